What follows belongs to an exercise in optimizing a design on an open flow for small area; a production flow would make more cautious choices.
Only simulation tests tie the RTL to the original design; equivalence was not proved.
Runs are listed by start time; runs that overlapped did not see each other's results, and the first one shown may already differ from the original design.
The series may have gaps, and a smaller design here may also do less where the tests do not look.

File: design.v
module zaend_mdu (
    input  wire        clk,
    input  wire        rst,         
    input  wire        issue,       
    input  wire [3:0]  func,        
    input  wire [31:0] a,           
    input  wire [31:0] b,           
    input  wire        mts_we,      
    input  wire [1:0]  mts_sel,     
    input  wire [31:0] mts_data,
    output wire        stall,       
    output wire        mul_busy,    
    output wire        div_busy,    
    output reg  [31:0] mh,
    output reg  [31:0] ml,
    output reg  [31:0] dq,
    output reg  [31:0] dr
);
    localparam [3:0] F_MUL   = 4'h0;
    localparam [3:0] F_MULH  = 4'h1;
    localparam [3:0] F_MULHU = 4'h2;
    localparam [3:0] F_CLMUL = 4'h3;
    localparam [3:0] F_DIV   = 4'h8;
    localparam [3:0] F_DIVU  = 4'h9;
    wire is_mul   = (func == F_MUL) || (func == F_MULH) || (func == F_MULHU);
    wire is_clmul = (func == F_CLMUL);
    wire is_div   = (func == F_DIV) || (func == F_DIVU);
    reg last_was_mul;    
    reg d_busy;
    wire hold_clmul = is_clmul && last_was_mul;
    wire hold_div   = is_div && d_busy;
    assign stall = issue && (hold_clmul || hold_div);
    wire accept     = issue && !stall;
    wire acc_mul    = accept && (is_mul || is_clmul);
    wire acc_div    = accept && is_div;
    wire mts_mul = mts_we && !mts_sel[1];
    wire mts_div = mts_we &&  mts_sel[1];
    reg        m1_v;
    reg        m1_clmul;
    reg        m1_sa;       
    reg        m1_sb;       
    reg [31:0] m1_a;
    reg [31:0] m1_b;
    reg        m2_v;
    reg [63:0] m2_p;
    always @(posedge clk) begin
        if (acc_mul) begin
            m1_clmul <= is_clmul;
            m1_sa    <= (func == F_MUL) || (func == F_MULH);
            m1_sb    <= (func == F_MUL);
            m1_a     <= a;
            m1_b     <= b;
        end
    end
    wire signed [32:0] prod_a = {m1_sa & m1_a[31], m1_a};
    wire signed [32:0] prod_b = {m1_sb & m1_b[31], m1_b};
    wire signed [65:0] prod   = prod_a * prod_b;
    reg [62:0] clprod;
    integer i;
    always @(*) begin
        clprod = 63'd0;
        for (i = 0; i < 32; i = i + 1)
            if (m1_b[i])
                clprod = clprod ^ ({31'd0, m1_a} << i);
    end
    always @(posedge clk) begin
        if (m1_v && !m1_clmul)
            m2_p <= prod[63:0];
    end
    always @(posedge clk) begin
        if (rst) begin
            last_was_mul <= 1'b0;
            m1_v         <= 1'b0;
            m2_v         <= 1'b0;
            mh           <= 32'd0;
            ml           <= 32'd0;
        end else begin
            last_was_mul <= accept && is_mul;
            if (mts_mul) begin
                m1_v <= 1'b0;
                m2_v <= 1'b0;
                if (mts_sel[0]) ml <= mts_data;
                else            mh <= mts_data;
            end else begin
                m1_v <= acc_mul;
                m2_v <= m1_v && !m1_clmul;
                if (m2_v) begin
                    mh <= m2_p[63:32];
                    ml <= m2_p[31:0];
                end else if (m1_v && m1_clmul) begin
                    mh <= {1'b0, clprod[62:32]};
                    ml <= clprod[31:0];
                end
            end
        end
    end
    assign mul_busy = m1_v || m2_v;
    reg  [4:0]  d_step;      
    reg  [31:0] d_quo;       
    reg  [32:0] d_rem;
    reg  [31:0] d_den;
    reg  [31:0] d_num;       
    reg         d_neg_q;
    reg         d_neg_r;
    reg         d_zero;
    wire        sgn   = (func == F_DIV);
    wire [31:0] abs_a = (sgn && a[31]) ? (~a + 32'd1) : a;
    wire [31:0] abs_b = (sgn && b[31]) ? (~b + 32'd1) : b;
    wire [32:0] r1   = {d_rem[31:0], d_quo[31]};
    wire        ge1  = (r1 >= {1'b0, d_den});
    wire [32:0] r1n  = ge1 ? (r1 - {1'b0, d_den}) : r1;
    wire [32:0] r2   = {r1n[31:0], d_quo[30]};
    wire        ge2  = (r2 >= {1'b0, d_den});
    wire [32:0] r2n  = ge2 ? (r2 - {1'b0, d_den}) : r2;
    wire [31:0] q_fix = d_neg_q ? (~d_quo + 32'd1) : d_quo;
    wire [31:0] r_fix = d_neg_r ? (~d_rem[31:0] + 32'd1) : d_rem[31:0];
    always @(posedge clk) begin
        if (acc_div) begin
            d_quo   <= abs_a;
            d_rem   <= 33'd0;
            d_den   <= abs_b;
            d_num   <= a;
            d_neg_q <= sgn && (a[31] ^ b[31]);
            d_neg_r <= sgn && a[31];
            d_zero  <= (b == 32'd0);
            d_step  <= 5'd0;
        end else if (d_busy && d_step != 5'd16) begin
            d_quo   <= {d_quo[29:0], ge1, ge2};
            d_rem   <= r2n;
            d_step  <= d_step + 5'd1;
        end
    end
    always @(posedge clk) begin
        if (rst) begin
            d_busy <= 1'b0;
            dq     <= 32'd0;
            dr     <= 32'd0;
        end else if (mts_div) begin
            d_busy <= 1'b0;
            if (mts_sel[0]) dr <= mts_data;
            else            dq <= mts_data;
        end else if (acc_div) begin
            d_busy <= 1'b1;
        end else if (d_busy && d_step == 5'd16) begin
            d_busy <= 1'b0;
            if (d_zero) begin
                dq <= 32'hFFFF_FFFF;    
                dr <= d_num;
            end else begin
                dq <= q_fix;
                dr <= r_fix;
            end
        end
    end
    assign div_busy = d_busy;
endmodule
File: run.sh
#!/bin/bash
# synth_recipe.tcl (not shown) runs the flow's synth.tcl, then flattens the netlist and writes it again
# the make line also repeats each setting of config.mk as NAME=value (left out here)
make -C /OpenROAD-flow-scripts/flow DESIGN_CONFIG=/design/flow/config.mk WORK_HOME=/design/flow/orfs CLKGATE_MAP_FILE= SYNTH_SCRIPT=/design/flow/synth_recipe.tcl finish
File: config.mk
export PLATFORM = sky130hd
export DESIGN_NAME = zaend_mdu
export DESIGN_NICKNAME = zaend_mdu
export VERILOG_FILES = /design/flow/design.v
export SDC_FILE = /design/flow/constraint.sdc
export NUM_CORES = 4
export LEC_CHECK = 0
export CAP_MARGIN = 20
export CORE_MARGIN = 2
export CORE_UTILIZATION = 40
export PLACE_DENSITY = 0.6
export SLEW_MARGIN = 20
File: constraint.sdc
create_clock -name core_clock -period 12.0 [get_ports {clk}]
set_input_delay 2.4000 -clock core_clock [delete_from_list [all_inputs] [get_ports {clk}]]
set_output_delay 2.4000 -clock core_clock [all_outputs]
set_load 0.01 [all_outputs]
==> results of run 1 <==
==> metrics by stage <==
step	worst slack [ps]	instance area [um2]	instances	utilization
2_1_floorplan	2990	67160	7201	-
3_3_place_gp	2525	71940	9426	0.4307
3_5_place_dp	2423	72010	9429	0.4311
4_1_cts	2394	73740	9523	0.4415
5_1_grt	1890	73820	9528	0.4419
6_report	2144	73880	9551	0.4423
==> worst paths after layout <==
| check | start | endpoint | slack, ps |
|---|---|---|---|
| worst min-delay path | mh[8]$_SDFFE_PP0P_ | mh[8]$_SDFFE_PP0P_ | 450 |
| worst min register to register | mh[8]$_SDFFE_PP0P_ | mh[8]$_SDFFE_PP0P_ | 450 |
| worst max-delay path | m1_a[20]$_DFFE_PP_ | m2_p[57]$_DFFE_PP_ | 2140 |
| worst max register to register | m1_a[20]$_DFFE_PP_ | m2_p[57]$_DFFE_PP_ | 2140 |
==> synthesized netlist by cell type (all sizes together), types with 20 or more instances <==
cell and n:
fa 1127, nand2 1124, inv 1054, xnor2 947, and2 311, clkbuf 302, ha 282, xor2 245
edfxtp 230, a21oi 201, o21ai 179, nor2 172, dfxtp 169, o211ai 93, a311oi 57, nand3 53
a21o 51, nand2b 43, nor3 43, or2 43, buf 35, o221ai 33, o31ai 31, and3 30
mux2 30, mux2i 23, o21a 22, a31oi 21, or3 20
==> cells in the final DEF, fill, tap and decap left out, types with 28 or more instances in the layout <==
cell type	count
fa_1	1127
nand2_1	1122
inv_1	1053
xnor2_1	947
and2_1	309
ha_1	282
xor2_1	245
clkdlybuf4s50_1	235
edfxtp_1	230
a21oi_1	201
nor2_1	172
dfxtp_1	168
o21ai_0	158
buf_4	123
o211ai_1	93
a311oi_1	57
nand3_1	52
clkbuf_16	52
a21o_1	51
nor3_1	43
nand2b_1	42
or2_2	40
o221ai_1	33
and3_1	30
o31ai_1	28
mux2_2	28
==> final cells by class <==
cell class | count | area share
Multi-Input combinational cell | 5409 | 0.6991
Sequential cell | 399 | 0.1393
Inverter | 1056 | 0.05365
Timing Repair Buffer | 365 | 0.04634
Tap cell | 2204 | 0.03733
Clock buffer | 70 | 0.01893
Clock inverter | 24 | 0.004488
Antenna cell | 24 | 0.0008129
==> worst max-delay path, cell delays in order, from the launching register on <==
cell and delay (ps):
edfxtp_1 600, buf_4 660, nand2_1 240, fa_1 490
fa_1 520, inv_1 50, fa_1 480, fa_1 560
inv_1 50, fa_1 500, inv_1 60, fa_1 520
inv_1 50, fa_1 470, inv_1 50, fa_1 430
ha_1 390, o21ai_0 120, a2111oi_0 710, o21ai_0 450
a31oi_1 700, o21a_1 260, a211oi_1 80, o21ai_1 430
a31oi_1 280, a311o_1 370
==> routing by layer <==
layer	up-vias	global-route usage	routed length [um]
li1	22870	-	-
met1	26980	0.3892	99910
met2	2974	0.4604	112800
met3	680	0.06403	25380
met4	4	0.1519	14920
met5	-	0	23
==> cells by family after synthesis <==
| group | Yosys count | synth area share |
|---|---|---|
| xor gates and xnor gates | 1200 | 0.1581 |
| AOI/OAI and AO/OA | 821 | 0.08197 |
| muxes | 53 | 0.008458 |
| adders and majority gates | 1409 | 0.3885 |
| buffers and inverters | 1393 | 0.07828 |
| DFF | 399 | 0.1532 |
| and+or+nand+nor | 1926 | 0.1315 |
==> impl_results.md, run 1 <==
* Status: complete, no violations
* Unrepaired setup endpoints after global routing: false
* EDFF count, synth at between 200 and 250
* Layout Nets at 8796
* Worst Setup Path Type: flop to flop
* Data arrival time of the worst path at 10230 ps
* Clock latency (worst-skew pair) at a little under 700 ps
* Worst Reg-to-Reg Cells at 25
* Critical path launch point type: flop
* IO Port Bufs at about 240
* Fraction of layout instances using a drive strength above 1 at 0.04274
* Vias in the first global route at ~55000
* Post-CTS setup buffer count at 0
* Max Buffers Root-to-Sink at 3
* Synth Register Bits at between 300 and 400
* Initial antenna violation count at 28
* IO Pins at between 200 and 250
* Minimum clock period at 9856 ps
* Synth top area share at 0.3359
* Least-Margin Pin Slew at around 1200 ps
* Row count at 150
* Gpl congestion at around 1
* WHS Path Cells at 2
* Starting density of the core at 0.4021
* Detail Route Antenna Nets at 0
* Remaining global-route overflow at 0
* Synth area leader: fa_1
* Ys flop type: edfxtp_1
* WL/cell at ~26 um
* Reg with most FFs: m2_p
* All-Layer GR Usage at 0.2965
* Syn_area_per_cell at between 9 and 10 um2
* CTS tree: built
* Drt first pass iters at 6
* Unique masters post-synth at 88
* DPL Wire Length at ~200 mm
* Worst setup EP type: flop
* Crit Path Max Fanout at 30
* Max Cap Viol at 0
* Async SR Flop Fraction at 0
* Cells after synthesis at 7201
* Reg clk slew, reported paths at roughly 70 ps
* DIE HEIGHT at between 400 and 500 um
* Via count at around 54000
* Max FFs per register at 64
* Seq/Total Area, Yosys at 0.1532
* Min Hold Slack at approximately 450 ps
* Final hold violation count at 0
* Crit path required time at around 12000 ps
* DRT iter0 DRCs at 5942
* Core Box Area at ~170000 um2
* Clock sinks at ~400
* # setup viols final at 0
* Die X at ~410 um
* DRC violations left at 0
* Slew Viols, Final at 0
* Fill cells at 16210
* YS warnings at 1
* CTS Hold Bufs at 0
* Area Growth Syn to Fin at 10.00%
* Ranking of synthesized cells by area: fa_1, xnor2_1, edfxtp_1
* Clock skew at 56.64 ps
* Final cycle utilization of the critical path at 0.8214
* Die area at between 150000 and 200000 um2
* Final setup TNS at 0 ps
* Post-cts resize count at 0
* Vias per std cell at ~5.6
* Fmax at ~0.10 GHz
* Global-route wire length before repair at ~370 mm
* Cts bufs inserted at 50
* H-tree depth at 2
* Hold crit path type: flop to flop
* FF/Latch Area at 10290 um2
* Post-synth design cell area at 67160 um2
* Multi-input gate area at 51650 um2
* Max_slew headroom at 0.2144
* CTS Root Cell: clkbuf_16
* Final WL at between 200 and 300 mm
* Largest net degree at the start of global routing at 77
Power of run 1 is not shown: the default activity estimate is doubtful for this run.
==> run 2: too many edits to list; what changed since run 1 <==
design.v: 156 -> 3472 lines; modules unchanged: 0
  zaend_mdu: edited, 156 -> 3464 lines, shown in part
  zaend_fa: new, 4 lines
  zaend_ha: new, 4 lines
==> module zaend_mdu, changes in run 2, first 55 of 3454 lines <==
@@ -27,4 +27,6 @@
     wire is_div   = (func == F_DIV) || (func == F_DIVU);
-    reg last_was_mul;    
-    reg d_busy;
+    reg        m1_v;        
+    reg        m1_clmul;
+    reg        d_busy;
+    wire last_was_mul = m1_v && !m1_clmul;
     wire hold_clmul = is_clmul && last_was_mul;
@@ -37,4 +39,2 @@
     wire mts_div = mts_we &&  mts_sel[1];
-    reg        m1_v;
-    reg        m1_clmul;
     reg        m1_sa;       
@@ -46,34 +46,3351 @@
     always @(posedge clk) begin
-        if (acc_mul) begin
-            m1_clmul <= is_clmul;
-            m1_sa    <= (func == F_MUL) || (func == F_MULH);
-            m1_sb    <= (func == F_MUL);
-            m1_a     <= a;
-            m1_b     <= b;
-        end
-    end
-    wire signed [32:0] prod_a = {m1_sa & m1_a[31], m1_a};
-    wire signed [32:0] prod_b = {m1_sb & m1_b[31], m1_b};
-    wire signed [65:0] prod   = prod_a * prod_b;
-    reg [62:0] clprod;
-    integer i;
-    always @(*) begin
-        clprod = 63'd0;
-        for (i = 0; i < 32; i = i + 1)
-            if (m1_b[i])
-                clprod = clprod ^ ({31'd0, m1_a} << i);
-    end
-    always @(posedge clk) begin
-        if (m1_v && !m1_clmul)
-            m2_p <= prod[63:0];
+        m1_clmul <= is_clmul;
+        m1_sa    <= (func == F_MUL) || (func == F_MULH);
+        m1_sb    <= (func == F_MUL);
+        m1_a     <= a;
+        m1_b     <= b;
     end
+    wire a33 = m1_sa & m1_a[31];
+    wire b33 = m1_sb & m1_b[31];
+    wire [63:0] rowa, rowb;
+    wire [62:0] clp;
+    wire pp_0_0 = m1_a[0] & m1_b[0];
+    wire pp_0_1 = m1_a[0] & m1_b[1];
+    wire pp_0_2 = m1_a[0] & m1_b[2];
+    wire pp_0_3 = m1_a[0] & m1_b[3];
+    wire pp_0_4 = m1_a[0] & m1_b[4];
+    wire pp_0_5 = m1_a[0] & m1_b[5];
+    wire pp_0_6 = m1_a[0] & m1_b[6];
==> module zaend_fa as of run 2 <==
module zaend_fa (input wire x, input wire y, input wire z, output wire s, output wire c);
    assign s = x ^ y ^ z;
    assign c = (x & y) | (x & z) | (y & z);
endmodule
==> module zaend_ha as of run 2 <==
module zaend_ha (input wire x, input wire y, output wire s, output wire c);
    assign s = x ^ y;
    assign c = x & y;
endmodule
--- a/config.mk
+++ b/config.mk
@@ -12 +12,2 @@
 export SLEW_MARGIN = 20
+export SYNTH_HIERARCHICAL = 1
==> run 2 against run 1 <==
Count of clock-buffer cells in the layout down 7. Clock skew down 18 ps. Cell count down 32%. First-iteration DRC count down 33%. Die area down 27%. Via count down 29%. Critical endpoint is now m2_p[61]$_DFF_P_.
==> impl_results.md, run 2 <==
* Gpl congestion at ~0.94
* Unrepaired setup endpoints after global routing: false
* YS warnings at 7
* DPL Wire Length at between 100 and 150 mm
* CP delay by family, top: adder cells
* CTS Root Cell: clkbuf_16
* Final setup TNS at 0 ps
* Synth area leader: fa_1
* Cells after DPL at between 6000 and 7000
* Least-Margin Pin Slew at roughly 1200 ps
* Data arrival time of the worst path at ~9800 ps
* Reg clk slew, reported paths at around 70 ps
* Unique masters post-synth at 77
* IO Pins at approximately 240
* Worst Setup SP: m1_b[17]$_DFF_P_
* Cell with the most instances after synthesis: and2_1
* Syn_area_per_cell at 10.24 um2
* Clock skew at just under 40 ps
* Max Cap Viol at 0
* DRT iter0 DRCs at 3975
* # setup viols final at 0
* Cells after synthesis at around 4800
* Layout Nets at roughly 6100
* Fin cells at roughly 6500
* Most Frequent Cell on Critical Path: fa_1
* Via count at approximately 38000
* Minimum clock period at around 9300 ps
* Global-route wire length before repair at 274.7 mm
* Critical path launch point type: flop
* Fill cells at approximately 11000
* Final core occ at 0.4472
* Most common cell after layout, fill and taps aside: and2_1
* Hold Crit Start: m1_clmul$_DFF_P_
* Vias in the first global route at roughly 39000
* Final WL at approximately 190 mm
* DRC violations left at 0
* Slew Viols, Final at 0
* Worst setup EP type: flop
* H-tree depth at 2
* Die area at approximately 120000 um2
* Detail Route Antenna Nets at 0
* Max FFs per register at between 60 and 70
* Largest net degree at the start of global routing at 90
* CTS Hold Bufs at 0
* Max Buffers Root-to-Sink at 3
* Seq/Total Area, Yosys at 0.1630
* Min Hold Slack at ~440 ps
* Clock latency (worst-skew pair) at about 630 ps
* Post-synth design cell area at between 40000 and 50000 um2
* Remaining global-route overflow at 0
* Starting density of the core at 0.4020
* Synth top cells by count: and2_1, fa_1, nor2_1
* Fraction of layout instances using a drive strength above 1 at 0.04709
* Crit-path max cell delay at roughly 1100 ps
* Area Growth Syn to Fin at 11.25%
* WL/cell at 29.04 um
* Async SR Flop Fraction at 0
* Reg with most FFs: m2_p
* Ys flop type: dfxtp_1
* Hold crit path type: flop to flop
* Core Box Area at between 100000 and 150000 um2
* All-Layer GR Usage at 0.3009
* Vias per std cell at between 5 and 6
* Initial antenna violation count at 15
* IO Port Bufs at 236
* Row count at roughly 130
* Critical-path cell list: and2_1 > fa_1 > fa_1 > fa_1 > fa_1 > fa_1 > fa_1 > fa_1 > fa_1 > fa_1 > fa_1 > fa_1 > ha_1 > nand4_1 > nor2_1 > and2_1 > o21a_1 > a21oi_1 > o21bai_1 > o21ai_0 > o21ba_2 > o311ai_0
* Fmax at about 0.11 GHz
* Slowest cell on crit path: dfxtp_1
* Crit Path Max Fanout at 22
* CTS tree: built
* Worst Setup Path Type: flop to flop
* Synth top area share at 0.4080
* Post-CTS setup buffer count at 0
* Synth Register Bits at between 300 and 400
* Status: complete, no violations
* RR Startpoint: m1_b[17]$_DFF_P_
* FF/Latch Area at roughly 8000 um2
* Clock sinks at 365
* DIE HEIGHT at roughly 350 um
* Crit path required time at between 10000 and 15000 ps
* Final cycle utilization of the critical path at 0.7738
* Post-cts resize count at 0
* EDFF count, synth at 66
* Max_slew headroom at 0.2227
* Drt first pass iters at 5
* Die X at about 350 um
* Multi-input gate area at roughly 39000 um2
* CP Buf/Inv Count at 0
* Ranking of synthesized cells by area: fa_1, and2_1, dfxtp_1
* Most frequent cells in the layout: and2_1, fa_1, nor2_1
* Final hold violation count at 0
* Cts bufs inserted at 44
run 2: cell families after synthesis:
logic type,share of synthesized area
AO/OA/AOI/OAI,0.09527
XOR/XNOR,0.04104
adder cells (fa/ha/maj),0.4418
buffers and inverters,0.03172
flip-flops,0.1630
multiplexers,0.02583
AND/OR/NAND/NOR,0.2013
run 2: layout make-up:
class	instances	area share
Clock inverter	18	0.004672
Inverter	87	0.006007
Multi-Input combinational cell	4009	0.7256
Clock buffer	63	0.02403
Timing Repair Buffer	321	0.05514
Sequential cell	365	0.1467
Tap cell	1625	0.03740
Antenna cell	11	0.0005063
run 2: final timing paths:
path,end,slack [ps],cells past startpoint
setup / recovery,m2_p[61]$_DFF_P_,2710,22
hold / removal,m2_v$_SDFF_PP0_,440,1
setup reg to reg,m2_p[61]$_DFF_P_,2710,22
hold reg to reg,m2_v$_SDFF_PP0_,440,1
run 2: metal layers:
metal	track usage	part of all wire	up-vias
met5	0	0.000064	-
met4	0.1448	0.055	2
met3	0.05845	0.090	374
met2	0.4579	0.44	1984
met1	0.4128	0.41	19780
li1	-	-	15820
run 2: Yosys stat by module (local to each module, per instance):
module	copies in the design	cell area, um2
zaend_ha	32	12.51
zaend_mdu	1	28590
zaend_fa	993	20.02
run 2: through the flow:
| stage | cell area (um2) | worst slack [ps] |
|---|---|---|
| after floorplan | 48870 | 4305 |
| after global placement | 52780 | 2737 |
| after detailed placement | 52780 | 2678 |
| after global routing | 54360 | 2400 |
| final | 54370 | 2714 |
| after CTS | 54340 | 2617 |
Power of run 2 is not shown: default switching activity piles up to over one toggle a cycle in this logic, so the estimate is an artifact.
==> run 3: too many edits to list; what changed since run 2 <==
design.v: 3472 -> 3142 lines; modules unchanged: 2
  zaend_mdu: edited, 3464 -> 3117 lines, shown in part
  zaend_pp3: new, 4 lines
  zaend_pp2: new, 3 lines
  zaend_ao3: new, 4 lines
  zaend_aoi21: new, 3 lines
  zaend_oai21: new, 3 lines
==> module zaend_mdu, changes in run 3, first 43 of 5871 lines <==
@@ -39,1249 +39,973 @@
     wire mts_div = mts_we &&  mts_sel[1];
-    reg        m1_sa;       
-    reg        m1_sb;       
+    reg        m1_a33;      
+    reg        m1_b33;      
     reg [31:0] m1_a;
     reg [31:0] m1_b;
+    reg [34:0] m1_t;        
     reg        m2_v;
     reg [63:0] m2_p;
+    wire        a_sgn = ((func == F_MUL) || (func == F_MULH)) && a[31];
+    wire [34:0] a_ext = {{3{a_sgn}}, a};
+    wire [34:0] t_in;       
+    wire ta_p1 = a_ext[1] ^ a_ext[0];
+    wire ta_g2 = a_ext[1] & a_ext[0] & ~is_clmul;
+    wire ta_p3 = a_ext[2] ^ a_ext[1];
+    wire ta_g4 = a_ext[2] & a_ext[1] & ~is_clmul;
+    wire ta_p5 = a_ext[3] ^ a_ext[2];
+    wire ta_g6 = a_ext[3] & a_ext[2] & ~is_clmul;
+    wire ta_p7 = a_ext[4] ^ a_ext[3];
+    wire ta_g8 = a_ext[4] & a_ext[3] & ~is_clmul;
+    wire ta_p9 = a_ext[5] ^ a_ext[4];
+    wire ta_g10 = a_ext[5] & a_ext[4] & ~is_clmul;
+    wire ta_p11 = a_ext[6] ^ a_ext[5];
+    wire ta_g12 = a_ext[6] & a_ext[5] & ~is_clmul;
+    wire ta_p13 = a_ext[7] ^ a_ext[6];
+    wire ta_g14 = a_ext[7] & a_ext[6] & ~is_clmul;
+    wire ta_p15 = a_ext[8] ^ a_ext[7];
+    wire ta_g16 = a_ext[8] & a_ext[7] & ~is_clmul;
+    wire ta_p17 = a_ext[9] ^ a_ext[8];
+    wire ta_g18 = a_ext[9] & a_ext[8] & ~is_clmul;
+    wire ta_p19 = a_ext[10] ^ a_ext[9];
+    wire ta_g20 = a_ext[10] & a_ext[9] & ~is_clmul;
+    wire ta_p21 = a_ext[11] ^ a_ext[10];
+    wire ta_g22 = a_ext[11] & a_ext[10] & ~is_clmul;
+    wire ta_p23 = a_ext[12] ^ a_ext[11];
+    wire ta_g24 = a_ext[12] & a_ext[11] & ~is_clmul;
+    wire ta_p25 = a_ext[13] ^ a_ext[12];
+    wire ta_g26 = a_ext[13] & a_ext[12] & ~is_clmul;
+    wire ta_p27 = a_ext[14] ^ a_ext[13];
+    wire ta_g28 = a_ext[14] & a_ext[13] & ~is_clmul;
+    wire ta_p29 = a_ext[15] ^ a_ext[14];
==> module zaend_pp3 as of run 3 <==
module zaend_pp3 (input wire s1, input wire x1, input wire s2, input wire x2,
                  input wire s3, input wire x3, output wire y);
    assign y = ~((s1 & x1) | (s2 & x2) | (s3 & x3));
endmodule
==> module zaend_pp2 as of run 3 <==
module zaend_pp2 (input wire s1, input wire x1, input wire s3, input wire x3, output wire y);
    assign y = ~((s1 & x1) | (s3 & x3));
endmodule
==> module zaend_ao3 as of run 3 <==
module zaend_ao3 (input wire s1, input wire x1, input wire s2, input wire x2,
                  input wire s3, input wire x3, output wire y);
    assign y = (s1 & x1) | (s2 & x2) | (s3 & x3);
endmodule
==> module zaend_aoi21 as of run 3 <==
module zaend_aoi21 (input wire g, input wire p, input wire c, output wire y);
    assign y = ~(g | (p & c));
endmodule
==> module zaend_oai21 as of run 3 <==
module zaend_oai21 (input wire g, input wire p, input wire c, output wire y);
    assign y = ~(g & (p | c));
endmodule
--- a/config.mk
+++ b/config.mk
@@ -8,5 +8,7 @@
 export CAP_MARGIN = 20
+export CELL_PAD_IN_SITES_DETAIL_PLACEMENT = 1
+export CELL_PAD_IN_SITES_GLOBAL_PLACEMENT = 1
 export CORE_MARGIN = 2
 export CORE_UTILIZATION = 40
-export PLACE_DENSITY = 0.6
+export PLACE_DENSITY = 0.5
 export SLEW_MARGIN = 20
==> run 3 against run 2 <==
Die area fell by 22%. Cell count fell by 19%. Synthesized area fell by 22%. Synthesized cell count fell by 23%. Critical path depth did not move. Register-to-register slack improved by 210 ps. Final area fell by 18%. Critical endpoint is now m2_p[63]$_DFF_P_.
==> impl_results.md, run 3 <==
* Status: complete, no violations
* Vias per std cell at ~7.3
* Via count at between 30000 and 40000
* # setup viols final at 0
* Minimum clock period at 9080 ps
* Final setup TNS at 0 ps
* Syn_area_per_cell at around 10 um2
* Drt first pass iters at 17
* Reg clk slew, reported paths at 60 ps
* Fraction of layout instances using a drive strength above 1 at 0.1171
* Unique masters post-synth at 68
* Max Cap Viol at 0
* Ys flop type: dfxtp_1
* Grt met2 use at 0.5991
* Cell with the most instances after synthesis: a222oi_1
* Pre-CTS setup slack at approximately 2400 ps
* Fmax at about 0.11 GHz
* Largest net degree at the start of global routing at 62
* Cts bufs inserted at between 50 and 60
* Critical path launch point type: flop
* Core Box Area at 93610 um2
* Async SR Flop Fraction at 0
* EDFF count, synth at 35
* Synth Register Bits at 400
* IO Pins at about 240
* Detail Route Antenna Nets at 0
* Clock latency (worst-skew pair) at just under 700 ps
* Gpl congestion at about 0.95
* Crit path setup slack, layout at just under 3000 ps
* Final hold violation count at 0
* DRT iter0 DRCs at 8386
* Worst setup EP type: flop
* Crit path required time at 12540 ps
* Area Growth Syn to Fin at 17.19%
* Worst Setup Path Type: flop to flop
* Dpl cell area at around 43000 um2
* Row count at between 100 and 150
* Slew Viols, Final at 0
* All-Layer GR Usage at 0.4028
* Post-synth design cell area at between 30000 and 40000 um2
* Layout Nets at roughly 4700
* Remaining global-route overflow at 0
* Unrepaired setup endpoints after global routing: false
* DPL Wire Length at 133.4 mm
* Seq/Total Area, Yosys at 0.2206
* Post-CTS setup buffer count at 0
* Met1 GRT Util at 0.5044
* Max FFs per register at 64
* Final WL at about 200 mm
* Die area at a little under 100000 um2
* YS warnings at 7
* Least-Margin Pin Slew at roughly 1300 ps
* Final core occ at 0.4744
* IO Port Bufs at about 240
* Most frequent cells in the layout: a222oi_1, fa_1, dfxtp_1
* Crit Path Max Fanout at 19
* Max Buffers Root-to-Sink at 3
* Hold crit path type: flop to flop
* CTS Root Cell: clkbuf_16
* Clock sinks at 400
* DIE HEIGHT at between 300 and 400 um
* Cells after synthesis at about 3700
* Ranking of synthesized cells by area: fa_1, dfxtp_1, a222oi_1
* Starting density of the core at 0.4048
* CTS tree: built
* Initial antenna violation count at 13
* Max_slew headroom at 0.1451
* Reg with most FFs: m2_p
* DRC violations left at 0
* Synth area leader: fa_1
* Clock skew at roughly 35 ps
* H-tree depth at 2
* Vias in the first global route at between 40000 and 50000
* Synth top area share at 0.2620
* Data arrival time of the worst path at slightly below 10000 ps
* GR Util met3 at 0.1404
* Largest regs: m2_p: 64 flops, m1_t: 35 flops
* Global-route wire length before repair at slightly below 300 mm
* Synth top cells by count: a222oi_1, fa_1, dfxtp_1
* Post-cts resize count at 0
* Die X at between 300 and 400 um
* Final cycle utilization of the critical path at 0.7566
* Design area at 44410 um2
* Most common cell after layout, fill and taps aside: a222oi_1
* WL/cell at around 38 um
* GRT busiest layer: met2
* CTS Hold Bufs at 0
## run 3: cell count changes after synthesis, moves of 39 or more
cell	delta
o21ai_1	+108
a21oi_1	-100
fa_1	-500
and2_1	-995
clkbuf_1	-186
a222oi_1	+544
nor2_1	-149
a21oi_2	+150
a211oi_1	-91
nand2_1	+134
xor2_1	+39
mux2i_1	-49
dfxtp_1	+66
inv_1	+55
## run 3: kinds of logic (layout without fill, tap and decap cells)
family | count (synthesis) | in the layout | synth area share
muxes | 56 | 56 | 0.01502
adders and majority gates | 639 | 639 | 0.3093
xor gates and xnor gates | 274 | 274 | 0.06333
DFF | 400 | 400 | 0.2206
buffers and inverters | 271 | 612 | 0.02704
and+or+nand+nor | 773 | 773 | 0.09381
other | 1 | 3 | 0.00009896
AOI/OAI and AO/OA | 1274 | 1274 | 0.2709
## run 3: Yosys stat by module (local to each module, per instance)
module | flops+latches | cells | copies in the design | area [um2]
zaend_ao3 | 0 | 2 | 15 | 13.76
zaend_aoi21 | 0 | 1 | 151 | 8.758
zaend_fa | 0 | 1 | 494 | 20.02
zaend_ha | 0 | 1 | 16 | 12.51
zaend_mdu | 400 | 2344 | 1 | 20240
zaend_oai21 | 0 | 1 | 109 | 5.005
zaend_pp2 | 0 | 1 | 16 | 12.51
zaend_pp3 | 0 | 1 | 528 | 10.01
## run 3: area by class of cell
type	instances	area, um2
inverters	142	534.3
multi-input cells	3018	28680
diodes	1	2.502
fillers	10360	49200
flip-flops and latches	400	8381
well taps	1254	1569
clock inverters	23	349.1
repair buffers	375	3407
clock buffers	72	1488
## run 3: final timing paths
| check | slack [ps] | depth (start not counted) | to | from |
|---|---|---|---|---|
| max reg2reg | 2920 | 22 | m2_p[63]$_DFF_P_ | m1_b[2]$_DFF_P_ |
| max | 2920 | 22 | m2_p[63]$_DFF_P_ | m1_b[2]$_DFF_P_ |
| min | 450 | 1 | m2_v$_SDFF_PP0_ | m1_clmul$_DFF_P_ |
| min reg2reg | 450 | 1 | m2_v$_SDFF_PP0_ | m1_clmul$_DFF_P_ |
## run 3: metrics by stage
stage	hold WS [ps]	cells
after floorplan	422.1	3689
after global placement	432.6	5188
after detailed placement	440.1	5189
after CTS	450.1	5284
after global routing	486.2	5284
final	452.6	5285
## run 3: layer usage
metal / wire length, um / share of wire
met4: 13910 / 0.069
met3: 26340 / 0.13
met1: 75530 / 0.37
met2: 85890 / 0.43
met5: 98 / 0.00049
## run 3: critical path, cell delays in order, from the launching register on
cell and delay (ps):
dfxtp_1 360, nor2b_2 1010, buf_4 430, a222oi_1 190
fa_1 580, fa_1 450, fa_1 480, fa_1 450
fa_1 490, fa_1 430, fa_1 470, fa_1 420
ha_1 360, nand2_1 120, or3_1 380, or2_2 290
o21ai_1 590, inv_1 140, o21ai_1 560, a21oi_2 180
o21ai_1 330, a21oi_2 100, xnor2_1 130
Power of run 3 is left out for the same reason.
==> run 4, diff against run 3 <==
--- a/design.v
+++ b/design.v
@@ -2893,119 +2893,61 @@
     wire cg558;
-    zaend_aoi21 ucg558 (dv2_g499, dv2_p498, dv2_g497, cg558);
+    zaend_oai21 ucg558 (~dv2_g497, ~dv2_p496, cg557, cg558);
     wire cg559;
-    zaend_aoi21 ucg559 (dv2_g503, dv2_p502, dv2_g501, cg559);
+    zaend_aoi21 ucg559 (dv2_g499, dv2_p498, cg558, cg559);
     wire cg560;
-    zaend_aoi21 ucg560 (dv2_g507, dv2_p506, dv2_g505, cg560);
+    zaend_oai21 ucg560 (~dv2_g501, ~dv2_p500, cg559, cg560);
     wire cg561;
-    zaend_aoi21 ucg561 (dv2_g511, dv2_p510, dv2_g509, cg561);
+    zaend_aoi21 ucg561 (dv2_g503, dv2_p502, cg560, cg561);
     wire cg562;
-    zaend_aoi21 ucg562 (dv2_g515, dv2_p514, dv2_g513, cg562);
+    zaend_oai21 ucg562 (~dv2_g505, ~dv2_p504, cg561, cg562);
     wire cg563;
-    zaend_aoi21 ucg563 (dv2_g519, dv2_p518, dv2_g517, cg563);
+    zaend_aoi21 ucg563 (dv2_g507, dv2_p506, cg562, cg563);
     wire cg564;
-    zaend_aoi21 ucg564 (dv2_g523, dv2_p522, dv2_g521, cg564);
+    zaend_oai21 ucg564 (~dv2_g509, ~dv2_p508, cg563, cg564);
     wire cg565;
-    zaend_aoi21 ucg565 (dv2_g527, dv2_p526, dv2_g525, cg565);
+    zaend_aoi21 ucg565 (dv2_g511, dv2_p510, cg564, cg565);
     wire cg566;
-    zaend_aoi21 ucg566 (dv2_g531, dv2_p530, dv2_g529, cg566);
+    zaend_oai21 ucg566 (~dv2_g513, ~dv2_p512, cg565, cg566);
     wire cg567;
-    zaend_aoi21 ucg567 (dv2_g535, dv2_p534, dv2_g533, cg567);
+    zaend_aoi21 ucg567 (dv2_g515, dv2_p514, cg566, cg567);
     wire cg568;
-    zaend_aoi21 ucg568 (dv2_g539, dv2_p538, dv2_g537, cg568);
+    zaend_oai21 ucg568 (~dv2_g517, ~dv2_p516, cg567, cg568);
     wire cg569;
-    zaend_aoi21 ucg569 (dv2_g543, dv2_p542, dv2_g541, cg569);
+    zaend_aoi21 ucg569 (dv2_g519, dv2_p518, cg568, cg569);
     wire cg570;
-    zaend_aoi21 ucg570 (dv2_g547, dv2_p546, dv2_g545, cg570);
+    zaend_oai21 ucg570 (~dv2_g521, ~dv2_p520, cg569, cg570);
     wire cg571;
-    zaend_aoi21 ucg571 (dv2_g551, dv2_p550, dv2_g549, cg571);
+    zaend_aoi21 ucg571 (dv2_g523, dv2_p522, cg570, cg571);
     wire cg572;
-    zaend_aoi21 ucg572 (dv2_g555, dv2_p554, dv2_g553, cg572);
+    zaend_oai21 ucg572 (~dv2_g525, ~dv2_p524, cg571, cg572);
     wire cg573;
-    zaend_oai21 ucg573 (cg558, ~(dv2_p498 & dv2_p496), cg557, cg573);
+    zaend_aoi21 ucg573 (dv2_g527, dv2_p526, cg572, cg573);
     wire cg574;
-    zaend_oai21 ucg574 (cg560, ~(dv2_p506 & dv2_p504), cg559, cg574);
+    zaend_oai21 ucg574 (~dv2_g529, ~dv2_p528, cg573, cg574);
     wire cg575;
-    zaend_oai21 ucg575 (cg562, ~(dv2_p514 & dv2_p512), cg561, cg575);
+    zaend_aoi21 ucg575 (dv2_g531, dv2_p530, cg574, cg575);
     wire cg576;
-    zaend_oai21 ucg576 (cg564, ~(dv2_p522 & dv2_p520), cg563, cg576);
+    zaend_oai21 ucg576 (~dv2_g533, ~dv2_p532, cg575, cg576);
     wire cg577;
-    zaend_oai21 ucg577 (cg566, ~(dv2_p530 & dv2_p528), cg565, cg577);
+    zaend_aoi21 ucg577 (dv2_g535, dv2_p534, cg576, cg577);
     wire cg578;
-    zaend_oai21 ucg578 (cg568, ~(dv2_p538 & dv2_p536), cg567, cg578);
+    zaend_oai21 ucg578 (~dv2_g537, ~dv2_p536, cg577, cg578);
     wire cg579;
-    zaend_oai21 ucg579 (cg570, ~(dv2_p546 & dv2_p544), cg569, cg579);
+    zaend_aoi21 ucg579 (dv2_g539, dv2_p538, cg578, cg579);
     wire cg580;
-    zaend_oai21 ucg580 (cg572, ~(dv2_p554 & dv2_p552), cg571, cg580);
+    zaend_oai21 ucg580 (~dv2_g541, ~dv2_p540, cg579, cg580);
     wire cg581;
-    zaend_aoi21 ucg581 (cg574, (dv2_p506 & dv2_p504) & (dv2_p502 & dv2_p500), cg573, cg581);
+    zaend_aoi21 ucg581 (dv2_g543, dv2_p542, cg580, cg581);
     wire cg582;
-    zaend_aoi21 ucg582 (cg576, (dv2_p522 & dv2_p520) & (dv2_p518 & dv2_p516), cg575, cg582);
+    zaend_oai21 ucg582 (~dv2_g545, ~dv2_p544, cg581, cg582);
     wire cg583;
-    zaend_aoi21 ucg583 (cg578, (dv2_p538 & dv2_p536) & (dv2_p534 & dv2_p532), cg577, cg583);
+    zaend_aoi21 ucg583 (dv2_g547, dv2_p546, cg582, cg583);
     wire cg584;
-    zaend_aoi21 ucg584 (cg580, (dv2_p554 & dv2_p552) & (dv2_p550 & dv2_p548), cg579, cg584);
+    zaend_oai21 ucg584 (~dv2_g549, ~dv2_p548, cg583, cg584);
     wire cg585;
-    zaend_oai21 ucg585 (cg582, ~(((dv2_p522 & dv2_p520) & (dv2_p518 & dv2_p516)) & ((dv2_p514 & dv2_p512) & (dv2_p510 & dv2_p508))), cg581, cg585);
+    zaend_aoi21 ucg585 (dv2_g551, dv2_p550, cg584, cg585);
     wire cg586;
-    zaend_oai21 ucg586 (cg584, ~(((dv2_p554 & dv2_p552) & (dv2_p550 & dv2_p548)) & ((dv2_p546 & dv2_p544) & (dv2_p542 & dv2_p540))), cg583, cg586);
+    zaend_oai21 ucg586 (~dv2_g553, ~dv2_p552, cg585, cg586);
     wire cg587;
-    zaend_aoi21 ucg587 (cg586, (((dv2_p554 & dv2_p552) & (dv2_p550 & dv2_p548)) & ((dv2_p546 & dv2_p544) & (dv2_p542 & dv2_p540))) & (((dv2_p538 & dv2_p536) & (dv2_p534 & dv2_p532)) & ((dv2_p530 & dv2_p528) & (dv2_p526 & dv2_p524))), cg585, cg587);
-    wire ni588 = ~cg585;
-    wire cg589;
-    zaend_oai21 ucg589 (cg583, ~(((dv2_p538 & dv2_p536) & (dv2_p534 & dv2_p532)) & ((dv2_p530 & dv2_p528) & (dv2_p526 & dv2_p524))), ni588, cg589);
-    wire ni590 = ~cg575;
-    wire cg591;
-    zaend_oai21 ucg591 (ni590, ~((dv2_p514 & dv2_p512) & (dv2_p510 & dv2_p508)), cg581, cg591);
-    wire cg592;
-    zaend_aoi21 ucg592 (cg577, (dv2_p530 & dv2_p528) & (dv2_p526 & dv2_p524), cg585, cg592);
-    wire cg593;
-    zaend_aoi21 ucg593 (cg579, (dv2_p546 & dv2_p544) & (dv2_p542 & dv2_p540), cg589, cg593);
-    wire ni594 = ~cg573;
-    wire cg595;
-    zaend_oai21 ucg595 (cg559, ~(dv2_p502 & dv2_p500), ni594, cg595);
-    wire cg596;
-    zaend_oai21 ucg596 (cg561, ~(dv2_p510 & dv2_p508), cg581, cg596);
-    wire ni597 = ~cg591;
-    wire cg598;
-    zaend_oai21 ucg598 (cg563, ~(dv2_p518 & dv2_p516), ni597, cg598);
-    wire ni599 = ~cg585;
-    wire cg600;
-    zaend_oai21 ucg600 (cg565, ~(dv2_p526 & dv2_p524), ni599, cg600);
-    wire cg601;
-    zaend_oai21 ucg601 (cg567, ~(dv2_p534 & dv2_p532), cg592, cg601);
-    wire ni602 = ~cg589;
-    wire cg603;
-    zaend_oai21 ucg603 (cg569, ~(dv2_p542 & dv2_p540), ni602, cg603);
-    wire cg604;
-    zaend_oai21 ucg604 (cg571, ~(dv2_p550 & dv2_p548), cg593, cg604);
-    wire cg605;
-    zaend_oai21 ucg605 (~dv2_g497, ~dv2_p496, cg557, cg605);
-    wire cg606;
-    zaend_aoi21 ucg606 (dv2_g501, dv2_p500, cg573, cg606);
-    wire cg607;
-    zaend_aoi21 ucg607 (dv2_g505, dv2_p504, cg595, cg607);
-    wire cg608;
-    zaend_oai21 ucg608 (~dv2_g509, ~dv2_p508, cg581, cg608);
-    wire cg609;
-    zaend_aoi21 ucg609 (dv2_g513, dv2_p512, cg596, cg609);
-    wire cg610;
-    zaend_aoi21 ucg610 (dv2_g517, dv2_p516, cg591, cg610);
-    wire cg611;
-    zaend_aoi21 ucg611 (dv2_g521, dv2_p520, cg598, cg611);
-    wire cg612;
-    zaend_aoi21 ucg612 (dv2_g525, dv2_p524, cg585, cg612);
-    wire cg613;
-    zaend_aoi21 ucg613 (dv2_g529, dv2_p528, cg600, cg613);
-    wire cg614;
-    zaend_oai21 ucg614 (~dv2_g533, ~dv2_p532, cg592, cg614);
-    wire cg615;
-    zaend_aoi21 ucg615 (dv2_g537, dv2_p536, cg601, cg615);
-    wire cg616;
-    zaend_aoi21 ucg616 (dv2_g541, dv2_p540, cg589, cg616);
-    wire cg617;
-    zaend_aoi21 ucg617 (dv2_g545, dv2_p544, cg603, cg617);
-    wire cg618;
-    zaend_oai21 ucg618 (~dv2_g549, ~dv2_p548, cg593, cg618);
-    wire cg619;
-    zaend_aoi21 ucg619 (dv2_g553, dv2_p552, cg604, cg619);
+    zaend_aoi21 ucg587 (dv2_g555, dv2_p554, cg586, cg587);
     assign dif2[0] = dv2_p492 ^ d_cin;
@@ -3013,31 +2955,31 @@
     assign dif2[2] = dv2_p496 ^ (~cg557);
-    assign dif2[3] = dv2_p498 ^ cg605;
-    assign dif2[4] = dv2_p500 ^ cg573;
-    assign dif2[5] = dv2_p502 ^ (~cg606);
-    assign dif2[6] = dv2_p504 ^ cg595;
-    assign dif2[7] = dv2_p506 ^ (~cg607);
-    assign dif2[8] = dv2_p508 ^ (~cg581);
-    assign dif2[9] = dv2_p510 ^ cg608;
-    assign dif2[10] = dv2_p512 ^ cg596;
-    assign dif2[11] = dv2_p514 ^ (~cg609);
-    assign dif2[12] = dv2_p516 ^ cg591;
-    assign dif2[13] = dv2_p518 ^ (~cg610);
-    assign dif2[14] = dv2_p520 ^ cg598;
-    assign dif2[15] = dv2_p522 ^ (~cg611);
-    assign dif2[16] = dv2_p524 ^ cg585;
-    assign dif2[17] = dv2_p526 ^ (~cg612);
-    assign dif2[18] = dv2_p528 ^ cg600;
-    assign dif2[19] = dv2_p530 ^ (~cg613);
-    assign dif2[20] = dv2_p532 ^ (~cg592);
-    assign dif2[21] = dv2_p534 ^ cg614;
-    assign dif2[22] = dv2_p536 ^ cg601;
-    assign dif2[23] = dv2_p538 ^ (~cg615);
-    assign dif2[24] = dv2_p540 ^ cg589;
-    assign dif2[25] = dv2_p542 ^ (~cg616);
-    assign dif2[26] = dv2_p544 ^ cg603;
-    assign dif2[27] = dv2_p546 ^ (~cg617);
-    assign dif2[28] = dv2_p548 ^ (~cg593);
-    assign dif2[29] = dv2_p550 ^ cg618;
-    assign dif2[30] = dv2_p552 ^ cg604;
-    assign dif2[31] = dv2_p554 ^ (~cg619);
+    assign dif2[3] = dv2_p498 ^ cg558;
+    assign dif2[4] = dv2_p500 ^ (~cg559);
+    assign dif2[5] = dv2_p502 ^ cg560;
+    assign dif2[6] = dv2_p504 ^ (~cg561);
+    assign dif2[7] = dv2_p506 ^ cg562;
+    assign dif2[8] = dv2_p508 ^ (~cg563);
+    assign dif2[9] = dv2_p510 ^ cg564;
+    assign dif2[10] = dv2_p512 ^ (~cg565);
+    assign dif2[11] = dv2_p514 ^ cg566;
+    assign dif2[12] = dv2_p516 ^ (~cg567);
+    assign dif2[13] = dv2_p518 ^ cg568;
+    assign dif2[14] = dv2_p520 ^ (~cg569);
+    assign dif2[15] = dv2_p522 ^ cg570;
+    assign dif2[16] = dv2_p524 ^ (~cg571);
+    assign dif2[17] = dv2_p526 ^ cg572;
+    assign dif2[18] = dv2_p528 ^ (~cg573);
+    assign dif2[19] = dv2_p530 ^ cg574;
+    assign dif2[20] = dv2_p532 ^ (~cg575);
+    assign dif2[21] = dv2_p534 ^ cg576;
+    assign dif2[22] = dv2_p536 ^ (~cg577);
+    assign dif2[23] = dv2_p538 ^ cg578;
+    assign dif2[24] = dv2_p540 ^ (~cg579);
+    assign dif2[25] = dv2_p542 ^ cg580;
+    assign dif2[26] = dv2_p544 ^ (~cg581);
+    assign dif2[27] = dv2_p546 ^ cg582;
+    assign dif2[28] = dv2_p548 ^ (~cg583);
+    assign dif2[29] = dv2_p550 ^ cg584;
+    assign dif2[30] = dv2_p552 ^ (~cg585);
+    assign dif2[31] = dv2_p554 ^ cg586;
     assign cy2 = ~cg587;
==> run 4 against run 3 <==
Register-to-register slack lost 560 ps. Critical path type unchanged. Worst setup slack lost 560 ps. Routed wire length shrank 1.8%. Flip-flop and latch count is the same.
==> impl_results.md, run 4 <==
* DIE HEIGHT at 310.3 um
* FF-to-FF End: d_rem[13]$_SDFF_PP0_
* Layout Nets at 4675
* # setup viols final at 0
* CTS tree: built
* Synth Register Bits at 400
* Ys flop type: dfxtp_1
* Worst Reg-to-Reg Cells at 44
* Reg2reg setup slack at around 2400 ps
* Post-cts resize count at 0
* Crit path required time at approximately 12000 ps
* Worst setup EP type: flop
* Clock sinks at 400
* H-tree depth at 2
* Cts bufs inserted at 50
* Worst Setup Path Type: flop to flop
* Reg with most FFs: m2_p
* Fill cells at roughly 10000
* Fmax at ~0.10 GHz
* All-Layer GR Usage at 0.4043
* Hold crit path type: flop to flop
* Slowest cell on crit path: fa_1
* Syn_area_per_cell at approximately 10 um2
* YS warnings at 7
* Synth top cells by count: a222oi_1, fa_1, dfxtp_1
* Max FFs per register at 64
* Most common cell after layout, fill and taps aside: a222oi_1
* Status: complete, no violations
* Hold EP: ml[8]$_SDFFE_PP0P_
* Synth top area share at 0.2646
* Hold Crit Start: ml[8]$_SDFFE_PP0P_
* Drt first pass iters at 20
* Initial antenna violation count at 16
* Synth area leader: fa_1
* Ranking of synthesized cells by area: fa_1, dfxtp_1, a222oi_1
* Largest regs: m2_p: 64 flops, m1_t: 35 flops
* Row count at 112
* Post-synth design cell area at 37530 um2
* Async SR Flop Fraction at 0
* Slew Viols, Final at 0
* Most frequent cells in the layout: a222oi_1, fa_1, dfxtp_1
* CP delay by family, top: compound AO/OA/AOI/OAI gates
* DRC violations left at 0
* DRT iter0 DRCs at 8080
* Post-CTS setup buffer count at 0
* Core Box Area at 93190 um2
* WL/cell at 37.86 um
* Via count at 37620
* Unrepaired setup endpoints after global routing: false
* Unique masters post-synth at slightly below 70
* CP Buf/Inv Count at 2
* Final WL at between 150 and 200 mm
* Die X at roughly 310 um
* Cell with the most instances after synthesis: a222oi_1
* Die area at between 90000 and 100000 um2
* Starting density of the core at 0.4027
* Detail Route Antenna Nets at 0
* Remaining global-route overflow at 0
* Data arrival time of the worst path at 10130 ps
* Vias per std cell at slightly above 7
* DPL Wire Length at ~140 mm
* Clock skew at between 50 and 60 ps
* IO Port Bufs at 236
* Fraction of layout instances using a drive strength above 1 at 0.1144
* Most Frequent Cell on Critical Path: a21oi_2
* Clock latency (worst-skew pair) at 700 ps
* Crit Path Max Fanout at 65
* CTS Root Cell: clkbuf_16
* RR Startpoint: d_den[0]$_DFFE_PP_
* Reg clk slew, reported paths at roughly 60 ps
* Final cycle utilization of the critical path at 0.8035
* Gpl congestion at between 1 and 1.5
* Largest net degree at the start of global routing at a little under 80
* Max_slew headroom at 0.1803
* Crit-path max cell delay at about 460 ps
* Minimum clock period at a little under 10000 ps
* Max Cap Viol at 0
* EDFF count, synth at 35
* Vias in the first global route at between 30000 and 40000
* Cells after synthesis at 3623
* Max Buffers Root-to-Sink at 3
* Least-Margin Pin Slew at roughly 1200 ps
* IO Pins at between 200 and 250
* Final hold violation count at 0
* CTS Hold Bufs at 0
* Critical path launch point type: flop
* WHS Path Cells at 2
* Seq/Total Area, Yosys at 0.2227
* Global-route wire length before repair at between 200 and 300 mm
* Final setup TNS at 0 ps
* Area Growth Syn to Fin at 17.20%
run 4: changes by cell type after synthesis, moves of 9 or more:
cell      change
inv_1        +11
a211oi_1     -10
and3_1        +9
o22ai_1      +13
a21oi_2      -18
a211o_1       -9
o211ai_1     +11
a21oi_1      -24
o21ai_0      +15
nor2_1       -47
nor3_1        +9
run 4: Yosys stat by module, one instance, submodules excluded, a selection:
module / flops+latches / cells / cell area (um2) / copies in the design
zaend_ao3: 0 / 2 / 13.76 / 15
zaend_pp2: 0 / 1 / 12.51 / 16
zaend_pp3: 0 / 1 / 10.01 / 528
zaend_mdu: 400 / 2305 / 20080 / 1
zaend_aoi21: 0 / 1 / 8.758 / 133
zaend_ha: 0 / 1 / 12.51 / 16
zaend_oai21: 0 / 1 / 5.005 / 101
run 4: kinds of logic after synthesis:
| kind of cell | count (synthesis) | synth area share |
|---|---|---|
| DFF | 400 | 0.2227 |
| xor gates and xnor gates | 278 | 0.06488 |
| AOI/OAI and AO/OA | 1253 | 0.2693 |
| buffers and inverters | 282 | 0.02847 |
| muxes | 46 | 0.01240 |
| and+or+nand+nor | 724 | 0.08985 |
| adders and majority gates | 639 | 0.3123 |
| other | 1 | 0.00009992 |
run 4: worst max-delay path by stage:
stage,end,slack (ps),depth (start not counted),from
floorplan,d_rem[23]$_SDFF_PP0_,3680,47,d_den[0]$_DFFE_PP_
global placement,d_rem[0]$_SDFF_PP0_,2670,44,d_den[0]$_DFFE_PP_
detailed placement,d_rem[18]$_SDFF_PP0_,2440,44,d_den[0]$_DFFE_PP_
CTS,d_rem[15]$_SDFF_PP0_,2370,44,d_den[0]$_DFFE_PP_
global route,d_rem[22]$_SDFF_PP0_,1470,45,d_den[0]$_DFFE_PP_
finish,d_rem[13]$_SDFF_PP0_,2360,44,d_den[0]$_DFFE_PP_
run 4: layout make-up:
| cell class | instances | area [um2] | share of cell area |
|---|---|---|---|
| clock inverter | 25 | 356.6 | 0.008107 |
| clock buffer | 67 | 1395 | 0.03172 |
| antenna | 7 | 17.52 | 0.0003982 |
| tap | 1254 | 1569 | 0.03567 |
| inverter | 153 | 574.3 | 0.01306 |
| timing repair buffer | 383 | 3458 | 0.07863 |
| sequential | 400 | 8377 | 0.1904 |
| multi-input combinational | 2942 | 28240 | 0.6420 |
run 4: worst register-to-register path: cells and delay by family (launching register included):
kind	cells	cell delay [ps]
flops	1	420
simple gates	2	510
fa+ha+maj	2	820
compound gates	38	7300
buf+inv	2	390
run 4: per-layer routing:
layer	vias up	GRT usage	part of all wire
met5	-	0.01163	0.0018
met4	18	0.1941	0.058
met3	808	0.1682	0.14
met2	2963	0.6091	0.43
met1	18970	0.4989	0.38
li1	14850	-	-
run 4: metrics by stage:
step / util / area (um2) / hold WS [ps] / setup slack, ps / cells
after global placement: 0.4530 / 42210 / 444.4 / 2673 / 5132
final: 0.4720 / 43980 / 457.3 / 2358 / 5231
after floorplan: - / 37530 / 419.6 / 3681 / 3624
after global routing: 0.4719 / 43970 / 482.8 / 1472 / 5226
after detailed placement: 0.4529 / 42210 / 447.0 / 2441 / 5132
after CTS: 0.4717 / 43960 / 464.0 / 2370 / 5224
Power of run 4 is left out for the same reason.
==> run 5, diff against run 4 <==
==> flow/run.sh (new file) <==
#!/bin/bash
# Layout flow: the standard flow (standard.sh, unchanged synthesis), with the
# ports buffered by the smallest buffer and a clock tree without dummy loads.
set -o pipefail
cp standard.sh standard_copy.log
export BUFFER_PORTS_ARGS="-buffer_cell sky130_fd_sc_hd__buf_1"
export CTS_ARGS="-sink_clustering_enable -repair_clock_nets -dont_use_dummy_load"
bash standard.sh > standard.log 2>&1
==> standard.sh (new file) <==
#!/bin/bash
# synth_recipe.tcl (not shown) runs the flow's synth.tcl, then flattens the netlist and writes it again
# the make line also repeats each setting of config.mk as NAME=value (left out here)
make -C /OpenROAD-flow-scripts/flow DESIGN_CONFIG=/design/flow/config.mk WORK_HOME=/design/flow/orfs CLKGATE_MAP_FILE= SYNTH_SCRIPT=/design/flow/synth_recipe.tcl "${@:-finish}"
removed: run.sh
==> run 5 against run 4 <==
Routed wire length is essentially flat. Largest cell class unchanged. Final area down 4.4%. Still clean. Critical endpoint is now d_rem[15]$_SDFF_PP0_. Maximum frequency decreased by 7.8%. Sequential share of layout area is 0.87 points higher. Count of clock-buffer cells in the layout shrank 17. Via count down 0.39%.
==> impl_results.md, run 5 <==
* Status: complete, no violations
* Row count at roughly 110
* Reg clk slew, reported paths at 60 ps
* FF-to-FF End: d_rem[15]$_SDFF_PP0_
* RR Startpoint: d_den[0]$_DFFE_PP_
* Min Hold Slack at 456.3 ps
* Post-cts resize count at 0
* Ys flop type: dfxtp_1
* YS warnings at 7
* Final hold violation count at 0
* All-Layer GR Usage at 0.4062
* Cts bufs inserted at 50
* Vias per std cell at 7.218
* Hold EP: ml[21]$_SDFFE_PP0P_
* Via count at between 30000 and 40000
* Crit-path max cell delay at about 700 ps
* Drt first pass iters at 22
* Synth Register Bits at 400
* Most Frequent Cell on Critical Path: a21oi_2
* DPL Wire Length at 134.0 mm
* Synth top cells by count: a222oi_1, fa_1, dfxtp_1
* Cells after synthesis at 3623
* CTS Hold Bufs at 0
* Detail Route Antenna Nets at 0
* IO Port Bufs at roughly 240
* Worst setup EP type: flop
* Fmax at around 0.096 GHz
* Data arrival time of the worst path at 10940 ps
* Die X at around 310 um
* CTS tree: built
* Slew Viols, Final at 0
* Ranking of synthesized cells by area: fa_1, dfxtp_1, a222oi_1
* H-tree depth at 2
* Final setup TNS at 0 ps
* Syn_area_per_cell at ~10 um2
* Async SR Flop Fraction at 0
* Max Cap Viol at 0
* Unrepaired setup endpoints after global routing: false
* Clock latency (worst-skew pair) at 690 ps
* Post-synth design cell area at 37530 um2
* Global-route wire length before repair at 283.0 mm
* Gpl congestion at between 0.9 and 1
* Post-CTS setup buffer count at 0
* Critical path launch point type: flop
* Clock sinks at 400
* Max FFs per register at between 60 and 70
* Most frequent cells in the layout: a222oi_1, fa_1, dfxtp_1
* Initial antenna violation count at 14
* Worst Reg-to-Reg Cells at 45
* DRC violations left at 0
* Worst Setup Path Type: flop to flop
* # setup viols final at 0
* Max Buffers Root-to-Sink at 3
* Crit Path Max Fanout at 65
* Die area at roughly 96000 um2
* Synth area leader: fa_1
* Least-Margin Pin Slew at roughly 1300 ps
* WHS Path Cells at 2
* Slowest cell on crit path: nor2b_4
* Area Growth Syn to Fin at 12.04%
* Fraction of layout instances using a drive strength above 1 at 0.1076
* Clock skew at approximately 100 ps
* Reg2reg setup slack at 1540 ps
* Most common cell after layout, fill and taps aside: a222oi_1
* Core Box Area at 93190 um2
* Layout Nets at around 4700
* Starting density of the core at 0.4027
* Vias in the first global route at 39610
* Max_slew headroom at 0.1609
* Synth top area share at 0.2646
* Crit path required time at between 10000 and 15000 ps
* Reg with most FFs: m2_p
* Final cycle utilization of the critical path at 0.8714
* WL/cell at around 38 um
* Unique masters post-synth at a little under 70
* Hold crit path type: flop to flop
* Largest regs: m2_p: 64 flops, m1_t: 35 flops
* Cell with the most instances after synthesis: a222oi_1
* Final WL at around 200 mm
* Seq/Total Area, Yosys at 0.2227
* IO Pins at approximately 240
* DRT iter0 DRCs at 8023
* DIE HEIGHT at between 300 and 400 um
* Largest net degree at the start of global routing at between 70 and 80
* Final core occ at 0.4512
* Hold Crit Start: ml[21]$_SDFFE_PP0P_
* EDFF count, synth at 35
* Remaining global-route overflow at 0
* CTS Root Cell: clkbuf_16
* Minimum clock period at about 10000 ps
==> run 5: cell counts after synthesis <==
No cell type changed its count.
==> run 5: stage by stage <==
| step | worst slack, ps | area, um2 | cells |
|---|---|---|---|
| after floorplan | 3681 | 37530 | 3624 |
| after global placement | 1961 | 40770 | 5137 |
| after detailed placement | 1689 | 40790 | 5137 |
| after CTS | 1608 | 42040 | 5187 |
| after global routing | 745.0 | 42040 | 5189 |
| final | 1544 | 42050 | 5191 |
==> run 5: worst max-delay path by stage <==
stage,startpoint,endpoint,cells past startpoint
floorplan,d_den[0]$_DFFE_PP_,d_rem[23]$_SDFF_PP0_,47
global placement,d_den[0]$_DFFE_PP_,d_rem[4]$_SDFF_PP0_,45
CTS,d_den[0]$_DFFE_PP_,d_rem[15]$_SDFF_PP0_,45
global route,d_den[0]$_DFFE_PP_,d_rem[15]$_SDFF_PP0_,46
detailed placement,d_den[0]$_DFFE_PP_,d_rem[4]$_SDFF_PP0_,45
finish,d_den[0]$_DFFE_PP_,d_rem[15]$_SDFF_PP0_,45
==> run 5: kinds of logic (layout without fill, tap and decap cells) <==
| logic type | Yosys count | in the layout | share of synthesized area |
|---|---|---|---|
| AO/OA/AOI/OAI | 1253 | 1253 | 0.2693 |
| AND/OR/NAND/NOR | 724 | 724 | 0.08985 |
| flip-flops | 400 | 400 | 0.2227 |
| XOR/XNOR | 278 | 278 | 0.06488 |
| other | 1 | 6 | 0.00009992 |
| buffers and inverters | 282 | 591 | 0.02847 |
| multiplexers | 46 | 46 | 0.01240 |
| adder cells (fa/ha/maj) | 639 | 639 | 0.3123 |
==> run 5: per-module statistics from Yosys (local to each module, per instance), excerpt <==
module / cells inside / times used / cell area [um2]
zaend_aoi21: 1 / 133 / 8.758
zaend_fa: 1 / 494 / 20.02
zaend_ha: 1 / 16 / 12.51
zaend_oai21: 1 / 101 / 5.005
zaend_pp2: 1 / 16 / 12.51
zaend_pp3: 1 / 528 / 10.01
==> run 5: cell type report <==
cell class,count,area [um2]
fill,10420,51140
sequential,400,8372
multi-input combinational,2942,28240
antenna,4,10.01
tap,1254,1569
timing repair buffer,388,2032
inverter,153,574.3
clock buffer,50,1251
==> run 5: metal layers <==
metal / share of wire / vias up / GRT usage / wire (um)
li1: - / 14810 / - / -
met1: 0.38 / 18870 / 0.5063 / 74480
met2: 0.43 / 2992 / 0.6123 / 84920
met3: 0.14 / 772 / 0.1624 / 26770
met4: 0.058 / 22 / 0.1919 / 11440
met5: 0.0016 / - / 0.01112 / 324
==> run 5: worst max-delay path, delay by kind of cell, from the launching register on <==
| family | cells | cell delay, ps |
|---|---|---|
| AO/OA/AOI/OAI | 38 | 7410 |
| buffers and inverters | 3 | 790 |
| flip-flops | 1 | 430 |
| AND/OR/NAND/NOR | 2 | 770 |
| adder cells (fa/ha/maj) | 2 | 800 |
Power of run 5 is left out for the same reason.
==> run 6, diff against run 5 <==
--- a/design.v
+++ b/design.v
@@ -40,3 +40,3 @@
     reg        m1_a33;      
-    reg        m1_b33;      
+    reg        m1_sb;       
     reg [31:0] m1_a;
@@ -221,3 +221,3 @@
         m1_a33   <= a_sgn;
-        m1_b33   <= (func == F_MUL) && b[31];
+        m1_sb    <= (func == F_MUL);
         m1_a     <= a;
@@ -798,72 +798,75 @@
     wire pp14_34; zaend_ao3 upp14_34 (s1_14, m1_a33, s2_14, m1_a33, s3_14, m1_t[34], pp14_34);
-    wire s1_15 = ~m1_b[31] &  m1_b[30];
-    wire s2_15 =  m1_b[31] & ~m1_b[30];
-    wire s3_15 =  m1_b[31] &  m1_b[30];
-    wire pp15_0; zaend_pp2 upp15_0 (s1_15, m1_a[0], s3_15, m1_t[0], pp15_0);
-    wire pp15_1; zaend_pp3 upp15_1 (s1_15, m1_a[1], s2_15, m1_a[0], s3_15, m1_t[1], pp15_1);
-    wire pp15_2; zaend_pp3 upp15_2 (s1_15, m1_a[2], s2_15, m1_a[1], s3_15, m1_t[2], pp15_2);
-    wire pp15_3; zaend_pp3 upp15_3 (s1_15, m1_a[3], s2_15, m1_a[2], s3_15, m1_t[3], pp15_3);
-    wire pp15_4; zaend_pp3 upp15_4 (s1_15, m1_a[4], s2_15, m1_a[3], s3_15, m1_t[4], pp15_4);
-    wire pp15_5; zaend_pp3 upp15_5 (s1_15, m1_a[5], s2_15, m1_a[4], s3_15, m1_t[5], pp15_5);
-    wire pp15_6; zaend_pp3 upp15_6 (s1_15, m1_a[6], s2_15, m1_a[5], s3_15, m1_t[6], pp15_6);
-    wire pp15_7; zaend_pp3 upp15_7 (s1_15, m1_a[7], s2_15, m1_a[6], s3_15, m1_t[7], pp15_7);
-    wire pp15_8; zaend_pp3 upp15_8 (s1_15, m1_a[8], s2_15, m1_a[7], s3_15, m1_t[8], pp15_8);
-    wire pp15_9; zaend_pp3 upp15_9 (s1_15, m1_a[9], s2_15, m1_a[8], s3_15, m1_t[9], pp15_9);
-    wire pp15_10; zaend_pp3 upp15_10 (s1_15, m1_a[10], s2_15, m1_a[9], s3_15, m1_t[10], pp15_10);
-    wire pp15_11; zaend_pp3 upp15_11 (s1_15, m1_a[11], s2_15, m1_a[10], s3_15, m1_t[11], pp15_11);
-    wire pp15_12; zaend_pp3 upp15_12 (s1_15, m1_a[12], s2_15, m1_a[11], s3_15, m1_t[12], pp15_12);
-    wire pp15_13; zaend_pp3 upp15_13 (s1_15, m1_a[13], s2_15, m1_a[12], s3_15, m1_t[13], pp15_13);
-    wire pp15_14; zaend_pp3 upp15_14 (s1_15, m1_a[14], s2_15, m1_a[13], s3_15, m1_t[14], pp15_14);
-    wire pp15_15; zaend_pp3 upp15_15 (s1_15, m1_a[15], s2_15, m1_a[14], s3_15, m1_t[15], pp15_15);
-    wire pp15_16; zaend_pp3 upp15_16 (s1_15, m1_a[16], s2_15, m1_a[15], s3_15, m1_t[16], pp15_16);
-    wire pp15_17; zaend_pp3 upp15_17 (s1_15, m1_a[17], s2_15, m1_a[16], s3_15, m1_t[17], pp15_17);
-    wire pp15_18; zaend_pp3 upp15_18 (s1_15, m1_a[18], s2_15, m1_a[17], s3_15, m1_t[18], pp15_18);
-    wire pp15_19; zaend_pp3 upp15_19 (s1_15, m1_a[19], s2_15, m1_a[18], s3_15, m1_t[19], pp15_19);
-    wire pp15_20; zaend_pp3 upp15_20 (s1_15, m1_a[20], s2_15, m1_a[19], s3_15, m1_t[20], pp15_20);
-    wire pp15_21; zaend_pp3 upp15_21 (s1_15, m1_a[21], s2_15, m1_a[20], s3_15, m1_t[21], pp15_21);
-    wire pp15_22; zaend_pp3 upp15_22 (s1_15, m1_a[22], s2_15, m1_a[21], s3_15, m1_t[22], pp15_22);
-    wire pp15_23; zaend_pp3 upp15_23 (s1_15, m1_a[23], s2_15, m1_a[22], s3_15, m1_t[23], pp15_23);
-    wire pp15_24; zaend_pp3 upp15_24 (s1_15, m1_a[24], s2_15, m1_a[23], s3_15, m1_t[24], pp15_24);
-    wire pp15_25; zaend_pp3 upp15_25 (s1_15, m1_a[25], s2_15, m1_a[24], s3_15, m1_t[25], pp15_25);
-    wire pp15_26; zaend_pp3 upp15_26 (s1_15, m1_a[26], s2_15, m1_a[25], s3_15, m1_t[26], pp15_26);
-    wire pp15_27; zaend_pp3 upp15_27 (s1_15, m1_a[27], s2_15, m1_a[26], s3_15, m1_t[27], pp15_27);
-    wire pp15_28; zaend_pp3 upp15_28 (s1_15, m1_a[28], s2_15, m1_a[27], s3_15, m1_t[28], pp15_28);
-    wire pp15_29; zaend_pp3 upp15_29 (s1_15, m1_a[29], s2_15, m1_a[28], s3_15, m1_t[29], pp15_29);
-    wire pp15_30; zaend_pp3 upp15_30 (s1_15, m1_a[30], s2_15, m1_a[29], s3_15, m1_t[30], pp15_30);
-    wire pp15_31; zaend_pp3 upp15_31 (s1_15, m1_a[31], s2_15, m1_a[30], s3_15, m1_t[31], pp15_31);
-    wire pp15_32; zaend_pp3 upp15_32 (s1_15, m1_a33, s2_15, m1_a[31], s3_15, m1_t[32], pp15_32);
-    wire pp15_33; zaend_pp3 upp15_33 (s1_15, m1_a33, s2_15, m1_a33, s3_15, m1_t[33], pp15_33);
-    wire nb33 = ~m1_b33;
-    wire cr_0 = nb33 | m1_a[0];
-    wire cr_1 = nb33 | m1_a[1];
-    wire cr_2 = nb33 | m1_a[2];
-    wire cr_3 = nb33 | m1_a[3];
-    wire cr_4 = nb33 | m1_a[4];
-    wire cr_5 = nb33 | m1_a[5];
-    wire cr_6 = nb33 | m1_a[6];
-    wire cr_7 = nb33 | m1_a[7];
-    wire cr_8 = nb33 | m1_a[8];
-    wire cr_9 = nb33 | m1_a[9];
-    wire cr_10 = nb33 | m1_a[10];
-    wire cr_11 = nb33 | m1_a[11];
-    wire cr_12 = nb33 | m1_a[12];
-    wire cr_13 = nb33 | m1_a[13];
-    wire cr_14 = nb33 | m1_a[14];
-    wire cr_15 = nb33 | m1_a[15];
-    wire cr_16 = nb33 | m1_a[16];
-    wire cr_17 = nb33 | m1_a[17];
-    wire cr_18 = nb33 | m1_a[18];
-    wire cr_19 = nb33 | m1_a[19];
-    wire cr_20 = nb33 | m1_a[20];
-    wire cr_21 = nb33 | m1_a[21];
-    wire cr_22 = nb33 | m1_a[22];
-    wire cr_23 = nb33 | m1_a[23];
-    wire cr_24 = nb33 | m1_a[24];
-    wire cr_25 = nb33 | m1_a[25];
-    wire cr_26 = nb33 | m1_a[26];
-    wire cr_27 = nb33 | m1_a[27];
-    wire cr_28 = nb33 | m1_a[28];
-    wire cr_29 = nb33 | m1_a[29];
-    wire cr_30 = nb33 | m1_a[30];
-    wire cr_31 = nb33 | m1_a[31];
+    wire s1_15 = m1_b[30] & ~(m1_b[31] & ~m1_sb);
+    wire s2_15 = m1_b[31] & ~m1_b[30];
+    wire s3_15 = m1_b[31] & m1_b[30] & ~m1_sb;
+    wire neg15 = m1_sb & m1_b[31];
+    wire pp15_0_m; zaend_pp2 upp15_0 (s1_15, m1_a[0], s3_15, m1_t[0], pp15_0_m);
+    wire pp15_0 = pp15_0_m ^ neg15;
+    wire pp15_1_m; zaend_pp3 upp15_1 (s1_15, m1_a[1], s2_15, m1_a[0], s3_15, m1_t[1], pp15_1_m);
+    wire pp15_1 = pp15_1_m ^ neg15;
+    wire pp15_2_m; zaend_pp3 upp15_2 (s1_15, m1_a[2], s2_15, m1_a[1], s3_15, m1_t[2], pp15_2_m);
+    wire pp15_2 = pp15_2_m ^ neg15;
+    wire pp15_3_m; zaend_pp3 upp15_3 (s1_15, m1_a[3], s2_15, m1_a[2], s3_15, m1_t[3], pp15_3_m);
+    wire pp15_3 = pp15_3_m ^ neg15;
+    wire pp15_4_m; zaend_pp3 upp15_4 (s1_15, m1_a[4], s2_15, m1_a[3], s3_15, m1_t[4], pp15_4_m);
+    wire pp15_4 = pp15_4_m ^ neg15;
+    wire pp15_5_m; zaend_pp3 upp15_5 (s1_15, m1_a[5], s2_15, m1_a[4], s3_15, m1_t[5], pp15_5_m);
+    wire pp15_5 = pp15_5_m ^ neg15;
+    wire pp15_6_m; zaend_pp3 upp15_6 (s1_15, m1_a[6], s2_15, m1_a[5], s3_15, m1_t[6], pp15_6_m);
+    wire pp15_6 = pp15_6_m ^ neg15;
+    wire pp15_7_m; zaend_pp3 upp15_7 (s1_15, m1_a[7], s2_15, m1_a[6], s3_15, m1_t[7], pp15_7_m);
+    wire pp15_7 = pp15_7_m ^ neg15;
+    wire pp15_8_m; zaend_pp3 upp15_8 (s1_15, m1_a[8], s2_15, m1_a[7], s3_15, m1_t[8], pp15_8_m);
+    wire pp15_8 = pp15_8_m ^ neg15;
+    wire pp15_9_m; zaend_pp3 upp15_9 (s1_15, m1_a[9], s2_15, m1_a[8], s3_15, m1_t[9], pp15_9_m);
+    wire pp15_9 = pp15_9_m ^ neg15;
+    wire pp15_10_m; zaend_pp3 upp15_10 (s1_15, m1_a[10], s2_15, m1_a[9], s3_15, m1_t[10], pp15_10_m);
+    wire pp15_10 = pp15_10_m ^ neg15;
+    wire pp15_11_m; zaend_pp3 upp15_11 (s1_15, m1_a[11], s2_15, m1_a[10], s3_15, m1_t[11], pp15_11_m);
+    wire pp15_11 = pp15_11_m ^ neg15;
+    wire pp15_12_m; zaend_pp3 upp15_12 (s1_15, m1_a[12], s2_15, m1_a[11], s3_15, m1_t[12], pp15_12_m);
+    wire pp15_12 = pp15_12_m ^ neg15;
+    wire pp15_13_m; zaend_pp3 upp15_13 (s1_15, m1_a[13], s2_15, m1_a[12], s3_15, m1_t[13], pp15_13_m);
+    wire pp15_13 = pp15_13_m ^ neg15;
+    wire pp15_14_m; zaend_pp3 upp15_14 (s1_15, m1_a[14], s2_15, m1_a[13], s3_15, m1_t[14], pp15_14_m);
+    wire pp15_14 = pp15_14_m ^ neg15;
+    wire pp15_15_m; zaend_pp3 upp15_15 (s1_15, m1_a[15], s2_15, m1_a[14], s3_15, m1_t[15], pp15_15_m);
+    wire pp15_15 = pp15_15_m ^ neg15;
+    wire pp15_16_m; zaend_pp3 upp15_16 (s1_15, m1_a[16], s2_15, m1_a[15], s3_15, m1_t[16], pp15_16_m);
+    wire pp15_16 = pp15_16_m ^ neg15;
+    wire pp15_17_m; zaend_pp3 upp15_17 (s1_15, m1_a[17], s2_15, m1_a[16], s3_15, m1_t[17], pp15_17_m);
+    wire pp15_17 = pp15_17_m ^ neg15;
+    wire pp15_18_m; zaend_pp3 upp15_18 (s1_15, m1_a[18], s2_15, m1_a[17], s3_15, m1_t[18], pp15_18_m);
+    wire pp15_18 = pp15_18_m ^ neg15;
+    wire pp15_19_m; zaend_pp3 upp15_19 (s1_15, m1_a[19], s2_15, m1_a[18], s3_15, m1_t[19], pp15_19_m);
+    wire pp15_19 = pp15_19_m ^ neg15;
+    wire pp15_20_m; zaend_pp3 upp15_20 (s1_15, m1_a[20], s2_15, m1_a[19], s3_15, m1_t[20], pp15_20_m);
+    wire pp15_20 = pp15_20_m ^ neg15;
+    wire pp15_21_m; zaend_pp3 upp15_21 (s1_15, m1_a[21], s2_15, m1_a[20], s3_15, m1_t[21], pp15_21_m);
+    wire pp15_21 = pp15_21_m ^ neg15;
+    wire pp15_22_m; zaend_pp3 upp15_22 (s1_15, m1_a[22], s2_15, m1_a[21], s3_15, m1_t[22], pp15_22_m);
+    wire pp15_22 = pp15_22_m ^ neg15;
+    wire pp15_23_m; zaend_pp3 upp15_23 (s1_15, m1_a[23], s2_15, m1_a[22], s3_15, m1_t[23], pp15_23_m);
+    wire pp15_23 = pp15_23_m ^ neg15;
+    wire pp15_24_m; zaend_pp3 upp15_24 (s1_15, m1_a[24], s2_15, m1_a[23], s3_15, m1_t[24], pp15_24_m);
+    wire pp15_24 = pp15_24_m ^ neg15;
+    wire pp15_25_m; zaend_pp3 upp15_25 (s1_15, m1_a[25], s2_15, m1_a[24], s3_15, m1_t[25], pp15_25_m);
+    wire pp15_25 = pp15_25_m ^ neg15;
+    wire pp15_26_m; zaend_pp3 upp15_26 (s1_15, m1_a[26], s2_15, m1_a[25], s3_15, m1_t[26], pp15_26_m);
+    wire pp15_26 = pp15_26_m ^ neg15;
+    wire pp15_27_m; zaend_pp3 upp15_27 (s1_15, m1_a[27], s2_15, m1_a[26], s3_15, m1_t[27], pp15_27_m);
+    wire pp15_27 = pp15_27_m ^ neg15;
+    wire pp15_28_m; zaend_pp3 upp15_28 (s1_15, m1_a[28], s2_15, m1_a[27], s3_15, m1_t[28], pp15_28_m);
+    wire pp15_28 = pp15_28_m ^ neg15;
+    wire pp15_29_m; zaend_pp3 upp15_29 (s1_15, m1_a[29], s2_15, m1_a[28], s3_15, m1_t[29], pp15_29_m);
+    wire pp15_29 = pp15_29_m ^ neg15;
+    wire pp15_30_m; zaend_pp3 upp15_30 (s1_15, m1_a[30], s2_15, m1_a[29], s3_15, m1_t[30], pp15_30_m);
+    wire pp15_30 = pp15_30_m ^ neg15;
+    wire pp15_31_m; zaend_pp3 upp15_31 (s1_15, m1_a[31], s2_15, m1_a[30], s3_15, m1_t[31], pp15_31_m);
+    wire pp15_31 = pp15_31_m ^ neg15;
+    wire pp15_32_m; zaend_pp3 upp15_32 (s1_15, m1_a33, s2_15, m1_a[31], s3_15, m1_t[32], pp15_32_m);
+    wire pp15_32 = pp15_32_m ^ neg15;
+    wire pp15_33_m; zaend_pp3 upp15_33 (s1_15, m1_a33, s2_15, m1_a33, s3_15, m1_t[33], pp15_33_m);
+    wire pp15_33 = pp15_33_m ^ neg15;
+    wire nneg15 = ~neg15;
     wire s1, c2;
@@ -1065,43 +1068,43 @@
     wire s197, c198;
-    zaend_fa us197 (pp0_30, pp1_28, pp2_26, s197, c198);
+    zaend_fa us197 (nneg15, pp0_30, pp1_28, s197, c198);
     wire s199, c200;
-    zaend_fa us199 (pp3_24, pp4_22, pp5_20, s199, c200);
+    zaend_fa us199 (pp2_26, pp3_24, pp4_22, s199, c200);
     wire s201, c202;
-    zaend_fa us201 (pp6_18, pp7_16, pp8_14, s201, c202);
+    zaend_fa us201 (pp5_20, pp6_18, pp7_16, s201, c202);
     wire s203, c204;
-    zaend_fa us203 (pp9_12, pp10_10, pp11_8, s203, c204);
+    zaend_fa us203 (pp8_14, pp9_12, pp10_10, s203, c204);
     wire s205, c206;
-    zaend_fa us205 (pp12_6, pp13_4, pp14_2, s205, c206);
+    zaend_fa us205 (pp11_8, pp12_6, pp13_4, s205, c206);
     wire s207, c208;
-    zaend_fa us207 (pp15_0, s197, s199, s207, c208);
+    zaend_fa us207 (pp14_2, pp15_0, s197, s207, c208);
     wire s209, c210;
-    zaend_fa us209 (s201, s203, s205, s209, c210);
+    zaend_fa us209 (s199, s201, s203, s209, c210);
     wire s211, c212;
-    zaend_fa us211 (pp0_31, pp1_29, pp2_27, s211, c212);
+    zaend_fa us211 (s205, s207, s209, s211, c212);
     wire s213, c214;
-    zaend_fa us213 (pp3_25, pp4_23, pp5_21, s213, c214);
+    zaend_fa us213 (pp0_31, pp1_29, pp2_27, s213, c214);
     wire s215, c216;
-    zaend_fa us215 (pp6_19, pp7_17, pp8_15, s215, c216);
+    zaend_fa us215 (pp3_25, pp4_23, pp5_21, s215, c216);
     wire s217, c218;
-    zaend_fa us217 (pp9_13, pp10_11, pp11_9, s217, c218);
+    zaend_fa us217 (pp6_19, pp7_17, pp8_15, s217, c218);
     wire s219, c220;
-    zaend_fa us219 (pp12_7, pp13_5, pp14_3, s219, c220);
+    zaend_fa us219 (pp9_13, pp10_11, pp11_9, s219, c220);
     wire s221, c222;
-    zaend_fa us221 (pp15_1, s211, s213, s221, c222);
+    zaend_fa us221 (pp12_7, pp13_5, pp14_3, s221, c222);
     wire s223, c224;
-    zaend_fa us223 (s215, s217, s219, s223, c224);
+    zaend_fa us223 (pp15_1, s213, s215, s223, c224);
     wire s225, c226;
-    zaend_fa us225 (nb33, cr_0, pp0_32, s225, c226);
+    zaend_fa us225 (s217, s219, s221, s225, c226);
     wire s227, c228;
-    zaend_fa us227 (pp1_30, pp2_28, pp3_26, s227, c228);
+    zaend_fa us227 (pp0_32, pp1_30, pp2_28, s227, c228);
     wire s229, c230;
-    zaend_fa us229 (pp4_24, pp5_22, pp6_20, s229, c230);
+    zaend_fa us229 (pp3_26, pp4_24, pp5_22, s229, c230);
     wire s231, c232;
-    zaend_fa us231 (pp7_18, pp8_16, pp9_14, s231, c232);
+    zaend_fa us231 (pp6_20, pp7_18, pp8_16, s231, c232);
     wire s233, c234;
-    zaend_fa us233 (pp10_12, pp11_10, pp12_8, s233, c234);
+    zaend_fa us233 (pp9_14, pp10_12, pp11_10, s233, c234);
     wire s235, c236;
-    zaend_fa us235 (pp13_6, pp14_4, pp15_2, s235, c236);
+    zaend_fa us235 (pp12_8, pp13_6, pp14_4, s235, c236);
     wire s237, c238;
-    zaend_fa us237 (s225, s227, s229, s237, c238);
+    zaend_fa us237 (pp15_2, s227, s229, s237, c238);
     wire s239, c240;
@@ -1109,119 +1112,119 @@
     wire s241, c242;
-    zaend_fa us241 (cr_1, pp0_33, pp1_31, s241, c242);
+    zaend_fa us241 (pp0_33, pp1_31, pp2_29, s241, c242);
     wire s243, c244;
-    zaend_fa us243 (pp2_29, pp3_27, pp4_25, s243, c244);
+    zaend_fa us243 (pp3_27, pp4_25, pp5_23, s243, c244);
     wire s245, c246;
-    zaend_fa us245 (pp5_23, pp6_21, pp7_19, s245, c246);
+    zaend_fa us245 (pp6_21, pp7_19, pp8_17, s245, c246);
     wire s247, c248;
-    zaend_fa us247 (pp8_17, pp9_15, pp10_13, s247, c248);
+    zaend_fa us247 (pp9_15, pp10_13, pp11_11, s247, c248);
     wire s249, c250;
-    zaend_fa us249 (pp11_11, pp12_9, pp13_7, s249, c250);
+    zaend_fa us249 (pp12_9, pp13_7, pp14_5, s249, c250);
     wire s251, c252;
-    zaend_fa us251 (pp14_5, pp15_3, s241, s251, c252);
+    zaend_fa us251 (pp15_3, s241, s243, s251, c252);
     wire s253, c254;
-    zaend_fa us253 (s243, s245, s247, s253, c254);
+    zaend_fa us253 (s245, s247, s249, s253, c254);
     wire s255, c256;
-    zaend_fa us255 (s249, s251, s253, s255, c256);
+    zaend_fa us255 (pp1_32, pp2_30, pp3_28, s255, c256);
     wire s257, c258;
-    zaend_fa us257 (cr_2, pp1_32, pp2_30, s257, c258);
+    zaend_fa us257 (pp4_26, pp5_24, pp6_22, s257, c258);
     wire s259, c260;
-    zaend_fa us259 (pp3_28, pp4_26, pp5_24, s259, c260);
+    zaend_fa us259 (pp7_20, pp8_18, pp9_16, s259, c260);
     wire s261, c262;
-    zaend_fa us261 (pp6_22, pp7_20, pp8_18, s261, c262);
+    zaend_fa us261 (pp10_14, pp11_12, pp12_10, s261, c262);
     wire s263, c264;
-    zaend_fa us263 (pp9_16, pp10_14, pp11_12, s263, c264);
+    zaend_fa us263 (pp13_8, pp14_6, pp15_4, s263, c264);
     wire s265, c266;
-    zaend_fa us265 (pp12_10, pp13_8, pp14_6, s265, c266);
+    zaend_fa us265 (s255, s257, s259, s265, c266);
     wire s267, c268;
-    zaend_fa us267 (pp15_4, s257, s259, s267, c268);
+    zaend_fa us267 (s261, s263, s265, s267, c268);
     wire s269, c270;
-    zaend_fa us269 (s261, s263, s265, s269, c270);
+    zaend_fa us269 (pp1_33, pp2_31, pp3_29, s269, c270);
     wire s271, c272;
-    zaend_fa us271 (cr_3, pp1_33, pp2_31, s271, c272);
+    zaend_fa us271 (pp4_27, pp5_25, pp6_23, s271, c272);
     wire s273, c274;
-    zaend_fa us273 (pp3_29, pp4_27, pp5_25, s273, c274);
+    zaend_fa us273 (pp7_21, pp8_19, pp9_17, s273, c274);
     wire s275, c276;
-    zaend_fa us275 (pp6_23, pp7_21, pp8_19, s275, c276);
+    zaend_fa us275 (pp10_15, pp11_13, pp12_11, s275, c276);
     wire s277, c278;
-    zaend_fa us277 (pp9_17, pp10_15, pp11_13, s277, c278);
+    zaend_fa us277 (pp13_9, pp14_7, pp15_5, s277, c278);
     wire s279, c280;
-    zaend_fa us279 (pp12_11, pp13_9, pp14_7, s279, c280);
+    zaend_fa us279 (s269, s271, s273, s279, c280);
     wire s281, c282;
-    zaend_fa us281 (pp15_5, s271, s273, s281, c282);
+    zaend_fa us281 (s275, s277, s279, s281, c282);
     wire s283, c284;
-    zaend_fa us283 (s275, s277, s279, s283, c284);
+    zaend_fa us283 (pp2_32, pp3_30, pp4_28, s283, c284);
     wire s285, c286;
-    zaend_fa us285 (cr_4, pp2_32, pp3_30, s285, c286);
+    zaend_fa us285 (pp5_26, pp6_24, pp7_22, s285, c286);
     wire s287, c288;
-    zaend_fa us287 (pp4_28, pp5_26, pp6_24, s287, c288);
+    zaend_fa us287 (pp8_20, pp9_18, pp10_16, s287, c288);
     wire s289, c290;
-    zaend_fa us289 (pp7_22, pp8_20, pp9_18, s289, c290);
+    zaend_fa us289 (pp11_14, pp12_12, pp13_10, s289, c290);
     wire s291, c292;
-    zaend_fa us291 (pp10_16, pp11_14, pp12_12, s291, c292);
+    zaend_fa us291 (pp14_8, pp15_6, s283, s291, c292);
     wire s293, c294;
-    zaend_fa us293 (pp13_10, pp14_8, pp15_6, s293, c294);
+    zaend_fa us293 (s285, s287, s289, s293, c294);
     wire s295, c296;
-    zaend_fa us295 (s285, s287, s289, s295, c296);
+    zaend_fa us295 (pp2_33, pp3_31, pp4_29, s295, c296);
     wire s297, c298;
-    zaend_fa us297 (s291, s293, s295, s297, c298);
+    zaend_fa us297 (pp5_27, pp6_25, pp7_23, s297, c298);
     wire s299, c300;
-    zaend_fa us299 (cr_5, pp2_33, pp3_31, s299, c300);
+    zaend_fa us299 (pp8_21, pp9_19, pp10_17, s299, c300);
     wire s301, c302;
-    zaend_fa us301 (pp4_29, pp5_27, pp6_25, s301, c302);
+    zaend_fa us301 (pp11_15, pp12_13, pp13_11, s301, c302);
     wire s303, c304;
-    zaend_fa us303 (pp7_23, pp8_21, pp9_19, s303, c304);
+    zaend_fa us303 (pp14_9, pp15_7, s295, s303, c304);
     wire s305, c306;
-    zaend_fa us305 (pp10_17, pp11_15, pp12_13, s305, c306);
+    zaend_fa us305 (s297, s299, s301, s305, c306);
     wire s307, c308;
-    zaend_fa us307 (pp13_11, pp14_9, pp15_7, s307, c308);
+    zaend_fa us307 (pp3_32, pp4_30, pp5_28, s307, c308);
     wire s309, c310;
-    zaend_fa us309 (s299, s301, s303, s309, c310);
+    zaend_fa us309 (pp6_26, pp7_24, pp8_22, s309, c310);
     wire s311, c312;
-    zaend_fa us311 (s305, s307, s309, s311, c312);
+    zaend_fa us311 (pp9_20, pp10_18, pp11_16, s311, c312);
     wire s313, c314;
-    zaend_fa us313 (cr_6, pp3_32, pp4_30, s313, c314);
+    zaend_fa us313 (pp12_14, pp13_12, pp14_10, s313, c314);
     wire s315, c316;
-    zaend_fa us315 (pp5_28, pp6_26, pp7_24, s315, c316);
+    zaend_fa us315 (pp15_8, s307, s309, s315, c316);
     wire s317, c318;
-    zaend_fa us317 (pp8_22, pp9_20, pp10_18, s317, c318);
+    zaend_fa us317 (s311, s313, s315, s317, c318);
     wire s319, c320;
-    zaend_fa us319 (pp11_16, pp12_14, pp13_12, s319, c320);
+    zaend_fa us319 (pp3_33, pp4_31, pp5_29, s319, c320);
     wire s321, c322;
-    zaend_fa us321 (pp14_10, pp15_8, s313, s321, c322);
+    zaend_fa us321 (pp6_27, pp7_25, pp8_23, s321, c322);
     wire s323, c324;
-    zaend_fa us323 (s315, s317, s319, s323, c324);
+    zaend_fa us323 (pp9_21, pp10_19, pp11_17, s323, c324);
     wire s325, c326;
-    zaend_fa us325 (cr_7, pp3_33, pp4_31, s325, c326);
+    zaend_fa us325 (pp12_15, pp13_13, pp14_11, s325, c326);
     wire s327, c328;
-    zaend_fa us327 (pp5_29, pp6_27, pp7_25, s327, c328);
+    zaend_fa us327 (pp15_9, s319, s321, s327, c328);
     wire s329, c330;
-    zaend_fa us329 (pp8_23, pp9_21, pp10_19, s329, c330);
+    zaend_fa us329 (s323, s325, s327, s329, c330);
     wire s331, c332;
-    zaend_fa us331 (pp11_17, pp12_15, pp13_13, s331, c332);
+    zaend_fa us331 (pp4_32, pp5_30, pp6_28, s331, c332);
     wire s333, c334;
-    zaend_fa us333 (pp14_11, pp15_9, s325, s333, c334);
+    zaend_fa us333 (pp7_26, pp8_24, pp9_22, s333, c334);
     wire s335, c336;
-    zaend_fa us335 (s327, s329, s331, s335, c336);
+    zaend_fa us335 (pp10_20, pp11_18, pp12_16, s335, c336);
     wire s337, c338;
-    zaend_fa us337 (cr_8, pp4_32, pp5_30, s337, c338);
+    zaend_fa us337 (pp13_14, pp14_12, pp15_10, s337, c338);
     wire s339, c340;
-    zaend_fa us339 (pp6_28, pp7_26, pp8_24, s339, c340);
+    zaend_fa us339 (s331, s333, s335, s339, c340);
     wire s341, c342;
-    zaend_fa us341 (pp9_22, pp10_20, pp11_18, s341, c342);
+    zaend_fa us341 (pp4_33, pp5_31, pp6_29, s341, c342);
     wire s343, c344;
-    zaend_fa us343 (pp12_16, pp13_14, pp14_12, s343, c344);
+    zaend_fa us343 (pp7_27, pp8_25, pp9_23, s343, c344);
     wire s345, c346;
-    zaend_fa us345 (pp15_10, s337, s339, s345, c346);
+    zaend_fa us345 (pp10_21, pp11_19, pp12_17, s345, c346);
     wire s347, c348;
-    zaend_fa us347 (s341, s343, s345, s347, c348);
+    zaend_fa us347 (pp13_15, pp14_13, pp15_11, s347, c348);
     wire s349, c350;
-    zaend_fa us349 (cr_9, pp4_33, pp5_31, s349, c350);
+    zaend_fa us349 (s341, s343, s345, s349, c350);
     wire s351, c352;
-    zaend_fa us351 (pp6_29, pp7_27, pp8_25, s351, c352);
+    zaend_fa us351 (pp5_32, pp6_30, pp7_28, s351, c352);
     wire s353, c354;
-    zaend_fa us353 (pp9_23, pp10_21, pp11_19, s353, c354);
+    zaend_fa us353 (pp8_26, pp9_24, pp10_22, s353, c354);
     wire s355, c356;
-    zaend_fa us355 (pp12_17, pp13_15, pp14_13, s355, c356);
+    zaend_fa us355 (pp11_20, pp12_18, pp13_16, s355, c356);
     wire s357, c358;
-    zaend_fa us357 (pp15_11, s349, s351, s357, c358);
+    zaend_fa us357 (pp14_14, pp15_12, s351, s357, c358);
     wire s359, c360;
@@ -1229,661 +1232,597 @@
     wire s361, c362;
-    zaend_fa us361 (cr_10, pp5_32, pp6_30, s361, c362);
+    zaend_fa us361 (pp5_33, pp6_31, pp7_29, s361, c362);
     wire s363, c364;
-    zaend_fa us363 (pp7_28, pp8_26, pp9_24, s363, c364);
+    zaend_fa us363 (pp8_27, pp9_25, pp10_23, s363, c364);
     wire s365, c366;
-    zaend_fa us365 (pp10_22, pp11_20, pp12_18, s365, c366);
+    zaend_fa us365 (pp11_21, pp12_19, pp13_17, s365, c366);
     wire s367, c368;
-    zaend_fa us367 (pp13_16, pp14_14, pp15_12, s367, c368);
+    zaend_fa us367 (pp14_15, pp15_13, s361, s367, c368);
     wire s369, c370;
-    zaend_fa us369 (s361, s363, s365, s369, c370);
+    zaend_fa us369 (s363, s365, s367, s369, c370);
     wire s371, c372;
-    zaend_fa us371 (cr_11, pp5_33, pp6_31, s371, c372);
+    zaend_fa us371 (pp6_32, pp7_30, pp8_28, s371, c372);
     wire s373, c374;
-    zaend_fa us373 (pp7_29, pp8_27, pp9_25, s373, c374);
+    zaend_fa us373 (pp9_26, pp10_24, pp11_22, s373, c374);
     wire s375, c376;
-    zaend_fa us375 (pp10_23, pp11_21, pp12_19, s375, c376);
+    zaend_fa us375 (pp12_20, pp13_18, pp14_16, s375, c376);
     wire s377, c378;
-    zaend_fa us377 (pp13_17, pp14_15, pp15_13, s377, c378);
+    zaend_fa us377 (pp15_14, s371, s373, s377, c378);
     wire s379, c380;
-    zaend_fa us379 (s371, s373, s375, s379, c380);
+    zaend_fa us379 (pp6_33, pp7_31, pp8_29, s379, c380);
     wire s381, c382;
-    zaend_fa us381 (cr_12, pp6_32, pp7_30, s381, c382);
+    zaend_fa us381 (pp9_27, pp10_25, pp11_23, s381, c382);
     wire s383, c384;
-    zaend_fa us383 (pp8_28, pp9_26, pp10_24, s383, c384);
+    zaend_fa us383 (pp12_21, pp13_19, pp14_17, s383, c384);
     wire s385, c386;
-    zaend_fa us385 (pp11_22, pp12_20, pp13_18, s385, c386);
+    zaend_fa us385 (pp15_15, s379, s381, s385, c386);
     wire s387, c388;
-    zaend_fa us387 (pp14_16, pp15_14, s381, s387, c388);
+    zaend_fa us387 (pp7_32, pp8_30, pp9_28, s387, c388);
     wire s389, c390;
-    zaend_fa us389 (s383, s385, s387, s389, c390);
+    zaend_fa us389 (pp10_26, pp11_24, pp12_22, s389, c390);
     wire s391, c392;
-    zaend_fa us391 (cr_13, pp6_33, pp7_31, s391, c392);
+    zaend_fa us391 (pp13_20, pp14_18, pp15_16, s391, c392);
     wire s393, c394;
-    zaend_fa us393 (pp8_29, pp9_27, pp10_25, s393, c394);
+    zaend_fa us393 (s387, s389, s391, s393, c394);
     wire s395, c396;
-    zaend_fa us395 (pp11_23, pp12_21, pp13_19, s395, c396);
+    zaend_fa us395 (pp7_33, pp8_31, pp9_29, s395, c396);
     wire s397, c398;
-    zaend_fa us397 (pp14_17, pp15_15, s391, s397, c398);
+    zaend_fa us397 (pp10_27, pp11_25, pp12_23, s397, c398);
     wire s399, c400;
-    zaend_fa us399 (s393, s395, s397, s399, c400);
+    zaend_fa us399 (pp13_21, pp14_19, pp15_17, s399, c400);
     wire s401, c402;
-    zaend_fa us401 (cr_14, pp7_32, pp8_30, s401, c402);
+    zaend_fa us401 (s395, s397, s399, s401, c402);
     wire s403, c404;
-    zaend_fa us403 (pp9_28, pp10_26, pp11_24, s403, c404);
+    zaend_fa us403 (pp8_32, pp9_30, pp10_28, s403, c404);
     wire s405, c406;
-    zaend_fa us405 (pp12_22, pp13_20, pp14_18, s405, c406);
+    zaend_fa us405 (pp11_26, pp12_24, pp13_22, s405, c406);
     wire s407, c408;
-    zaend_fa us407 (pp15_16, s401, s403, s407, c408);
+    zaend_fa us407 (pp14_20, pp15_18, s403, s407, c408);
     wire s409, c410;
-    zaend_fa us409 (cr_15, pp7_33, pp8_31, s409, c410);
+    zaend_fa us409 (pp8_33, pp9_31, pp10_29, s409, c410);
     wire s411, c412;
-    zaend_fa us411 (pp9_29, pp10_27, pp11_25, s411, c412);
+    zaend_fa us411 (pp11_27, pp12_25, pp13_23, s411, c412);
     wire s413, c414;
-    zaend_fa us413 (pp12_23, pp13_21, pp14_19, s413, c414);
+    zaend_fa us413 (pp14_21, pp15_19, s409, s413, c414);
     wire s415, c416;
-    zaend_fa us415 (pp15_17, s409, s411, s415, c416);
+    zaend_fa us415 (pp9_32, pp10_30, pp11_28, s415, c416);
     wire s417, c418;
-    zaend_fa us417 (cr_16, pp8_32, pp9_30, s417, c418);
+    zaend_fa us417 (pp12_26, pp13_24, pp14_22, s417, c418);
     wire s419, c420;
-    zaend_fa us419 (pp10_28, pp11_26, pp12_24, s419, c420);
+    zaend_fa us419 (pp15_20, s415, s417, s419, c420);
     wire s421, c422;
-    zaend_fa us421 (pp13_22, pp14_20, pp15_18, s421, c422);
+    zaend_fa us421 (pp9_33, pp10_31, pp11_29, s421, c422);
     wire s423, c424;
-    zaend_fa us423 (s417, s419, s421, s423, c424);
+    zaend_fa us423 (pp12_27, pp13_25, pp14_23, s423, c424);
     wire s425, c426;
-    zaend_fa us425 (cr_17, pp8_33, pp9_31, s425, c426);
+    zaend_fa us425 (pp15_21, s421, s423, s425, c426);
     wire s427, c428;
-    zaend_fa us427 (pp10_29, pp11_27, pp12_25, s427, c428);
+    zaend_fa us427 (pp10_32, pp11_30, pp12_28, s427, c428);
     wire s429, c430;
-    zaend_fa us429 (pp13_23, pp14_21, pp15_19, s429, c430);
+    zaend_fa us429 (pp13_26, pp14_24, pp15_22, s429, c430);
     wire s431, c432;
-    zaend_fa us431 (s425, s427, s429, s431, c432);
+    zaend_fa us431 (pp10_33, pp11_31, pp12_29, s431, c432);
     wire s433, c434;
-    zaend_fa us433 (cr_18, pp9_32, pp10_30, s433, c434);
+    zaend_fa us433 (pp13_27, pp14_25, pp15_23, s433, c434);
     wire s435, c436;
-    zaend_fa us435 (pp11_28, pp12_26, pp13_24, s435, c436);
+    zaend_fa us435 (pp11_32, pp12_30, pp13_28, s435, c436);
     wire s437, c438;
-    zaend_fa us437 (pp14_22, pp15_20, s433, s437, c438);
+    zaend_fa us437 (pp14_26, pp15_24, s435, s437, c438);
     wire s439, c440;
-    zaend_fa us439 (cr_19, pp9_33, pp10_31, s439, c440);
+    zaend_fa us439 (pp11_33, pp12_31, pp13_29, s439, c440);
     wire s441, c442;
-    zaend_fa us441 (pp11_29, pp12_27, pp13_25, s441, c442);
+    zaend_fa us441 (pp14_27, pp15_25, s439, s441, c442);
     wire s443, c444;
-    zaend_fa us443 (pp14_23, pp15_21, s439, s443, c444);
+    zaend_fa us443 (pp12_32, pp13_30, pp14_28, s443, c444);
     wire s445, c446;
-    zaend_fa us445 (cr_20, pp10_32, pp11_30, s445, c446);
+    zaend_fa us445 (pp12_33, pp13_31, pp14_29, s445, c446);
     wire s447, c448;
-    zaend_fa us447 (pp12_28, pp13_26, pp14_24, s447, c448);
+    zaend_fa us447 (pp13_32, pp14_30, pp15_28, s447, c448);
     wire s449, c450;
-    zaend_fa us449 (pp15_22, s445, s447, s449, c450);
+    zaend_fa us449 (pp13_33, pp14_31, pp15_29, s449, c450);
     wire s451, c452;
-    zaend_fa us451 (cr_21, pp10_33, pp11_31, s451, c452);
+    zaend_fa us451 (pp3_0, c4, s5, s451, c452);
     wire s453, c454;
-    zaend_fa us453 (pp12_29, pp13_27, pp14_25, s453, c454);
+    zaend_fa us453 (pp3_1, c6, s7, s453, c454);
     wire s455, c456;
-    zaend_fa us455 (pp15_23, s451, s453, s455, c456);
+    zaend_fa us455 (c8, c454, s11, s455, c456);
     wire s457, c458;
-    zaend_fa us457 (cr_22, pp11_32, pp12_30, s457, c458);
+    zaend_fa us457 (c10, c12, s15, s457, c458);
     wire s459, c460;
-    zaend_fa us459 (pp13_28, pp14_26, pp15_24, s459, c460);
+    zaend_fa us459 (c14, s17, s19, s459, c460);
     wire s461, c462;
-    zaend_fa us461 (cr_23, pp11_33, pp12_31, s461, c462);
+    zaend_fa us461 (c16, s459, c458, s461, c462);
     wire s463, c464;
-    zaend_fa us463 (pp13_29, pp14_27, pp15_25, s463, c464);
+    zaend_fa us463 (c18, c20, s21, s463, c464);
     wire s465, c466;
-    zaend_fa us465 (cr_24, pp12_32, pp13_30, s465, c466);
+    zaend_fa us465 (s23, c460, s463, s465, c466);
     wire s467, c468;
-    zaend_fa us467 (pp14_28, pp15_26, s465, s467, c468);
+    zaend_fa us467 (c22, c24, c464, s467, c468);
     wire s469, c470;
-    zaend_fa us469 (cr_25, pp12_33, pp13_31, s469, c470);
+    zaend_fa us469 (s29, c466, s467, s469, c470);
     wire s471, c472;
-    zaend_fa us471 (pp14_29, pp15_27, s469, s471, c472);
+    zaend_fa us471 (c26, c28, c30, s471, c472);
     wire s473, c474;
-    zaend_fa us473 (cr_26, pp13_32, pp14_30, s473, c474);
+    zaend_fa us473 (s35, c468, s471, s473, c474);
     wire s475, c476;
-    zaend_fa us475 (cr_27, pp13_33, pp14_31, s475, c476);
+    zaend_fa us475 (c32, c34, s39, s475, c476);
     wire s477, c478;
-    zaend_fa us477 (cr_28, pp14_32, pp15_30, s477, c478);
+    zaend_fa us477 (c36, s41, s475, s477, c478);
     wire s479, c480;
-    zaend_fa us479 (cr_29, pp14_33, pp15_31, s479, c480);
+    zaend_fa us479 (c472, s477, c474, s479, c480);
     wire s481, c482;
-    zaend_fa us481 (pp3_0, c4, s5, s481, c482);
+    zaend_fa us481 (c38, c40, s45, s481, c482);
     wire s483, c484;
-    zaend_fa us483 (pp3_1, c6, s7, s483, c484);
+    zaend_fa us483 (c42, c476, s47, s483, c484);
     wire s485, c486;
-    zaend_fa us485 (c8, c484, s11, s485, c486);
+    zaend_fa us485 (s481, c478, s483, s485, c486);
     wire s487, c488;
-    zaend_fa us487 (c10, c12, s15, s487, c488);
+    zaend_fa us487 (c44, c46, c48, s487, c488);
     wire s489, c490;
-    zaend_fa us489 (c14, s17, s19, s489, c490);
+    zaend_fa us489 (c482, s55, c484, s489, c490);
     wire s491, c492;
-    zaend_fa us491 (c16, s489, c488, s491, c492);
+    zaend_fa us491 (s487, c486, s489, s491, c492);
     wire s493, c494;
-    zaend_fa us493 (c18, c20, s21, s493, c494);
+    zaend_fa us493 (c50, c52, c54, s493, c494);
     wire s495, c496;
-    zaend_fa us495 (s23, c490, s493, s495, c496);
+    zaend_fa us495 (c56, s493, s63, s495, c496);
     wire s497, c498;
-    zaend_fa us497 (c22, c24, c494, s497, c498);
+    zaend_fa us497 (c488, s495, c490, s497, c498);
     wire s499, c500;
-    zaend_fa us499 (s29, c496, s497, s499, c500);
+    zaend_fa us499 (c58, c60, c62, s499, c500);
     wire s501, c502;
-    zaend_fa us501 (c26, c28, c30, s501, c502);
+    zaend_fa us501 (s69, c494, c64, s501, c502);
     wire s503, c504;
-    zaend_fa us503 (s35, c498, s501, s503, c504);
+    zaend_fa us503 (s499, s71, c496, s503, c504);
     wire s505, c506;
-    zaend_fa us505 (c32, c34, s39, s505, c506);
+    zaend_fa us505 (s501, s503, c498, s505, c506);
     wire s507, c508;
-    zaend_fa us507 (c36, s41, s505, s507, c508);
+    zaend_fa us507 (c66, c68, c70, s507, c508);
     wire s509, c510;
-    zaend_fa us509 (c502, s507, c504, s509, c510);
+    zaend_fa us509 (s77, c500, c72, s509, c510);
     wire s511, c512;
-    zaend_fa us511 (c38, c40, s45, s511, c512);
+    zaend_fa us511 (s507, s79, c502, s511, c512);
     wire s513, c514;
-    zaend_fa us513 (c42, c506, s47, s513, c514);
+    zaend_fa us513 (s509, c504, s511, s513, c514);
     wire s515, c516;
-    zaend_fa us515 (s511, c508, s513, s515, c516);
+    zaend_fa us515 (c74, c76, c78, s515, c516);
     wire s517, c518;
-    zaend_fa us517 (c44, c46, c48, s517, c518);
+    zaend_fa us517 (c508, c80, s515, s517, c518);
     wire s519, c520;
-    zaend_fa us519 (c512, s55, c514, s519, c520);
+    zaend_fa us519 (c510, s517, s89, s519, c520);
     wire s521, c522;
-    zaend_fa us521 (s517, c516, s519, s521, c522);
+    zaend_fa us521 (c512, s519, c514, s521, c522);
     wire s523, c524;
-    zaend_fa us523 (c50, c52, c54, s523, c524);
+    zaend_fa us523 (c82, c84, c86, s523, c524);
     wire s525, c526;
-    zaend_fa us525 (c56, s523, s63, s525, c526);
+    zaend_fa us525 (c516, c88, s523, s525, c526);
     wire s527, c528;
-    zaend_fa us527 (c518, s525, c520, s527, c528);
+    zaend_fa us527 (c518, c90, s525, s527, c528);
     wire s529, c530;
-    zaend_fa us529 (c58, c60, c62, s529, c530);
+    zaend_fa us529 (s99, c520, s527, s529, c530);
     wire s531, c532;
-    zaend_fa us531 (s69, c524, c64, s531, c532);
+    zaend_fa us531 (c92, c94, c96, s531, c532);
     wire s533, c534;
-    zaend_fa us533 (s529, s71, c526, s533, c534);
+    zaend_fa us533 (s107, c524, c98, s533, c534);
     wire s535, c536;
-    zaend_fa us535 (s531, s533, c528, s535, c536);
+    zaend_fa us535 (s531, s109, c526, s535, c536);
     wire s537, c538;
-    zaend_fa us537 (c66, c68, c70, s537, c538);
+    zaend_fa us537 (c100, s533, c528, s537, c538);
     wire s539, c540;
-    zaend_fa us539 (s77, c530, c72, s539, c540);
+    zaend_fa us539 (s535, c530, s537, s539, c540);
     wire s541, c542;
-    zaend_fa us541 (s537, s79, c532, s541, c542);
+    zaend_fa us541 (c102, c104, c106, s541, c542);
     wire s543, c544;
-    zaend_fa us543 (s539, c534, s541, s543, c544);
+    zaend_fa us543 (c108, s117, c532, s543, c544);
     wire s545, c546;
-    zaend_fa us545 (c74, c76, c78, s545, c546);
+    zaend_fa us545 (c110, s541, s119, s545, c546);
     wire s547, c548;
-    zaend_fa us547 (c538, c80, s545, s547, c548);
+    zaend_fa us547 (s543, c534, s545, s547, c548);
     wire s549, c550;
-    zaend_fa us549 (c540, s547, s89, s549, c550);
+    zaend_fa us549 (c536, s547, c538, s549, c550);
     wire s551, c552;
-    zaend_fa us551 (c542, s549, c544, s551, c552);
+    zaend_fa us551 (c112, c114, c116, s551, c552);
     wire s553, c554;
-    zaend_fa us553 (c82, c84, c86, s553, c554);
+    zaend_fa us553 (c118, c542, c120, s553, c554);
     wire s555, c556;
-    zaend_fa us555 (c546, c88, s553, s555, c556);
+    zaend_fa us555 (s551, c544, c546, s555, c556);
     wire s557, c558;
-    zaend_fa us557 (c548, c90, s555, s557, c558);
+    zaend_fa us557 (s553, s131, c548, s557, c558);
     wire s559, c560;
-    zaend_fa us559 (s99, c550, s557, s559, c560);
+    zaend_fa us559 (s555, s557, c550, s559, c560);
     wire s561, c562;
-    zaend_fa us561 (c92, c94, c96, s561, c562);
+    zaend_fa us561 (c122, c124, c126, s561, c562);
     wire s563, c564;
-    zaend_fa us563 (s107, c554, c98, s563, c564);
+    zaend_fa us563 (c128, c552, c130, s563, c564);
     wire s565, c566;
-    zaend_fa us565 (s561, s109, c556, s565, c566);
+    zaend_fa us565 (s561, c554, c132, s565, c566);
     wire s567, c568;
-    zaend_fa us567 (c100, s563, c558, s567, c568);
+    zaend_fa us567 (s563, s143, c556, s567, c568);
     wire s569, c570;
-    zaend_fa us569 (s565, c560, s567, s569, c570);
+    zaend_fa us569 (s565, c558, s567, s569, c570);
     wire s571, c572;
-    zaend_fa us571 (c102, c104, c106, s571, c572);
+    zaend_fa us571 (c134, c136, c138, s571, c572);
     wire s573, c574;
-    zaend_fa us573 (c108, s117, c562, s573, c574);
+    zaend_fa us573 (c140, c562, c142, s573, c574);
     wire s575, c576;
-    zaend_fa us575 (c110, s571, s119, s575, c576);
+    zaend_fa us575 (s571, s153, s155, s575, c576);
     wire s577, c578;
-    zaend_fa us577 (s573, c564, s575, s577, c578);
+    zaend_fa us577 (c564, c144, s573, s577, c578);
     wire s579, c580;
-    zaend_fa us579 (c566, s577, c568, s579, c580);
+    zaend_fa us579 (s575, c566, s577, s579, c580);
     wire s581, c582;
-    zaend_fa us581 (c112, c114, c116, s581, c582);
+    zaend_fa us581 (c568, s579, c570, s581, c582);
     wire s583, c584;
-    zaend_fa us583 (c118, c572, c120, s583, c584);
+    zaend_fa us583 (c146, c148, c150, s583, c584);
     wire s585, c586;
-    zaend_fa us585 (s581, c574, c576, s585, c586);
+    zaend_fa us585 (c152, c572, c154, s585, c586);
     wire s587, c588;
-    zaend_fa us587 (s583, s131, c578, s587, c588);
+    zaend_fa us587 (c156, s583, s165, s587, c588);
     wire s589, c590;
-    zaend_fa us589 (s585, s587, c580, s589, c590);
+    zaend_fa us589 (s167, c574, c576, s589, c590);
     wire s591, c592;
-    zaend_fa us591 (c122, c124, c126, s591, c592);
+    zaend_fa us591 (s585, s587, c578, s591, c592);
     wire s593, c594;
-    zaend_fa us593 (c128, c582, c130, s593, c594);
+    zaend_fa us593 (s589, c580, s591, s593, c594);
     wire s595, c596;
-    zaend_fa us595 (s591, c584, c132, s595, c596);
+    zaend_fa us595 (c158, c160, c162, s595, c596);
     wire s597, c598;
-    zaend_fa us597 (s593, s143, c586, s597, c598);
+    zaend_fa us597 (c164, c584, c166, s597, c598);
     wire s599, c600;
-    zaend_fa us599 (s595, c588, s597, s599, c600);
+    zaend_fa us599 (c168, s595, c586, s599, c600);
     wire s601, c602;
-    zaend_fa us601 (c134, c136, c138, s601, c602);
+    zaend_fa us601 (c588, s597, s181, s601, c602);
     wire s603, c604;
-    zaend_fa us603 (c140, c592, c142, s603, c604);
+    zaend_fa us603 (c590, s599, s601, s603, c604);
     wire s605, c606;
-    zaend_fa us605 (s601, s153, s155, s605, c606);
+    zaend_fa us605 (c592, s603, c594, s605, c606);
     wire s607, c608;
-    zaend_fa us607 (c594, c144, s603, s607, c608);
+    zaend_fa us607 (c170, c172, c174, s607, c608);
     wire s609, c610;
-    zaend_fa us609 (s605, c596, s607, s609, c610);
+    zaend_fa us609 (c176, c178, c596, s609, c610);
     wire s611, c612;
-    zaend_fa us611 (c598, s609, c600, s611, c612);
+    zaend_fa us611 (c180, s607, s609, s611, c612);
     wire s613, c614;
-    zaend_fa us613 (c146, c148, c150, s613, c614);
+    zaend_fa us613 (c598, c182, s195, s613, c614);
     wire s615, c616;
-    zaend_fa us615 (c152, c602, c154, s615, c616);
+    zaend_fa us615 (c600, s611, c602, s615, c616);
     wire s617, c618;
-    zaend_fa us617 (c156, s613, s165, s617, c618);
+    zaend_fa us617 (s613, c604, s615, s617, c618);
     wire s619, c620;
-    zaend_fa us619 (s167, c604, c606, s619, c620);
+    zaend_fa us619 (c184, c186, c188, s619, c620);
     wire s621, c622;
-    zaend_fa us621 (s615, s617, c608, s621, c622);
+    zaend_fa us621 (c190, c192, c608, s621, c622);
     wire s623, c624;
-    zaend_fa us623 (s619, c610, s621, s623, c624);
+    zaend_fa us623 (c194, s619, c610, s623, c624);
     wire s625, c626;
-    zaend_fa us625 (c158, c160, c162, s625, c626);
+    zaend_fa us625 (s621, c196, s211, s625, c626);
     wire s627, c628;
-    zaend_fa us627 (c164, c614, c166, s627, c628);
+    zaend_fa us627 (c612, s623, c614, s627, c628);
     wire s629, c630;
-    zaend_fa us629 (c168, s625, c616, s629, c630);
+    zaend_fa us629 (s625, c616, s627, s629, c630);
     wire s631, c632;
-    zaend_fa us631 (c618, s627, s181, s631, c632);
+    zaend_fa us631 (c198, c200, c202, s631, c632);
     wire s633, c634;
-    zaend_fa us633 (c620, s629, s631, s633, c634);
+    zaend_fa us633 (c204, c206, c620, s633, c634);
     wire s635, c636;
-    zaend_fa us635 (c622, s633, c624, s635, c636);
+    zaend_fa us635 (c208, c210, s631, s635, c636);
     wire s637, c638;
-    zaend_fa us637 (c170, c172, c174, s637, c638);
+    zaend_fa us637 (s223, s225, c622, s637, c638);
     wire s639, c640;
-    zaend_fa us639 (c176, c178, c626, s639, c640);
+    zaend_fa us639 (s633, c212, s635, s639, c640);
     wire s641, c642;
-    zaend_fa us641 (c180, s637, s639, s641, c642);
+    zaend_fa us641 (c624, s637, c626, s641, c642);
     wire s643, c644;
-    zaend_fa us643 (c628, c182, s195, s643, c644);
+    zaend_fa us643 (s639, c628, s641, s643, c644);
     wire s645, c646;
-    zaend_fa us645 (c630, s641, c632, s645, c646);
+    zaend_fa us645 (c214, c216, c218, s645, c646);
     wire s647, c648;
-    zaend_fa us647 (s643, c634, s645, s647, c648);
+    zaend_fa us647 (c220, c222, c632, s647, c648);
     wire s649, c650;
-    zaend_fa us649 (c184, c186, c188, s649, c650);
+    zaend_fa us649 (c224, c226, s645, s649, c650);
     wire s651, c652;
-    zaend_fa us651 (c190, c192, c638, s651, c652);
+    zaend_fa us651 (s237, s239, c634, s651, c652);
     wire s653, c654;
-    zaend_fa us653 (c194, s649, s207, s653, c654);
+    zaend_fa us653 (s647, c636, s649, s653, c654);
     wire s655, c656;
-    zaend_fa us655 (s209, c640, s651, s655, c656);
+    zaend_fa us655 (c638, s651, c640, s655, c656);
     wire s657, c658;
-    zaend_fa us657 (c196, s653, c642, s657, c658);
+    zaend_fa us657 (s653, c642, s655, s657, c658);
     wire s659, c660;
-    zaend_fa us659 (s655, c644, s657, s659, c660);
+    zaend_fa us659 (c228, c230, c232, s659, c660);
     wire s661, c662;
-    zaend_fa us661 (c646, s659, c648, s661, c662);
+    zaend_fa us661 (c234, c236, c646, s661, c662);
     wire s663, c664;
-    zaend_fa us663 (c198, c200, c202, s663, c664);
+    zaend_fa us663 (c238, c240, s659, s663, c664);
     wire s665, c666;
-    zaend_fa us665 (c204, c206, c650, s665, c666);
+    zaend_fa us665 (s251, s253, c648, s665, c666);
     wire s667, c668;
-    zaend_fa us667 (c208, c210, s663, s667, c668);
+    zaend_fa us667 (s661, c650, s663, s667, c668);
     wire s669, c670;
-    zaend_fa us669 (s221, s223, c652, s669, c670);
+    zaend_fa us669 (c652, s665, c654, s669, c670);
     wire s671, c672;
-    zaend_fa us671 (s665, c654, s667, s671, c672);
+    zaend_fa us671 (s667, c656, s669, s671, c672);
     wire s673, c674;
-    zaend_fa us673 (c656, s669, s671, s673, c674);
+    zaend_ha us673 (pp0_34, c242, s673, c674);
     wire s675, c676;
-    zaend_fa us675 (c658, s673, c660, s675, c676);
+    zaend_fa us675 (c244, c246, c248, s675, c676);
     wire s677, c678;
-    zaend_fa us677 (c212, c214, c216, s677, c678);
+    zaend_fa us677 (c250, s673, c660, s677, c678);
     wire s679, c680;
-    zaend_fa us679 (c218, c220, c664, s679, c680);
+    zaend_fa us679 (c252, c254, s675, s679, c680);
     wire s681, c682;
-    zaend_fa us681 (c222, c224, s677, s681, c682);
+    zaend_fa us681 (c662, s677, c664, s681, c682);
     wire s683, c684;
-    zaend_fa us683 (s237, s239, c666, s683, c684);
+    zaend_fa us683 (s679, s267, c666, s683, c684);
     wire s685, c686;
-    zaend_fa us685 (s679, c668, s681, s685, c686);
+    zaend_fa us685 (c668, s681, s683, s685, c686);
     wire s687, c688;
-    zaend_fa us687 (c670, s683, c672, s687, c688);
+    zaend_fa us687 (c670, s685, c672, s687, c688);
     wire s689, c690;
-    zaend_fa us689 (s685, c674, s687, s689, c690);
+    zaend_ha us689 (c256, c258, s689, c690);
     wire s691, c692;
-    zaend_fa us691 (c226, c228, c230, s691, c692);
+    zaend_fa us691 (c260, c262, c264, s691, c692);
     wire s693, c694;
-    zaend_fa us693 (c232, c234, c236, s693, c694);
+    zaend_fa us693 (c674, s689, c676, s693, c694);
     wire s695, c696;
-    zaend_fa us695 (c678, c238, c240, s695, c696);
+    zaend_fa us695 (c266, s691, c678, s695, c696);
     wire s697, c698;
-    zaend_fa us697 (s691, s693, c680, s697, c698);
+    zaend_fa us697 (s693, c680, c268, s697, c698);
     wire s699, c700;
-    zaend_fa us699 (c682, s695, s255, s699, c700);
+    zaend_fa us699 (s281, s695, c682, s699, c700);
     wire s701, c702;
-    zaend_fa us701 (c684, s697, c686, s701, c702);
+    zaend_fa us701 (s697, c684, s699, s701, c702);
     wire s703, c704;
-    zaend_fa us703 (s699, c688, s701, s703, c704);
+    zaend_fa us703 (c686, s701, c688, s703, c704);
     wire s705, c706;
-    zaend_ha us705 (pp0_34, c242, s705, c706);
+    zaend_fa us705 (pp1_34, c270, c272, s705, c706);
     wire s707, c708;
-    zaend_fa us707 (c244, c246, c248, s707, c708);
+    zaend_fa us707 (c274, c276, c278, s707, c708);
     wire s709, c710;
-    zaend_fa us709 (c250, s705, c692, s709, c710);
+    zaend_fa us709 (c690, c692, c280, s709, c710);
     wire s711, c712;
-    zaend_fa us711 (c694, c252, c254, s711, c712);
+    zaend_fa us711 (s705, s707, s291, s711, c712);
     wire s713, c714;
-    zaend_fa us713 (s707, s267, s269, s713, c714);
+    zaend_fa us713 (s293, c694, c282, s713, c714);
     wire s715, c716;
-    zaend_fa us715 (s709, c696, c256, s715, c716);
+    zaend_fa us715 (s709, s711, c696, s715, c716);
     wire s717, c718;
-    zaend_fa us717 (s711, s713, c698, s717, c718);
+    zaend_fa us717 (c698, s713, s715, s717, c718);
     wire s719, c720;
-    zaend_fa us719 (c700, s715, s717, s719, c720);
+    zaend_fa us719 (c700, c702, s717, s719, c720);
     wire s721, c722;
-    zaend_fa us721 (c702, s719, c704, s721, c722);
+    zaend_ha us721 (c284, c286, s721, c722);
     wire s723, c724;
-    zaend_ha us723 (c258, c260, s723, c724);
+    zaend_fa us723 (c288, c290, s721, s723, c724);
     wire s725, c726;
-    zaend_fa us725 (c262, c264, c266, s725, c726);
+    zaend_fa us725 (c706, c708, c292, s725, c726);
     wire s727, c728;
-    zaend_fa us727 (c706, s723, c708, s727, c728);
+    zaend_fa us727 (c294, s303, s305, s727, c728);
     wire s729, c730;
-    zaend_fa us729 (c268, c270, s725, s729, c730);
+    zaend_fa us729 (s723, c710, c712, s729, c730);
     wire s731, c732;
-    zaend_fa us731 (s281, s283, c710, s731, c732);
+    zaend_fa us731 (s725, s727, c714, s731, c732);
     wire s733, c734;
-    zaend_fa us733 (s727, c712, c714, s733, c734);
+    zaend_fa us733 (s729, c716, s731, s733, c734);
     wire s735, c736;
-    zaend_fa us735 (s729, s731, c716, s735, c736);
+    zaend_fa us735 (c718, s733, c720, s735, c736);
     wire s737, c738;
-    zaend_fa us737 (s733, c718, s735, s737, c738);
+    zaend_fa us737 (pp2_34, c296, c298, s737, c738);
     wire s739, c740;
-    zaend_fa us739 (c720, s737, c722, s739, c740);
+    zaend_fa us739 (c300, c302, c722, s739, c740);
     wire s741, c742;
-    zaend_fa us741 (pp1_34, c272, c274, s741, c742);
+    zaend_fa us741 (c304, c306, s737, s741, c742);
     wire s743, c744;
-    zaend_fa us743 (c276, c278, c280, s743, c744);
+    zaend_fa us743 (s739, c724, c726, s743, c744);
     wire s745, c746;
-    zaend_fa us745 (c724, c726, c282, s745, c746);
+    zaend_fa us745 (c728, s741, s317, s745, c746);
     wire s747, c748;
-    zaend_fa us747 (c284, s741, s743, s747, c748);
+    zaend_fa us747 (c730, s743, s745, s747, c748);
     wire s749, c750;
-    zaend_fa us749 (c728, c730, s745, s749, c750);
+    zaend_fa us749 (c732, s747, c734, s749, c750);
     wire s751, c752;
-    zaend_fa us751 (s747, s297, c732, s751, c752);
+    zaend_ha us751 (c308, c310, s751, c752);
     wire s753, c754;
-    zaend_fa us753 (c734, s749, s751, s753, c754);
+    zaend_fa us753 (c312, c314, s751, s753, c754);
     wire s755, c756;
-    zaend_fa us755 (c736, s753, c738, s755, c756);
+    zaend_fa us755 (c738, c316, c740, s755, c756);
     wire s757, c758;
-    zaend_ha us757 (c286, c288, s757, c758);
+    zaend_fa us757 (s753, c742, c318, s757, c758);
     wire s759, c760;
-    zaend_fa us759 (c290, c292, c294, s759, c760);
+    zaend_fa us759 (s329, s755, c744, s759, c760);
     wire s761, c762;
-    zaend_fa us761 (s757, c742, c744, s761, c762);
+    zaend_fa us761 (c746, s757, s759, s761, c762);
     wire s763, c764;
-    zaend_fa us763 (c296, s759, s761, s763, c764);
+    zaend_fa us763 (c748, s761, c750, s763, c764);
     wire s765, c766;
-    zaend_fa us765 (c746, c748, c298, s765, c766);
+    zaend_fa us765 (pp3_34, c320, c322, s765, c766);
     wire s767, c768;
-    zaend_fa us767 (s311, s763, c750, s767, c768);
+    zaend_fa us767 (c324, c326, s337, s767, c768);
     wire s769, c770;
-    zaend_fa us769 (s765, c752, s767, s769, c770);
+    zaend_fa us769 (c752, c328, s765, s769, c770);
     wire s771, c772;
-    zaend_fa us771 (c754, s769, c756, s771, c772);
+    zaend_fa us771 (s339, s767, c754, s771, c772);
     wire s773, c774;
-    zaend_fa us773 (pp2_34, c300, c302, s773, c774);
+    zaend_fa us773 (c330, s769, c756, s773, c774);
     wire s775, c776;
-    zaend_fa us775 (c304, c306, c308, s775, c776);
+    zaend_fa us775 (s771, c758, s773, s775, c776);
     wire s777, c778;
-    zaend_fa us777 (c758, c760, c310, s777, c778);
+    zaend_fa us777 (c760, s775, c762, s777, c778);
     wire s779, c780;
-    zaend_fa us779 (s773, s775, s321, s779, c780);
+    zaend_ha us779 (c332, c334, s779, c780);
     wire s781, c782;
-    zaend_fa us781 (s323, c762, c312, s781, c782);
+    zaend_fa us781 (c336, c338, s347, s781, c782);
     wire s783, c784;
-    zaend_fa us783 (s777, s779, c764, s783, c784);
+    zaend_fa us783 (s779, c766, c340, s783, c784);
     wire s785, c786;
-    zaend_fa us785 (c766, s781, s783, s785, c786);
+    zaend_fa us785 (c768, s349, s781, s785, c786);
     wire s787, c788;
-    zaend_fa us787 (c768, s785, c770, s787, c788);
+    zaend_fa us787 (c770, s783, s785, s787, c788);
     wire s789, c790;
-    zaend_ha us789 (c314, c316, s789, c790);
+    zaend_fa us789 (c772, s787, c774, s789, c790);
     wire s791, c792;
-    zaend_fa us791 (c318, c320, s789, s791, c792);
+    zaend_fa us791 (c776, s789, c778, s791, c792);
     wire s793, c794;
-    zaend_fa us793 (c774, c776, c322, s793, c794);
+    zaend_fa us793 (pp4_34, c342, c344, s793, c794);
     wire s795, c796;
-    zaend_fa us795 (c324, s333, s335, s795, c796);
+    zaend_fa us795 (c346, c348, c780, s795, c796);
     wire s797, c798;
-    zaend_fa us797 (s791, c778, c780, s797, c798);
+    zaend_fa us797 (c350, c782, s793, s797, c798);
     wire s799, c800;
-    zaend_fa us799 (s793, s795, c782, s799, c800);
+    zaend_fa us799 (s795, c784, c786, s799, c800);
     wire s801, c802;
-    zaend_fa us801 (s797, c784, s799, s801, c802);
+    zaend_fa us801 (s797, s359, c788, s801, c802);
     wire s803, c804;
-    zaend_fa us803 (c786, s801, c788, s803, c804);
+    zaend_fa us803 (s799, s801, c790, s803, c804);
     wire s805, c806;
-    zaend_fa us805 (pp3_34, c326, c328, s805, c806);
+    zaend_ha us805 (c352, c354, s805, c806);
     wire s807, c808;
-    zaend_fa us807 (c330, c332, c790, s807, c808);
+    zaend_fa us807 (c356, s805, c794, s807, c808);
     wire s809, c810;
-    zaend_fa us809 (c334, c336, s805, s809, c810);
+    zaend_fa us809 (c358, c796, s807, s809, c810);
     wire s811, c812;
-    zaend_fa us811 (s807, c792, c794, s811, c812);
+    zaend_fa us811 (c798, c360, s369, s811, c812);
     wire s813, c814;
-    zaend_fa us813 (c796, s809, s347, s813, c814);
+    zaend_fa us813 (s809, c800, s811, s813, c814);
     wire s815, c816;
-    zaend_fa us815 (c798, s811, s813, s815, c816);
+    zaend_fa us815 (c802, s813, c804, s815, c816);
     wire s817, c818;
-    zaend_fa us817 (c800, s815, c802, s817, c818);
+    zaend_fa us817 (pp5_34, c362, c364, s817, c818);
     wire s819, c820;
-    zaend_ha us819 (c338, c340, s819, c820);
+    zaend_fa us819 (c366, s375, c806, s819, c820);
     wire s821, c822;
-    zaend_fa us821 (c342, c344, s819, s821, c822);
+    zaend_fa us821 (c368, s817, s377, s821, c822);
     wire s823, c824;
-    zaend_fa us823 (c806, c346, c808, s823, c824);
+    zaend_fa us823 (s819, c808, c370, s823, c824);
     wire s825, c826;
-    zaend_fa us825 (s821, c810, c348, s825, c826);
+    zaend_fa us825 (s821, c810, c812, s825, c826);
     wire s827, c828;
-    zaend_fa us827 (s359, s823, c812, s827, c828);
+    zaend_fa us827 (s823, c814, s825, s827, c828);
     wire s829, c830;
-    zaend_fa us829 (c814, s825, s827, s829, c830);
+    zaend_ha us829 (c372, c374, s829, c830);
     wire s831, c832;
-    zaend_fa us831 (c816, s829, c818, s831, c832);
+    zaend_fa us831 (c376, s383, s829, s831, c832);
     wire s833, c834;
-    zaend_fa us833 (pp4_34, c350, c352, s833, c834);
+    zaend_fa us833 (c818, c378, s385, s833, c834);
     wire s835, c836;
-    zaend_fa us835 (c354, c356, s367, s835, c836);
+    zaend_fa us835 (c820, s831, c822, s835, c836);
     wire s837, c838;
-    zaend_fa us837 (c820, c358, s833, s837, c838);
+    zaend_fa us837 (s833, c824, s835, s837, c838);
     wire s839, c840;
-    zaend_fa us839 (s369, s835, c822, s839, c840);
+    zaend_fa us839 (c826, s837, c828, s839, c840);
     wire s841, c842;
-    zaend_fa us841 (c360, s837, c824, s841, c842);
+    zaend_fa us841 (pp6_34, c380, c382, s841, c842);
     wire s843, c844;
-    zaend_fa us843 (s839, c826, s841, s843, c844);
+    zaend_fa us843 (c384, c830, c386, s843, c844);
     wire s845, c846;
-    zaend_fa us845 (c828, s843, c830, s845, c846);
+    zaend_fa us845 (s841, s393, c832, s845, c846);
     wire s847, c848;
-    zaend_ha us847 (c362, c364, s847, c848);
+    zaend_fa us847 (c834, s843, s845, s847, c848);
     wire s849, c850;
-    zaend_fa us849 (c366, c368, s377, s849, c850);
+    zaend_fa us849 (c836, s847, c838, s849, c850);
     wire s851, c852;
-    zaend_fa us851 (s847, c834, c370, s851, c852);
+    zaend_ha us851 (c388, c390, s851, c852);
     wire s853, c854;
-    zaend_fa us853 (c836, s379, s849, s853, c854);
+    zaend_fa us853 (c392, s851, c842, s853, c854);
     wire s855, c856;
-    zaend_fa us855 (c838, s851, s853, s855, c856);
+    zaend_fa us855 (c394, s401, s853, s855, c856);
     wire s857, c858;
-    zaend_fa us857 (c840, s855, c842, s857, c858);
+    zaend_fa us857 (c844, c846, s855, s857, c858);
     wire s859, c860;
-    zaend_fa us859 (c844, s857, c846, s859, c860);
+    zaend_fa us859 (c848, s857, c850, s859, c860);
     wire s861, c862;
-    zaend_fa us861 (pp5_34, c372, c374, s861, c862);
+    zaend_fa us861 (pp7_34, c396, c398, s861, c862);
     wire s863, c864;
-    zaend_fa us863 (c376, c378, c848, s863, c864);
+    zaend_fa us863 (c400, s405, c852, s863, c864);
     wire s865, c866;
-    zaend_fa us865 (c380, c850, s861, s865, c866);
+    zaend_fa us865 (c402, s861, s407, s865, c866);
     wire s867, c868;
-    zaend_fa us867 (s863, c852, c854, s867, c868);
+    zaend_fa us867 (s863, c854, s865, s867, c868);
     wire s869, c870;
-    zaend_fa us869 (s865, s389, c856, s869, c870);
+    zaend_fa us869 (c856, s867, c858, s869, c870);
     wire s871, c872;
-    zaend_fa us871 (s867, s869, c858, s871, c872);
+    zaend_ha us871 (c404, c406, s871, c872);
     wire s873, c874;
-    zaend_ha us873 (c382, c384, s873, c874);
+    zaend_fa us873 (s411, s871, c862, s873, c874);
     wire s875, c876;
-    zaend_fa us875 (c386, s873, c862, s875, c876);
+    zaend_fa us875 (c408, s413, c864, s875, c876);
     wire s877, c878;
-    zaend_fa us877 (c388, c864, s875, s877, c878);
+    zaend_fa us877 (s873, c866, s875, s877, c878);
     wire s879, c880;
-    zaend_fa us879 (c866, c390, s399, s879, c880);
+    zaend_fa us879 (c868, s877, c870, s879, c880);
     wire s881, c882;
-    zaend_fa us881 (s877, c868, s879, s881, c882);
+    zaend_fa us881 (pp8_34, c410, c412, s881, c882);
     wire s883, c884;
-    zaend_fa us883 (c870, s881, c872, s883, c884);
+    zaend_fa us883 (c872, c414, s881, s883, c884);
     wire s885, c886;
-    zaend_fa us885 (pp6_34, c392, c394, s885, c886);
+    zaend_fa us885 (s419, c874, s883, s885, c886);
     wire s887, c888;
-    zaend_fa us887 (c396, s405, c874, s887, c888);
+    zaend_fa us887 (c876, s885, c878, s887, c888);
     wire s889, c890;
-    zaend_fa us889 (c398, s885, s407, s889, c890);
+    zaend_ha us889 (c416, c418, s889, c890);
     wire s891, c892;
-    zaend_fa us891 (s887, c876, c400, s891, c892);
+    zaend_fa us891 (s889, c882, c420, s891, c892);
     wire s893, c894;
-    zaend_fa us893 (s889, c878, c880, s893, c894);
+    zaend_fa us893 (s425, c884, s891, s893, c894);
     wire s895, c896;
-    zaend_fa us895 (s891, c882, s893, s895, c896);
+    zaend_fa us895 (c886, s893, c888, s895, c896);
     wire s897, c898;
-    zaend_ha us897 (c402, c404, s897, c898);
+    zaend_fa us897 (pp9_34, c422, c424, s897, c898);
     wire s899, c900;
-    zaend_fa us899 (c406, s413, s897, s899, c900);
+    zaend_fa us899 (s427, s429, c890, s899, c900);
     wire s901, c902;
-    zaend_fa us901 (c886, c408, s415, s901, c902);
+    zaend_fa us901 (c426, s897, s899, s901, c902);
     wire s903, c904;
-    zaend_fa us903 (c888, s899, c890, s903, c904);
+    zaend_fa us903 (c892, s901, c894, s903, c904);
     wire s905, c906;
-    zaend_fa us905 (s901, c892, s903, s905, c906);
+    zaend_ha us905 (c428, c430, s905, c906);
     wire s907, c908;
-    zaend_fa us907 (c894, s905, c896, s907, c908);
+    zaend_fa us907 (s431, s433, s905, s907, c908);
     wire s909, c910;
-    zaend_fa us909 (pp7_34, c410, c412, s909, c910);
+    zaend_fa us909 (c898, c900, s907, s909, c910);
     wire s911, c912;
-    zaend_fa us911 (c414, c898, c416, s911, c912);
+    zaend_fa us911 (c902, s909, c904, s911, c912);
     wire s913, c914;
-    zaend_fa us913 (s909, s423, c900, s913, c914);
+    zaend_fa us913 (pp10_34, c432, c434, s913, c914);
     wire s915, c916;
-    zaend_fa us915 (c902, s911, s913, s915, c916);
+    zaend_fa us915 (c906, s913, s437, s915, c916);
     wire s917, c918;
-    zaend_fa us917 (c904, s915, c906, s917, c918);
+    zaend_fa us917 (c908, s915, c910, s917, c918);
     wire s919, c920;
-    zaend_ha us919 (c418, c420, s919, c920);
+    zaend_ha us919 (c436, c914, s919, c920);
     wire s921, c922;
-    zaend_fa us921 (c422, s919, c910, s921, c922);
+    zaend_fa us921 (c438, s441, s919, s921, c922);
     wire s923, c924;
-    zaend_fa us923 (c424, s431, s921, s923, c924);
+    zaend_fa us923 (c916, s921, c918, s923, c924);
     wire s925, c926;
-    zaend_fa us925 (c912, c914, s923, s925, c926);
+    zaend_fa us925 (pp15_26, pp11_34, c440, s925, c926);
     wire s927, c928;
-    zaend_fa us927 (c916, s925, c918, s927, c928);
+    zaend_fa us927 (s443, c442, s925, s927, c928);
     wire s929, c930;
-    zaend_fa us929 (pp8_34, c426, c428, s929, c930);
+    zaend_fa us929 (c920, s927, c922, s929, c930);
     wire s931, c932;
-    zaend_fa us931 (c430, s435, c920, s931, c932);
+    zaend_ha us931 (pp15_27, c444, s931, c932);
     wire s933, c934;
-    zaend_fa us933 (c432, s929, s437, s933, c934);
+    zaend_fa us933 (s445, s931, c926, s933, c934);
     wire s935, c936;
-    zaend_fa us935 (s931, c922, s933, s935, c936);
+    zaend_fa us935 (s933, c928, c930, s935, c936);
     wire s937, c938;
-    zaend_fa us937 (c924, s935, c926, s937, c938);
+    zaend_fa us937 (pp12_34, c446, s447, s937, c938);
     wire s939, c940;
-    zaend_ha us939 (c434, c436, s939, c940);
+    zaend_fa us939 (c932, s937, c934, s939, c940);
     wire s941, c942;
-    zaend_fa us941 (s441, s939, c930, s941, c942);
+    zaend_ha us941 (c448, s449, s941, c942);
     wire s943, c944;
-    zaend_fa us943 (c438, s443, c932, s943, c944);
+    zaend_fa us943 (s941, c938, c940, s943, c944);
     wire s945, c946;
-    zaend_fa us945 (s941, c934, s943, s945, c946);
+    zaend_fa us945 (pp14_32, pp15_30, pp13_34, s945, c946);
     wire s947, c948;
-    zaend_fa us947 (c936, s945, c938, s947, c948);
+    zaend_fa us947 (c450, s945, c942, s947, c948);
     wire s949, c950;
-    zaend_fa us949 (pp9_34, c440, c442, s949, c950);
+    zaend_ha us949 (pp14_33, pp15_31, s949, c950);
     wire s951, c952;
-    zaend_fa us951 (c940, c444, s949, s951, c952);
+    zaend_fa us951 (s949, c946, c948, s951, c952);
     wire s953, c954;
-    zaend_fa us953 (s449, c942, s951, s953, c954);
+    zaend_fa us953 (pp15_32, pp14_34, c950, s953, c954);
     wire s955, c956;
-    zaend_fa us955 (c944, s953, c946, s955, c956);
-    wire s957, c958;
-    zaend_ha us957 (c446, c448, s957, c958);
-    wire s959, c960;
-    zaend_fa us959 (s957, c950, c450, s959, c960);
-    wire s961, c962;
-    zaend_fa us961 (s455, c952, s959, s961, c962);
-    wire s963, c964;
-    zaend_fa us963 (c954, s961, c956, s963, c964);
-    wire s965, c966;
-    zaend_fa us965 (pp10_34, c452, c454, s965, c966);
-    wire s967, c968;
-    zaend_fa us967 (s457, s459, c958, s967, c968);
-    wire s969, c970;
-    zaend_fa us969 (c456, s965, s967, s969, c970);
-    wire s971, c972;
-    zaend_fa us971 (c960, s969, c962, s971, c972);
-    wire s973, c974;
-    zaend_ha us973 (c458, c460, s973, c974);
-    wire s975, c976;
-    zaend_fa us975 (s461, s463, s973, s975, c976);
-    wire s977, c978;
-    zaend_fa us977 (c966, c968, s975, s977, c978);
-    wire s979, c980;
-    zaend_fa us979 (c970, s977, c972, s979, c980);
-    wire s981, c982;
-    zaend_fa us981 (pp11_34, c462, c464, s981, c982);
-    wire s983, c984;
-    zaend_fa us983 (c974, s981, s467, s983, c984);
-    wire s985, c986;
-    zaend_fa us985 (c976, s983, c978, s985, c986);
-    wire s987, c988;
-    zaend_ha us987 (c466, c982, s987, c988);
-    wire s989, c990;
-    zaend_fa us989 (c468, s471, s987, s989, c990);
-    wire s991, c992;
-    zaend_fa us991 (c984, s989, c986, s991, c992);
-    wire s993, c994;
-    zaend_fa us993 (pp15_28, pp12_34, c470, s993, c994);
-    wire s995, c996;
-    zaend_fa us995 (s473, c472, s993, s995, c996);
-    wire s997, c998;
-    zaend_fa us997 (c988, s995, c990, s997, c998);
-    wire s999, c1000;
-    zaend_ha us999 (pp15_29, c474, s999, c1000);
-    wire s1001, c1002;
-    zaend_fa us1001 (s475, s999, c994, s1001, c1002);
-    wire s1003, c1004;
-    zaend_fa us1003 (s1001, c996, c998, s1003, c1004);
-    wire s1005, c1006;
-    zaend_fa us1005 (pp13_34, c476, s477, s1005, c1006);
-    wire s1007, c1008;
-    zaend_fa us1007 (c1000, s1005, c1002, s1007, c1008);
-    wire s1009, c1010;
-    zaend_ha us1009 (c478, s479, s1009, c1010);
-    wire s1011, c1012;
-    zaend_fa us1011 (s1009, c1006, c1008, s1011, c1012);
-    wire s1013, c1014;
-    zaend_fa us1013 (cr_30, pp15_32, pp14_34, s1013, c1014);
-    wire s1015, c1016;
-    zaend_fa us1015 (c480, s1013, c1010, s1015, c1016);
-    wire s1017, c1018;
-    zaend_ha us1017 (cr_31, pp15_33, s1017, c1018);
-    wire s1019, c1020;
-    zaend_fa us1019 (s1017, c1014, c1016, s1019, c1020);
+    zaend_ha us955 (pp15_33, c954, s955, c956);
     assign clp[0] = ~pp0_0;
@@ -1918,35 +1857,35 @@
     assign clp[29] = ~s195;
-    assign clp[30] = s207 ^ s209;
-    assign clp[31] = s221 ^ s223;
+    assign clp[30] = ~s211;
+    assign clp[31] = s223 ^ s225;
     assign clp[32] = s237 ^ s239;
-    assign clp[33] = ~s255;
-    assign clp[34] = s267 ^ s269;
-    assign clp[35] = s281 ^ s283;
-    assign clp[36] = ~s297;
-    assign clp[37] = ~s311;
-    assign clp[38] = s321 ^ s323;
-    assign clp[39] = s333 ^ s335;
-    assign clp[40] = ~s347;
-    assign clp[41] = ~s359;
-    assign clp[42] = s367 ^ s369;
-    assign clp[43] = s377 ^ s379;
-    assign clp[44] = ~s389;
-    assign clp[45] = ~s399;
-    assign clp[46] = s405 ^ s407;
-    assign clp[47] = s413 ^ s415;
-    assign clp[48] = ~s423;
-    assign clp[49] = ~s431;
-    assign clp[50] = s435 ^ s437;
-    assign clp[51] = s441 ^ s443;
-    assign clp[52] = ~s449;
-    assign clp[53] = ~s455;
-    assign clp[54] = s457 ^ s459;
-    assign clp[55] = s461 ^ s463;
-    assign clp[56] = ~s467;
-    assign clp[57] = ~s471;
-    assign clp[58] = pp15_28 ^ s473;
-    assign clp[59] = pp15_29 ^ s475;
-    assign clp[60] = ~s477;
-    assign clp[61] = ~s479;
-    assign clp[62] = cr_30 ^ pp15_32;
+    assign clp[33] = s251 ^ s253;
+    assign clp[34] = ~s267;
+    assign clp[35] = ~s281;
+    assign clp[36] = s291 ^ s293;
+    assign clp[37] = s303 ^ s305;
+    assign clp[38] = ~s317;
+    assign clp[39] = ~s329;
+    assign clp[40] = s337 ^ s339;
+    assign clp[41] = s347 ^ s349;
+    assign clp[42] = ~s359;
+    assign clp[43] = ~s369;
+    assign clp[44] = s375 ^ s377;
+    assign clp[45] = s383 ^ s385;
+    assign clp[46] = ~s393;
+    assign clp[47] = ~s401;
+    assign clp[48] = s405 ^ s407;
+    assign clp[49] = s411 ^ s413;
+    assign clp[50] = ~s419;
+    assign clp[51] = ~s425;
+    assign clp[52] = s427 ^ s429;
+    assign clp[53] = s431 ^ s433;
+    assign clp[54] = ~s437;
+    assign clp[55] = ~s441;
+    assign clp[56] = pp15_26 ^ s443;
+    assign clp[57] = pp15_27 ^ s445;
+    assign clp[58] = ~s447;
+    assign clp[59] = ~s449;
+    assign clp[60] = pp14_32 ^ pp15_30;
+    assign clp[61] = pp14_33 ^ pp15_31;
+    assign clp[62] = ~pp15_32;
     assign rowa[0] = pp0_0;
@@ -1957,60 +1896,60 @@
     assign rowa[5] = c2;
-    assign rowa[6] = s481;
-    assign rowa[7] = c482;
-    assign rowa[8] = s485;
-    assign rowa[9] = c486;
-    assign rowa[10] = s491;
-    assign rowa[11] = s495;
-    assign rowa[12] = s499;
-    assign rowa[13] = c500;
-    assign rowa[14] = s509;
-    assign rowa[15] = s515;
-    assign rowa[16] = s521;
-    assign rowa[17] = c522;
-    assign rowa[18] = s535;
-    assign rowa[19] = s543;
-    assign rowa[20] = s551;
-    assign rowa[21] = s559;
-    assign rowa[22] = s569;
-    assign rowa[23] = c570;
-    assign rowa[24] = s589;
-    assign rowa[25] = s599;
-    assign rowa[26] = s611;
-    assign rowa[27] = s623;
-    assign rowa[28] = s635;
-    assign rowa[29] = s647;
-    assign rowa[30] = s661;
-    assign rowa[31] = s675;
-    assign rowa[32] = s689;
-    assign rowa[33] = c690;
-    assign rowa[34] = s721;
-    assign rowa[35] = s739;
-    assign rowa[36] = s755;
-    assign rowa[37] = s771;
-    assign rowa[38] = s787;
-    assign rowa[39] = s803;
-    assign rowa[40] = s817;
-    assign rowa[41] = s831;
-    assign rowa[42] = s845;
-    assign rowa[43] = s859;
-    assign rowa[44] = s871;
-    assign rowa[45] = s883;
-    assign rowa[46] = s895;
-    assign rowa[47] = s907;
-    assign rowa[48] = s917;
-    assign rowa[49] = s927;
-    assign rowa[50] = s937;
-    assign rowa[51] = s947;
-    assign rowa[52] = s955;
-    assign rowa[53] = s963;
-    assign rowa[54] = s971;
-    assign rowa[55] = s979;
-    assign rowa[56] = s985;
-    assign rowa[57] = s991;
-    assign rowa[58] = s997;
-    assign rowa[59] = s1003;
-    assign rowa[60] = s1007;
-    assign rowa[61] = s1011;
-    assign rowa[62] = s1015;
-    assign rowa[63] = s1019;
+    assign rowa[6] = s451;
+    assign rowa[7] = c452;
+    assign rowa[8] = s455;
+    assign rowa[9] = c456;
+    assign rowa[10] = s461;
+    assign rowa[11] = s465;
+    assign rowa[12] = s469;
+    assign rowa[13] = c470;
+    assign rowa[14] = s479;
+    assign rowa[15] = s485;
+    assign rowa[16] = s491;
+    assign rowa[17] = c492;
+    assign rowa[18] = s505;
+    assign rowa[19] = s513;
+    assign rowa[20] = s521;
+    assign rowa[21] = s529;
+    assign rowa[22] = s539;
+    assign rowa[23] = c540;
+    assign rowa[24] = s559;
+    assign rowa[25] = s569;
+    assign rowa[26] = s581;
+    assign rowa[27] = s593;
+    assign rowa[28] = s605;
+    assign rowa[29] = s617;
+    assign rowa[30] = c618;
+    assign rowa[31] = c630;
+    assign rowa[32] = c644;
+    assign rowa[33] = c658;
+    assign rowa[34] = s687;
+    assign rowa[35] = s703;
+    assign rowa[36] = s719;
+    assign rowa[37] = s735;
+    assign rowa[38] = s749;
+    assign rowa[39] = s763;
+    assign rowa[40] = s777;
+    assign rowa[41] = s791;
+    assign rowa[42] = s803;
+    assign rowa[43] = s815;
+    assign rowa[44] = s827;
+    assign rowa[45] = s839;
+    assign rowa[46] = s849;
+    assign rowa[47] = s859;
+    assign rowa[48] = s869;
+    assign rowa[49] = s879;
+    assign rowa[50] = s887;
+    assign rowa[51] = s895;
+    assign rowa[52] = s903;
+    assign rowa[53] = s911;
+    assign rowa[54] = s917;
+    assign rowa[55] = s923;
+    assign rowa[56] = s929;
+    assign rowa[57] = s935;
+    assign rowa[58] = s939;
+    assign rowa[59] = s943;
+    assign rowa[60] = s947;
+    assign rowa[61] = s951;
+    assign rowa[62] = s953;
+    assign rowa[63] = s955;
     assign rowb[0] = 1'b1;
@@ -2022,58 +1961,58 @@
     assign rowb[6] = 1'b1;
-    assign rowb[7] = s483;
+    assign rowb[7] = s453;
     assign rowb[8] = 1'b1;
-    assign rowb[9] = s487;
+    assign rowb[9] = s457;
     assign rowb[10] = 1'b1;
-    assign rowb[11] = c492;
+    assign rowb[11] = c462;
     assign rowb[12] = 1'b1;
-    assign rowb[13] = s503;
+    assign rowb[13] = s473;
     assign rowb[14] = 1'b1;
-    assign rowb[15] = c510;
+    assign rowb[15] = c480;
     assign rowb[16] = 1'b1;
-    assign rowb[17] = s527;
+    assign rowb[17] = s497;
     assign rowb[18] = 1'b1;
-    assign rowb[19] = c536;
+    assign rowb[19] = c506;
     assign rowb[20] = 1'b1;
-    assign rowb[21] = c552;
+    assign rowb[21] = c522;
     assign rowb[22] = 1'b1;
-    assign rowb[23] = s579;
+    assign rowb[23] = s549;
     assign rowb[24] = 1'b1;
-    assign rowb[25] = c590;
+    assign rowb[25] = c560;
     assign rowb[26] = 1'b1;
-    assign rowb[27] = c612;
+    assign rowb[27] = c582;
     assign rowb[28] = 1'b1;
-    assign rowb[29] = c636;
-    assign rowb[30] = 1'b1;
-    assign rowb[31] = c662;
-    assign rowb[32] = c676;
-    assign rowb[33] = s703;
+    assign rowb[29] = c606;
+    assign rowb[30] = s629;
+    assign rowb[31] = s643;
+    assign rowb[32] = s657;
+    assign rowb[33] = s671;
     assign rowb[34] = 1'b1;
     assign rowb[35] = 1'b1;
-    assign rowb[36] = c740;
+    assign rowb[36] = c704;
     assign rowb[37] = 1'b1;
-    assign rowb[38] = c772;
+    assign rowb[38] = c736;
     assign rowb[39] = 1'b1;
-    assign rowb[40] = c804;
+    assign rowb[40] = c764;
     assign rowb[41] = 1'b1;
-    assign rowb[42] = c832;
+    assign rowb[42] = c792;
     assign rowb[43] = 1'b1;
-    assign rowb[44] = c860;
+    assign rowb[44] = c816;
     assign rowb[45] = 1'b1;
-    assign rowb[46] = c884;
+    assign rowb[46] = c840;
     assign rowb[47] = 1'b1;
-    assign rowb[48] = c908;
+    assign rowb[48] = c860;
     assign rowb[49] = 1'b1;
-    assign rowb[50] = c928;
+    assign rowb[50] = c880;
     assign rowb[51] = 1'b1;
-    assign rowb[52] = c948;
+    assign rowb[52] = c896;
     assign rowb[53] = 1'b1;
-    assign rowb[54] = c964;
+    assign rowb[54] = c912;
     assign rowb[55] = 1'b1;
-    assign rowb[56] = c980;
+    assign rowb[56] = c924;
     assign rowb[57] = 1'b1;
-    assign rowb[58] = c992;
+    assign rowb[58] = c936;
     assign rowb[59] = 1'b1;
-    assign rowb[60] = c1004;
+    assign rowb[60] = c944;
     assign rowb[61] = 1'b1;
-    assign rowb[62] = c1012;
+    assign rowb[62] = c952;
     assign rowb[63] = 1'b1;
@@ -2893,61 +2832,119 @@
     wire cg558;
-    zaend_oai21 ucg558 (~dv2_g497, ~dv2_p496, cg557, cg558);
+    zaend_aoi21 ucg558 (dv2_g499, dv2_p498, dv2_g497, cg558);
     wire cg559;
-    zaend_aoi21 ucg559 (dv2_g499, dv2_p498, cg558, cg559);
+    zaend_aoi21 ucg559 (dv2_g503, dv2_p502, dv2_g501, cg559);
     wire cg560;
-    zaend_oai21 ucg560 (~dv2_g501, ~dv2_p500, cg559, cg560);
+    zaend_aoi21 ucg560 (dv2_g507, dv2_p506, dv2_g505, cg560);
     wire cg561;
-    zaend_aoi21 ucg561 (dv2_g503, dv2_p502, cg560, cg561);
+    zaend_aoi21 ucg561 (dv2_g511, dv2_p510, dv2_g509, cg561);
     wire cg562;
-    zaend_oai21 ucg562 (~dv2_g505, ~dv2_p504, cg561, cg562);
+    zaend_aoi21 ucg562 (dv2_g515, dv2_p514, dv2_g513, cg562);
     wire cg563;
-    zaend_aoi21 ucg563 (dv2_g507, dv2_p506, cg562, cg563);
+    zaend_aoi21 ucg563 (dv2_g519, dv2_p518, dv2_g517, cg563);
     wire cg564;
-    zaend_oai21 ucg564 (~dv2_g509, ~dv2_p508, cg563, cg564);
+    zaend_aoi21 ucg564 (dv2_g523, dv2_p522, dv2_g521, cg564);
     wire cg565;
-    zaend_aoi21 ucg565 (dv2_g511, dv2_p510, cg564, cg565);
+    zaend_aoi21 ucg565 (dv2_g527, dv2_p526, dv2_g525, cg565);
     wire cg566;
-    zaend_oai21 ucg566 (~dv2_g513, ~dv2_p512, cg565, cg566);
+    zaend_aoi21 ucg566 (dv2_g531, dv2_p530, dv2_g529, cg566);
     wire cg567;
-    zaend_aoi21 ucg567 (dv2_g515, dv2_p514, cg566, cg567);
+    zaend_aoi21 ucg567 (dv2_g535, dv2_p534, dv2_g533, cg567);
     wire cg568;
-    zaend_oai21 ucg568 (~dv2_g517, ~dv2_p516, cg567, cg568);
+    zaend_aoi21 ucg568 (dv2_g539, dv2_p538, dv2_g537, cg568);
     wire cg569;
-    zaend_aoi21 ucg569 (dv2_g519, dv2_p518, cg568, cg569);
+    zaend_aoi21 ucg569 (dv2_g543, dv2_p542, dv2_g541, cg569);
     wire cg570;
-    zaend_oai21 ucg570 (~dv2_g521, ~dv2_p520, cg569, cg570);
+    zaend_aoi21 ucg570 (dv2_g547, dv2_p546, dv2_g545, cg570);
     wire cg571;
-    zaend_aoi21 ucg571 (dv2_g523, dv2_p522, cg570, cg571);
+    zaend_aoi21 ucg571 (dv2_g551, dv2_p550, dv2_g549, cg571);
     wire cg572;
-    zaend_oai21 ucg572 (~dv2_g525, ~dv2_p524, cg571, cg572);
+    zaend_aoi21 ucg572 (dv2_g555, dv2_p554, dv2_g553, cg572);
     wire cg573;
-    zaend_aoi21 ucg573 (dv2_g527, dv2_p526, cg572, cg573);
+    zaend_oai21 ucg573 (cg558, ~(dv2_p498 & dv2_p496), cg557, cg573);
     wire cg574;
-    zaend_oai21 ucg574 (~dv2_g529, ~dv2_p528, cg573, cg574);
+    zaend_oai21 ucg574 (cg560, ~(dv2_p506 & dv2_p504), cg559, cg574);
     wire cg575;
-    zaend_aoi21 ucg575 (dv2_g531, dv2_p530, cg574, cg575);
+    zaend_oai21 ucg575 (cg562, ~(dv2_p514 & dv2_p512), cg561, cg575);
     wire cg576;
-    zaend_oai21 ucg576 (~dv2_g533, ~dv2_p532, cg575, cg576);
+    zaend_oai21 ucg576 (cg564, ~(dv2_p522 & dv2_p520), cg563, cg576);
     wire cg577;
-    zaend_aoi21 ucg577 (dv2_g535, dv2_p534, cg576, cg577);
+    zaend_oai21 ucg577 (cg566, ~(dv2_p530 & dv2_p528), cg565, cg577);
     wire cg578;
-    zaend_oai21 ucg578 (~dv2_g537, ~dv2_p536, cg577, cg578);
+    zaend_oai21 ucg578 (cg568, ~(dv2_p538 & dv2_p536), cg567, cg578);
     wire cg579;
-    zaend_aoi21 ucg579 (dv2_g539, dv2_p538, cg578, cg579);
+    zaend_oai21 ucg579 (cg570, ~(dv2_p546 & dv2_p544), cg569, cg579);
     wire cg580;
-    zaend_oai21 ucg580 (~dv2_g541, ~dv2_p540, cg579, cg580);
+    zaend_oai21 ucg580 (cg572, ~(dv2_p554 & dv2_p552), cg571, cg580);
     wire cg581;
-    zaend_aoi21 ucg581 (dv2_g543, dv2_p542, cg580, cg581);
+    zaend_aoi21 ucg581 (cg574, (dv2_p506 & dv2_p504) & (dv2_p502 & dv2_p500), cg573, cg581);
     wire cg582;
-    zaend_oai21 ucg582 (~dv2_g545, ~dv2_p544, cg581, cg582);
+    zaend_aoi21 ucg582 (cg576, (dv2_p522 & dv2_p520) & (dv2_p518 & dv2_p516), cg575, cg582);
     wire cg583;
-    zaend_aoi21 ucg583 (dv2_g547, dv2_p546, cg582, cg583);
+    zaend_aoi21 ucg583 (cg578, (dv2_p538 & dv2_p536) & (dv2_p534 & dv2_p532), cg577, cg583);
     wire cg584;
-    zaend_oai21 ucg584 (~dv2_g549, ~dv2_p548, cg583, cg584);
+    zaend_aoi21 ucg584 (cg580, (dv2_p554 & dv2_p552) & (dv2_p550 & dv2_p548), cg579, cg584);
     wire cg585;
-    zaend_aoi21 ucg585 (dv2_g551, dv2_p550, cg584, cg585);
+    zaend_oai21 ucg585 (cg582, ~(((dv2_p522 & dv2_p520) & (dv2_p518 & dv2_p516)) & ((dv2_p514 & dv2_p512) & (dv2_p510 & dv2_p508))), cg581, cg585);
     wire cg586;
-    zaend_oai21 ucg586 (~dv2_g553, ~dv2_p552, cg585, cg586);
+    zaend_oai21 ucg586 (cg584, ~(((dv2_p554 & dv2_p552) & (dv2_p550 & dv2_p548)) & ((dv2_p546 & dv2_p544) & (dv2_p542 & dv2_p540))), cg583, cg586);
     wire cg587;
-    zaend_aoi21 ucg587 (dv2_g555, dv2_p554, cg586, cg587);
+    zaend_aoi21 ucg587 (cg586, (((dv2_p554 & dv2_p552) & (dv2_p550 & dv2_p548)) & ((dv2_p546 & dv2_p544) & (dv2_p542 & dv2_p540))) & (((dv2_p538 & dv2_p536) & (dv2_p534 & dv2_p532)) & ((dv2_p530 & dv2_p528) & (dv2_p526 & dv2_p524))), cg585, cg587);
+    wire ni588 = ~cg585;
+    wire cg589;
+    zaend_oai21 ucg589 (cg583, ~(((dv2_p538 & dv2_p536) & (dv2_p534 & dv2_p532)) & ((dv2_p530 & dv2_p528) & (dv2_p526 & dv2_p524))), ni588, cg589);
+    wire ni590 = ~cg575;
+    wire cg591;
+    zaend_oai21 ucg591 (ni590, ~((dv2_p514 & dv2_p512) & (dv2_p510 & dv2_p508)), cg581, cg591);
+    wire cg592;
+    zaend_aoi21 ucg592 (cg577, (dv2_p530 & dv2_p528) & (dv2_p526 & dv2_p524), cg585, cg592);
+    wire cg593;
+    zaend_aoi21 ucg593 (cg579, (dv2_p546 & dv2_p544) & (dv2_p542 & dv2_p540), cg589, cg593);
+    wire ni594 = ~cg573;
+    wire cg595;
+    zaend_oai21 ucg595 (cg559, ~(dv2_p502 & dv2_p500), ni594, cg595);
+    wire cg596;
+    zaend_oai21 ucg596 (cg561, ~(dv2_p510 & dv2_p508), cg581, cg596);
+    wire ni597 = ~cg591;
+    wire cg598;
+    zaend_oai21 ucg598 (cg563, ~(dv2_p518 & dv2_p516), ni597, cg598);
+    wire ni599 = ~cg585;
+    wire cg600;
+    zaend_oai21 ucg600 (cg565, ~(dv2_p526 & dv2_p524), ni599, cg600);
+    wire cg601;
+    zaend_oai21 ucg601 (cg567, ~(dv2_p534 & dv2_p532), cg592, cg601);
+    wire ni602 = ~cg589;
+    wire cg603;
+    zaend_oai21 ucg603 (cg569, ~(dv2_p542 & dv2_p540), ni602, cg603);
+    wire cg604;
+    zaend_oai21 ucg604 (cg571, ~(dv2_p550 & dv2_p548), cg593, cg604);
+    wire cg605;
+    zaend_oai21 ucg605 (~dv2_g497, ~dv2_p496, cg557, cg605);
+    wire cg606;
+    zaend_aoi21 ucg606 (dv2_g501, dv2_p500, cg573, cg606);
+    wire cg607;
+    zaend_aoi21 ucg607 (dv2_g505, dv2_p504, cg595, cg607);
+    wire cg608;
+    zaend_oai21 ucg608 (~dv2_g509, ~dv2_p508, cg581, cg608);
+    wire cg609;
+    zaend_aoi21 ucg609 (dv2_g513, dv2_p512, cg596, cg609);
+    wire cg610;
+    zaend_aoi21 ucg610 (dv2_g517, dv2_p516, cg591, cg610);
+    wire cg611;
+    zaend_aoi21 ucg611 (dv2_g521, dv2_p520, cg598, cg611);
+    wire cg612;
+    zaend_aoi21 ucg612 (dv2_g525, dv2_p524, cg585, cg612);
+    wire cg613;
+    zaend_aoi21 ucg613 (dv2_g529, dv2_p528, cg600, cg613);
+    wire cg614;
+    zaend_oai21 ucg614 (~dv2_g533, ~dv2_p532, cg592, cg614);
+    wire cg615;
+    zaend_aoi21 ucg615 (dv2_g537, dv2_p536, cg601, cg615);
+    wire cg616;
+    zaend_aoi21 ucg616 (dv2_g541, dv2_p540, cg589, cg616);
+    wire cg617;
+    zaend_aoi21 ucg617 (dv2_g545, dv2_p544, cg603, cg617);
+    wire cg618;
+    zaend_oai21 ucg618 (~dv2_g549, ~dv2_p548, cg593, cg618);
+    wire cg619;
+    zaend_aoi21 ucg619 (dv2_g553, dv2_p552, cg604, cg619);
     assign dif2[0] = dv2_p492 ^ d_cin;
@@ -2955,31 +2952,31 @@
     assign dif2[2] = dv2_p496 ^ (~cg557);
-    assign dif2[3] = dv2_p498 ^ cg558;
-    assign dif2[4] = dv2_p500 ^ (~cg559);
-    assign dif2[5] = dv2_p502 ^ cg560;
-    assign dif2[6] = dv2_p504 ^ (~cg561);
-    assign dif2[7] = dv2_p506 ^ cg562;
-    assign dif2[8] = dv2_p508 ^ (~cg563);
-    assign dif2[9] = dv2_p510 ^ cg564;
-    assign dif2[10] = dv2_p512 ^ (~cg565);
-    assign dif2[11] = dv2_p514 ^ cg566;
-    assign dif2[12] = dv2_p516 ^ (~cg567);
-    assign dif2[13] = dv2_p518 ^ cg568;
-    assign dif2[14] = dv2_p520 ^ (~cg569);
-    assign dif2[15] = dv2_p522 ^ cg570;
-    assign dif2[16] = dv2_p524 ^ (~cg571);
-    assign dif2[17] = dv2_p526 ^ cg572;
-    assign dif2[18] = dv2_p528 ^ (~cg573);
-    assign dif2[19] = dv2_p530 ^ cg574;
-    assign dif2[20] = dv2_p532 ^ (~cg575);
-    assign dif2[21] = dv2_p534 ^ cg576;
-    assign dif2[22] = dv2_p536 ^ (~cg577);
-    assign dif2[23] = dv2_p538 ^ cg578;
-    assign dif2[24] = dv2_p540 ^ (~cg579);
-    assign dif2[25] = dv2_p542 ^ cg580;
-    assign dif2[26] = dv2_p544 ^ (~cg581);
-    assign dif2[27] = dv2_p546 ^ cg582;
-    assign dif2[28] = dv2_p548 ^ (~cg583);
-    assign dif2[29] = dv2_p550 ^ cg584;
-    assign dif2[30] = dv2_p552 ^ (~cg585);
-    assign dif2[31] = dv2_p554 ^ cg586;
+    assign dif2[3] = dv2_p498 ^ cg605;
+    assign dif2[4] = dv2_p500 ^ cg573;
+    assign dif2[5] = dv2_p502 ^ (~cg606);
+    assign dif2[6] = dv2_p504 ^ cg595;
+    assign dif2[7] = dv2_p506 ^ (~cg607);
+    assign dif2[8] = dv2_p508 ^ (~cg581);
+    assign dif2[9] = dv2_p510 ^ cg608;
+    assign dif2[10] = dv2_p512 ^ cg596;
+    assign dif2[11] = dv2_p514 ^ (~cg609);
+    assign dif2[12] = dv2_p516 ^ cg591;
+    assign dif2[13] = dv2_p518 ^ (~cg610);
+    assign dif2[14] = dv2_p520 ^ cg598;
+    assign dif2[15] = dv2_p522 ^ (~cg611);
+    assign dif2[16] = dv2_p524 ^ cg585;
+    assign dif2[17] = dv2_p526 ^ (~cg612);
+    assign dif2[18] = dv2_p528 ^ cg600;
+    assign dif2[19] = dv2_p530 ^ (~cg613);
+    assign dif2[20] = dv2_p532 ^ (~cg592);
+    assign dif2[21] = dv2_p534 ^ cg614;
+    assign dif2[22] = dv2_p536 ^ cg601;
+    assign dif2[23] = dv2_p538 ^ (~cg615);
+    assign dif2[24] = dv2_p540 ^ cg589;
+    assign dif2[25] = dv2_p542 ^ (~cg616);
+    assign dif2[26] = dv2_p544 ^ cg603;
+    assign dif2[27] = dv2_p546 ^ (~cg617);
+    assign dif2[28] = dv2_p548 ^ (~cg593);
+    assign dif2[29] = dv2_p550 ^ cg618;
+    assign dif2[30] = dv2_p552 ^ cg604;
+    assign dif2[31] = dv2_p554 ^ (~cg619);
     assign cy2 = ~cg587;
==> run 6 against run 5 <==
Still clean. Synthesized cell count up 0.86%. Critical path depth down 22. Non-clock buffer count fell by 10. Die area fell by 0.44%. Routed wire length down 1.7%. Largest cell class unchanged.
==> impl_results.md, run 6 <==
* Minimum clock period at between 8000 and 9000 ps
* Clock sinks at 400
* Slowest cell on crit path: nor2b_2
* Critical path launch point type: flop
* Synth area leader: fa_1
* CTS Hold Bufs at 0
* Cts bufs inserted at 52
* Most frequent cells in the layout: a222oi_1, fa_1, dfxtp_1
* Worst Setup Path Type: flop to flop
* Reg2reg setup slack at approximately 3200 ps
* Final core occ at 0.4501
* Core Box Area at around 93000 um2
* Crit-path max cell delay at 730 ps
* Worst Reg-to-Reg Cells at 23
* YS warnings at 7
* Unique masters post-synth at 70
* Syn_area_per_cell at 10.22 um2
* Hold EP: d_quo[5]$_DFF_P_
* Final WL at a little under 200 mm
* Post-synth design cell area at 37360 um2
* Vias per std cell at about 7.2
* Crit path required time at about 13000 ps
* Die area at about 96000 um2
* FF/Latch Area at 8377 um2
* Via count at ~38000
* Status: complete, no violations
* Largest net degree at the start of global routing at 78
* Final setup TNS at 0 ps
* Detail Route Antenna Nets at 0
* Post-cts resize count at 0
* Final hold violation count at 0
* Most Frequent Cell on Critical Path: fa_1
* # setup viols final at 0
* Data arrival time of the worst path at 9370 ps
* Area Growth Syn to Fin at 11.93%
* All-Layer GR Usage at 0.3971
* EDFF count, synth at 35
* Synth top area share at 0.2486
* Die X at around 310 um
* Synth Register Bits at 400
* Slew Viols, Final at 0
* H-tree depth at 2
* Layout Nets at roughly 4700
* IO Port Bufs at roughly 240
* Hold crit path type: flop to flop
* Critical-path cell list: nor2b_2 > buf_4 > a222oi_1 > fa_1 > fa_1 > fa_1 > fa_1 > fa_1 > fa_1 > fa_1 > fa_1 > ha_1 > nand2_1 > nor2_1 > nand2_1 > or2_2 > o21ai_1 > inv_1 > o21ai_1 > a21oi_2 > o21ai_1 > a21oi_2 > xnor2_1
* Gpl congestion at roughly 0.96
* Reg clk slew, reported paths at around 60 ps
* Ys flop type: dfxtp_1
* Unrepaired setup endpoints after global routing: false
* Fraction of layout instances using a drive strength above 1 at 0.1120
* Fin cells at roughly 5200
* Max_slew headroom at 0.1863
* Starting density of the core at 0.4021
* FF-to-FF End: m2_p[63]$_DFF_P_
* Max Cap Viol at 0
* Cells after DPL at between 5000 and 6000
* Reg with most FFs: m2_p
* RR Startpoint: m1_b[18]$_DFF_P_
* Hold Crit Start: d_quo[3]$_DFF_P_
* Max Buffers Root-to-Sink at 3
* Clock latency (worst-skew pair) at about 660 ps
* Seq/Total Area, Yosys at 0.2237
* Remaining global-route overflow at 0
* Largest regs: m2_p: 64 flops, m1_t: 35 flops
* Multi-input gate area at about 28000 um2
* Vias in the first global route at 39360
* Crit Path Max Fanout at 24
* Row count at between 100 and 150
* Final cycle utilization of the critical path at 0.7370
* Initial antenna violation count at 13
* Clock skew at approximately 53 ps
* Global-route wire length before repair at about 280 mm
* Max FFs per register at 64
* Async SR Flop Fraction at 0
* IO Pins at about 240
* Cells after synthesis at 3654
* Ranking of synthesized cells by area: fa_1, dfxtp_1, a222oi_1
* CTS tree: built
* Cell with the most instances after synthesis: a222oi_1
* Least-Margin Pin Slew at approximately 1200 ps
* Fill cells at between 10000 and 15000
* DRC violations left at 0
* Post-CTS setup buffer count at 0
* Most common cell after layout, fill and taps aside: a222oi_1
* Drt first pass iters at 17
* Synth top cells by count: a222oi_1, fa_1, dfxtp_1
* DRT iter0 DRCs at around 8000
* DIE HEIGHT at between 300 and 400 um
* DPL Wire Length at between 100 and 150 mm
* Fmax at between 0.1 and 0.15 GHz
* WHS Path Cells at 2
* CTS Root Cell: clkbuf_16
* Worst setup EP type: flop
* WL/cell at 37.36 um
-- run 6: changes by cell type after synthesis, sizes merged, moves of 27 or more --
cell | before | now
a21oi | 252 | 334
a31oi | 40 | 13
fa | 496 | 464
inv | 153 | 124
nand2b | 37 | 4
nor2 | 156 | 226
o21ai | 246 | 218
xnor2 | 125 | 160
-- run 6: routing by layer --
| layer | global-route usage | vias to the layer above | part of all wire |
|---|---|---|---|
| met5 | 0 | - | 0.000067 |
| met4 | 0.2355 | 2 | 0.070 |
| met3 | 0.1306 | 782 | 0.13 |
| met2 | 0.5997 | 3011 | 0.44 |
| met1 | 0.4942 | 18970 | 0.37 |
| li1 | - | 14970 | - |
-- run 6: logic make-up after synthesis --
logic type | Yosys count | share of synthesized area
AO/OA/AOI/OAI | 1301 | 0.2801
other | 1 | 0.0001004
AND/OR/NAND/NOR | 734 | 0.08895
multiplexers | 38 | 0.01031
XOR/XNOR | 311 | 0.07291
buffers and inverters | 261 | 0.02706
flip-flops | 400 | 0.2237
adder cells (fa/ha/maj) | 608 | 0.2969
-- run 6: per-module statistics from Yosys, one instance, submodules excluded --
| module | cell area (um2) | flops+latches | cells | times used |
|---|---|---|---|---|
| zaend_ao3 | 13.76 | 0 | 2 | 15 |
| zaend_aoi21 | 8.758 | 0 | 1 | 151 |
| zaend_fa | 20.02 | 0 | 1 | 462 |
| zaend_ha | 12.51 | 0 | 1 | 16 |
| zaend_mdu | 20350 | 400 | 2342 | 1 |
| zaend_oai21 | 5.005 | 0 | 1 | 109 |
| zaend_pp2 | 12.51 | 0 | 1 | 16 |
| zaend_pp3 | 10.01 | 0 | 1 | 528 |
-- run 6: worst max-delay path by stage --
stage,to,slack [ps],cells past startpoint,start
final,m2_p[63]$_DFF_P_,3160,23,m1_b[18]$_DFF_P_
after global routing,m1_t[32]$_DFF_P_,2740,36,func[2]
after CTS,m2_p[63]$_DFF_P_,3100,22,m1_b[9]$_DFF_P_
after detailed placement,m1_t[32]$_DFF_P_,2780,36,func[2]
after global placement,m1_t[32]$_DFF_P_,2990,36,func[2]
after floorplan,m2_p[63]$_DFF_P_,3430,24,m1_sb$_DFF_P_
-- run 6: layout make-up --
type	count	share of cell area
Timing Repair Buffer	378	0.04671
Sequential cell	400	0.2003
Clock buffer	52	0.03112
Antenna cell	5	0.0002992
Multi-Input combinational cell	2994	0.6729
Tap cell	1254	0.03752
Inverter	124	0.01113
-- run 6: through the flow --
| stage | hold WS (ps) | instance area (um2) | worst slack, ps |
|---|---|---|---|
| floorplan | 422.1 | 37360 | 3428 |
| global placement | 434.7 | 40490 | 2995 |
| detailed placement | 436.6 | 40500 | 2782 |
| CTS | 446.2 | 41800 | 3100 |
| global route | 478.6 | 41810 | 2742 |
| finish | 444.8 | 41820 | 3157 |
-- run 6: critical path: cells and delay by family (launching register included) --
kind	cells	cell delay, ps
AOI/OAI and AO/OA	6	1920
xor gates and xnor gates	1	130
adders and majority gates	9	4110
buffers and inverters	2	650
DFF	1	350
and+or+nand+nor	5	1530
Power of run 6 is left out for the same reason.
==> run 7, diff against run 6 <==
--- a/flow/run.sh
+++ b/flow/run.sh
@@ -6,3 +6,3 @@
 export BUFFER_PORTS_ARGS="-buffer_cell sky130_fd_sc_hd__buf_1"
-export CTS_ARGS="-sink_clustering_enable -repair_clock_nets -dont_use_dummy_load"
+export CTS_ARGS="-sink_clustering_enable -repair_clock_nets -dont_use_dummy_load -sink_clustering_size 20 -sink_clustering_max_diameter 100"
 bash standard.sh > standard.log 2>&1
==> run 7 against run 6 <==
Still clean. Critical endpoint unchanged. Flip-flop and latch count stayed put. Sequential share of layout area grew 0.28 points. Critical path type unchanged. Global-route usage is 0.30 points lower. Clock skew grew 16 ps. Highest routed layer unchanged.
==> impl_results.md, run 7 <==
* Final WL at 193.5 mm
* WHS Path Cells at 2
* Minimum clock period at roughly 9000 ps
* Starting density of the core at 0.4021
* Cell with the most instances after synthesis: a222oi_1
* Layout Nets at around 4600
* Synth top cells by count: a222oi_1, fa_1, dfxtp_1
* DRC violations left at 0
* Area Growth Syn to Fin at 10.37%
* Seq/Total Area, Yosys at 0.2237
* Unrepaired setup endpoints after global routing: false
* DIE HEIGHT at around 310 um
* Async SR Flop Fraction at 0
* Fraction of layout instances using a drive strength above 1 at 0.1065
* Cts bufs inserted at 29
* Fill cells at a little over 10000
* Clock skew at between 60 and 70 ps
* Clock sinks at 400
* DRT iter0 DRCs at roughly 8100
* Detail Route Antenna Nets at 0
* EDFF count, synth at 35
* Largest regs: m2_p: 64 flops, m1_t: 35 flops
* Remaining global-route overflow at 0
* Post-cts resize count at 0
* Min Hold Slack at 454.2 ps
* Max_slew headroom at 0.1839
* Max Buffers Root-to-Sink at 3
* Clock latency (worst-skew pair) at roughly 660 ps
* Status: complete, no violations
* IO Pins at 237
* Post-CTS setup buffer count at 0
* Gpl congestion at ~0.96
* Crit Path Max Fanout at 19
* Least-Margin Pin Slew at 1219 ps
* # setup viols final at 0
* Data arrival time of the worst path at about 9400 ps
* Combinational family with the most area after synthesis: adder cells
* Compound-gate portion of the synthesized area at 0.2801
* Most frequent cells in the layout: a222oi_1, fa_1, dfxtp_1
* Reg with most FFs: m2_p
* Most common cell after layout, fill and taps aside: a222oi_1
* Final hold violation count at 0
* Max Cap Viol at 0
* YS warnings at 7
* Cells after synthesis at approximately 3700
* Fin cells at 5180
* Multiplexer share of the synthesized area at 0.01031
* Die area at 95860 um2
* FF-to-FF End: m2_p[63]$_DFF_P_
* Worst Setup Path Type: flop to flop
* Row count at 112
* Fmax at 0.1130 GHz
* Reg clk slew, reported paths at 100 ps
* CTS tree: built
* IO Port Bufs at 236
* Vias in the first global route at between 30000 and 40000
* Unique masters post-synth at 70
* Hold Crit Start: d_quo[3]$_DFF_P_
* Die X at 309.6 um
* Pre-CTS setup slack at about 2800 ps
* Cells after DPL at between 5000 and 6000
* Hold EP: d_quo[5]$_DFF_P_
* Worst setup EP type: flop
* CTS Hold Bufs at 0
* Global-route wire length before repair at 276.5 mm
* Slew Viols, Final at 0
* H-tree depth at 1
* Crit path required time at around 13000 ps
* Final setup TNS at 0 ps
* WL/cell at about 37 um
* Ranking of synthesized cells by area: fa_1, dfxtp_1, a222oi_1
* Hold crit path type: flop to flop
* Syn_area_per_cell at ~10 um2
* Synth top area share at 0.2486
* Largest net degree at the start of global routing at between 70 and 80
* Vias per std cell at around 7.3
* Post-synthesis adder-cell area fraction at 0.2969
* Initial antenna violation count at 14
* Crit path setup slack, layout at 3150 ps
* Worst Reg-to-Reg Cells at 21
* Reg2reg setup slack at approximately 3200 ps
* Synth Register Bits at 400
* Post-synth design cell area at 37360 um2
* Max FFs per register at 64
* Multi-input gate area at ~28000 um2
* FF/Latch Area at about 8400 um2
* Core Box Area at roughly 93000 um2
* Critical path launch point type: flop
* Simple-gate share of the synthesized area at 0.08895
* DPL Wire Length at between 100 and 150 mm
* Drt first pass iters at 22
* Final cycle utilization of the critical path at 0.7375
* XOR/XNOR Fraction of Synth Area at 0.07291
* All-Layer GR Usage at 0.3942
* Ys flop type: dfxtp_1
* Via count at 37690
* RR Startpoint: m1_b[0]$_DFF_P_
* CTS Root Cell: clkbuf_16
* Synth area leader: fa_1
-- run 7: cell count changes in the layout (fill, tap and decap cells not counted) --
cell       before  now
buf_2           1    0
nor2_2          2    1
diode_2         5    2
nor2_4          0    1
clkbuf_16      52   29
-- run 7: cell families after synthesis --
group / Yosys count
AO/OA/AOI/OAI: 1301
AND/OR/NAND/NOR: 734
adder cells (fa/ha/maj): 608
flip-flops: 400
XOR/XNOR: 311
buffers and inverters: 261
multiplexers: 38
other: 1
-- run 7: worst max path at each step --
stage                          startpoint               end  slack, ps  depth (start not counted)
after floorplan             m1_sb$_DFF_P_  m2_p[63]$_DFF_P_       3430                         24
after global placement            func[2]  m1_t[32]$_DFF_P_       2990                         36
after detailed placement          func[2]  m1_t[32]$_DFF_P_       2780                         36
after CTS                 m1_b[9]$_DFF_P_  m2_p[63]$_DFF_P_       3110                         22
after global routing              func[2]  m1_t[32]$_DFF_P_       2740                         36
final                     m1_b[0]$_DFF_P_  m2_p[63]$_DFF_P_       3150                         21
-- run 7: worst max-delay path: stages (launching register included) --
cell      delay, ps
dfxtp_1         370
nor2b_2         970
a222oi_1        360
fa_1            630
fa_1            470
fa_1            460
fa_1            470
fa_1            450
fa_1            450
fa_1            430
fa_1            440
ha_1            370
nand2_1         120
or3_1           390
or2_2           300
o21ai_1         580
inv_1           170
o21ai_1         600
a21oi_2         170
o21ai_1         300
a21oi_2          90
xnor2_1         130
-- run 7: layout make-up --
| class | instances | share of cell area |
|---|---|---|
| clock buffer | 29 | 0.01760 |
| inverter | 124 | 0.01129 |
| antenna | 2 | 0.0001214 |
| tap | 1254 | 0.03805 |
| multi-input combinational | 2994 | 0.6825 |
| timing repair buffer | 377 | 0.04724 |
| sequential | 400 | 0.2031 |
-- run 7: metrics by stage --
step | util | cell area, um2
after global placement | 0.4358 | 40490
after global routing | 0.4438 | 41230
after CTS | 0.4437 | 41220
final | 0.4438 | 41230
after detailed placement | 0.4359 | 40500
after floorplan | - | 37360
-- run 7: per-module statistics from Yosys, one instance, submodules excluded, excerpt --
module	times used	area, um2	flops+latches
zaend_ao3	15	13.76	0
zaend_mdu	1	20350	400
zaend_ha	16	12.51	0
zaend_pp2	16	12.51	0
zaend_pp3	528	10.01	0
zaend_oai21	109	5.005	0
-- run 7: metal layers --
metal,part of all wire,track usage,up-vias
met2,0.43,0.5968,3027
met5,0.00030,0.002528,-
met3,0.13,0.1230,750
li1,-,-,14900
met1,0.37,0.4959,19000
met4,0.069,0.2263,8
Power of run 7 is left out for the same reason.
==> run 8, diff against run 7 <==
--- a/config.mk
+++ b/config.mk
@@ -11,4 +11,4 @@
 export CORE_MARGIN = 2
-export CORE_UTILIZATION = 40
-export PLACE_DENSITY = 0.5
+export CORE_UTILIZATION = 50
+export PLACE_DENSITY = 0.55
 export SLEW_MARGIN = 20
==> run 8 against run 7 <==
Hold slack better by 9.3 ps. Die area is 20% lower. Critical endpoint unchanged. Utilization up 11 points. Non-clock buffer count shrank 4.
==> impl_results.md, run 8 <==
* Post-cts resize count at 0
* Reg2reg setup slack at between 3000 and 4000 ps
* Max Buffers Root-to-Sink at 3
* Most frequent cells in the layout: a222oi_1, fa_1, dfxtp_1
* DRC violations left at 0
* Crit path required time at between 10000 and 15000 ps
* Ys flop type: dfxtp_1
* Clock sinks at 400
* Worst Reg-to-Reg Cells at 23
* Final hold violation count at 0
* DIE HEIGHT at 277.4 um
* H-tree depth at 1
* Fraction of layout instances using a drive strength above 1 at 0.1059
* Synth top area share at 0.2486
* Fmax at roughly 0.11 GHz
* Reg clk slew, reported paths at 90 ps
* Reg with most FFs: m2_p
* EDFF count, synth at 35
* Synth area leader: fa_1
* Post-synth design cell area at between 30000 and 40000 um2
* Max_slew headroom at 0.1568
* Largest net degree at the start of global routing at 93
* DPL Wire Length at ~120 mm
* Hold crit path type: flop to flop
* Final WL at 183.8 mm
* Met2 routed wirelength at between 70 and 80 mm
* Max FFs per register at 64
* Seq/Total Area, Yosys at 0.2237
* Clock latency (worst-skew pair) at between 600 and 700 ps
* Remaining global-route overflow at 0
* Crit Path Max Fanout at 21
* Unique masters post-synth at 70
* # setup viols final at 0
* Largest regs: m2_p: 64 flops, m1_t: 35 flops
* Cell with the most instances after synthesis: a222oi_1
* Slew Viols, Final at 0
* Clock skew at about 73 ps
* Layout Nets at roughly 4600
* Worst Setup Path Type: flop to flop
* Vias in the first global route at around 40000
* Least-Margin Pin Slew at 1252 ps
* Min Hold Slack at between 400 and 500 ps
* Worst setup EP type: flop
* Async SR Flop Fraction at 0
* Via count at 38510
* Final cycle utilization of the critical path at 0.7249
* Ranking of synthesized cells by area: fa_1, dfxtp_1, a222oi_1
* WL/cell at between 30 and 40 um
* Global-route wire length before repair at approximately 270 mm
* CTS Hold Bufs at 0
* Cells after synthesis at about 3700
* Syn_area_per_cell at roughly 10 um2
* Max Cap Viol at 0
* Drt first pass iters at 17
* DRT iter0 DRCs at slightly below 9000
* Final setup TNS at 0 ps
* CTS Root Cell: clkbuf_16
* Row count at 100
* Unrepaired setup endpoints after global routing: false
* Met3 WL at between 20 and 30 mm
* CTS tree: built
* Data arrival time of the worst path at about 9000 ps
* Status: complete, no violations
* Die area at about 77000 um2
* WHS Path Cells at 1
* IO Port Bufs at about 240
* Synth top cells by count: a222oi_1, fa_1, dfxtp_1
* Core Box Area at between 70000 and 80000 um2
* Critical path launch point type: flop
* IO Pins at ~240
* Synth Register Bits at 400
* Most common cell after layout, fill and taps aside: a222oi_1
* Die X at about 280 um
* Minimum clock period at between 8000 and 9000 ps
* Vias per std cell at about 8
* Routed met1 length at between 60 and 70 mm
* Gpl congestion at slightly above 1
* Area Growth Syn to Fin at 9.160%
* Cts bufs inserted at 27
* DR top layer: met5
* Starting density of the core at 0.5035
* Detail Route Antenna Nets at 0
* YS warnings at 7
* Post-CTS setup buffer count at 0
* Initial antenna violation count at 20
* All-Layer GR Usage at 0.4617
-- run 8: cell types whose count changed in the layout (fill, tap and decap cells not counted), sizes merged --
cell | previous run | this run
buf | 376 | 372
clkbuf | 30 | 28
diode | 2 | 1
-- run 8: path summary, 6_finish.rpt --
path,startpoint,end
setup / recovery,m1_b[16]$_DFF_P_,m2_p[63]$_DFF_P_
hold / removal,m1_clmul$_DFF_P_,m2_v$_SDFF_PP0_
setup reg to reg,m1_b[16]$_DFF_P_,m2_p[63]$_DFF_P_
hold reg to reg,m1_clmul$_DFF_P_,m2_v$_SDFF_PP0_
-- run 8: cell families after synthesis --
kind of cell / share of synthesized area
mux: 0.01031
fa+ha+maj: 0.2969
flops: 0.2237
compound gates: 0.2801
simple gates: 0.08895
buf+inv: 0.02706
xor+xnor: 0.07291
other cells: 0.0001004
-- run 8: metal layers --
| metal | vias to the layer above | GRT usage |
|---|---|---|
| met1 | 19010 | 0.5565 |
| met3 | 1007 | 0.1795 |
| li1 | 14870 | - |
| met4 | 10 | 0.2965 |
| met2 | 3609 | 0.6874 |
| met5 | - | 0.01501 |
-- run 8: per-module statistics from Yosys, one instance, submodules excluded --
module       times used  area (um2)  flops+latches  cells inside
zaend_pp3           528       10.01              0             1
zaend_ha             16       12.51              0             1
zaend_fa            462       20.02              0             1
zaend_pp2            16       12.51              0             1
zaend_oai21         109       5.005              0             1
zaend_aoi21         151       8.758              0             1
zaend_ao3            15       13.76              0             2
zaend_mdu             1       20350            400          2342
-- run 8: per-stage QoR --
| stage | util | area [um2] | setup slack (ps) | instances |
|---|---|---|---|---|
| 2_1_floorplan | - | 37360 | 3428 | 3655 |
| 4_1_cts | 0.5496 | 40780 | 3444 | 4887 |
| 5_1_grt | 0.5496 | 40780 | 2900 | 4887 |
| 3_3_place_gp | 0.5403 | 40090 | 3427 | 4859 |
| 3_5_place_dp | 0.5405 | 40100 | 3018 | 4860 |
| 6_report | 0.5497 | 40780 | 3301 | 4888 |
-- run 8: critical path: stages, from the launching register on --
cell	delay [ps]
dfxtp_1	360
and2_1	640
buf_4	490
a222oi_1	180
fa_1	650
fa_1	470
fa_1	430
fa_1	430
fa_1	500
fa_1	430
fa_1	420
fa_1	460
ha_1	380
nand2_1	100
nor2_1	170
nand2_1	150
or2_2	330
o21ai_1	570
inv_1	160
o21ai_1	560
a21oi_2	180
o21ai_1	280
a21oi_2	90
xnor2_1	130
-- run 8: final cells by class --
cell class | instances | area [um2]
repair buffers | 373 | 1918
fillers | 8277 | 33410
flip-flops and latches | 400 | 8382
inverters | 124 | 465.4
diodes | 1 | 2.502
multi-input cells | 2994 | 28130
clock buffers | 27 | 675.6
well taps | 969 | 1212
Power of run 8 is left out for the same reason.
==> run 9, diff against run 8 <==
--- a/design.v
+++ b/design.v
@@ -2151,252 +2151,217 @@
     wire cg232;
-    zaend_aoi21 ucg232 (cp_g109, cp_p108, cp_g107, cg232);
+    zaend_oai21 ucg232 (~cp_g107, ~cp_p106, cg231, cg232);
     wire cg233;
-    zaend_aoi21 ucg233 (cp_g113, cp_p112, cp_g111, cg233);
+    zaend_aoi21 ucg233 (cp_g109, cp_p108, cg232, cg233);
     wire cg234;
-    zaend_aoi21 ucg234 (cp_g117, cp_p116, cp_g115, cg234);
+    zaend_oai21 ucg234 (~cp_g111, ~cp_p110, cg233, cg234);
     wire cg235;
-    zaend_aoi21 ucg235 (cp_g121, cp_p120, cp_g119, cg235);
+    zaend_aoi21 ucg235 (cp_g113, cp_p112, cg234, cg235);
     wire cg236;
-    zaend_aoi21 ucg236 (cp_g125, cp_p124, cp_g123, cg236);
+    zaend_oai21 ucg236 (~cp_g115, ~cp_p114, cg235, cg236);
     wire cg237;
-    zaend_aoi21 ucg237 (cp_g129, cp_p128, cp_g127, cg237);
+    zaend_aoi21 ucg237 (cp_g117, cp_p116, cg236, cg237);
     wire cg238;
-    zaend_aoi21 ucg238 (cp_g133, cp_p132, cp_g131, cg238);
+    zaend_oai21 ucg238 (~cp_g119, ~cp_p118, cg237, cg238);
     wire cg239;
-    zaend_aoi21 ucg239 (cp_g137, cp_p136, cp_g135, cg239);
+    zaend_aoi21 ucg239 (cp_g121, cp_p120, cg238, cg239);
     wire cg240;
-    zaend_aoi21 ucg240 (cp_g141, cp_p140, cp_g139, cg240);
+    zaend_oai21 ucg240 (~cp_g123, ~cp_p122, cg239, cg240);
     wire cg241;
-    zaend_aoi21 ucg241 (cp_g145, cp_p144, cp_g143, cg241);
+    zaend_aoi21 ucg241 (cp_g125, cp_p124, cg240, cg241);
     wire cg242;
-    zaend_aoi21 ucg242 (cp_g149, cp_p148, cp_g147, cg242);
+    zaend_oai21 ucg242 (~cp_g127, ~cp_p126, cg241, cg242);
     wire cg243;
-    zaend_aoi21 ucg243 (cp_g153, cp_p152, cp_g151, cg243);
+    zaend_aoi21 ucg243 (cp_g129, cp_p128, cg242, cg243);
     wire cg244;
-    zaend_aoi21 ucg244 (cp_g157, cp_p156, cp_g155, cg244);
+    zaend_oai21 ucg244 (~cp_g131, ~cp_p130, cg243, cg244);
     wire cg245;
-    zaend_aoi21 ucg245 (cp_g161, cp_p160, cp_g159, cg245);
+    zaend_aoi21 ucg245 (cp_g133, cp_p132, cg244, cg245);
     wire cg246;
-    zaend_aoi21 ucg246 (cp_g165, cp_p164, cp_g163, cg246);
+    zaend_oai21 ucg246 (~cp_g135, ~cp_p134, cg245, cg246);
     wire cg247;
-    zaend_aoi21 ucg247 (cp_g169, cp_p168, cp_g167, cg247);
+    zaend_aoi21 ucg247 (cp_g137, cp_p136, cg246, cg247);
     wire cg248;
-    zaend_aoi21 ucg248 (cp_g173, cp_p172, cp_g171, cg248);
+    zaend_aoi21 ucg248 (cp_g141, cp_p140, cp_g139, cg248);
     wire cg249;
-    zaend_aoi21 ucg249 (cp_g177, cp_p176, cp_g175, cg249);
+    zaend_aoi21 ucg249 (cp_g145, cp_p144, cp_g143, cg249);
     wire cg250;
-    zaend_aoi21 ucg250 (cp_g181, cp_p180, cp_g179, cg250);
+    zaend_aoi21 ucg250 (cp_g149, cp_p148, cp_g147, cg250);
     wire cg251;
-    zaend_aoi21 ucg251 (cp_g185, cp_p184, cp_g183, cg251);
+    zaend_aoi21 ucg251 (cp_g153, cp_p152, cp_g151, cg251);
     wire cg252;
-    zaend_aoi21 ucg252 (cp_g189, cp_p188, cp_g187, cg252);
+    zaend_aoi21 ucg252 (cp_g157, cp_p156, cp_g155, cg252);
     wire cg253;
-    zaend_aoi21 ucg253 (cp_g193, cp_p192, cp_g191, cg253);
+    zaend_aoi21 ucg253 (cp_g161, cp_p160, cp_g159, cg253);
     wire cg254;
-    zaend_aoi21 ucg254 (cp_g197, cp_p196, cp_g195, cg254);
+    zaend_aoi21 ucg254 (cp_g165, cp_p164, cp_g163, cg254);
     wire cg255;
-    zaend_aoi21 ucg255 (cp_g201, cp_p200, cp_g199, cg255);
+    zaend_aoi21 ucg255 (cp_g169, cp_p168, cp_g167, cg255);
     wire cg256;
-    zaend_aoi21 ucg256 (cp_g205, cp_p204, cp_g203, cg256);
+    zaend_aoi21 ucg256 (cp_g173, cp_p172, cp_g171, cg256);
     wire cg257;
-    zaend_aoi21 ucg257 (cp_g209, cp_p208, cp_g207, cg257);
+    zaend_aoi21 ucg257 (cp_g177, cp_p176, cp_g175, cg257);
     wire cg258;
-    zaend_aoi21 ucg258 (cp_g213, cp_p212, cp_g211, cg258);
+    zaend_aoi21 ucg258 (cp_g181, cp_p180, cp_g179, cg258);
     wire cg259;
-    zaend_aoi21 ucg259 (cp_g217, cp_p216, cp_g215, cg259);
+    zaend_aoi21 ucg259 (cp_g185, cp_p184, cp_g183, cg259);
     wire cg260;
-    zaend_aoi21 ucg260 (cp_g221, cp_p220, cp_g219, cg260);
+    zaend_aoi21 ucg260 (cp_g189, cp_p188, cp_g187, cg260);
     wire cg261;
-    zaend_aoi21 ucg261 (cp_g225, cp_p224, cp_g223, cg261);
+    zaend_aoi21 ucg261 (cp_g193, cp_p192, cp_g191, cg261);
     wire cg262;
-    zaend_aoi21 ucg262 (cp_g229, cp_p228, cp_g227, cg262);
+    zaend_aoi21 ucg262 (cp_g197, cp_p196, cp_g195, cg262);
     wire cg263;
-    zaend_oai21 ucg263 (cg232, ~(cp_p108 & cp_p106), cg231, cg263);
+    zaend_aoi21 ucg263 (cp_g201, cp_p200, cp_g199, cg263);
     wire cg264;
-    zaend_oai21 ucg264 (cg234, ~(cp_p116 & cp_p114), cg233, cg264);
+    zaend_aoi21 ucg264 (cp_g205, cp_p204, cp_g203, cg264);
     wire cg265;
-    zaend_oai21 ucg265 (cg236, ~(cp_p124 & cp_p122), cg235, cg265);
+    zaend_aoi21 ucg265 (cp_g209, cp_p208, cp_g207, cg265);
     wire cg266;
-    zaend_oai21 ucg266 (cg238, ~(cp_p132 & cp_p130), cg237, cg266);
+    zaend_aoi21 ucg266 (cp_g213, cp_p212, cp_g211, cg266);
     wire cg267;
-    zaend_oai21 ucg267 (cg240, ~(cp_p140 & cp_p138), cg239, cg267);
+    zaend_aoi21 ucg267 (cp_g217, cp_p216, cp_g215, cg267);
     wire cg268;
-    zaend_oai21 ucg268 (cg242, ~(cp_p148 & cp_p146), cg241, cg268);
+    zaend_aoi21 ucg268 (cp_g221, cp_p220, cp_g219, cg268);
     wire cg269;
-    zaend_oai21 ucg269 (cg244, ~(cp_p156 & cp_p154), cg243, cg269);
+    zaend_aoi21 ucg269 (cp_g225, cp_p224, cp_g223, cg269);
     wire cg270;
-    zaend_oai21 ucg270 (cg246, ~(cp_p164 & cp_p162), cg245, cg270);
+    zaend_aoi21 ucg270 (cp_g229, cp_p228, cp_g227, cg270);
     wire cg271;
-    zaend_oai21 ucg271 (cg248, ~(cp_p172 & cp_p170), cg247, cg271);
+    zaend_oai21 ucg271 (cg248, ~(cp_p140 & cp_p138), cg247, cg271);
     wire cg272;
-    zaend_oai21 ucg272 (cg250, ~(cp_p180 & cp_p178), cg249, cg272);
+    zaend_oai21 ucg272 (cg250, ~(cp_p148 & cp_p146), cg249, cg272);
     wire cg273;
-    zaend_oai21 ucg273 (cg252, ~(cp_p188 & cp_p186), cg251, cg273);
+    zaend_oai21 ucg273 (cg252, ~(cp_p156 & cp_p154), cg251, cg273);
     wire cg274;
-    zaend_oai21 ucg274 (cg254, ~(cp_p196 & cp_p194), cg253, cg274);
+    zaend_oai21 ucg274 (cg254, ~(cp_p164 & cp_p162), cg253, cg274);
     wire cg275;
-    zaend_oai21 ucg275 (cg256, ~(cp_p204 & cp_p202), cg255, cg275);
+    zaend_oai21 ucg275 (cg256, ~(cp_p172 & cp_p170), cg255, cg275);
     wire cg276;
-    zaend_oai21 ucg276 (cg258, ~(cp_p212 & cp_p210), cg257, cg276);
+    zaend_oai21 ucg276 (cg258, ~(cp_p180 & cp_p178), cg257, cg276);
     wire cg277;
-    zaend_oai21 ucg277 (cg260, ~(cp_p220 & cp_p218), cg259, cg277);
+    zaend_oai21 ucg277 (cg260, ~(cp_p188 & cp_p186), cg259, cg277);
     wire cg278;
-    zaend_oai21 ucg278 (cg262, ~(cp_p228 & cp_p226), cg261, cg278);
+    zaend_oai21 ucg278 (cg262, ~(cp_p196 & cp_p194), cg261, cg278);
     wire cg279;
-    zaend_aoi21 ucg279 (cg264, (cp_p116 & cp_p114) & (cp_p112 & cp_p110), cg263, cg279);
+    zaend_oai21 ucg279 (cg264, ~(cp_p204 & cp_p202), cg263, cg279);
     wire cg280;
-    zaend_aoi21 ucg280 (cg266, (cp_p132 & cp_p130) & (cp_p128 & cp_p126), cg265, cg280);
+    zaend_oai21 ucg280 (cg266, ~(cp_p212 & cp_p210), cg265, cg280);
     wire cg281;
-    zaend_aoi21 ucg281 (cg268, (cp_p148 & cp_p146) & (cp_p144 & cp_p142), cg267, cg281);
+    zaend_oai21 ucg281 (cg268, ~(cp_p220 & cp_p218), cg267, cg281);
     wire cg282;
-    zaend_aoi21 ucg282 (cg270, (cp_p164 & cp_p162) & (cp_p160 & cp_p158), cg269, cg282);
+    zaend_oai21 ucg282 (cg270, ~(cp_p228 & cp_p226), cg269, cg282);
     wire cg283;
-    zaend_aoi21 ucg283 (cg272, (cp_p180 & cp_p178) & (cp_p176 & cp_p174), cg271, cg283);
+    zaend_aoi21 ucg283 (cg272, (cp_p148 & cp_p146) & (cp_p144 & cp_p142), cg271, cg283);
     wire cg284;
-    zaend_aoi21 ucg284 (cg274, (cp_p196 & cp_p194) & (cp_p192 & cp_p190), cg273, cg284);
+    zaend_aoi21 ucg284 (cg274, (cp_p164 & cp_p162) & (cp_p160 & cp_p158), cg273, cg284);
     wire cg285;
-    zaend_aoi21 ucg285 (cg276, (cp_p212 & cp_p210) & (cp_p208 & cp_p206), cg275, cg285);
+    zaend_aoi21 ucg285 (cg276, (cp_p180 & cp_p178) & (cp_p176 & cp_p174), cg275, cg285);
     wire cg286;
-    zaend_aoi21 ucg286 (cg278, (cp_p228 & cp_p226) & (cp_p224 & cp_p222), cg277, cg286);
+    zaend_aoi21 ucg286 (cg278, (cp_p196 & cp_p194) & (cp_p192 & cp_p190), cg277, cg286);
     wire cg287;
-    zaend_oai21 ucg287 (cg280, ~(((cp_p132 & cp_p130) & (cp_p128 & cp_p126)) & ((cp_p124 & cp_p122) & (cp_p120 & cp_p118))), cg279, cg287);
+    zaend_aoi21 ucg287 (cg280, (cp_p212 & cp_p210) & (cp_p208 & cp_p206), cg279, cg287);
     wire cg288;
-    zaend_oai21 ucg288 (cg282, ~(((cp_p164 & cp_p162) & (cp_p160 & cp_p158)) & ((cp_p156 & cp_p154) & (cp_p152 & cp_p150))), cg281, cg288);
+    zaend_aoi21 ucg288 (cg282, (cp_p228 & cp_p226) & (cp_p224 & cp_p222), cg281, cg288);
     wire cg289;
-    zaend_oai21 ucg289 (cg284, ~(((cp_p196 & cp_p194) & (cp_p192 & cp_p190)) & ((cp_p188 & cp_p186) & (cp_p184 & cp_p182))), cg283, cg289);
+    zaend_oai21 ucg289 (cg284, ~(((cp_p164 & cp_p162) & (cp_p160 & cp_p158)) & ((cp_p156 & cp_p154) & (cp_p152 & cp_p150))), cg283, cg289);
     wire cg290;
-    zaend_oai21 ucg290 (cg286, ~(((cp_p228 & cp_p226) & (cp_p224 & cp_p222)) & ((cp_p220 & cp_p218) & (cp_p216 & cp_p214))), cg285, cg290);
+    zaend_oai21 ucg290 (cg286, ~(((cp_p196 & cp_p194) & (cp_p192 & cp_p190)) & ((cp_p188 & cp_p186) & (cp_p184 & cp_p182))), cg285, cg290);
     wire cg291;
-    zaend_aoi21 ucg291 (cg288, (((cp_p164 & cp_p162) & (cp_p160 & cp_p158)) & ((cp_p156 & cp_p154) & (cp_p152 & cp_p150))) & (((cp_p148 & cp_p146) & (cp_p144 & cp_p142)) & ((cp_p140 & cp_p138) & (cp_p136 & cp_p134))), cg287, cg291);
+    zaend_oai21 ucg291 (cg288, ~(((cp_p228 & cp_p226) & (cp_p224 & cp_p222)) & ((cp_p220 & cp_p218) & (cp_p216 & cp_p214))), cg287, cg291);
     wire cg292;
-    zaend_aoi21 ucg292 (cg290, (((cp_p228 & cp_p226) & (cp_p224 & cp_p222)) & ((cp_p220 & cp_p218) & (cp_p216 & cp_p214))) & (((cp_p212 & cp_p210) & (cp_p208 & cp_p206)) & ((cp_p204 & cp_p202) & (cp_p200 & cp_p198))), cg289, cg292);
-    wire cg293;
-    zaend_oai21 ucg293 (cg292, ~(((((cp_p228 & cp_p226) & (cp_p224 & cp_p222)) & ((cp_p220 & cp_p218) & (cp_p216 & cp_p214))) & (((cp_p212 & cp_p210) & (cp_p208 & cp_p206)) & ((cp_p204 & cp_p202) & (cp_p200 & cp_p198)))) & ((((cp_p196 & cp_p194) & (cp_p192 & cp_p190)) & ((cp_p188 & cp_p186) & (cp_p184 & cp_p182))) & (((cp_p180 & cp_p178) & (cp_p176 & cp_p174)) & ((cp_p172 & cp_p170) & (cp_p168 & cp_p166))))), cg291, cg293);
-    wire ni294 = ~cg289;
-    wire cg295;
-    zaend_oai21 ucg295 (ni294, ~((((cp_p196 & cp_p194) & (cp_p192 & cp_p190)) & ((cp_p188 & cp_p186) & (cp_p184 & cp_p182))) & (((cp_p180 & cp_p178) & (cp_p176 & cp_p174)) & ((cp_p172 & cp_p170) & (cp_p168 & cp_p166)))), cg291, cg295);
-    wire ni296 = ~cg287;
+    zaend_aoi21 ucg292 (cg290, (((cp_p196 & cp_p194) & (cp_p192 & cp_p190)) & ((cp_p188 & cp_p186) & (cp_p184 & cp_p182))) & (((cp_p180 & cp_p178) & (cp_p176 & cp_p174)) & ((cp_p172 & cp_p170) & (cp_p168 & cp_p166))), cg289, cg292);
+    wire ni293 = ~cg291;
+    wire cg294;
+    zaend_oai21 ucg294 (ni293, ~((((cp_p228 & cp_p226) & (cp_p224 & cp_p222)) & ((cp_p220 & cp_p218) & (cp_p216 & cp_p214))) & (((cp_p212 & cp_p210) & (cp_p208 & cp_p206)) & ((cp_p204 & cp_p202) & (cp_p200 & cp_p198)))), cg292, cg294);
+    wire ni295 = ~cg289;
+    wire cg296;
+    zaend_oai21 ucg296 (cg285, ~(((cp_p180 & cp_p178) & (cp_p176 & cp_p174)) & ((cp_p172 & cp_p170) & (cp_p168 & cp_p166))), ni295, cg296);
     wire cg297;
-    zaend_oai21 ucg297 (cg281, ~(((cp_p148 & cp_p146) & (cp_p144 & cp_p142)) & ((cp_p140 & cp_p138) & (cp_p136 & cp_p134))), ni296, cg297);
-    wire cg298;
-    zaend_oai21 ucg298 (cg283, ~(((cp_p180 & cp_p178) & (cp_p176 & cp_p174)) & ((cp_p172 & cp_p170) & (cp_p168 & cp_p166))), cg291, cg298);
-    wire ni299 = ~cg295;
+    zaend_oai21 ucg297 (cg287, ~(((cp_p212 & cp_p210) & (cp_p208 & cp_p206)) & ((cp_p204 & cp_p202) & (cp_p200 & cp_p198))), cg292, cg297);
+    wire ni298 = ~cg273;
+    wire cg299;
+    zaend_oai21 ucg299 (ni298, ~((cp_p156 & cp_p154) & (cp_p152 & cp_p150)), cg283, cg299);
     wire cg300;
-    zaend_oai21 ucg300 (cg285, ~(((cp_p212 & cp_p210) & (cp_p208 & cp_p206)) & ((cp_p204 & cp_p202) & (cp_p200 & cp_p198))), ni299, cg300);
-    wire ni301 = ~cg265;
-    wire cg302;
-    zaend_oai21 ucg302 (ni301, ~((cp_p124 & cp_p122) & (cp_p120 & cp_p118)), cg279, cg302);
+    zaend_aoi21 ucg300 (cg275, (cp_p172 & cp_p170) & (cp_p168 & cp_p166), cg289, cg300);
+    wire cg301;
+    zaend_aoi21 ucg301 (cg277, (cp_p188 & cp_p186) & (cp_p184 & cp_p182), cg296, cg301);
+    wire ni302 = ~cg279;
     wire cg303;
-    zaend_aoi21 ucg303 (cg267, (cp_p140 & cp_p138) & (cp_p136 & cp_p134), cg287, cg303);
+    zaend_oai21 ucg303 (ni302, ~((cp_p204 & cp_p202) & (cp_p200 & cp_p198)), cg292, cg303);
     wire cg304;
-    zaend_aoi21 ucg304 (cg269, (cp_p156 & cp_p154) & (cp_p152 & cp_p150), cg297, cg304);
+    zaend_aoi21 ucg304 (cg281, (cp_p220 & cp_p218) & (cp_p216 & cp_p214), cg297, cg304);
     wire ni305 = ~cg271;
     wire cg306;
-    zaend_oai21 ucg306 (ni305, ~((cp_p172 & cp_p170) & (cp_p168 & cp_p166)), cg291, cg306);
+    zaend_oai21 ucg306 (cg249, ~(cp_p144 & cp_p142), ni305, cg306);
     wire cg307;
-    zaend_aoi21 ucg307 (cg273, (cp_p188 & cp_p186) & (cp_p184 & cp_p182), cg298, cg307);
-    wire cg308;
-    zaend_aoi21 ucg308 (cg275, (cp_p204 & cp_p202) & (cp_p200 & cp_p198), cg295, cg308);
+    zaend_oai21 ucg307 (cg251, ~(cp_p152 & cp_p150), cg283, cg307);
+    wire ni308 = ~cg299;
     wire cg309;
-    zaend_aoi21 ucg309 (cg277, (cp_p220 & cp_p218) & (cp_p216 & cp_p214), cg300, cg309);
-    wire ni310 = ~cg263;
+    zaend_oai21 ucg309 (cg253, ~(cp_p160 & cp_p158), ni308, cg309);
+    wire ni310 = ~cg289;
     wire cg311;
-    zaend_oai21 ucg311 (cg233, ~(cp_p112 & cp_p110), ni310, cg311);
+    zaend_oai21 ucg311 (cg255, ~(cp_p168 & cp_p166), ni310, cg311);
     wire cg312;
-    zaend_oai21 ucg312 (cg235, ~(cp_p120 & cp_p118), cg279, cg312);
-    wire ni313 = ~cg302;
+    zaend_oai21 ucg312 (cg257, ~(cp_p176 & cp_p174), cg300, cg312);
+    wire ni313 = ~cg296;
     wire cg314;
-    zaend_oai21 ucg314 (cg237, ~(cp_p128 & cp_p126), ni313, cg314);
-    wire ni315 = ~cg287;
+    zaend_oai21 ucg314 (cg259, ~(cp_p184 & cp_p182), ni313, cg314);
+    wire cg315;
+    zaend_oai21 ucg315 (cg261, ~(cp_p192 & cp_p190), cg301, cg315);
     wire cg316;
-    zaend_oai21 ucg316 (cg239, ~(cp_p136 & cp_p134), ni315, cg316);
-    wire cg317;
-    zaend_oai21 ucg317 (cg241, ~(cp_p144 & cp_p142), cg303, cg317);
-    wire ni318 = ~cg297;
-    wire cg319;
-    zaend_oai21 ucg319 (cg243, ~(cp_p152 & cp_p150), ni318, cg319);
+    zaend_oai21 ucg316 (cg263, ~(cp_p200 & cp_p198), cg292, cg316);
+    wire ni317 = ~cg303;
+    wire cg318;
+    zaend_oai21 ucg318 (cg265, ~(cp_p208 & cp_p206), ni317, cg318);
+    wire ni319 = ~cg297;
     wire cg320;
-    zaend_oai21 ucg320 (cg245, ~(cp_p160 & cp_p158), cg304, cg320);
+    zaend_oai21 ucg320 (cg267, ~(cp_p216 & cp_p214), ni319, cg320);
     wire cg321;
-    zaend_oai21 ucg321 (cg247, ~(cp_p168 & cp_p166), cg291, cg321);
-    wire ni322 = ~cg306;
+    zaend_oai21 ucg321 (cg269, ~(cp_p224 & cp_p222), cg304, cg321);
+    wire cg322;
+    zaend_oai21 ucg322 (~cp_g139, ~cp_p138, cg247, cg322);
     wire cg323;
-    zaend_oai21 ucg323 (cg249, ~(cp_p176 & cp_p174), ni322, cg323);
-    wire ni324 = ~cg298;
+    zaend_aoi21 ucg323 (cp_g143, cp_p142, cg271, cg323);
+    wire cg324;
+    zaend_aoi21 ucg324 (cp_g147, cp_p146, cg306, cg324);
     wire cg325;
-    zaend_oai21 ucg325 (cg251, ~(cp_p184 & cp_p182), ni324, cg325);
+    zaend_oai21 ucg325 (~cp_g151, ~cp_p150, cg283, cg325);
     wire cg326;
-    zaend_oai21 ucg326 (cg253, ~(cp_p192 & cp_p190), cg307, cg326);
-    wire ni327 = ~cg295;
+    zaend_aoi21 ucg326 (cp_g155, cp_p154, cg307, cg326);
+    wire cg327;
+    zaend_aoi21 ucg327 (cp_g159, cp_p158, cg299, cg327);
     wire cg328;
-    zaend_oai21 ucg328 (cg255, ~(cp_p200 & cp_p198), ni327, cg328);
+    zaend_aoi21 ucg328 (cp_g163, cp_p162, cg309, cg328);
     wire cg329;
-    zaend_oai21 ucg329 (cg257, ~(cp_p208 & cp_p206), cg308, cg329);
-    wire ni330 = ~cg300;
+    zaend_aoi21 ucg329 (cp_g167, cp_p166, cg289, cg329);
+    wire cg330;
+    zaend_aoi21 ucg330 (cp_g171, cp_p170, cg311, cg330);
     wire cg331;
-    zaend_oai21 ucg331 (cg259, ~(cp_p216 & cp_p214), ni330, cg331);
+    zaend_oai21 ucg331 (~cp_g175, ~cp_p174, cg300, cg331);
     wire cg332;
-    zaend_oai21 ucg332 (cg261, ~(cp_p224 & cp_p222), cg309, cg332);
+    zaend_aoi21 ucg332 (cp_g179, cp_p178, cg312, cg332);
     wire cg333;
-    zaend_oai21 ucg333 (~cp_g107, ~cp_p106, cg231, cg333);
+    zaend_aoi21 ucg333 (cp_g183, cp_p182, cg296, cg333);
     wire cg334;
-    zaend_aoi21 ucg334 (cp_g111, cp_p110, cg263, cg334);
+    zaend_aoi21 ucg334 (cp_g187, cp_p186, cg314, cg334);
     wire cg335;
-    zaend_aoi21 ucg335 (cp_g115, cp_p114, cg311, cg335);
+    zaend_oai21 ucg335 (~cp_g191, ~cp_p190, cg301, cg335);
     wire cg336;
-    zaend_oai21 ucg336 (~cp_g119, ~cp_p118, cg279, cg336);
+    zaend_aoi21 ucg336 (cp_g195, cp_p194, cg315, cg336);
     wire cg337;
-    zaend_aoi21 ucg337 (cp_g123, cp_p122, cg312, cg337);
+    zaend_oai21 ucg337 (~cp_g199, ~cp_p198, cg292, cg337);
     wire cg338;
-    zaend_aoi21 ucg338 (cp_g127, cp_p126, cg302, cg338);
+    zaend_aoi21 ucg338 (cp_g203, cp_p202, cg316, cg338);
     wire cg339;
-    zaend_aoi21 ucg339 (cp_g131, cp_p130, cg314, cg339);
+    zaend_aoi21 ucg339 (cp_g207, cp_p206, cg303, cg339);
     wire cg340;
-    zaend_aoi21 ucg340 (cp_g135, cp_p134, cg287, cg340);
+    zaend_aoi21 ucg340 (cp_g211, cp_p210, cg318, cg340);
     wire cg341;
-    zaend_aoi21 ucg341 (cp_g139, cp_p138, cg316, cg341);
+    zaend_aoi21 ucg341 (cp_g215, cp_p214, cg297, cg341);
     wire cg342;
-    zaend_oai21 ucg342 (~cp_g143, ~cp_p142, cg303, cg342);
+    zaend_aoi21 ucg342 (cp_g219, cp_p218, cg320, cg342);
     wire cg343;
-    zaend_aoi21 ucg343 (cp_g147, cp_p146, cg317, cg343);
+    zaend_oai21 ucg343 (~cp_g223, ~cp_p222, cg304, cg343);
     wire cg344;
-    zaend_aoi21 ucg344 (cp_g151, cp_p150, cg297, cg344);
-    wire cg345;
-    zaend_aoi21 ucg345 (cp_g155, cp_p154, cg319, cg345);
-    wire cg346;
-    zaend_oai21 ucg346 (~cp_g159, ~cp_p158, cg304, cg346);
-    wire cg347;
-    zaend_aoi21 ucg347 (cp_g163, cp_p162, cg320, cg347);
-    wire cg348;
-    zaend_oai21 ucg348 (~cp_g167, ~cp_p166, cg291, cg348);
-    wire cg349;
-    zaend_aoi21 ucg349 (cp_g171, cp_p170, cg321, cg349);
-    wire cg350;
-    zaend_aoi21 ucg350 (cp_g175, cp_p174, cg306, cg350);
-    wire cg351;
-    zaend_aoi21 ucg351 (cp_g179, cp_p178, cg323, cg351);
-    wire cg352;
-    zaend_aoi21 ucg352 (cp_g183, cp_p182, cg298, cg352);
-    wire cg353;
-    zaend_aoi21 ucg353 (cp_g187, cp_p186, cg325, cg353);
-    wire cg354;
-    zaend_oai21 ucg354 (~cp_g191, ~cp_p190, cg307, cg354);
-    wire cg355;
-    zaend_aoi21 ucg355 (cp_g195, cp_p194, cg326, cg355);
-    wire cg356;
-    zaend_aoi21 ucg356 (cp_g199, cp_p198, cg295, cg356);
-    wire cg357;
-    zaend_aoi21 ucg357 (cp_g203, cp_p202, cg328, cg357);
-    wire cg358;
-    zaend_oai21 ucg358 (~cp_g207, ~cp_p206, cg308, cg358);
-    wire cg359;
-    zaend_aoi21 ucg359 (cp_g211, cp_p210, cg329, cg359);
-    wire cg360;
-    zaend_aoi21 ucg360 (cp_g215, cp_p214, cg300, cg360);
-    wire cg361;
-    zaend_aoi21 ucg361 (cp_g219, cp_p218, cg331, cg361);
-    wire cg362;
-    zaend_oai21 ucg362 (~cp_g223, ~cp_p222, cg309, cg362);
-    wire cg363;
-    zaend_aoi21 ucg363 (cp_g227, cp_p226, cg332, cg363);
+    zaend_aoi21 ucg344 (cp_g227, cp_p226, cg321, cg344);
     assign prod[0] = ~(~cp_p102);
@@ -2404,63 +2369,63 @@
     assign prod[2] = ~(cp_p106 ^ (~cg231));
-    assign prod[3] = ~(cp_p108 ^ cg333);
-    assign prod[4] = ~(cp_p110 ^ cg263);
-    assign prod[5] = ~(cp_p112 ^ (~cg334));
-    assign prod[6] = ~(cp_p114 ^ cg311);
-    assign prod[7] = ~(cp_p116 ^ (~cg335));
-    assign prod[8] = ~(cp_p118 ^ (~cg279));
-    assign prod[9] = ~(cp_p120 ^ cg336);
-    assign prod[10] = ~(cp_p122 ^ cg312);
-    assign prod[11] = ~(cp_p124 ^ (~cg337));
-    assign prod[12] = ~(cp_p126 ^ cg302);
-    assign prod[13] = ~(cp_p128 ^ (~cg338));
-    assign prod[14] = ~(cp_p130 ^ cg314);
-    assign prod[15] = ~(cp_p132 ^ (~cg339));
-    assign prod[16] = ~(cp_p134 ^ cg287);
-    assign prod[17] = ~(cp_p136 ^ (~cg340));
-    assign prod[18] = ~(cp_p138 ^ cg316);
-    assign prod[19] = ~(cp_p140 ^ (~cg341));
-    assign prod[20] = ~(cp_p142 ^ (~cg303));
-    assign prod[21] = ~(cp_p144 ^ cg342);
-    assign prod[22] = ~(cp_p146 ^ cg317);
-    assign prod[23] = ~(cp_p148 ^ (~cg343));
-    assign prod[24] = ~(cp_p150 ^ cg297);
-    assign prod[25] = ~(cp_p152 ^ (~cg344));
-    assign prod[26] = ~(cp_p154 ^ cg319);
-    assign prod[27] = ~(cp_p156 ^ (~cg345));
-    assign prod[28] = ~(cp_p158 ^ (~cg304));
-    assign prod[29] = ~(cp_p160 ^ cg346);
-    assign prod[30] = ~(cp_p162 ^ cg320);
-    assign prod[31] = ~(cp_p164 ^ (~cg347));
-    assign prod[32] = ~(cp_p166 ^ (~cg291));
-    assign prod[33] = ~(cp_p168 ^ cg348);
-    assign prod[34] = ~(cp_p170 ^ cg321);
-    assign prod[35] = ~(cp_p172 ^ (~cg349));
-    assign prod[36] = ~(cp_p174 ^ cg306);
-    assign prod[37] = ~(cp_p176 ^ (~cg350));
-    assign prod[38] = ~(cp_p178 ^ cg323);
-    assign prod[39] = ~(cp_p180 ^ (~cg351));
-    assign prod[40] = ~(cp_p182 ^ cg298);
-    assign prod[41] = ~(cp_p184 ^ (~cg352));
-    assign prod[42] = ~(cp_p186 ^ cg325);
-    assign prod[43] = ~(cp_p188 ^ (~cg353));
-    assign prod[44] = ~(cp_p190 ^ (~cg307));
-    assign prod[45] = ~(cp_p192 ^ cg354);
-    assign prod[46] = ~(cp_p194 ^ cg326);
-    assign prod[47] = ~(cp_p196 ^ (~cg355));
-    assign prod[48] = ~(cp_p198 ^ cg295);
-    assign prod[49] = ~(cp_p200 ^ (~cg356));
-    assign prod[50] = ~(cp_p202 ^ cg328);
-    assign prod[51] = ~(cp_p204 ^ (~cg357));
-    assign prod[52] = ~(cp_p206 ^ (~cg308));
-    assign prod[53] = ~(cp_p208 ^ cg358);
-    assign prod[54] = ~(cp_p210 ^ cg329);
-    assign prod[55] = ~(cp_p212 ^ (~cg359));
-    assign prod[56] = ~(cp_p214 ^ cg300);
-    assign prod[57] = ~(cp_p216 ^ (~cg360));
-    assign prod[58] = ~(cp_p218 ^ cg331);
-    assign prod[59] = ~(cp_p220 ^ (~cg361));
-    assign prod[60] = ~(cp_p222 ^ (~cg309));
-    assign prod[61] = ~(cp_p224 ^ cg362);
-    assign prod[62] = ~(cp_p226 ^ cg332);
-    assign prod[63] = ~(cp_p228 ^ (~cg363));
+    assign prod[3] = ~(cp_p108 ^ cg232);
+    assign prod[4] = ~(cp_p110 ^ (~cg233));
+    assign prod[5] = ~(cp_p112 ^ cg234);
+    assign prod[6] = ~(cp_p114 ^ (~cg235));
+    assign prod[7] = ~(cp_p116 ^ cg236);
+    assign prod[8] = ~(cp_p118 ^ (~cg237));
+    assign prod[9] = ~(cp_p120 ^ cg238);
+    assign prod[10] = ~(cp_p122 ^ (~cg239));
+    assign prod[11] = ~(cp_p124 ^ cg240);
+    assign prod[12] = ~(cp_p126 ^ (~cg241));
+    assign prod[13] = ~(cp_p128 ^ cg242);
+    assign prod[14] = ~(cp_p130 ^ (~cg243));
+    assign prod[15] = ~(cp_p132 ^ cg244);
+    assign prod[16] = ~(cp_p134 ^ (~cg245));
+    assign prod[17] = ~(cp_p136 ^ cg246);
+    assign prod[18] = ~(cp_p138 ^ (~cg247));
+    assign prod[19] = ~(cp_p140 ^ cg322);
+    assign prod[20] = ~(cp_p142 ^ cg271);
+    assign prod[21] = ~(cp_p144 ^ (~cg323));
+    assign prod[22] = ~(cp_p146 ^ cg306);
+    assign prod[23] = ~(cp_p148 ^ (~cg324));
+    assign prod[24] = ~(cp_p150 ^ (~cg283));
+    assign prod[25] = ~(cp_p152 ^ cg325);
+    assign prod[26] = ~(cp_p154 ^ cg307);
+    assign prod[27] = ~(cp_p156 ^ (~cg326));
+    assign prod[28] = ~(cp_p158 ^ cg299);
+    assign prod[29] = ~(cp_p160 ^ (~cg327));
+    assign prod[30] = ~(cp_p162 ^ cg309);
+    assign prod[31] = ~(cp_p164 ^ (~cg328));
+    assign prod[32] = ~(cp_p166 ^ cg289);
+    assign prod[33] = ~(cp_p168 ^ (~cg329));
+    assign prod[34] = ~(cp_p170 ^ cg311);
+    assign prod[35] = ~(cp_p172 ^ (~cg330));
+    assign prod[36] = ~(cp_p174 ^ (~cg300));
+    assign prod[37] = ~(cp_p176 ^ cg331);
+    assign prod[38] = ~(cp_p178 ^ cg312);
+    assign prod[39] = ~(cp_p180 ^ (~cg332));
+    assign prod[40] = ~(cp_p182 ^ cg296);
+    assign prod[41] = ~(cp_p184 ^ (~cg333));
+    assign prod[42] = ~(cp_p186 ^ cg314);
+    assign prod[43] = ~(cp_p188 ^ (~cg334));
+    assign prod[44] = ~(cp_p190 ^ (~cg301));
+    assign prod[45] = ~(cp_p192 ^ cg335);
+    assign prod[46] = ~(cp_p194 ^ cg315);
+    assign prod[47] = ~(cp_p196 ^ (~cg336));
+    assign prod[48] = ~(cp_p198 ^ (~cg292));
+    assign prod[49] = ~(cp_p200 ^ cg337);
+    assign prod[50] = ~(cp_p202 ^ cg316);
+    assign prod[51] = ~(cp_p204 ^ (~cg338));
+    assign prod[52] = ~(cp_p206 ^ cg303);
+    assign prod[53] = ~(cp_p208 ^ (~cg339));
+    assign prod[54] = ~(cp_p210 ^ cg318);
+    assign prod[55] = ~(cp_p212 ^ (~cg340));
+    assign prod[56] = ~(cp_p214 ^ cg297);
+    assign prod[57] = ~(cp_p216 ^ (~cg341));
+    assign prod[58] = ~(cp_p218 ^ cg320);
+    assign prod[59] = ~(cp_p220 ^ (~cg342));
+    assign prod[60] = ~(cp_p222 ^ (~cg304));
+    assign prod[61] = ~(cp_p224 ^ cg343);
+    assign prod[62] = ~(cp_p226 ^ cg321);
+    assign prod[63] = ~(cp_p228 ^ (~cg344));
     always @(posedge clk)
@@ -2541,220 +2506,220 @@
     wire        cy1;
-    wire dv1_p364 = r1[0] ^ d_den[0];
-    wire dv1_g365 = r1[0] & d_den[0];
-    wire dv1_p366 = r1[1] ^ d_den[1];
-    wire dv1_g367 = r1[1] & d_den[1];
-    wire dv1_p368 = r1[2] ^ d_den[2];
-    wire dv1_g369 = r1[2] & d_den[2];
-    wire dv1_p370 = r1[3] ^ d_den[3];
-    wire dv1_g371 = r1[3] & d_den[3];
-    wire dv1_p372 = r1[4] ^ d_den[4];
-    wire dv1_g373 = r1[4] & d_den[4];
-    wire dv1_p374 = r1[5] ^ d_den[5];
-    wire dv1_g375 = r1[5] & d_den[5];
-    wire dv1_p376 = r1[6] ^ d_den[6];
-    wire dv1_g377 = r1[6] & d_den[6];
-    wire dv1_p378 = r1[7] ^ d_den[7];
-    wire dv1_g379 = r1[7] & d_den[7];
-    wire dv1_p380 = r1[8] ^ d_den[8];
-    wire dv1_g381 = r1[8] & d_den[8];
-    wire dv1_p382 = r1[9] ^ d_den[9];
-    wire dv1_g383 = r1[9] & d_den[9];
-    wire dv1_p384 = r1[10] ^ d_den[10];
-    wire dv1_g385 = r1[10] & d_den[10];
-    wire dv1_p386 = r1[11] ^ d_den[11];
-    wire dv1_g387 = r1[11] & d_den[11];
-    wire dv1_p388 = r1[12] ^ d_den[12];
-    wire dv1_g389 = r1[12] & d_den[12];
-    wire dv1_p390 = r1[13] ^ d_den[13];
-    wire dv1_g391 = r1[13] & d_den[13];
-    wire dv1_p392 = r1[14] ^ d_den[14];
-    wire dv1_g393 = r1[14] & d_den[14];
-    wire dv1_p394 = r1[15] ^ d_den[15];
-    wire dv1_g395 = r1[15] & d_den[15];
-    wire dv1_p396 = r1[16] ^ d_den[16];
-    wire dv1_g397 = r1[16] & d_den[16];
-    wire dv1_p398 = r1[17] ^ d_den[17];
-    wire dv1_g399 = r1[17] & d_den[17];
-    wire dv1_p400 = r1[18] ^ d_den[18];
-    wire dv1_g401 = r1[18] & d_den[18];
-    wire dv1_p402 = r1[19] ^ d_den[19];
-    wire dv1_g403 = r1[19] & d_den[19];
-    wire dv1_p404 = r1[20] ^ d_den[20];
-    wire dv1_g405 = r1[20] & d_den[20];
-    wire dv1_p406 = r1[21] ^ d_den[21];
-    wire dv1_g407 = r1[21] & d_den[21];
-    wire dv1_p408 = r1[22] ^ d_den[22];
-    wire dv1_g409 = r1[22] & d_den[22];
-    wire dv1_p410 = r1[23] ^ d_den[23];
-    wire dv1_g411 = r1[23] & d_den[23];
-    wire dv1_p412 = r1[24] ^ d_den[24];
-    wire dv1_g413 = r1[24] & d_den[24];
-    wire dv1_p414 = r1[25] ^ d_den[25];
-    wire dv1_g415 = r1[25] & d_den[25];
-    wire dv1_p416 = r1[26] ^ d_den[26];
-    wire dv1_g417 = r1[26] & d_den[26];
-    wire dv1_p418 = r1[27] ^ d_den[27];
-    wire dv1_g419 = r1[27] & d_den[27];
-    wire dv1_p420 = r1[28] ^ d_den[28];
-    wire dv1_g421 = r1[28] & d_den[28];
-    wire dv1_p422 = r1[29] ^ d_den[29];
-    wire dv1_g423 = r1[29] & d_den[29];
-    wire dv1_p424 = r1[30] ^ d_den[30];
-    wire dv1_g425 = r1[30] & d_den[30];
-    wire dv1_p426 = r1[31] ^ d_den[31];
-    wire dv1_g427 = r1[31] & d_den[31];
-    wire dv1_g428 = dv1_g365 | (dv1_p364 & d_cin);
+    wire dv1_p345 = r1[0] ^ d_den[0];
+    wire dv1_g346 = r1[0] & d_den[0];
+    wire dv1_p347 = r1[1] ^ d_den[1];
+    wire dv1_g348 = r1[1] & d_den[1];
+    wire dv1_p349 = r1[2] ^ d_den[2];
+    wire dv1_g350 = r1[2] & d_den[2];
+    wire dv1_p351 = r1[3] ^ d_den[3];
+    wire dv1_g352 = r1[3] & d_den[3];
+    wire dv1_p353 = r1[4] ^ d_den[4];
+    wire dv1_g354 = r1[4] & d_den[4];
+    wire dv1_p355 = r1[5] ^ d_den[5];
+    wire dv1_g356 = r1[5] & d_den[5];
+    wire dv1_p357 = r1[6] ^ d_den[6];
+    wire dv1_g358 = r1[6] & d_den[6];
+    wire dv1_p359 = r1[7] ^ d_den[7];
+    wire dv1_g360 = r1[7] & d_den[7];
+    wire dv1_p361 = r1[8] ^ d_den[8];
+    wire dv1_g362 = r1[8] & d_den[8];
+    wire dv1_p363 = r1[9] ^ d_den[9];
+    wire dv1_g364 = r1[9] & d_den[9];
+    wire dv1_p365 = r1[10] ^ d_den[10];
+    wire dv1_g366 = r1[10] & d_den[10];
+    wire dv1_p367 = r1[11] ^ d_den[11];
+    wire dv1_g368 = r1[11] & d_den[11];
+    wire dv1_p369 = r1[12] ^ d_den[12];
+    wire dv1_g370 = r1[12] & d_den[12];
+    wire dv1_p371 = r1[13] ^ d_den[13];
+    wire dv1_g372 = r1[13] & d_den[13];
+    wire dv1_p373 = r1[14] ^ d_den[14];
+    wire dv1_g374 = r1[14] & d_den[14];
+    wire dv1_p375 = r1[15] ^ d_den[15];
+    wire dv1_g376 = r1[15] & d_den[15];
+    wire dv1_p377 = r1[16] ^ d_den[16];
+    wire dv1_g378 = r1[16] & d_den[16];
+    wire dv1_p379 = r1[17] ^ d_den[17];
+    wire dv1_g380 = r1[17] & d_den[17];
+    wire dv1_p381 = r1[18] ^ d_den[18];
+    wire dv1_g382 = r1[18] & d_den[18];
+    wire dv1_p383 = r1[19] ^ d_den[19];
+    wire dv1_g384 = r1[19] & d_den[19];
+    wire dv1_p385 = r1[20] ^ d_den[20];
+    wire dv1_g386 = r1[20] & d_den[20];
+    wire dv1_p387 = r1[21] ^ d_den[21];
+    wire dv1_g388 = r1[21] & d_den[21];
+    wire dv1_p389 = r1[22] ^ d_den[22];
+    wire dv1_g390 = r1[22] & d_den[22];
+    wire dv1_p391 = r1[23] ^ d_den[23];
+    wire dv1_g392 = r1[23] & d_den[23];
+    wire dv1_p393 = r1[24] ^ d_den[24];
+    wire dv1_g394 = r1[24] & d_den[24];
+    wire dv1_p395 = r1[25] ^ d_den[25];
+    wire dv1_g396 = r1[25] & d_den[25];
+    wire dv1_p397 = r1[26] ^ d_den[26];
+    wire dv1_g398 = r1[26] & d_den[26];
+    wire dv1_p399 = r1[27] ^ d_den[27];
+    wire dv1_g400 = r1[27] & d_den[27];
+    wire dv1_p401 = r1[28] ^ d_den[28];
+    wire dv1_g402 = r1[28] & d_den[28];
+    wire dv1_p403 = r1[29] ^ d_den[29];
+    wire dv1_g404 = r1[29] & d_den[29];
+    wire dv1_p405 = r1[30] ^ d_den[30];
+    wire dv1_g406 = r1[30] & d_den[30];
+    wire dv1_p407 = r1[31] ^ d_den[31];
+    wire dv1_g408 = r1[31] & d_den[31];
+    wire dv1_g409 = dv1_g346 | (dv1_p345 & d_cin);
+    wire cg410;
+    zaend_aoi21 ucg410 (dv1_g348, dv1_p347, dv1_g409, cg410);
+    wire cg411;
+    zaend_aoi21 ucg411 (dv1_g352, dv1_p351, dv1_g350, cg411);
+    wire cg412;
+    zaend_aoi21 ucg412 (dv1_g356, dv1_p355, dv1_g354, cg412);
+    wire cg413;
+    zaend_aoi21 ucg413 (dv1_g360, dv1_p359, dv1_g358, cg413);
+    wire cg414;
+    zaend_aoi21 ucg414 (dv1_g364, dv1_p363, dv1_g362, cg414);
+    wire cg415;
+    zaend_aoi21 ucg415 (dv1_g368, dv1_p367, dv1_g366, cg415);
+    wire cg416;
+    zaend_aoi21 ucg416 (dv1_g372, dv1_p371, dv1_g370, cg416);
+    wire cg417;
+    zaend_aoi21 ucg417 (dv1_g376, dv1_p375, dv1_g374, cg417);
+    wire cg418;
+    zaend_aoi21 ucg418 (dv1_g380, dv1_p379, dv1_g378, cg418);
+    wire cg419;
+    zaend_aoi21 ucg419 (dv1_g384, dv1_p383, dv1_g382, cg419);
+    wire cg420;
+    zaend_aoi21 ucg420 (dv1_g388, dv1_p387, dv1_g386, cg420);
+    wire cg421;
+    zaend_aoi21 ucg421 (dv1_g392, dv1_p391, dv1_g390, cg421);
+    wire cg422;
+    zaend_aoi21 ucg422 (dv1_g396, dv1_p395, dv1_g394, cg422);
+    wire cg423;
+    zaend_aoi21 ucg423 (dv1_g400, dv1_p399, dv1_g398, cg423);
+    wire cg424;
+    zaend_aoi21 ucg424 (dv1_g404, dv1_p403, dv1_g402, cg424);
+    wire cg425;
+    zaend_aoi21 ucg425 (dv1_g408, dv1_p407, dv1_g406, cg425);
+    wire cg426;
+    zaend_oai21 ucg426 (cg411, ~(dv1_p351 & dv1_p349), cg410, cg426);
+    wire cg427;
+    zaend_oai21 ucg427 (cg413, ~(dv1_p359 & dv1_p357), cg412, cg427);
+    wire cg428;
+    zaend_oai21 ucg428 (cg415, ~(dv1_p367 & dv1_p365), cg414, cg428);
     wire cg429;
-    zaend_aoi21 ucg429 (dv1_g367, dv1_p366, dv1_g428, cg429);
+    zaend_oai21 ucg429 (cg417, ~(dv1_p375 & dv1_p373), cg416, cg429);
     wire cg430;
-    zaend_aoi21 ucg430 (dv1_g371, dv1_p370, dv1_g369, cg430);
+    zaend_oai21 ucg430 (cg419, ~(dv1_p383 & dv1_p381), cg418, cg430);
     wire cg431;
-    zaend_aoi21 ucg431 (dv1_g375, dv1_p374, dv1_g373, cg431);
+    zaend_oai21 ucg431 (cg421, ~(dv1_p391 & dv1_p389), cg420, cg431);
     wire cg432;
-    zaend_aoi21 ucg432 (dv1_g379, dv1_p378, dv1_g377, cg432);
+    zaend_oai21 ucg432 (cg423, ~(dv1_p399 & dv1_p397), cg422, cg432);
     wire cg433;
-    zaend_aoi21 ucg433 (dv1_g383, dv1_p382, dv1_g381, cg433);
+    zaend_oai21 ucg433 (cg425, ~(dv1_p407 & dv1_p405), cg424, cg433);
     wire cg434;
-    zaend_aoi21 ucg434 (dv1_g387, dv1_p386, dv1_g385, cg434);
+    zaend_aoi21 ucg434 (cg427, (dv1_p359 & dv1_p357) & (dv1_p355 & dv1_p353), cg426, cg434);
     wire cg435;
-    zaend_aoi21 ucg435 (dv1_g391, dv1_p390, dv1_g389, cg435);
+    zaend_aoi21 ucg435 (cg429, (dv1_p375 & dv1_p373) & (dv1_p371 & dv1_p369), cg428, cg435);
     wire cg436;
-    zaend_aoi21 ucg436 (dv1_g395, dv1_p394, dv1_g393, cg436);
+    zaend_aoi21 ucg436 (cg431, (dv1_p391 & dv1_p389) & (dv1_p387 & dv1_p385), cg430, cg436);
     wire cg437;
-    zaend_aoi21 ucg437 (dv1_g399, dv1_p398, dv1_g397, cg437);
+    zaend_aoi21 ucg437 (cg433, (dv1_p407 & dv1_p405) & (dv1_p403 & dv1_p401), cg432, cg437);
     wire cg438;
-    zaend_aoi21 ucg438 (dv1_g403, dv1_p402, dv1_g401, cg438);
+    zaend_oai21 ucg438 (cg435, ~(((dv1_p375 & dv1_p373) & (dv1_p371 & dv1_p369)) & ((dv1_p367 & dv1_p365) & (dv1_p363 & dv1_p361))), cg434, cg438);
     wire cg439;
-    zaend_aoi21 ucg439 (dv1_g407, dv1_p406, dv1_g405, cg439);
+    zaend_oai21 ucg439 (cg437, ~(((dv1_p407 & dv1_p405) & (dv1_p403 & dv1_p401)) & ((dv1_p399 & dv1_p397) & (dv1_p395 & dv1_p393))), cg436, cg439);
     wire cg440;
-    zaend_aoi21 ucg440 (dv1_g411, dv1_p410, dv1_g409, cg440);
-    wire cg441;
-    zaend_aoi21 ucg441 (dv1_g415, dv1_p414, dv1_g413, cg441);
+    zaend_aoi21 ucg440 (cg439, (((dv1_p407 & dv1_p405) & (dv1_p403 & dv1_p401)) & ((dv1_p399 & dv1_p397) & (dv1_p395 & dv1_p393))) & (((dv1_p391 & dv1_p389) & (dv1_p387 & dv1_p385)) & ((dv1_p383 & dv1_p381) & (dv1_p379 & dv1_p377))), cg438, cg440);
+    wire ni441 = ~cg438;
     wire cg442;
-    zaend_aoi21 ucg442 (dv1_g419, dv1_p418, dv1_g417, cg442);
-    wire cg443;
-    zaend_aoi21 ucg443 (dv1_g423, dv1_p422, dv1_g421, cg443);
+    zaend_oai21 ucg442 (cg436, ~(((dv1_p391 & dv1_p389) & (dv1_p387 & dv1_p385)) & ((dv1_p383 & dv1_p381) & (dv1_p379 & dv1_p377))), ni441, cg442);
+    wire ni443 = ~cg428;
     wire cg444;
-    zaend_aoi21 ucg444 (dv1_g427, dv1_p426, dv1_g425, cg444);
+    zaend_oai21 ucg444 (ni443, ~((dv1_p367 & dv1_p365) & (dv1_p363 & dv1_p361)), cg434, cg444);
     wire cg445;
-    zaend_oai21 ucg445 (cg430, ~(dv1_p370 & dv1_p368), cg429, cg445);
+    zaend_aoi21 ucg445 (cg430, (dv1_p383 & dv1_p381) & (dv1_p379 & dv1_p377), cg438, cg445);
     wire cg446;
-    zaend_oai21 ucg446 (cg432, ~(dv1_p378 & dv1_p376), cg431, cg446);
-    wire cg447;
-    zaend_oai21 ucg447 (cg434, ~(dv1_p386 & dv1_p384), cg433, cg447);
+    zaend_aoi21 ucg446 (cg432, (dv1_p399 & dv1_p397) & (dv1_p395 & dv1_p393), cg442, cg446);
+    wire ni447 = ~cg426;
     wire cg448;
-    zaend_oai21 ucg448 (cg436, ~(dv1_p394 & dv1_p392), cg435, cg448);
+    zaend_oai21 ucg448 (cg412, ~(dv1_p355 & dv1_p353), ni447, cg448);
     wire cg449;
-    zaend_oai21 ucg449 (cg438, ~(dv1_p402 & dv1_p400), cg437, cg449);
-    wire cg450;
-    zaend_oai21 ucg450 (cg440, ~(dv1_p410 & dv1_p408), cg439, cg450);
+    zaend_oai21 ucg449 (cg414, ~(dv1_p363 & dv1_p361), cg434, cg449);
+    wire ni450 = ~cg444;
     wire cg451;
-    zaend_oai21 ucg451 (cg442, ~(dv1_p418 & dv1_p416), cg441, cg451);
-    wire cg452;
-    zaend_oai21 ucg452 (cg444, ~(dv1_p426 & dv1_p424), cg443, cg452);
+    zaend_oai21 ucg451 (cg416, ~(dv1_p371 & dv1_p369), ni450, cg451);
+    wire ni452 = ~cg438;
     wire cg453;
-    zaend_aoi21 ucg453 (cg446, (dv1_p378 & dv1_p376) & (dv1_p374 & dv1_p372), cg445, cg453);
+    zaend_oai21 ucg453 (cg418, ~(dv1_p379 & dv1_p377), ni452, cg453);
     wire cg454;
-    zaend_aoi21 ucg454 (cg448, (dv1_p394 & dv1_p392) & (dv1_p390 & dv1_p388), cg447, cg454);
-    wire cg455;
-    zaend_aoi21 ucg455 (cg450, (dv1_p410 & dv1_p408) & (dv1_p406 & dv1_p404), cg449, cg455);
+    zaend_oai21 ucg454 (cg420, ~(dv1_p387 & dv1_p385), cg445, cg454);
+    wire ni455 = ~cg442;
     wire cg456;
-    zaend_aoi21 ucg456 (cg452, (dv1_p426 & dv1_p424) & (dv1_p422 & dv1_p420), cg451, cg456);
+    zaend_oai21 ucg456 (cg422, ~(dv1_p395 & dv1_p393), ni455, cg456);
     wire cg457;
-    zaend_oai21 ucg457 (cg454, ~(((dv1_p394 & dv1_p392) & (dv1_p390 & dv1_p388)) & ((dv1_p386 & dv1_p384) & (dv1_p382 & dv1_p380))), cg453, cg457);
+    zaend_oai21 ucg457 (cg424, ~(dv1_p403 & dv1_p401), cg446, cg457);
     wire cg458;
-    zaend_oai21 ucg458 (cg456, ~(((dv1_p426 & dv1_p424) & (dv1_p422 & dv1_p420)) & ((dv1_p418 & dv1_p416) & (dv1_p414 & dv1_p412))), cg455, cg458);
+    zaend_oai21 ucg458 (~dv1_g350, ~dv1_p349, cg410, cg458);
     wire cg459;
-    zaend_aoi21 ucg459 (cg458, (((dv1_p426 & dv1_p424) & (dv1_p422 & dv1_p420)) & ((dv1_p418 & dv1_p416) & (dv1_p414 & dv1_p412))) & (((dv1_p410 & dv1_p408) & (dv1_p406 & dv1_p404)) & ((dv1_p402 & dv1_p400) & (dv1_p398 & dv1_p396))), cg457, cg459);
-    wire ni460 = ~cg457;
+    zaend_aoi21 ucg459 (dv1_g354, dv1_p353, cg426, cg459);
+    wire cg460;
+    zaend_aoi21 ucg460 (dv1_g358, dv1_p357, cg448, cg460);
     wire cg461;
-    zaend_oai21 ucg461 (cg455, ~(((dv1_p410 & dv1_p408) & (dv1_p406 & dv1_p404)) & ((dv1_p402 & dv1_p400) & (dv1_p398 & dv1_p396))), ni460, cg461);
-    wire ni462 = ~cg447;
+    zaend_oai21 ucg461 (~dv1_g362, ~dv1_p361, cg434, cg461);
+    wire cg462;
+    zaend_aoi21 ucg462 (dv1_g366, dv1_p365, cg449, cg462);
     wire cg463;
-    zaend_oai21 ucg463 (ni462, ~((dv1_p386 & dv1_p384) & (dv1_p382 & dv1_p380)), cg453, cg463);
+    zaend_aoi21 ucg463 (dv1_g370, dv1_p369, cg444, cg463);
     wire cg464;
-    zaend_aoi21 ucg464 (cg449, (dv1_p402 & dv1_p400) & (dv1_p398 & dv1_p396), cg457, cg464);
+    zaend_aoi21 ucg464 (dv1_g374, dv1_p373, cg451, cg464);
     wire cg465;
-    zaend_aoi21 ucg465 (cg451, (dv1_p418 & dv1_p416) & (dv1_p414 & dv1_p412), cg461, cg465);
-    wire ni466 = ~cg445;
+    zaend_aoi21 ucg465 (dv1_g378, dv1_p377, cg438, cg465);
+    wire cg466;
+    zaend_aoi21 ucg466 (dv1_g382, dv1_p381, cg453, cg466);
     wire cg467;
-    zaend_oai21 ucg467 (cg431, ~(dv1_p374 & dv1_p372), ni466, cg467);
+    zaend_oai21 ucg467 (~dv1_g386, ~dv1_p385, cg445, cg467);
     wire cg468;
-    zaend_oai21 ucg468 (cg433, ~(dv1_p382 & dv1_p380), cg453, cg468);
-    wire ni469 = ~cg463;
+    zaend_aoi21 ucg468 (dv1_g390, dv1_p389, cg454, cg468);
+    wire cg469;
+    zaend_aoi21 ucg469 (dv1_g394, dv1_p393, cg442, cg469);
     wire cg470;
-    zaend_oai21 ucg470 (cg435, ~(dv1_p390 & dv1_p388), ni469, cg470);
-    wire ni471 = ~cg457;
+    zaend_aoi21 ucg470 (dv1_g398, dv1_p397, cg456, cg470);
+    wire cg471;
+    zaend_oai21 ucg471 (~dv1_g402, ~dv1_p401, cg446, cg471);
     wire cg472;
-    zaend_oai21 ucg472 (cg437, ~(dv1_p398 & dv1_p396), ni471, cg472);
-    wire cg473;
-    zaend_oai21 ucg473 (cg439, ~(dv1_p406 & dv1_p404), cg464, cg473);
-    wire ni474 = ~cg461;
-    wire cg475;
-    zaend_oai21 ucg475 (cg441, ~(dv1_p414 & dv1_p412), ni474, cg475);
-    wire cg476;
-    zaend_oai21 ucg476 (cg443, ~(dv1_p422 & dv1_p420), cg465, cg476);
-    wire cg477;
-    zaend_oai21 ucg477 (~dv1_g369, ~dv1_p368, cg429, cg477);
-    wire cg478;
-    zaend_aoi21 ucg478 (dv1_g373, dv1_p372, cg445, cg478);
-    wire cg479;
-    zaend_aoi21 ucg479 (dv1_g377, dv1_p376, cg467, cg479);
-    wire cg480;
-    zaend_oai21 ucg480 (~dv1_g381, ~dv1_p380, cg453, cg480);
-    wire cg481;
-    zaend_aoi21 ucg481 (dv1_g385, dv1_p384, cg468, cg481);
-    wire cg482;
-    zaend_aoi21 ucg482 (dv1_g389, dv1_p388, cg463, cg482);
-    wire cg483;
-    zaend_aoi21 ucg483 (dv1_g393, dv1_p392, cg470, cg483);
-    wire cg484;
-    zaend_aoi21 ucg484 (dv1_g397, dv1_p396, cg457, cg484);
-    wire cg485;
-    zaend_aoi21 ucg485 (dv1_g401, dv1_p400, cg472, cg485);
-    wire cg486;
-    zaend_oai21 ucg486 (~dv1_g405, ~dv1_p404, cg464, cg486);
-    wire cg487;
-    zaend_aoi21 ucg487 (dv1_g409, dv1_p408, cg473, cg487);
-    wire cg488;
-    zaend_aoi21 ucg488 (dv1_g413, dv1_p412, cg461, cg488);
-    wire cg489;
-    zaend_aoi21 ucg489 (dv1_g417, dv1_p416, cg475, cg489);
-    wire cg490;
-    zaend_oai21 ucg490 (~dv1_g421, ~dv1_p420, cg465, cg490);
-    wire cg491;
-    zaend_aoi21 ucg491 (dv1_g425, dv1_p424, cg476, cg491);
-    assign dif1[0] = dv1_p364 ^ d_cin;
-    assign dif1[1] = dv1_p366 ^ dv1_g428;
-    assign dif1[2] = dv1_p368 ^ (~cg429);
-    assign dif1[3] = dv1_p370 ^ cg477;
-    assign dif1[4] = dv1_p372 ^ cg445;
-    assign dif1[5] = dv1_p374 ^ (~cg478);
-    assign dif1[6] = dv1_p376 ^ cg467;
-    assign dif1[7] = dv1_p378 ^ (~cg479);
-    assign dif1[8] = dv1_p380 ^ (~cg453);
-    assign dif1[9] = dv1_p382 ^ cg480;
-    assign dif1[10] = dv1_p384 ^ cg468;
-    assign dif1[11] = dv1_p386 ^ (~cg481);
-    assign dif1[12] = dv1_p388 ^ cg463;
-    assign dif1[13] = dv1_p390 ^ (~cg482);
-    assign dif1[14] = dv1_p392 ^ cg470;
-    assign dif1[15] = dv1_p394 ^ (~cg483);
-    assign dif1[16] = dv1_p396 ^ cg457;
-    assign dif1[17] = dv1_p398 ^ (~cg484);
-    assign dif1[18] = dv1_p400 ^ cg472;
-    assign dif1[19] = dv1_p402 ^ (~cg485);
-    assign dif1[20] = dv1_p404 ^ (~cg464);
-    assign dif1[21] = dv1_p406 ^ cg486;
-    assign dif1[22] = dv1_p408 ^ cg473;
-    assign dif1[23] = dv1_p410 ^ (~cg487);
-    assign dif1[24] = dv1_p412 ^ cg461;
-    assign dif1[25] = dv1_p414 ^ (~cg488);
-    assign dif1[26] = dv1_p416 ^ cg475;
-    assign dif1[27] = dv1_p418 ^ (~cg489);
-    assign dif1[28] = dv1_p420 ^ (~cg465);
-    assign dif1[29] = dv1_p422 ^ cg490;
-    assign dif1[30] = dv1_p424 ^ cg476;
-    assign dif1[31] = dv1_p426 ^ (~cg491);
-    assign cy1 = ~cg459;
+    zaend_aoi21 ucg472 (dv1_g406, dv1_p405, cg457, cg472);
+    assign dif1[0] = dv1_p345 ^ d_cin;
+    assign dif1[1] = dv1_p347 ^ dv1_g409;
+    assign dif1[2] = dv1_p349 ^ (~cg410);
+    assign dif1[3] = dv1_p351 ^ cg458;
+    assign dif1[4] = dv1_p353 ^ cg426;
+    assign dif1[5] = dv1_p355 ^ (~cg459);
+    assign dif1[6] = dv1_p357 ^ cg448;
+    assign dif1[7] = dv1_p359 ^ (~cg460);
+    assign dif1[8] = dv1_p361 ^ (~cg434);
+    assign dif1[9] = dv1_p363 ^ cg461;
+    assign dif1[10] = dv1_p365 ^ cg449;
+    assign dif1[11] = dv1_p367 ^ (~cg462);
+    assign dif1[12] = dv1_p369 ^ cg444;
+    assign dif1[13] = dv1_p371 ^ (~cg463);
+    assign dif1[14] = dv1_p373 ^ cg451;
+    assign dif1[15] = dv1_p375 ^ (~cg464);
+    assign dif1[16] = dv1_p377 ^ cg438;
+    assign dif1[17] = dv1_p379 ^ (~cg465);
+    assign dif1[18] = dv1_p381 ^ cg453;
+    assign dif1[19] = dv1_p383 ^ (~cg466);
+    assign dif1[20] = dv1_p385 ^ (~cg445);
+    assign dif1[21] = dv1_p387 ^ cg467;
+    assign dif1[22] = dv1_p389 ^ cg454;
+    assign dif1[23] = dv1_p391 ^ (~cg468);
+    assign dif1[24] = dv1_p393 ^ cg442;
+    assign dif1[25] = dv1_p395 ^ (~cg469);
+    assign dif1[26] = dv1_p397 ^ cg456;
+    assign dif1[27] = dv1_p399 ^ (~cg470);
+    assign dif1[28] = dv1_p401 ^ (~cg446);
+    assign dif1[29] = dv1_p403 ^ cg471;
+    assign dif1[30] = dv1_p405 ^ cg457;
+    assign dif1[31] = dv1_p407 ^ (~cg472);
+    assign cy1 = ~cg440;
     wire        ge1 = r1[32] | cy1;
@@ -2764,220 +2729,162 @@
     wire        cy2;
-    wire dv2_p492 = r2[0] ^ d_den[0];
-    wire dv2_g493 = r2[0] & d_den[0];
-    wire dv2_p494 = r2[1] ^ d_den[1];
-    wire dv2_g495 = r2[1] & d_den[1];
-    wire dv2_p496 = r2[2] ^ d_den[2];
-    wire dv2_g497 = r2[2] & d_den[2];
-    wire dv2_p498 = r2[3] ^ d_den[3];
-    wire dv2_g499 = r2[3] & d_den[3];
-    wire dv2_p500 = r2[4] ^ d_den[4];
-    wire dv2_g501 = r2[4] & d_den[4];
-    wire dv2_p502 = r2[5] ^ d_den[5];
-    wire dv2_g503 = r2[5] & d_den[5];
-    wire dv2_p504 = r2[6] ^ d_den[6];
-    wire dv2_g505 = r2[6] & d_den[6];
-    wire dv2_p506 = r2[7] ^ d_den[7];
-    wire dv2_g507 = r2[7] & d_den[7];
-    wire dv2_p508 = r2[8] ^ d_den[8];
-    wire dv2_g509 = r2[8] & d_den[8];
-    wire dv2_p510 = r2[9] ^ d_den[9];
-    wire dv2_g511 = r2[9] & d_den[9];
-    wire dv2_p512 = r2[10] ^ d_den[10];
-    wire dv2_g513 = r2[10] & d_den[10];
-    wire dv2_p514 = r2[11] ^ d_den[11];
-    wire dv2_g515 = r2[11] & d_den[11];
-    wire dv2_p516 = r2[12] ^ d_den[12];
-    wire dv2_g517 = r2[12] & d_den[12];
-    wire dv2_p518 = r2[13] ^ d_den[13];
-    wire dv2_g519 = r2[13] & d_den[13];
-    wire dv2_p520 = r2[14] ^ d_den[14];
-    wire dv2_g521 = r2[14] & d_den[14];
-    wire dv2_p522 = r2[15] ^ d_den[15];
-    wire dv2_g523 = r2[15] & d_den[15];
-    wire dv2_p524 = r2[16] ^ d_den[16];
-    wire dv2_g525 = r2[16] & d_den[16];
-    wire dv2_p526 = r2[17] ^ d_den[17];
-    wire dv2_g527 = r2[17] & d_den[17];
-    wire dv2_p528 = r2[18] ^ d_den[18];
-    wire dv2_g529 = r2[18] & d_den[18];
-    wire dv2_p530 = r2[19] ^ d_den[19];
-    wire dv2_g531 = r2[19] & d_den[19];
-    wire dv2_p532 = r2[20] ^ d_den[20];
-    wire dv2_g533 = r2[20] & d_den[20];
-    wire dv2_p534 = r2[21] ^ d_den[21];
-    wire dv2_g535 = r2[21] & d_den[21];
-    wire dv2_p536 = r2[22] ^ d_den[22];
-    wire dv2_g537 = r2[22] & d_den[22];
-    wire dv2_p538 = r2[23] ^ d_den[23];
-    wire dv2_g539 = r2[23] & d_den[23];
-    wire dv2_p540 = r2[24] ^ d_den[24];
-    wire dv2_g541 = r2[24] & d_den[24];
-    wire dv2_p542 = r2[25] ^ d_den[25];
-    wire dv2_g543 = r2[25] & d_den[25];
-    wire dv2_p544 = r2[26] ^ d_den[26];
-    wire dv2_g545 = r2[26] & d_den[26];
-    wire dv2_p546 = r2[27] ^ d_den[27];
-    wire dv2_g547 = r2[27] & d_den[27];
-    wire dv2_p548 = r2[28] ^ d_den[28];
-    wire dv2_g549 = r2[28] & d_den[28];
-    wire dv2_p550 = r2[29] ^ d_den[29];
-    wire dv2_g551 = r2[29] & d_den[29];
-    wire dv2_p552 = r2[30] ^ d_den[30];
-    wire dv2_g553 = r2[30] & d_den[30];
-    wire dv2_p554 = r2[31] ^ d_den[31];
-    wire dv2_g555 = r2[31] & d_den[31];
-    wire dv2_g556 = dv2_g493 | (dv2_p492 & d_cin);
+    wire dv2_p473 = r2[0] ^ d_den[0];
+    wire dv2_g474 = r2[0] & d_den[0];
+    wire dv2_p475 = r2[1] ^ d_den[1];
+    wire dv2_g476 = r2[1] & d_den[1];
+    wire dv2_p477 = r2[2] ^ d_den[2];
+    wire dv2_g478 = r2[2] & d_den[2];
+    wire dv2_p479 = r2[3] ^ d_den[3];
+    wire dv2_g480 = r2[3] & d_den[3];
+    wire dv2_p481 = r2[4] ^ d_den[4];
+    wire dv2_g482 = r2[4] & d_den[4];
+    wire dv2_p483 = r2[5] ^ d_den[5];
+    wire dv2_g484 = r2[5] & d_den[5];
+    wire dv2_p485 = r2[6] ^ d_den[6];
+    wire dv2_g486 = r2[6] & d_den[6];
+    wire dv2_p487 = r2[7] ^ d_den[7];
+    wire dv2_g488 = r2[7] & d_den[7];
+    wire dv2_p489 = r2[8] ^ d_den[8];
+    wire dv2_g490 = r2[8] & d_den[8];
+    wire dv2_p491 = r2[9] ^ d_den[9];
+    wire dv2_g492 = r2[9] & d_den[9];
+    wire dv2_p493 = r2[10] ^ d_den[10];
+    wire dv2_g494 = r2[10] & d_den[10];
+    wire dv2_p495 = r2[11] ^ d_den[11];
+    wire dv2_g496 = r2[11] & d_den[11];
+    wire dv2_p497 = r2[12] ^ d_den[12];
+    wire dv2_g498 = r2[12] & d_den[12];
+    wire dv2_p499 = r2[13] ^ d_den[13];
+    wire dv2_g500 = r2[13] & d_den[13];
+    wire dv2_p501 = r2[14] ^ d_den[14];
+    wire dv2_g502 = r2[14] & d_den[14];
+    wire dv2_p503 = r2[15] ^ d_den[15];
+    wire dv2_g504 = r2[15] & d_den[15];
+    wire dv2_p505 = r2[16] ^ d_den[16];
+    wire dv2_g506 = r2[16] & d_den[16];
+    wire dv2_p507 = r2[17] ^ d_den[17];
+    wire dv2_g508 = r2[17] & d_den[17];
+    wire dv2_p509 = r2[18] ^ d_den[18];
+    wire dv2_g510 = r2[18] & d_den[18];
+    wire dv2_p511 = r2[19] ^ d_den[19];
+    wire dv2_g512 = r2[19] & d_den[19];
+    wire dv2_p513 = r2[20] ^ d_den[20];
+    wire dv2_g514 = r2[20] & d_den[20];
+    wire dv2_p515 = r2[21] ^ d_den[21];
+    wire dv2_g516 = r2[21] & d_den[21];
+    wire dv2_p517 = r2[22] ^ d_den[22];
+    wire dv2_g518 = r2[22] & d_den[22];
+    wire dv2_p519 = r2[23] ^ d_den[23];
+    wire dv2_g520 = r2[23] & d_den[23];
+    wire dv2_p521 = r2[24] ^ d_den[24];
+    wire dv2_g522 = r2[24] & d_den[24];
+    wire dv2_p523 = r2[25] ^ d_den[25];
+    wire dv2_g524 = r2[25] & d_den[25];
+    wire dv2_p525 = r2[26] ^ d_den[26];
+    wire dv2_g526 = r2[26] & d_den[26];
+    wire dv2_p527 = r2[27] ^ d_den[27];
+    wire dv2_g528 = r2[27] & d_den[27];
+    wire dv2_p529 = r2[28] ^ d_den[28];
+    wire dv2_g530 = r2[28] & d_den[28];
+    wire dv2_p531 = r2[29] ^ d_den[29];
+    wire dv2_g532 = r2[29] & d_den[29];
+    wire dv2_p533 = r2[30] ^ d_den[30];
+    wire dv2_g534 = r2[30] & d_den[30];
+    wire dv2_p535 = r2[31] ^ d_den[31];
+    wire dv2_g536 = r2[31] & d_den[31];
+    wire dv2_g537 = dv2_g474 | (dv2_p473 & d_cin);
+    wire cg538;
+    zaend_aoi21 ucg538 (dv2_g476, dv2_p475, dv2_g537, cg538);
+    wire cg539;
+    zaend_oai21 ucg539 (~dv2_g478, ~dv2_p477, cg538, cg539);
+    wire cg540;
+    zaend_aoi21 ucg540 (dv2_g480, dv2_p479, cg539, cg540);
+    wire cg541;
+    zaend_oai21 ucg541 (~dv2_g482, ~dv2_p481, cg540, cg541);
+    wire cg542;
+    zaend_aoi21 ucg542 (dv2_g484, dv2_p483, cg541, cg542);
+    wire cg543;
+    zaend_oai21 ucg543 (~dv2_g486, ~dv2_p485, cg542, cg543);
+    wire cg544;
+    zaend_aoi21 ucg544 (dv2_g488, dv2_p487, cg543, cg544);
+    wire cg545;
+    zaend_oai21 ucg545 (~dv2_g490, ~dv2_p489, cg544, cg545);
+    wire cg546;
+    zaend_aoi21 ucg546 (dv2_g492, dv2_p491, cg545, cg546);
+    wire cg547;
+    zaend_oai21 ucg547 (~dv2_g494, ~dv2_p493, cg546, cg547);
+    wire cg548;
+    zaend_aoi21 ucg548 (dv2_g496, dv2_p495, cg547, cg548);
+    wire cg549;
+    zaend_oai21 ucg549 (~dv2_g498, ~dv2_p497, cg548, cg549);
+    wire cg550;
+    zaend_aoi21 ucg550 (dv2_g500, dv2_p499, cg549, cg550);
+    wire cg551;
+    zaend_oai21 ucg551 (~dv2_g502, ~dv2_p501, cg550, cg551);
+    wire cg552;
+    zaend_aoi21 ucg552 (dv2_g504, dv2_p503, cg551, cg552);
+    wire cg553;
+    zaend_oai21 ucg553 (~dv2_g506, ~dv2_p505, cg552, cg553);
+    wire cg554;
+    zaend_aoi21 ucg554 (dv2_g508, dv2_p507, cg553, cg554);
+    wire cg555;
+    zaend_oai21 ucg555 (~dv2_g510, ~dv2_p509, cg554, cg555);
+    wire cg556;
+    zaend_aoi21 ucg556 (dv2_g512, dv2_p511, cg555, cg556);
     wire cg557;
-    zaend_aoi21 ucg557 (dv2_g495, dv2_p494, dv2_g556, cg557);
+    zaend_oai21 ucg557 (~dv2_g514, ~dv2_p513, cg556, cg557);
     wire cg558;
-    zaend_aoi21 ucg558 (dv2_g499, dv2_p498, dv2_g497, cg558);
+    zaend_aoi21 ucg558 (dv2_g516, dv2_p515, cg557, cg558);
     wire cg559;
-    zaend_aoi21 ucg559 (dv2_g503, dv2_p502, dv2_g501, cg559);
+    zaend_oai21 ucg559 (~dv2_g518, ~dv2_p517, cg558, cg559);
     wire cg560;
-    zaend_aoi21 ucg560 (dv2_g507, dv2_p506, dv2_g505, cg560);
+    zaend_aoi21 ucg560 (dv2_g520, dv2_p519, cg559, cg560);
     wire cg561;
-    zaend_aoi21 ucg561 (dv2_g511, dv2_p510, dv2_g509, cg561);
+    zaend_oai21 ucg561 (~dv2_g522, ~dv2_p521, cg560, cg561);
     wire cg562;
-    zaend_aoi21 ucg562 (dv2_g515, dv2_p514, dv2_g513, cg562);
+    zaend_aoi21 ucg562 (dv2_g524, dv2_p523, cg561, cg562);
     wire cg563;
-    zaend_aoi21 ucg563 (dv2_g519, dv2_p518, dv2_g517, cg563);
+    zaend_oai21 ucg563 (~dv2_g526, ~dv2_p525, cg562, cg563);
     wire cg564;
-    zaend_aoi21 ucg564 (dv2_g523, dv2_p522, dv2_g521, cg564);
+    zaend_aoi21 ucg564 (dv2_g528, dv2_p527, cg563, cg564);
     wire cg565;
-    zaend_aoi21 ucg565 (dv2_g527, dv2_p526, dv2_g525, cg565);
+    zaend_oai21 ucg565 (~dv2_g530, ~dv2_p529, cg564, cg565);
     wire cg566;
-    zaend_aoi21 ucg566 (dv2_g531, dv2_p530, dv2_g529, cg566);
+    zaend_aoi21 ucg566 (dv2_g532, dv2_p531, cg565, cg566);
     wire cg567;
-    zaend_aoi21 ucg567 (dv2_g535, dv2_p534, dv2_g533, cg567);
+    zaend_oai21 ucg567 (~dv2_g534, ~dv2_p533, cg566, cg567);
     wire cg568;
-    zaend_aoi21 ucg568 (dv2_g539, dv2_p538, dv2_g537, cg568);
-    wire cg569;
-    zaend_aoi21 ucg569 (dv2_g543, dv2_p542, dv2_g541, cg569);
-    wire cg570;
-    zaend_aoi21 ucg570 (dv2_g547, dv2_p546, dv2_g545, cg570);
-    wire cg571;
-    zaend_aoi21 ucg571 (dv2_g551, dv2_p550, dv2_g549, cg571);
-    wire cg572;
-    zaend_aoi21 ucg572 (dv2_g555, dv2_p554, dv2_g553, cg572);
-    wire cg573;
-    zaend_oai21 ucg573 (cg558, ~(dv2_p498 & dv2_p496), cg557, cg573);
-    wire cg574;
-    zaend_oai21 ucg574 (cg560, ~(dv2_p506 & dv2_p504), cg559, cg574);
-    wire cg575;
-    zaend_oai21 ucg575 (cg562, ~(dv2_p514 & dv2_p512), cg561, cg575);
-    wire cg576;
-    zaend_oai21 ucg576 (cg564, ~(dv2_p522 & dv2_p520), cg563, cg576);
-    wire cg577;
-    zaend_oai21 ucg577 (cg566, ~(dv2_p530 & dv2_p528), cg565, cg577);
-    wire cg578;
-    zaend_oai21 ucg578 (cg568, ~(dv2_p538 & dv2_p536), cg567, cg578);
-    wire cg579;
-    zaend_oai21 ucg579 (cg570, ~(dv2_p546 & dv2_p544), cg569, cg579);
-    wire cg580;
-    zaend_oai21 ucg580 (cg572, ~(dv2_p554 & dv2_p552), cg571, cg580);
-    wire cg581;
-    zaend_aoi21 ucg581 (cg574, (dv2_p506 & dv2_p504) & (dv2_p502 & dv2_p500), cg573, cg581);
-    wire cg582;
-    zaend_aoi21 ucg582 (cg576, (dv2_p522 & dv2_p520) & (dv2_p518 & dv2_p516), cg575, cg582);
-    wire cg583;
-    zaend_aoi21 ucg583 (cg578, (dv2_p538 & dv2_p536) & (dv2_p534 & dv2_p532), cg577, cg583);
-    wire cg584;
-    zaend_aoi21 ucg584 (cg580, (dv2_p554 & dv2_p552) & (dv2_p550 & dv2_p548), cg579, cg584);
-    wire cg585;
-    zaend_oai21 ucg585 (cg582, ~(((dv2_p522 & dv2_p520) & (dv2_p518 & dv2_p516)) & ((dv2_p514 & dv2_p512) & (dv2_p510 & dv2_p508))), cg581, cg585);
-    wire cg586;
-    zaend_oai21 ucg586 (cg584, ~(((dv2_p554 & dv2_p552) & (dv2_p550 & dv2_p548)) & ((dv2_p546 & dv2_p544) & (dv2_p542 & dv2_p540))), cg583, cg586);
-    wire cg587;
-    zaend_aoi21 ucg587 (cg586, (((dv2_p554 & dv2_p552) & (dv2_p550 & dv2_p548)) & ((dv2_p546 & dv2_p544) & (dv2_p542 & dv2_p540))) & (((dv2_p538 & dv2_p536) & (dv2_p534 & dv2_p532)) & ((dv2_p530 & dv2_p528) & (dv2_p526 & dv2_p524))), cg585, cg587);
-    wire ni588 = ~cg585;
-    wire cg589;
-    zaend_oai21 ucg589 (cg583, ~(((dv2_p538 & dv2_p536) & (dv2_p534 & dv2_p532)) & ((dv2_p530 & dv2_p528) & (dv2_p526 & dv2_p524))), ni588, cg589);
-    wire ni590 = ~cg575;
-    wire cg591;
-    zaend_oai21 ucg591 (ni590, ~((dv2_p514 & dv2_p512) & (dv2_p510 & dv2_p508)), cg581, cg591);
-    wire cg592;
-    zaend_aoi21 ucg592 (cg577, (dv2_p530 & dv2_p528) & (dv2_p526 & dv2_p524), cg585, cg592);
-    wire cg593;
-    zaend_aoi21 ucg593 (cg579, (dv2_p546 & dv2_p544) & (dv2_p542 & dv2_p540), cg589, cg593);
-    wire ni594 = ~cg573;
-    wire cg595;
-    zaend_oai21 ucg595 (cg559, ~(dv2_p502 & dv2_p500), ni594, cg595);
-    wire cg596;
-    zaend_oai21 ucg596 (cg561, ~(dv2_p510 & dv2_p508), cg581, cg596);
-    wire ni597 = ~cg591;
-    wire cg598;
-    zaend_oai21 ucg598 (cg563, ~(dv2_p518 & dv2_p516), ni597, cg598);
-    wire ni599 = ~cg585;
-    wire cg600;
-    zaend_oai21 ucg600 (cg565, ~(dv2_p526 & dv2_p524), ni599, cg600);
-    wire cg601;
-    zaend_oai21 ucg601 (cg567, ~(dv2_p534 & dv2_p532), cg592, cg601);
-    wire ni602 = ~cg589;
-    wire cg603;
-    zaend_oai21 ucg603 (cg569, ~(dv2_p542 & dv2_p540), ni602, cg603);
-    wire cg604;
-    zaend_oai21 ucg604 (cg571, ~(dv2_p550 & dv2_p548), cg593, cg604);
-    wire cg605;
-    zaend_oai21 ucg605 (~dv2_g497, ~dv2_p496, cg557, cg605);
-    wire cg606;
-    zaend_aoi21 ucg606 (dv2_g501, dv2_p500, cg573, cg606);
-    wire cg607;
-    zaend_aoi21 ucg607 (dv2_g505, dv2_p504, cg595, cg607);
-    wire cg608;
-    zaend_oai21 ucg608 (~dv2_g509, ~dv2_p508, cg581, cg608);
-    wire cg609;
-    zaend_aoi21 ucg609 (dv2_g513, dv2_p512, cg596, cg609);
-    wire cg610;
-    zaend_aoi21 ucg610 (dv2_g517, dv2_p516, cg591, cg610);
-    wire cg611;
-    zaend_aoi21 ucg611 (dv2_g521, dv2_p520, cg598, cg611);
-    wire cg612;
-    zaend_aoi21 ucg612 (dv2_g525, dv2_p524, cg585, cg612);
-    wire cg613;
-    zaend_aoi21 ucg613 (dv2_g529, dv2_p528, cg600, cg613);
-    wire cg614;
-    zaend_oai21 ucg614 (~dv2_g533, ~dv2_p532, cg592, cg614);
-    wire cg615;
-    zaend_aoi21 ucg615 (dv2_g537, dv2_p536, cg601, cg615);
-    wire cg616;
-    zaend_aoi21 ucg616 (dv2_g541, dv2_p540, cg589, cg616);
-    wire cg617;
-    zaend_aoi21 ucg617 (dv2_g545, dv2_p544, cg603, cg617);
-    wire cg618;
-    zaend_oai21 ucg618 (~dv2_g549, ~dv2_p548, cg593, cg618);
-    wire cg619;
-    zaend_aoi21 ucg619 (dv2_g553, dv2_p552, cg604, cg619);
-    assign dif2[0] = dv2_p492 ^ d_cin;
-    assign dif2[1] = dv2_p494 ^ dv2_g556;
-    assign dif2[2] = dv2_p496 ^ (~cg557);
-    assign dif2[3] = dv2_p498 ^ cg605;
-    assign dif2[4] = dv2_p500 ^ cg573;
-    assign dif2[5] = dv2_p502 ^ (~cg606);
-    assign dif2[6] = dv2_p504 ^ cg595;
-    assign dif2[7] = dv2_p506 ^ (~cg607);
-    assign dif2[8] = dv2_p508 ^ (~cg581);
-    assign dif2[9] = dv2_p510 ^ cg608;
-    assign dif2[10] = dv2_p512 ^ cg596;
-    assign dif2[11] = dv2_p514 ^ (~cg609);
-    assign dif2[12] = dv2_p516 ^ cg591;
-    assign dif2[13] = dv2_p518 ^ (~cg610);
-    assign dif2[14] = dv2_p520 ^ cg598;
-    assign dif2[15] = dv2_p522 ^ (~cg611);
-    assign dif2[16] = dv2_p524 ^ cg585;
-    assign dif2[17] = dv2_p526 ^ (~cg612);
-    assign dif2[18] = dv2_p528 ^ cg600;
-    assign dif2[19] = dv2_p530 ^ (~cg613);
-    assign dif2[20] = dv2_p532 ^ (~cg592);
-    assign dif2[21] = dv2_p534 ^ cg614;
-    assign dif2[22] = dv2_p536 ^ cg601;
-    assign dif2[23] = dv2_p538 ^ (~cg615);
-    assign dif2[24] = dv2_p540 ^ cg589;
-    assign dif2[25] = dv2_p542 ^ (~cg616);
-    assign dif2[26] = dv2_p544 ^ cg603;
-    assign dif2[27] = dv2_p546 ^ (~cg617);
-    assign dif2[28] = dv2_p548 ^ (~cg593);
-    assign dif2[29] = dv2_p550 ^ cg618;
-    assign dif2[30] = dv2_p552 ^ cg604;
-    assign dif2[31] = dv2_p554 ^ (~cg619);
-    assign cy2 = ~cg587;
+    zaend_aoi21 ucg568 (dv2_g536, dv2_p535, cg567, cg568);
+    assign dif2[0] = dv2_p473 ^ d_cin;
+    assign dif2[1] = dv2_p475 ^ dv2_g537;
+    assign dif2[2] = dv2_p477 ^ (~cg538);
+    assign dif2[3] = dv2_p479 ^ cg539;
+    assign dif2[4] = dv2_p481 ^ (~cg540);
+    assign dif2[5] = dv2_p483 ^ cg541;
+    assign dif2[6] = dv2_p485 ^ (~cg542);
+    assign dif2[7] = dv2_p487 ^ cg543;
+    assign dif2[8] = dv2_p489 ^ (~cg544);
+    assign dif2[9] = dv2_p491 ^ cg545;
+    assign dif2[10] = dv2_p493 ^ (~cg546);
+    assign dif2[11] = dv2_p495 ^ cg547;
+    assign dif2[12] = dv2_p497 ^ (~cg548);
+    assign dif2[13] = dv2_p499 ^ cg549;
+    assign dif2[14] = dv2_p501 ^ (~cg550);
+    assign dif2[15] = dv2_p503 ^ cg551;
+    assign dif2[16] = dv2_p505 ^ (~cg552);
+    assign dif2[17] = dv2_p507 ^ cg553;
+    assign dif2[18] = dv2_p509 ^ (~cg554);
+    assign dif2[19] = dv2_p511 ^ cg555;
+    assign dif2[20] = dv2_p513 ^ (~cg556);
+    assign dif2[21] = dv2_p515 ^ cg557;
+    assign dif2[22] = dv2_p517 ^ (~cg558);
+    assign dif2[23] = dv2_p519 ^ cg559;
+    assign dif2[24] = dv2_p521 ^ (~cg560);
+    assign dif2[25] = dv2_p523 ^ cg561;
+    assign dif2[26] = dv2_p525 ^ (~cg562);
+    assign dif2[27] = dv2_p527 ^ cg563;
+    assign dif2[28] = dv2_p529 ^ (~cg564);
+    assign dif2[29] = dv2_p531 ^ cg565;
+    assign dif2[30] = dv2_p533 ^ (~cg566);
+    assign dif2[31] = dv2_p535 ^ cg567;
+    assign cy2 = ~cg568;
     wire        ge2 = r2[32] | cy2;
==> run.sh (new file) <==
#!/bin/bash
# synth_recipe.tcl (not shown) runs the flow's synth.tcl, then flattens the netlist and writes it again
# the make line also repeats each setting of config.mk as NAME=value (left out here)
make -C /OpenROAD-flow-scripts/flow DESIGN_CONFIG=/design/flow/config.mk WORK_HOME=/design/flow/orfs CLKGATE_MAP_FILE= SYNTH_SCRIPT=/design/flow/synth_recipe.tcl finish
removed: flow/run.sh
removed: standard.sh
==> run 9 against run 8 <==
Critical path depth grew 21. Register-to-register slack lost 1400 ps. Cell count shrank 0.72%. Highest routed layer unchanged. Synthesized area shrank 1.4%. Global-route usage grew 0.84 points. Synthesized cell count shrank 2.1%. Hold slack lost 15 ps. Via count shrank 0.10%. Maximum frequency shrank 14%. Flip-flop and latch count is the same. Die area shrank 1.4%. Routed wire length shrank 0.72%. Critical path type unchanged.
==> impl_results.md, run 9 <==
* Critical path launch point type: flop
* Max Buffers Root-to-Sink at 3
* Via count at between 30000 and 40000
* Gpl congestion at around 0.97
* Data arrival time of the worst path at between 10000 and 15000 ps
* Die area at 75880 um2
* CTS Hold Bufs at 0
* Design area at approximately 43000 um2
* Max_slew headroom at 0.1205
* DPL Wire Length at approximately 120 mm
* Minimum clock period at slightly above 10000 ps
* Die X at around 280 um
* Async SR Flop Fraction at 0
* DRC violations left at 0
* Max Cap Viol at 0
* Hold crit path type: flop to flop
* Worst Setup Path Type: flop to flop
* Ys flop type: dfxtp_1
* Area Growth Syn to Fin at 15.92%
* Global-route wire length before repair at 263.3 mm
* Layout Nets at around 4600
* Seq/Total Area, Yosys at 0.2268
* DIE HEIGHT at 275.5 um
* Final setup TNS at 0 ps
* YS warnings at 7
* Syn_area_per_cell at ~10 um2
* Slowest cell on crit path: o211a_2
* Unrepaired setup endpoints after global routing: false
* Reg clk slew, reported paths at roughly 60 ps
* WHS Path Cells at 2
* H-tree depth at 2
* Dpl cell area at 40900 um2
* Ranking of synthesized cells by area: fa_1, dfxtp_1, a222oi_1
* IO Pins at about 240
* Unique masters post-synth at 69
* Synth top cells by count: a222oi_1, fa_1, dfxtp_1
* Hold Crit Start: d_quo[13]$_DFF_P_
* CTS tree: built
* IO Port Bufs at roughly 240
* Crit-path max cell delay at about 640 ps
* DRT iter0 DRCs at between 10000 and 15000
* Most frequent cells in the layout: a222oi_1, fa_1, dfxtp_1
* Final hold violation count at 0
* Largest regs: m2_p: 64 flops, m1_t: 35 flops
* Drt first pass iters at 28
* Detail Route Antenna Nets at 0
* Final WL at around 180 mm
* Core Box Area at roughly 73000 um2
* Reg2reg setup slack at about 1900 ps
* Crit Path Max Fanout at between 60 and 70
* Row count at 99
* All-Layer GR Usage at 0.4701
* Synth top area share at 0.2521
* Fmax at 0.09915 GHz
* Clock sinks at 400
* # setup viols final at 0
* Largest net degree at the start of global routing at 79
* Status: complete, no violations
* Hold EP: d_quo[15]$_DFF_P_
* Cts bufs inserted at 50
* RR Startpoint: d_den[0]$_DFFE_PP_
* FF-to-FF End: d_rem[9]$_SDFF_PP0_
* Fraction of layout instances using a drive strength above 1 at 0.1098
* Cell with the most instances after synthesis: a222oi_1
* EDFF count, synth at 35
* Clock latency (worst-skew pair) at ~650 ps
* Reg with most FFs: m2_p
* Cells after synthesis at ~3600
* Synth area leader: fa_1
* Worst Reg-to-Reg Cells at 44
* Crit path required time at approximately 12000 ps
* Vias per std cell at between 7 and 8
* Starting density of the core at 0.5050
* Synth Register Bits at 400
* Initial antenna violation count at 6
* Most Frequent Cell on Critical Path: a21oi_2
* Post-synth design cell area at roughly 37000 um2
* Post-cts resize count at 0
* Vias in the first global route at just under 40000
* Remaining global-route overflow at 0
* CTS Root Cell: clkbuf_16
* Post-CTS setup buffer count at 0
* Final cycle utilization of the critical path at 0.8405
* WL/cell at around 38 um
* Slew Viols, Final at 0
* Most common cell after layout, fill and taps aside: a222oi_1
* Worst setup EP type: flop
* Max FFs per register at 64
* Least-Margin Pin Slew at around 1300 ps
* Clock skew at approximately 31 ps
## run 9: cell types whose count changed after synthesis, moves of 11 or more
cell,delta
nor2_1,-46
nor3_1,-17
inv_1,+11
a31oi_1,+14
xor2_1,-12
a21oi_2,-28
o21ai_1,-17
a311oi_1,+12
nand2_1,+35
o21ai_0,+30
a21oi_1,-68
## run 9: cells by family after synthesis
kind of cell | count (synthesis) | synth area share
AO/OA/AOI/OAI | 1249 | 0.2756
AND/OR/NAND/NOR | 708 | 0.08599
adder cells (fa/ha/maj) | 608 | 0.3010
flip-flops | 400 | 0.2268
XOR/XNOR | 305 | 0.07250
buffers and inverters | 271 | 0.02798
multiplexers | 36 | 0.009950
other | 1 | 0.0001018
## run 9: cell type report
type / count / area, um2
antenna: 6 / 15.01
clock buffer: 70 / 1481
clock inverter: 24 / 282.8
fill: 7756 / 30250
inverter: 137 / 514.2
multi-input combinational: 2908 / 27610
sequential: 400 / 8391
tap: 959 / 1200
timing repair buffer: 349 / 3216
## run 9: through the flow
stage                     std cells  worst slack, ps  hold WS, ps    util
final                          4853             1914        448.5  0.5854
after CTS                      4846             1949        447.6  0.5848
after floorplan                3579             3710        415.3       -
after global routing           4847             1162        475.1  0.5852
after detailed placement       4752             2101        435.7  0.5606
after global placement         4752             2506        441.0  0.5606
## run 9: per-layer routing
metal,share of wire,global-route usage,vias up
met1,0.35,0.5756,18820
li1,-,-,14680
met5,0.00040,0.02068,-
met2,0.41,0.6753,3775
met4,0.091,0.3083,6
met3,0.15,0.1973,1196
## run 9: worst max path at each step
stage                                  start                   end  slack (ps)
after floorplan           d_den[0]$_DFFE_PP_  d_rem[23]$_SDFF_PP0_        3710
final                     d_den[0]$_DFFE_PP_   d_rem[9]$_SDFF_PP0_        1910
after global routing      d_den[0]$_DFFE_PP_  d_rem[11]$_SDFF_PP0_        1160
after global placement    d_den[0]$_DFFE_PP_   d_rem[6]$_SDFF_PP0_        2510
after detailed placement  d_den[0]$_DFFE_PP_   d_rem[9]$_SDFF_PP0_        2100
after CTS                 d_den[0]$_DFFE_PP_   d_rem[9]$_SDFF_PP0_        1950
## run 9: modules after synthesis, one instance, submodules excluded
module | cells | times used | flops+latches | area, um2
zaend_fa | 1 | 462 | 0 | 20.02
zaend_ha | 1 | 16 | 0 | 12.51
zaend_oai21 | 1 | 96 | 0 | 5.005
zaend_aoi21 | 1 | 123 | 0 | 8.758
zaend_mdu | 2307 | 1 | 400 | 20150
zaend_pp2 | 1 | 16 | 0 | 12.51
zaend_pp3 | 1 | 528 | 0 | 10.01
zaend_ao3 | 2 | 15 | 0 | 13.76
## run 9: worst max-delay path, delay by kind of cell, from the launching register on
family / cells / cell delay (ps)
compound gates: 37 / 7250
flops: 1 / 410
fa+ha+maj: 2 / 820
simple gates: 3 / 380
buf+inv: 2 / 960
Power of run 9 is left out for the same reason.

-- re-timing with driven ports --
No port has a modelled driver above. Below, the same layouts with a new extraction and two added sets of constraints. Step 1 assumes that a clkbuf_16 drives the clock port and a buf_2 every other input. Step 2 adds t to the input delays and takes it off the output delays; t is the mean of the earliest and latest rising clock arrival at the registers after step 1. Input paths then give back, and output paths get back, about the clock's delay inside the block. Three values: no drivers, after step 1, after step 2; two values: the first two.
run	t, ns	setup WS [ns]	hold slack, ns	latest minus earliest clock arrival (ns)
run 1	0.731	2.144 / 2.144 / 2.144	0.449 / 0.449 / 0.449	0.057 / 0.056
run 2	0.690	2.714 / 2.714 / 2.714	0.443 / 0.443 / 0.443	0.043 / 0.043
run 3	0.731	2.920 / 2.920 / 2.316	0.453 / 0.453 / 0.453	0.036 / 0.036
run 4	0.743	2.358 / 2.358 / 2.358	0.457 / 0.457 / 0.457	0.060 / 0.060
run 5	0.708	1.544 / 1.544 / 1.544	0.456 / 0.456 / 0.456	0.104 / 0.104
run 6	0.711	3.157 / 3.157 / 2.716	0.445 / 0.445 / 0.445	0.060 / 0.060
run 7	0.696	3.150 / 3.150 / 2.718	0.454 / 0.454 / 0.454	0.072 / 0.073
run 8	0.681	3.301 / 3.301 / 2.815	0.463 / 0.463 / 0.463	0.076 / 0.076
run 9	0.706	1.914 / 1.914 / 1.914	0.448 / 0.448 / 0.448	0.031 / 0.031
After both steps every run listed still meets setup and hold. For run 3, which loses most, drivers alone change the setup slack by 0.000 ns; drivers and shift together by -0.604 ns.
